Source: an optimization exercise on an open RTL-to-GDS flow (aim: small area, a short achievable clock period and few clock cycles). Production flows keep margins and buffers that such runs may drop. RTL that was checked went through simulation tests only; none was proved equivalent to the original. Order is by start time. A run may have started before the one above it ended, and the first run may already hold edits. Some runs may be left out. An edit can pass the tests and still lose a function that they never use. For runs 4 to 8 and 26, only the layout was checked, not whether the RTL still works. No activity file was given, so power comes from the tool's default toggle rates.

## flow/config.mk

```make
export PLATFORM = sky130hd
export DESIGN_NAME = page_codec
export DESIGN_NICKNAME = page_codec
export VERILOG_FILES = /design/flow/design.v
export SDC_FILE = /design/flow/constraint.sdc
export NUM_CORES = 4
export LEC_CHECK = 0
export CAP_MARGIN = 20
export CORE_MARGIN = 2
export CORE_UTILIZATION = 40
export PLACE_DENSITY = 0.6
export SLEW_MARGIN = 20
```

## flow/run.sh

```bash
#!/bin/bash
# synth_recipe.tcl (not shown) runs the flow's synth.tcl, then flattens the netlist and writes it again
# the make line also repeats each setting of config.mk as NAME=value (left out here)
make -C /OpenROAD-flow-scripts/flow DESIGN_CONFIG=/design/flow/config.mk WORK_HOME=/design/flow/orfs CLKGATE_MAP_FILE= SYNTH_SCRIPT=/design/flow/synth_recipe.tcl finish
```

## flow/design.v

```verilog
module light_dec (
    input  wire [23:0] stored,
    output reg  [17:0] data,
    output reg  [2:0]  status
);
    localparam [2:0] ST_OK     = 3'd0;   
    localparam [2:0] ST_CHECK  = 3'd1;   
    localparam [2:0] ST_DATA   = 3'd2;   
    localparam [2:0] ST_POISON = 3'd3;   
    localparam [2:0] ST_UNCORR = 3'd4;   
    localparam [17:0] M0 = 18'h003FF;
    localparam [17:0] M1 = 18'h0FC0F;
    localparam [17:0] M2 = 18'h31C71;
    localparam [17:0] M3 = 18'h36592;
    localparam [17:0] M4 = 18'h1AAA4;
    localparam [17:0] M5 = 18'h2D348;
    wire [17:0] d = stored[17:0];
    wire [5:0]  recomputed = {^(d & M5), ^(d & M4), ^(d & M3),
                              ^(d & M2), ^(d & M1), ^(d & M0)};
    wire [5:0]  syn = stored[23:18] ^ recomputed;
    function [5:0] column(input integer bit_i);
        column = {M5[bit_i], M4[bit_i], M3[bit_i], M2[bit_i], M1[bit_i], M0[bit_i]};
    endfunction
    integer i;
    reg     hit;
    always @(*) begin
        data   = d;
        status = ST_UNCORR;
        hit    = 1'b0;
        if (syn == 6'd0) begin
            status = ST_OK;
        end else if (syn == 6'b000011) begin
            status = ST_POISON;
        end else if (syn == 6'b000001 || syn == 6'b000010 || syn == 6'b000100 ||
                     syn == 6'b001000 || syn == 6'b010000 || syn == 6'b100000) begin
            status = ST_CHECK;
        end else begin
            for (i = 0; i < 18; i = i + 1) begin
                if (syn == column(i)) begin
                    data[i] = ~d[i];
                    hit     = 1'b1;
                end
            end
            if (hit)
                status = ST_DATA;
        end
    end
endmodule
module page_codec (
    input  wire         clk,
    input  wire         rst,         
    input  wire         in_valid,
    output wire         in_ready,
    input  wire [23:0]  in_word,
    output reg          w_valid,
    output reg  [17:0]  w_data,
    output reg  [2:0]   w_status,
    output reg          pg_done,
    output wire [287:0] pg_check,    
    output wire [287:0] pg_syn,      
    output wire         pg_nz,       
    output reg  [7:0]   pg_uncorr    
);
    localparam NCHK = 32;
    function [8:0] gf_mul(input [8:0] a, input [8:0] b);
        integer k;
        reg [8:0] acc, sh;
        begin
            acc = 9'd0;
            sh  = a;
            for (k = 0; k < 9; k = k + 1) begin
                if (b[k])
                    acc = acc ^ sh;
                sh = {sh[7:0], 1'b0} ^ (sh[8] ? 9'h011 : 9'h000);
            end
            gf_mul = acc;
        end
    endfunction
    function [8:0] gen_coef(input integer i);
        case (i)
             1: gen_coef = 9'h197;  2: gen_coef = 9'h02D;  3: gen_coef = 9'h008;  4: gen_coef = 9'h186;
             5: gen_coef = 9'h0DB;  6: gen_coef = 9'h1B0;  7: gen_coef = 9'h085;  8: gen_coef = 9'h143;
             9: gen_coef = 9'h19E; 10: gen_coef = 9'h1E8; 11: gen_coef = 9'h067; 12: gen_coef = 9'h0A8;
            13: gen_coef = 9'h03D; 14: gen_coef = 9'h1BD; 15: gen_coef = 9'h063; 16: gen_coef = 9'h193;
            17: gen_coef = 9'h0BA; 18: gen_coef = 9'h01C; 19: gen_coef = 9'h130; 20: gen_coef = 9'h1C9;
            21: gen_coef = 9'h1C6; 22: gen_coef = 9'h146; 23: gen_coef = 9'h09A; 24: gen_coef = 9'h036;
            25: gen_coef = 9'h1C4; 26: gen_coef = 9'h0DF; 27: gen_coef = 9'h179; 28: gen_coef = 9'h0A7;
            29: gen_coef = 9'h05E; 30: gen_coef = 9'h04B; 31: gen_coef = 9'h0BC; 32: gen_coef = 9'h04E;
            default: gen_coef = 9'h000;
        endcase
    endfunction
    function [8:0] alpha_pow(input integer j);
        case (j)
             0: alpha_pow = 9'h001;  1: alpha_pow = 9'h002;  2: alpha_pow = 9'h004;  3: alpha_pow = 9'h008;
             4: alpha_pow = 9'h010;  5: alpha_pow = 9'h020;  6: alpha_pow = 9'h040;  7: alpha_pow = 9'h080;
             8: alpha_pow = 9'h100;  9: alpha_pow = 9'h011; 10: alpha_pow = 9'h022; 11: alpha_pow = 9'h044;
            12: alpha_pow = 9'h088; 13: alpha_pow = 9'h110; 14: alpha_pow = 9'h031; 15: alpha_pow = 9'h062;
            16: alpha_pow = 9'h0C4; 17: alpha_pow = 9'h188; 18: alpha_pow = 9'h101; 19: alpha_pow = 9'h013;
            20: alpha_pow = 9'h026; 21: alpha_pow = 9'h04C; 22: alpha_pow = 9'h098; 23: alpha_pow = 9'h130;
            24: alpha_pow = 9'h071; 25: alpha_pow = 9'h0E2; 26: alpha_pow = 9'h1C4; 27: alpha_pow = 9'h199;
            28: alpha_pow = 9'h123; 29: alpha_pow = 9'h057; 30: alpha_pow = 9'h0AE; 31: alpha_pow = 9'h15C;
            default: alpha_pow = 9'h000;
        endcase
    endfunction
    assign in_ready = 1'b1;
    wire accept = in_valid && in_ready;
    wire [17:0] dec_data;
    wire [2:0]  dec_status;
    light_dec u_dec (.stored(in_word), .data(dec_data), .status(dec_status));
    wire [8:0] sym_lo = dec_data[8:0];     
    wire [8:0] sym_hi = dec_data[17:9];    
    reg  [7:0] word_idx;                   
    wire       first_word = (word_idx == 8'd0);
    wire       last_word  = (word_idx == 8'd239);
    wire       data_word  = (word_idx < 8'd224);
    always @(posedge clk) begin
        if (rst) begin
            word_idx <= 8'd0;
        end else if (accept) begin
            word_idx <= last_word ? 8'd0 : word_idx + 8'd1;
        end
    end
    always @(posedge clk) begin
        if (rst) begin
            w_valid  <= 1'b0;
            w_data   <= 18'd0;
            w_status <= 3'd0;
        end else begin
            w_valid <= accept;
            if (accept) begin
                w_data   <= dec_data;
                w_status <= dec_status;
            end
        end
    end
    reg  [8:0] rem     [0:NCHK-1];
    wire [8:0] rem_in  [0:NCHK-1];    
    wire [8:0] rem_mid [0:NCHK-1];    
    wire [8:0] rem_nxt [0:NCHK-1];    
    wire [8:0] fb_lo = sym_lo ^ rem_in[0];
    wire [8:0] fb_hi = sym_hi ^ rem_mid[0];
    genvar gi;
    generate
        for (gi = 0; gi < NCHK; gi = gi + 1) begin : g_enc
            assign rem_in[gi] = first_word ? 9'd0 : rem[gi];
            if (gi < NCHK - 1) begin : g_shift
                assign rem_mid[gi] = rem_in[gi + 1]  ^ gf_mul(fb_lo, gen_coef(gi + 1));
                assign rem_nxt[gi] = rem_mid[gi + 1] ^ gf_mul(fb_hi, gen_coef(gi + 1));
            end else begin : g_last
                assign rem_mid[gi] = gf_mul(fb_lo, gen_coef(gi + 1));
                assign rem_nxt[gi] = gf_mul(fb_hi, gen_coef(gi + 1));
            end
            always @(posedge clk) begin
                if (rst)
                    rem[gi] <= 9'd0;
                else if (accept && data_word)
                    rem[gi] <= rem_nxt[gi];
            end
        end
        for (gi = 0; gi < NCHK / 2; gi = gi + 1) begin : g_chk_out
            assign pg_check[18*gi +: 18] = {rem[2*gi + 1], rem[2*gi]};
        end
    endgenerate
    reg  [8:0] syn [0:NCHK-1];
    generate
        for (gi = 0; gi < NCHK; gi = gi + 1) begin : g_syn
            wire [8:0] s_in  = first_word ? 9'd0 : syn[gi];
            wire [8:0] s_mid = gf_mul(s_in,  alpha_pow(gi)) ^ sym_lo;
            wire [8:0] s_nxt = gf_mul(s_mid, alpha_pow(gi)) ^ sym_hi;
            always @(posedge clk) begin
                if (rst)
                    syn[gi] <= 9'd0;
                else if (accept)
                    syn[gi] <= s_nxt;
            end
            assign pg_syn[9*gi +: 9] = syn[gi];
        end
    endgenerate
    assign pg_nz = |pg_syn;
    reg [7:0] uncorr_cnt;
    wire      is_uncorr = (dec_status == 3'd4);
    always @(posedge clk) begin
        if (rst) begin
            uncorr_cnt <= 8'd0;
            pg_uncorr  <= 8'd0;
            pg_done    <= 1'b0;
        end else begin
            pg_done <= accept && last_word;
            if (accept) begin
                uncorr_cnt <= (first_word ? 8'd0 : uncorr_cnt) + {7'd0, is_uncorr};
                if (last_word)
                    pg_uncorr <= (first_word ? 8'd0 : uncorr_cnt) + {7'd0, is_uncorr};
            end
        end
    end
endmodule
```

## flow/constraint.sdc

```tcl
create_clock -name core_clock -period 10.0 [get_ports {clk}]
set_input_delay 2.0000 -clock core_clock [delete_from_list [all_inputs] [get_ports {clk}]]
set_output_delay 2.0000 -clock core_clock [all_outputs]
set_load 0.01 [all_outputs]
```

==> impl_metrics.csv, run 1 <==
group,metric,value,unit
place,gp_congestion,1.05,
sta,fin_skew,0.0448,ns
cts,cts-root-buf,"clkbuf_16",
cts,cts_made_buffers,83,
logic_synthesis,yosysMostFrequentCell,"xnor2_1",
layout,nNetsFinal,6499,
run_status,outcome,"complete, no violations",
setup_path,cp-end-kind,"flip-flop",
worst_hold_path,holdCritPathClass,"reg2reg",
global_routing,grt_max_degree,212,
setup_path,startpoint_type,"input pin",
logic_synthesis,async_flop_share,0,
setup_path,arrival,8.86,ns
global_routing,track_usage,0.394,
logic_synthesis,synthTopCellsByArea,"xnor2_1 (32%), dfxtp_1 (24%), xor2_1 (9.8%)",
route,avgViaCountPerCell,5.61,
global_routing,grtUsageMet1,0.479,
logic_synthesis,synth_area_leader_cell,"xnor2_1",
die,io_pins,636,
sta,maxSlewHeadroom,0.175,
route,wl,266000,um
die,die_w,363,um
place,dp_hpwl,197000,um
logic_synthesis,synth_cell_types,71,
sta,slew_violations,0,
logic_synthesis,synth_seq_cells,623,
route,post-route-drc-count,0,
cts,ctsLongestPathBuffers,3,
global_routing,top_usage_layer,"met2",
logic_synthesis,yosys-top-cells-count,"xnor2_1 (1,891), nor2_1 (695), nand2_1 (664)",
logic_synthesis,postSynthAreaPerCell,8.57,um2
route,vias,46000,
cts,clk_pin_slew,0.06,ns
sta,hold_viol_final,0,
setup_path,criticalPathCategory,"in2reg",
die,coreArea,128000,um2
setup_path,crit_required,10.52,ns
logic_synthesis,synth-main-ff-cell,"dfxtp_1",
logic_synthesis,syn-num-nets,6031,
logic_synthesis,yosysTopAreaCellShare,0.322,
sta,fmax,120,MHz
cts,cts_setup_buffers,0,
die,num_rows,131,
global_routing,gr-usage-met3,0.0770,
sta,tns,0,ns
cts,clock_latency,0.72,ns
sta,hold_slack,0.464,ns
route,routedWlPerCell,32.5,um
cts,postCtsHoldBufs,0,
global_routing,antenna_found_initial,8,
sta,fin_crit_sh,0.834,
sta,period_needed,8.34,ns
global_routing,gr-usage-met2,0.619,
route,ant_nets,0,
global_routing,grt_pass1_wl,363000,um
die,initial_core_util,0.403,
cts,cts_tree,"done",
global_routing,first_global_vias,43400,
sta,rsz0062_at_grt,"false",
logic_synthesis,synth_enable_flop_cells,0,
flow_run,drv_cap,0,
cts,htreeDepth,3,
layout,drive_above_1_share,0.0744,
sta,setup_violations,0,
cts,clkSinkCount,623,
route,drt_iter0_drc,5350,
route,first_pass_iters,6,
logic_synthesis,yosysSeqAreaShare,0.243,
setup_path,cp_max_fo,12,
logic_synthesis,synth-warning-count,4,
global_routing,gr-total-overflow,0,
die,die_h,363,um
cts,ctsResizeCount,0,
logic_synthesis,netlist_instances,6000,
logic_synthesis,synthesis.area,51400,um2
sta,tightestPinTransition,1.23,ns
place,io_buffer_count,634,
layout,synthToLayoutAreaGrowth,22.5,%
die,dieArea,131000,um2
critical path, stage by stage:
cell and delay, ns:
clkdlybuf4s50_1 0.54, xnor2_1 0.31, xnor3_1 0.45, xnor2_1 0.75, nand2_1 0.53, nor2_1 0.46
xnor2_2 0.16, buf_4 0.28, xnor3_2 0.52, xnor2_4 0.51, buf_4 0.33, xnor2_2 0.15
buf_4 0.26, xnor2_1 0.57, xor2_1 0.30, xnor2_1 0.53, o21ai_0 0.17
sequential cells by signal (all words and copies together), names as in the netlist:
register	cells
pg_done	1
w_data	18
pg_uncorr	8
w_valid	1
syn	288
rem	288
w_status	3
uncorr_cnt	8
word_idx	8
layout make-up:
| class | instances | area (um2) |
|---|---|---|
| Inverter | 8 | 30.0 |
| Antenna cell | 2 | 5.00 |
| Timing Repair Buffer | 824 | 7890 |
| Multi-Input combinational cell | 4928 | 37700 |
| Fill cell | 12300 | 64500 |
| Sequential cell | 623 | 12500 |
| Clock inverter | 33 | 382 |
| Tap cell | 1662 | 2080 |
| Clock buffer | 119 | 2430 |
per-stage QoR:
stage,instances,instance area [um2],util,worst slack [ns]
finish,8199,63000,0.494,1.66
global placement,8044,60100,0.471,1.13
global route,8197,63000,0.494,1.44
detailed placement,8045,60100,0.472,1.15
CTS,8197,62900,0.494,1.84
floorplan,6000,51400,-,3.10
worst paths after layout:
path / cells past startpoint / from / end / slack (ns)
setup / recovery: 17 / in_word[9] / rem[29][1] / 1.66
hold / removal: 2 / w_status[0] / w_status[0] / 0.46
setup reg to reg: 17 / word_idx[0] / rem[29][1] / 3.41
hold reg to reg: 2 / w_status[0] / w_status[0] / 0.46
layer usage:
metal	routed length, um	share of wire	up-vias
met3	23300	0.087	645
met5	31	0.00012	-
met1	102000	0.38	22500
met4	22900	0.086	6
met2	118000	0.44	2558
li1	-	-	20300
logic make-up after synthesis:
kind of cell,count (synthesis),synth area share
simple gates,1581,0.126
other cells,1,0.0000729
fa+ha+maj,4,0.000973
flops,623,0.243
mux,169,0.0331
xor+xnor,2641,0.493
compound gates,532,0.0695
buf+inv,449,0.0349
cells in the final DEF, fill, tap and decap left out, types with 141 or more instances in the layout:
cell type,netlist,routed
xnor2_1,1891,1837
nor2_1,695,695
nand2_1,664,661
clkdlybuf4s50_1,0,632
dfxtp_1,623,623
xor2_1,575,574
a211oi_1,278,278
buf_4,10,181
mux2i_1,160,160
a21oi_1,141,141
Testbench counts, summed over its fixed seeds: cycles 30,728.
Power of run 1 is left out: the tool's default activity adds up to more than one toggle a clock period on the data nets, which glitch-free logic cannot reach.
==> inputs of run 2 (changes only) <==
--- a/flow/design.v
+++ b/flow/design.v
@@ -58,8 +58,8 @@
     output reg          pg_done,
     output wire [287:0] pg_check,    
     output wire [287:0] pg_syn,      
-    output wire         pg_nz,       
-    output reg  [7:0]   pg_uncorr    
+    output reg          pg_nz,       
+    output wire [7:0]   pg_uncorr    
 );
     localparam NCHK = 32;
     function [8:0] gf_mul(input [8:0] a, input [8:0] b);
@@ -90,53 +90,60 @@
         endcase
     endfunction
     function [8:0] alpha_pow(input integer j);
-        case (j)
-             0: alpha_pow = 9'h001;  1: alpha_pow = 9'h002;  2: alpha_pow = 9'h004;  3: alpha_pow = 9'h008;
-             4: alpha_pow = 9'h010;  5: alpha_pow = 9'h020;  6: alpha_pow = 9'h040;  7: alpha_pow = 9'h080;
-             8: alpha_pow = 9'h100;  9: alpha_pow = 9'h011; 10: alpha_pow = 9'h022; 11: alpha_pow = 9'h044;
-            12: alpha_pow = 9'h088; 13: alpha_pow = 9'h110; 14: alpha_pow = 9'h031; 15: alpha_pow = 9'h062;
-            16: alpha_pow = 9'h0C4; 17: alpha_pow = 9'h188; 18: alpha_pow = 9'h101; 19: alpha_pow = 9'h013;
-            20: alpha_pow = 9'h026; 21: alpha_pow = 9'h04C; 22: alpha_pow = 9'h098; 23: alpha_pow = 9'h130;
-            24: alpha_pow = 9'h071; 25: alpha_pow = 9'h0E2; 26: alpha_pow = 9'h1C4; 27: alpha_pow = 9'h199;
-            28: alpha_pow = 9'h123; 29: alpha_pow = 9'h057; 30: alpha_pow = 9'h0AE; 31: alpha_pow = 9'h15C;
-            default: alpha_pow = 9'h000;
-        endcase
+        integer k;
+        reg [8:0] a;
+        begin
+            a = 9'h001;
+            for (k = 0; k < j; k = k + 1)
+                a = {a[7:0], 1'b0} ^ (a[8] ? 9'h011 : 9'h000);
+            alpha_pow = a;
+        end
     endfunction
     assign in_ready = 1'b1;
-    wire accept = in_valid && in_ready;
+    reg  [23:0] in_r;
+    reg         in_v;
+    reg  [7:0]  in_idx;                    
+    always @(posedge clk) begin
+        in_r <= in_word;
+        if (rst) begin
+            in_v   <= 1'b0;
+            in_idx <= 8'd0;
+        end else begin
+            in_v <= in_valid;
+            if (in_valid)
+                in_idx <= (in_idx == 8'd239) ? 8'd0 : in_idx + 8'd1;
+        end
+    end
+    reg in_first, in_last, in_data;        
+    always @(posedge clk) begin
+        if (in_valid) begin
+            in_first <= (in_idx == 8'd0);
+            in_last  <= (in_idx == 8'd239);
+            in_data  <= (in_idx < 8'd224);
+        end
+    end
     wire [17:0] dec_data;
     wire [2:0]  dec_status;
-    light_dec u_dec (.stored(in_word), .data(dec_data), .status(dec_status));
-    wire [8:0] sym_lo = dec_data[8:0];     
-    wire [8:0] sym_hi = dec_data[17:9];    
-    reg  [7:0] word_idx;                   
-    wire       first_word = (word_idx == 8'd0);
-    wire       last_word  = (word_idx == 8'd239);
-    wire       data_word  = (word_idx < 8'd224);
+    light_dec u_dec (.stored(in_r), .data(dec_data), .status(dec_status));
+    reg first_word, last_word, data_word;   
     always @(posedge clk) begin
-        if (rst) begin
-            word_idx <= 8'd0;
-        end else if (accept) begin
-            word_idx <= last_word ? 8'd0 : word_idx + 8'd1;
-        end
+        w_data     <= dec_data;
+        w_status   <= dec_status;
+        first_word <= in_first;
+        last_word  <= in_last;
+        data_word  <= in_data;
+        if (rst)
+            w_valid <= 1'b0;
+        else
+            w_valid <= in_v;
     end
-    always @(posedge clk) begin
-        if (rst) begin
-            w_valid  <= 1'b0;
-            w_data   <= 18'd0;
-            w_status <= 3'd0;
-        end else begin
-            w_valid <= accept;
-            if (accept) begin
-                w_data   <= dec_data;
-                w_status <= dec_status;
-            end
-        end
-    end
+    wire       accept = w_valid;
+    wire [8:0] sym_lo = w_data[8:0];       
+    wire [8:0] sym_hi = w_data[17:9];      
     reg  [8:0] rem     [0:NCHK-1];
-    wire [8:0] rem_in  [0:NCHK-1];    
-    wire [8:0] rem_mid [0:NCHK-1];    
-    wire [8:0] rem_nxt [0:NCHK-1];    
+    wire [8:0] rem_in  [0:NCHK-1];
+    wire [8:0] rem_mid [0:NCHK-1];
+    wire [8:0] rem_nxt [0:NCHK-1];
     wire [8:0] fb_lo = sym_lo ^ rem_in[0];
     wire [8:0] fb_hi = sym_hi ^ rem_mid[0];
     genvar gi;
@@ -151,9 +158,7 @@
                 assign rem_nxt[gi] = gf_mul(fb_hi, gen_coef(gi + 1));
             end
             always @(posedge clk) begin
-                if (rst)
-                    rem[gi] <= 9'd0;
-                else if (accept && data_word)
+                if (accept && data_word)
                     rem[gi] <= rem_nxt[gi];
             end
         end
@@ -162,35 +167,32 @@
         end
     endgenerate
     reg  [8:0] syn [0:NCHK-1];
+    wire [NCHK*9-1:0] syn_nxt_all;
     generate
         for (gi = 0; gi < NCHK; gi = gi + 1) begin : g_syn
             wire [8:0] s_in  = first_word ? 9'd0 : syn[gi];
-            wire [8:0] s_mid = gf_mul(s_in,  alpha_pow(gi)) ^ sym_lo;
-            wire [8:0] s_nxt = gf_mul(s_mid, alpha_pow(gi)) ^ sym_hi;
+            wire [8:0] s_nxt = gf_mul(s_in, alpha_pow(2 * gi)) ^
+                               gf_mul(sym_lo, alpha_pow(gi)) ^ sym_hi;
+            assign syn_nxt_all[9*gi +: 9] = s_nxt;
             always @(posedge clk) begin
-                if (rst)
-                    syn[gi] <= 9'd0;
-                else if (accept)
+                if (accept)
                     syn[gi] <= s_nxt;
             end
             assign pg_syn[9*gi +: 9] = syn[gi];
         end
     endgenerate
-    assign pg_nz = |pg_syn;
-    reg [7:0] uncorr_cnt;
-    wire      is_uncorr = (dec_status == 3'd4);
+    reg  [7:0] uncorr_cnt;
+    wire       is_uncorr = (w_status == 3'd4);
     always @(posedge clk) begin
-        if (rst) begin
-            uncorr_cnt <= 8'd0;
-            pg_uncorr  <= 8'd0;
-            pg_done    <= 1'b0;
-        end else begin
+        if (accept) begin
+            uncorr_cnt <= (first_word ? 8'd0 : uncorr_cnt) + {7'd0, is_uncorr};
+            if (last_word)
+                pg_nz <= |syn_nxt_all;
+        end
+        if (rst)
+            pg_done <= 1'b0;
+        else
             pg_done <= accept && last_word;
-            if (accept) begin
-                uncorr_cnt <= (first_word ? 8'd0 : uncorr_cnt) + {7'd0, is_uncorr};
-                if (last_word)
-                    pg_uncorr <= (first_word ? 8'd0 : uncorr_cnt) + {7'd0, is_uncorr};
-            end
-        end
     end
+    assign pg_uncorr = uncorr_cnt;
 endmodule
==> run 2 against run 1 <==
Net effect: via count is 24% lower; worst setup slack improved by 1.8 ns; clock-buffer cell count is 18 lower; fmax is 28% higher; non-clock buffer count is 44 lower; utilization up 0.84 points; critical path depth shrank 6; register-to-register slack better by 0.09 ns; die area shrank 7.7%; final cell count is 21% lower; first-iteration DRC count fell by 12%; clock skew down 0.0098 ns; critical path type is now reg2reg; largest cell class unchanged.
==> impl_metrics.csv, run 2 <==
group,metric,value,unit
logic_synthesis,postSynthAreaPerCell,11.2,um2
sta,setup_ws,3.50,ns
setup_path,cp-end-kind,"flip-flop",
sta,hold_viol_final,0,
layout,top_regs,"rem (288), syn (288), in_r (24)",
die,die_w,348,um
logic_synthesis,netlist_instances,4221,
layout,nNetsFinal,4927,
layout,multiInputGateArea,28100,um2
cts,cts_tree,"done",
cts,ctsLongestPathBuffers,3,
logic_synthesis,synth-main-ff-cell,"edfxtp_1",
run_status,outcome,"complete, no violations",
cts,cts_made_buffers,80,
global_routing,antenna_found_initial,10,
layout,ff_latch_area,18900,um2
cts,postCtsHoldBufs,0,
logic_synthesis,yosysMostFrequentCell,"xnor2_1",
logic_synthesis,synth_cell_types,54,
layout,nFillCells,10600,
route,wl,210000,um
route,post-route-drc-count,0,
flow_run,drv_cap,0,
sta,period_needed,6.50,ns
logic_synthesis,syn-num-nets,4252,
layout,fin_cells,6497,
layout,drive_above_1_share,0.0759,
route,ant_nets,0,
sta,maxSlewHeadroom,0.155,
sta,hold_slack,0.328,ns
layout,synthToLayoutAreaGrowth,24.7,%
logic_synthesis,synth_area_leader_cell,"edfxtp_1",
route,first_pass_iters,5,
layout,final_common_cell,"xnor2_1",
route,routedWlPerCell,32.3,um
cts,cts-root-buf,"clkbuf_16",
logic_synthesis,yosys-top-cells-count,"xnor2_1 (1,890), edfxtp_1 (588), xor2_1 (398)",
logic_synthesis,synth_enable_flop_cells,588,
logic_synthesis,yosysTopAreaCellShare,0.372,
die,num_rows,126,
cts,clkSinkCount,647,
place,place_ws,3.67,ns
cts,htreeDepth,3,
worst_hold_path,holdCritPathClass,"reg2reg",
logic_synthesis,synth-warning-count,4,
sta,tightestPinTransition,1.26,ns
die,coreArea,118000,um2
cts,clk_pin_slew,0.06,ns
route,drt_iter0_drc,4690,
sta,setup_violations,0,
global_routing,grt_max_degree,184,
place,gp_congestion,0.972,
sta,slew_violations,0,
global_routing,gr-total-overflow,0,
cts,ctsResizeCount,0,
setup_path,criticalPathCategory,"reg2reg",
route,avgViaCountPerCell,5.39,
cts,clock_latency,0.68,ns
cts,cts_setup_buffers,0,
logic_synthesis,async_flop_share,0,
global_routing,first_global_vias,33900,
global_routing,grt_pass1_wl,284000,um
sta,fin_crit_sh,0.650,
setup_path,startpoint_type,"flip-flop",
die,dieArea,121000,um2
place,io_buffer_count,634,
setup_path,crit_required,10.42,ns
die,die_h,348,um
sta,fin_skew,0.0350,ns
setup_path,cp_max_fo,76,
die,initial_core_util,0.403,
route,vias,35000,
global_routing,track_usage,0.338,
setup_path,arrival,6.92,ns
logic_synthesis,synthTopCellsByArea,"edfxtp_1 (37%), xnor2_1 (35%), xor2_1 (7.3%)",
sta,rsz0062_at_grt,"false",
place,dp_hpwl,158000,um
sta,tns,0,ns
sta,fmax,154,MHz
logic_synthesis,synth_seq_cells,647,
layout,layout_common_cells,"xnor2_1 (1,857), clkdlybuf4s50_1 (634), edfxtp_1 (588)",
logic_synthesis,yosysSeqAreaShare,0.397,
logic_synthesis,synthesis.area,47400,um2
place,dp_cells,6350,
die,io_pins,636,
## run 2: per-stage QoR
stage,cell area [um2],util
floorplan,47400,-
global placement,56500,0.480
detailed placement,56500,0.480
CTS,59100,0.502
global route,59100,0.502
finish,59200,0.502
## run 2: cells by family (layout without fill, tap and decap cells)
kind of cell | after synthesis | after routing | synth area share
AOI/OAI and AO/OA | 54 | 54 | 0.00662
xor gates and xnor gates | 2408 | 2408 | 0.477
adders and majority gates | 4 | 4 | 0.00106
muxes | 3 | 3 | 0.000686
other | 1 | 5 | 0.0000791
and+or+nand+nor | 896 | 896 | 0.0994
buffers and inverters | 208 | 944 | 0.0178
DFF | 647 | 647 | 0.397
## run 2: final cells by class
class / count / area share
Antenna cell: 4 / 0.000169
Clock buffer: 101 / 0.0384
Clock inverter: 42 / 0.00635
Inverter: 21 / 0.00133
Multi-Input combinational cell: 3366 / 0.476
Sequential cell: 647 / 0.319
Tap cell: 1536 / 0.0325
Timing Repair Buffer: 780 / 0.127
## run 2: worst paths after layout
path / startpoint / to / slack (ns) / cells after the start
min reg2reg: in_last / last_word / 0.33 / 0
min: in_last / last_word / 0.33 / 0
max: first_word / rem[28][7] / 3.50 / 11
max reg2reg: first_word / rem[28][7] / 3.50 / 11
## run 2: critical path, stage by stage, from the launching register on
cell and delay (ns):
dfxtp_4 0.75, buf_4 0.77, nor2_1 0.39, xnor2_4 0.22
buf_4 0.30, xnor2_2 0.72, xnor3_2 0.84, buf_4 0.40
xor2_2 0.86, xnor2_1 0.32, xnor2_1 0.37, xnor2_1 0.13
## run 2: metal layers
metal  vias up  track usage  share of wire
met1     17400        0.435           0.38
met2      2152        0.540           0.46
li1      15000            -              -
met3       444       0.0585          0.096
met5         -            0        0.00026
met4         8        0.188          0.062
Testbench counts for the RTL of run 2, summed over its fixed seeds: cycles 30,744.
Power of run 2 is left out for the same reason.
==> inputs of run 3 (changes only) <==
==> flow/flow/run.sh (new file) <==
#!/bin/bash
# Standard ORFS layout, with every port buffered by a small, fast buffer
# (sky130_fd_sc_hd__buf_1) instead of the resizer's default choice.
set -euo pipefail
export BUFFER_PORTS_ARGS="-buffer_cell sky130_fd_sc_hd__buf_1"
bash standard.sh > standard_flow.log 2>&1
==> flow/standard.sh (new file) <==
#!/bin/bash
# synth_recipe.tcl (not shown) runs the flow's synth.tcl, then flattens the netlist and writes it again
# the make line also repeats each setting of config.mk as NAME=value (left out here)
make -C /OpenROAD-flow-scripts/flow DESIGN_CONFIG=/design/flow/config.mk WORK_HOME=/design/flow/orfs CLKGATE_MAP_FILE= SYNTH_SCRIPT=/design/flow/synth_recipe.tcl "${@:-finish}"
removed: flow/run.sh
==> run 3 against run 2 <==
Net effect: routed wire length fell by 2.0%; non-clock buffer count fell by 2; synthesized cell count did not move; still clean on timing, DRC and antenna; die area did not move; design area fell by 6.8%; global-route usage fell by 0.77 points; worst setup slack improved by 0.62 ns; fmax rose by 10%; clock skew rose by 0.013 ns; clock-buffer cell count rose by 2; sequential share of layout area rose by 2.3 points.
==> impl_metrics.csv, run 3 <==
group,metric,value,unit
global_routing,gr-total-overflow,0,
logic_synthesis,synthTopCellsByArea,"edfxtp_1 (37%), xnor2_1 (35%), xor2_1 (7.3%)",
setup_path,criticalPathCategory,"reg2reg",
place,place_ws,4.02,ns
logic_synthesis,yosysMostFrequentCell,"xnor2_1",
logic_synthesis,synthesis.area,47400,um2
die,coreArea,118000,um2
worst_hold_path,whs_path_depth,0,
logic_synthesis,synth_seq_cells,647,
cts,cts_tree,"done",
layout,fin_area,55100,um2
logic_synthesis,yosysSeqAreaShare,0.397,
route,routedWlPerCell,31.7,um
global_routing,track_usage,0.331,
sta,setup_violations,0,
place,place_area,52500,um2
sta,slew_violations,0,
global_routing,antenna_found_initial,9,
layout,final_common_cell,"xnor2_1",
route,drt_iter0_drc,4702,
cts,ctsLongestPathBuffers,3,
die,io_pins,636,
place,dp_hpwl,155000,um
cts,cts-root-buf,"clkbuf_16",
cts,cts_setup_buffers,0,
logic_synthesis,synth-warning-count,4,
logic_synthesis,postSynthAreaPerCell,11.2,um2
worst_hold_path,holdCritPathClass,"reg2reg",
setup_path,arrival,6.28,ns
sta,period_needed,5.89,ns
worst_hold_path,min-delay-start,"in_first",
cts,clk_pin_slew,0.06,ns
cts,clkSinkCount,647,
layout,layout_common_cells,"xnor2_1 (1,860), buf_1 (634), edfxtp_1 (588)",
cts,cts_made_buffers,81,
sta,rsz0062_at_grt,"false",
place,gp_congestion,0.982,
setup_path,rrSetupSlack,4.11,ns
sta,fin_skew,0.0479,ns
logic_synthesis,yosys-top-cells-count,"xnor2_1 (1,890), edfxtp_1 (588), xor2_1 (398)",
setup_path,reg2reg_depth,13,
place,io_buffer_count,634,
sta,setup_ws,4.11,ns
cts,clock_latency,0.68,ns
setup_path,startpoint_type,"flip-flop",
sta,tns,0,ns
sta,hold_viol_final,0,
setup_path,setup.worst_path.end,"rem[9][8]",
logic_synthesis,synth-main-ff-cell,"edfxtp_1",
die,dieArea,121000,um2
setup_path,cp_max_fo,155,
setup_path,startpoint,"first_word",
setup_path,r2r-start,"first_word",
route,vias,35300,
logic_synthesis,synth_area_leader_cell,"edfxtp_1",
setup_path,crit_required,10.40,ns
sta,fmax,170,MHz
flow_run,drv_cap,0,
global_routing,grt_max_degree,156,
layout,top_regs,"rem (288), syn (288), in_r (24)",
setup_path,r2r_end,"rem[9][8]",
cts,ctsResizeCount,0,
die,initial_core_util,0.403,
sta,fin_crit_sh,0.589,
logic_synthesis,async_flop_share,0,
cts,htreeDepth,3,
logic_synthesis,synth_cell_types,54,
logic_synthesis,netlist_instances,4221,
die,die_h,348,um
route,avgViaCountPerCell,5.43,
layout,drive_above_1_share,0.0752,
layout,nNetsFinal,4926,
logic_synthesis,synth_enable_flop_cells,588,
cts,postCtsHoldBufs,0,
die,die_w,348,um
layout,synthToLayoutAreaGrowth,16.2,%
layout,final_core_util,0.468,
route,first_pass_iters,5,
run_status,outcome,"complete, no violations",
sta,tightestPinTransition,1.30,ns
logic_synthesis,syn-num-nets,4252,
route,post-route-drc-count,0,
setup_path,cp-end-kind,"flip-flop",
global_routing,grt_pass1_wl,277000,um
logic_synthesis,yosysTopAreaCellShare,0.372,
global_routing,first_global_vias,33700,
sta,maxSlewHeadroom,0.131,
route,ant_nets,0,
route,wl,206000,um
die,num_rows,126,
==> run 3: cell count changes in the layout (fill, tap and decap cells not counted), moves of 2 or more <==
cell,previous run,this run
xnor2_1,1857,1860
buf_4,142,140
xnor2_2,44,41
buf_1,0,634
clkinv_2,12,15
inv_4,4,1
clkdlybuf4s50_1,634,0
clkbuf_8,0,5
clkbuf_16,89,84
==> run 3: critical path: stages, from the launching register on <==
cell     delay [ns]
dfxtp_4        0.54
buf_12         0.48
nor2b_1        0.16
xnor2_2        0.15
buf_4          0.40
xnor3_1        0.69
xnor2_1        0.45
xnor2_4        0.24
buf_4          0.44
xnor2_4        0.15
buf_4          0.47
xnor3_1        0.61
xor2_1         0.58
xnor2_1        0.17
==> run 3: cells by family (layout without fill, tap and decap cells) <==
group | count (synthesis) | after routing | synth area share
adders and majority gates | 4 | 4 | 0.00106
buffers and inverters | 208 | 945 | 0.0178
other | 1 | 4 | 0.0000791
and+or+nand+nor | 896 | 896 | 0.0994
xor gates and xnor gates | 2408 | 2408 | 0.477
DFF | 647 | 647 | 0.397
AOI/OAI and AO/OA | 54 | 54 | 0.00662
muxes | 3 | 3 | 0.000686
==> run 3: metal layers <==
metal	wire, um	global-route usage	share of wire	vias to the layer above
met1	76300	0.417	0.37	17600
li1	-	-	-	15000
met5	26	0	0.00013	-
met2	94400	0.529	0.46	2239
met3	21600	0.0677	0.10	508
met4	13500	0.183	0.066	4
==> run 3: worst min path at each step <==
stage	endpoint	slack (ns)
2_1_floorplan	data_word	0.32
3_3_place_gp	first_word	0.32
3_5_place_dp	first_word	0.33
4_1_cts	first_word	0.34
5_1_grt	first_word	0.37
6_report	first_word	0.34
==> run 3: final cells by class <==
cell class	instances	area [um2]
Timing Repair Buffer	778	3500
Clock buffer	103	2230
Tap cell	1536	1920
Multi-Input combinational cell	3366	28100
Sequential cell	647	18900
Clock inverter	43	380
Fill cell	11200	62700
Antenna cell	3	7.51
Inverter	21	78.8
==> run 3: metrics by stage <==
stage	std cells	hold WS (ns)
floorplan	4221	0.323
global placement	6346	0.325
detailed placement	6347	0.326
CTS	6493	0.341
global route	6494	0.368
finish	6497	0.340
Power of run 3 is left out for the same reason.
==> inputs of run 4 (changes only) <==
--- a/flow/design.v
+++ b/flow/design.v
@@ -126,9 +126,11 @@
     wire [2:0]  dec_status;
     light_dec u_dec (.stored(in_r), .data(dec_data), .status(dec_status));
     reg first_word, last_word, data_word;   
+    reg [8:0] fb_pre;                       
     always @(posedge clk) begin
         w_data     <= dec_data;
         w_status   <= dec_status;
+        fb_pre     <= dec_data[17:9] ^ gf_mul(dec_data[8:0], gen_coef(1));
         first_word <= in_first;
         last_word  <= in_last;
         data_word  <= in_data;
@@ -141,21 +143,27 @@
     wire [8:0] sym_lo = w_data[8:0];       
     wire [8:0] sym_hi = w_data[17:9];      
     reg  [8:0] rem     [0:NCHK-1];
-    wire [8:0] rem_in  [0:NCHK-1];
-    wire [8:0] rem_mid [0:NCHK-1];
     wire [8:0] rem_nxt [0:NCHK-1];
-    wire [8:0] fb_lo = sym_lo ^ rem_in[0];
-    wire [8:0] fb_hi = sym_hi ^ rem_mid[0];
+    wire [8:0] prod_lo [1:NCHK];            
+    wire [8:0] prod_hi [1:NCHK];            
+    wire [8:0] rem0  = first_word ? 9'd0 : rem[0];
+    wire [8:0] rem1  = first_word ? 9'd0 : (rem[1] ^ gf_mul(rem[0], gen_coef(1)));
+    wire [8:0] fb_lo = sym_lo ^ rem0;
+    wire [8:0] fb_hi = fb_pre ^ rem1;
     genvar gi;
     generate
+        for (gi = 1; gi <= NCHK; gi = gi + 1) begin : g_prod
+            assign prod_lo[gi] = gf_mul(fb_lo, gen_coef(gi));
+            assign prod_hi[gi] = gf_mul(fb_hi, gen_coef(gi));
+        end
         for (gi = 0; gi < NCHK; gi = gi + 1) begin : g_enc
-            assign rem_in[gi] = first_word ? 9'd0 : rem[gi];
-            if (gi < NCHK - 1) begin : g_shift
-                assign rem_mid[gi] = rem_in[gi + 1]  ^ gf_mul(fb_lo, gen_coef(gi + 1));
-                assign rem_nxt[gi] = rem_mid[gi + 1] ^ gf_mul(fb_hi, gen_coef(gi + 1));
+            if (gi < NCHK - 2) begin : g_shift
+                assign rem_nxt[gi] = (first_word ? 9'd0 : rem[gi + 2]) ^
+                                     prod_lo[gi + 2] ^ prod_hi[gi + 1];
+            end else if (gi == NCHK - 2) begin : g_last2
+                assign rem_nxt[gi] = prod_lo[gi + 2] ^ prod_hi[gi + 1];
             end else begin : g_last
-                assign rem_mid[gi] = gf_mul(fb_lo, gen_coef(gi + 1));
-                assign rem_nxt[gi] = gf_mul(fb_hi, gen_coef(gi + 1));
+                assign rem_nxt[gi] = prod_hi[gi + 1];
             end
             always @(posedge clk) begin
                 if (accept && data_word)
@@ -170,9 +178,8 @@
     wire [NCHK*9-1:0] syn_nxt_all;
     generate
         for (gi = 0; gi < NCHK; gi = gi + 1) begin : g_syn
-            wire [8:0] s_in  = first_word ? 9'd0 : syn[gi];
-            wire [8:0] s_nxt = gf_mul(s_in, alpha_pow(2 * gi)) ^
-                               gf_mul(sym_lo, alpha_pow(gi)) ^ sym_hi;
+            wire [8:0] s_mul = first_word ? 9'd0 : gf_mul(syn[gi], alpha_pow(2 * gi));
+            wire [8:0] s_nxt = s_mul ^ gf_mul(sym_lo, alpha_pow(gi)) ^ sym_hi;
             assign syn_nxt_all[9*gi +: 9] = s_nxt;
             always @(posedge clk) begin
                 if (accept)
==> flow/flow/run.sh (replaced) <==
#!/bin/bash
# Standard ORFS layout, with every port buffered by a small, fast buffer
# (sky130_fd_sc_hd__buf_1) and timing repair aiming well past the 10 ns clock.
set -euo pipefail
export BUFFER_PORTS_ARGS="-buffer_cell sky130_fd_sc_hd__buf_1"
export SETUP_SLACK_MARGIN=7
bash standard.sh > standard_flow.log 2>&1
==> run 4 against run 3 <==
Net effect: the layout now fails its checks (slew limit); worst setup slack improved by 1.5 ns; hold slack improved by 0.0015 ns; fmax up 33%; critical endpoint is now rem[22][5]; critical path type unchanged.
==> impl_metrics.csv, run 4 <==
group,metric,value,unit
route,routedWlPerCell,38.2,um
logic_synthesis,synth-main-ff-cell,"edfxtp_1",
place,place_ws,4.60,ns
die,die_w,347,um
global_routing,grt_pass1_wl,340000,um
global_routing,track_usage,0.409,
die,die_h,347,um
logic_synthesis,yosysTopAreaCellShare,0.375,
setup_path,crit_path_frequent_cell,"buf_12",
route,wl,296000,um
logic_synthesis,netlist_instances,4157,
sta,setup_ws,5.58,ns
logic_synthesis,synth_enable_flop_cells,588,
layout,nNetsFinal,6172,
sta,period_needed,4.42,ns
sta,tightestPinTransition,1.51,ns
cts,clock_latency,0.72,ns
run_status,outcome,"complete, but fails checks",
layout,top_regs,"rem (288), syn (288), in_r (24)",
global_routing,gr-usage-met3,0.153,
worst_hold_path,holdCritPathClass,"reg2reg",
sta,slew_violations,13,
global_routing,grt_max_degree,168,
setup_path,startpoint_type,"flip-flop",
layout,drive_above_1_share,0.439,
place,dp_hpwl,156000,um
cts,htreeDepth,3,
global_routing,gr-usage-met2,0.595,
route,drt_iter0_drc,8237,
global_routing,grtUsageMet1,0.494,
layout,synthToLayoutAreaGrowth,68.4,%
die,num_rows,125,
route,avgViaCountPerCell,6.05,
logic_synthesis,postSynthAreaPerCell,11.3,um2
sta,setup_violations,0,
place,io_buffer_count,634,
setup_path,cp.depth,15,
setup_path,cpMaxStageDelayCell,"xnor2_2",
logic_synthesis,yosys-top-cells-count,"xnor2_1 (1,839), edfxtp_1 (588), xor2_1 (446)",
cts,ctsLongestPathBuffers,3,
sta,fmax,226,MHz
setup_path,crit_required,10.36,ns
sta,maxSlewHeadroom,-0.00412,
logic_synthesis,synth_cell_types,58,
cts,cts_tree,"done",
route,first_pass_iters,7,
run_status,failed_checks,"slew limit",
place,gp_congestion,0.995,
logic_synthesis,synthTopCellsByArea,"edfxtp_1 (37%), xnor2_1 (34%), xor2_1 (8.3%)",
logic_synthesis,yosysMostFrequentCell,"xnor2_1",
cts,clkSinkCount,656,
worst_hold_path,whs_path_depth,0,
die,io_pins,636,
die,initial_core_util,0.405,
sta,hold_viol_final,0,
setup_path,max_stage_delay,0.66,ns
cts,cts_made_buffers,82,
global_routing,gr-total-overflow,0,
sta,tns,0,ns
cts,postCtsHoldBufs,0,
setup_path,cp-end-kind,"flip-flop",
cts,cts-root-buf,"clkbuf_16",
logic_synthesis,syn-num-nets,4188,
logic_synthesis,async_flop_share,0,
setup_path,path_delay_family,"XOR/XNOR gates",
logic_synthesis,synth-warning-count,4,
setup_path,critPathBufInv,7,
cts,clk_pin_slew,0.07,ns
setup_path,path_cells,"buf_12 > buf_16 > buf_12 > buf_12 > nor2b_4 > xnor2_4 > buf_12 > xnor2_4 > buf_12 > buf_12 > xor2_4 > xor2_4 > xnor2_1 > xnor2_2 > xnor2_2",
layout,final_common_cell,"xnor2_1",
global_routing,first_global_vias,40900,
route,post-route-drc-count,0,
die,dieArea,121000,um2
logic_synthesis,synthesis.area,47100,um2
logic_synthesis,yosysSeqAreaShare,0.403,
setup_path,arrival,4.78,ns
global_routing,top_usage_layer,"met2",
logic_synthesis,synth_area_leader_cell,"edfxtp_1",
route,ant_nets,0,
flow_run,drv_cap,0,
setup_path,criticalPathCategory,"reg2reg",
sta,rsz0062_at_grt,"true",
setup_path,cp_max_fo,7,
layout,layout_common_cells,"xnor2_1 (1,361), buf_4 (820), edfxtp_1 (588)",
route,vias,46800,
sta,fin_crit_sh,0.442,
die,coreArea,117000,um2
layout,nFillCells,7333,
global_routing,antenna_found_initial,33,
sta,fin_skew,0.0521,ns
logic_synthesis,synth_seq_cells,656,
setup_path,reg2reg_depth,15,
run 4: changes by cell type after synthesis, moves of 10 or more:
cell      delta
nand2_1    +147
nand2b_1   -145
xnor2_1     -51
nor2_1      -49
xor2_1      +48
xnor2_2     +19
buf_1       -11
nor3_1      -11
clkbuf_1    -10
mux2i_1     +10
run 4: final cells by class:
| class | instances | area, um2 | area share |
|---|---|---|---|
| antenna | 13 | 32.5 | 0.000410 |
| clock buffer | 100 | 2270 | 0.0286 |
| clock inverter | 48 | 417 | 0.00525 |
| inverter | 15 | 72.6 | 0.000914 |
| multi-input combinational | 3319 | 36200 | 0.456 |
| sequential | 656 | 19100 | 0.241 |
| tap | 1524 | 1910 | 0.0240 |
| timing repair buffer | 2066 | 19400 | 0.244 |
| timing repair inverter | 1 | 8.76 | 0.000110 |
run 4: timing repair:
item	4_1_cts	5_1_grt
setup buffers	930	381
gates resized for setup	1255	888
endpoints found under the setup margin	968	900
gates cloned	20	1
pin swaps	252	336
run 4: cell families (layout without fill, tap and decap cells):
kind of cell	after synthesis	after routing	synth area share
AND/OR/NAND/NOR	832	832	0.0866
AO/OA/AOI/OAI	50	50	0.00664
adder cells (fa/ha/maj)	4	4	0.00106
multiplexers	15	15	0.00329
other	1	14	0.0000796
XOR/XNOR	2417	2417	0.483
buffers and inverters	182	2230	0.0161
flip-flops	656	656	0.403
run 4: final timing paths:
path / end / slack, ns / start
min: first_word / 0.34 / in_first
max: rem[22][5] / 5.58 / first_word
min reg2reg: first_word / 0.34 / in_first
max reg2reg: rem[22][5] / 5.58 / first_word
run 4: layer usage:
layer / routed length (um) / vias up
met1: 93000 / 22500
met2: 117000 / 4967
met4: 35400 / 28
met5: 410 / -
li1: - / 17400
met3: 49600 / 1951
run 4: per-stage QoR:
step	util	area, um2	hold WS, ns	instances
after floorplan	-	48700	0.323	4157
after global placement	0.456	53200	0.325	6246
after detailed placement	0.457	53300	0.328	6249
after CTS	0.616	71800	0.343	7347
after global routing	0.681	79400	0.347	7731
final	0.681	79400	0.341	7742
run 4: worst reg2reg max path, cell delays in order, from the launching register on:
cell and delay, ns:
dfxtp_4 0.40, buf_12 0.17, buf_16 0.15, buf_12 0.14
buf_12 0.16, nor2b_4 0.31, xnor2_4 0.16, buf_12 0.18
xnor2_4 0.25, buf_12 0.17, buf_12 0.16, xor2_4 0.27
xor2_4 0.31, xnor2_1 0.18, xnor2_2 0.66, xnor2_2 0.40
Power of run 4 is left out for the same reason.
==> inputs of run 5 (changes only) <==
--- a/flow/design.v
+++ b/flow/design.v
@@ -110,16 +110,8 @@
             in_idx <= 8'd0;
         end else begin
             in_v <= in_valid;
-            if (in_valid)
+            if (in_v)
                 in_idx <= (in_idx == 8'd239) ? 8'd0 : in_idx + 8'd1;
-        end
-    end
-    reg in_first, in_last, in_data;        
-    always @(posedge clk) begin
-        if (in_valid) begin
-            in_first <= (in_idx == 8'd0);
-            in_last  <= (in_idx == 8'd239);
-            in_data  <= (in_idx < 8'd224);
         end
     end
     wire [17:0] dec_data;
@@ -131,9 +123,9 @@
         w_data     <= dec_data;
         w_status   <= dec_status;
         fb_pre     <= dec_data[17:9] ^ gf_mul(dec_data[8:0], gen_coef(1));
-        first_word <= in_first;
-        last_word  <= in_last;
-        data_word  <= in_data;
+        first_word <= (in_idx == 8'd0);
+        last_word  <= (in_idx == 8'd239);
+        data_word  <= (in_idx < 8'd224);
         if (rst)
             w_valid <= 1'b0;
         else
@@ -147,7 +139,8 @@
     wire [8:0] prod_lo [1:NCHK];            
     wire [8:0] prod_hi [1:NCHK];            
     wire [8:0] rem0  = first_word ? 9'd0 : rem[0];
-    wire [8:0] rem1  = first_word ? 9'd0 : (rem[1] ^ gf_mul(rem[0], gen_coef(1)));
+    reg  [8:0] rem0g;                       
+    wire [8:0] rem1  = first_word ? 9'd0 : (rem[1] ^ rem0g);
     wire [8:0] fb_lo = sym_lo ^ rem0;
     wire [8:0] fb_hi = fb_pre ^ rem1;
     genvar gi;
@@ -155,6 +148,13 @@
         for (gi = 1; gi <= NCHK; gi = gi + 1) begin : g_prod
             assign prod_lo[gi] = gf_mul(fb_lo, gen_coef(gi));
             assign prod_hi[gi] = gf_mul(fb_hi, gen_coef(gi));
+        end
+        wire [8:0] rem0g_nxt = gf_mul(first_word ? 9'd0 : rem[2], gen_coef(1)) ^
+                               gf_mul(fb_lo, gf_mul(gen_coef(2), gen_coef(1))) ^
+                               gf_mul(fb_hi, gf_mul(gen_coef(1), gen_coef(1)));
+        always @(posedge clk) begin
+            if (accept && data_word)
+                rem0g <= rem0g_nxt;
         end
         for (gi = 0; gi < NCHK; gi = gi + 1) begin : g_enc
             if (gi < NCHK - 2) begin : g_shift
==> flow/flow/run.sh (replaced) <==
#!/bin/bash
# Standard ORFS layout, with every port buffered by a small, fast buffer
# (sky130_fd_sc_hd__buf_1) instead of the resizer's default choice.
set -euo pipefail
export BUFFER_PORTS_ARGS="-buffer_cell sky130_fd_sc_hd__buf_1"
bash standard.sh > standard_flow.log 2>&1
--- a/flow/config.mk
+++ b/flow/config.mk
@@ -5,6 +5,7 @@
 export SDC_FILE = /design/flow/constraint.sdc
 export NUM_CORES = 4
 export LEC_CHECK = 0
+export ABC_CLOCK_PERIOD_IN_PS = 3000
 export CAP_MARGIN = 20
 export CORE_MARGIN = 2
 export CORE_UTILIZATION = 40
==> run 5 against run 4 <==
Net effect: the run now finishes clean; routed wire length shrank 30%; critical endpoint is now rem[0][1]; final cell count shrank 16%; hold slack gained 0.17 ns; critical path type unchanged; sequential cell count grew 6; worst setup slack lost 1.2 ns; largest cell class unchanged; synthesized cell count grew 2.4%; sequential share of layout area grew 11 points.
==> impl_metrics.csv, run 5 <==
group,metric,value,unit
logic_synthesis,synthTopCellsByArea,"edfxtp_1 (38%), xnor2_1 (36%), xor2_1 (8.3%)",
layout,fin_cells,6530,
logic_synthesis,synth_cell_types,59,
place,dp_cells,6378,
die,die_w,347,um
die,die_h,347,um
global_routing,grt_max_degree,146,
sta,fin_crit_sh,0.559,
setup_path,cp-end-kind,"flip-flop",
cts,clock_latency,0.69,ns
cts,ctsLongestPathBuffers,3,
cts,cts_setup_buffers,0,
sta,hold_slack,0.513,ns
logic_synthesis,syn-num-nets,4287,
layout,top_regs,"rem (288), syn (288), in_r (24)",
cts,clk_pin_slew,0.07,ns
sta,tns,0,ns
place,io_buffer_count,634,
place,dp_hpwl,156000,um
layout,drive_above_1_share,0.0689,
setup_path,arrival,5.98,ns
die,io_pins,636,
place,place_ws,4.69,ns
sta,rsz0062_at_grt,"false",
die,initial_core_util,0.404,
die,coreArea,117000,um2
sta,tightestPinTransition,1.22,ns
logic_synthesis,yosysMostFrequentCell,"xnor2_1",
die,num_rows,125,
global_routing,track_usage,0.335,
global_routing,gr-total-overflow,0,
sta,setup_violations,0,
setup_path,criticalPathCategory,"reg2reg",
route,wl,208000,um
flow_run,drv_cap,0,
sta,slew_violations,0,
route,drt_iter0_drc,5430,
route,avgViaCountPerCell,5.51,
setup_path,crit_required,10.39,ns
logic_synthesis,yosysSeqAreaShare,0.408,
route,ant_nets,0,
run_status,outcome,"complete, no violations",
logic_synthesis,synth_enable_flop_cells,594,
worst_hold_path,holdCritPathClass,"reg2reg",
logic_synthesis,yosys-top-cells-count,"xnor2_1 (1,962), edfxtp_1 (594), xor2_1 (445)",
logic_synthesis,synth-main-ff-cell,"edfxtp_1",
global_routing,antenna_found_initial,8,
route,routedWlPerCell,31.9,um
logic_synthesis,synth_area_leader_cell,"edfxtp_1",
logic_synthesis,synth_seq_cells,662,
route,vias,36000,
cts,clkSinkCount,662,
logic_synthesis,async_flop_share,0,
logic_synthesis,yosysTopAreaCellShare,0.379,
logic_synthesis,synthesis.area,47100,um2
route,post-route-drc-count,0,
sta,fmax,179,MHz
sta,period_needed,5.59,ns
layout,final_common_cell,"xnor2_1",
layout,synthToLayoutAreaGrowth,16.3,%
layout,nNetsFinal,4969,
cts,cts_tree,"done",
global_routing,first_global_vias,34200,
cts,cts-root-buf,"clkbuf_16",
logic_synthesis,postSynthAreaPerCell,11.1,um2
setup_path,rrSetupSlack,4.41,ns
cts,htreeDepth,3,
cts,postCtsHoldBufs,0,
global_routing,grt_pass1_wl,281000,um
sta,setup_ws,4.41,ns
layout,layout_common_cells,"xnor2_1 (1,923), buf_1 (634), edfxtp_1 (594)",
route,first_pass_iters,5,
setup_path,cp_max_fo,140,
cts,ctsResizeCount,0,
logic_synthesis,netlist_instances,4256,
sta,maxSlewHeadroom,0.183,
sta,hold_viol_final,0,
sta,fin_skew,0.0317,ns
place,gp_congestion,1.01,
cts,cts_made_buffers,82,
die,dieArea,120000,um2
logic_synthesis,synth-warning-count,4,
setup_path,startpoint_type,"flip-flop",
[run 5: cell types whose count changed in the layout (fill, tap and decap cells not counted), sizes merged, moves of 8 or more]
cell	change
buf	-1053
bufbuf	-13
clkbuf	-236
diode	-12
nand2	+12
nor2	+12
nor4	+12
xnor2	+98
xnor3	-31
xor3	-8
[run 5: path summary, 6_finish.rpt]
path | cells after the start | start | end
worst max-delay path | 10 | first_word | rem[0][1]
worst max register to register | 10 | first_word | rem[0][1]
worst min register to register | 1 | in_idx[7] | data_word
worst min-delay path | 1 | in_idx[7] | data_word
[run 5: critical path, stage by stage, from the launching register on]
cell and delay (ns):
dfxtp_4 0.75, buf_12 0.59, nor2_1 0.17, xnor2_2 0.17, buf_4 0.25, xnor2_2 0.53, buf_4 0.36, xor2_1 0.76
xor2_1 0.51, xnor2_1 0.91, xnor2_1 0.14
[run 5: cells by family after synthesis]
| group | Yosys count | synth area share |
|---|---|---|
| muxes | 6 | 0.00128 |
| adders and majority gates | 4 | 0.00106 |
| xor gates and xnor gates | 2469 | 0.476 |
| other | 1 | 0.0000796 |
| buffers and inverters | 193 | 0.0166 |
| and+or+nand+nor | 852 | 0.0876 |
| DFF | 662 | 0.408 |
| AOI/OAI and AO/OA | 69 | 0.00925 |
[run 5: through the flow]
step           area, um2   util
2_1_floorplan      47100      -
3_3_place_gp       52100  0.447
3_5_place_dp       52100  0.447
4_1_cts            54700  0.470
5_1_grt            54800  0.470
6_report           54800  0.470
[run 5: per-layer routing]
metal | global-route usage | part of all wire | vias up
met5 | 0 | 0.00068 | -
met4 | 0.175 | 0.060 | 12
met3 | 0.0879 | 0.12 | 490
met2 | 0.501 | 0.43 | 2467
met1 | 0.442 | 0.39 | 17900
li1 | - | - | 15100
[run 5: area by class of cell]
cell class / instances / area (um2)
well taps: 1524 / 1910
repair buffers: 767 / 3410
fillers: 11000 / 61800
clock buffers: 97 / 2150
diodes: 1 / 2.50
inverters: 24 / 95.1
multi-input cells: 3401 / 27500
flip-flops and latches: 662 / 19200
clock inverters: 54 / 483
Power of run 5 is left out for the same reason.
==> inputs of run 6 (changes only) <==
--- a/flow/design.v
+++ b/flow/design.v
@@ -139,8 +139,7 @@
     wire [8:0] prod_lo [1:NCHK];            
     wire [8:0] prod_hi [1:NCHK];            
     wire [8:0] rem0  = first_word ? 9'd0 : rem[0];
-    reg  [8:0] rem0g;                       
-    wire [8:0] rem1  = first_word ? 9'd0 : (rem[1] ^ rem0g);
+    wire [8:0] rem1  = first_word ? 9'd0 : (rem[1] ^ gf_mul(rem[0], gen_coef(1)));
     wire [8:0] fb_lo = sym_lo ^ rem0;
     wire [8:0] fb_hi = fb_pre ^ rem1;
     genvar gi;
@@ -148,13 +147,6 @@
         for (gi = 1; gi <= NCHK; gi = gi + 1) begin : g_prod
             assign prod_lo[gi] = gf_mul(fb_lo, gen_coef(gi));
             assign prod_hi[gi] = gf_mul(fb_hi, gen_coef(gi));
-        end
-        wire [8:0] rem0g_nxt = gf_mul(first_word ? 9'd0 : rem[2], gen_coef(1)) ^
-                               gf_mul(fb_lo, gf_mul(gen_coef(2), gen_coef(1))) ^
-                               gf_mul(fb_hi, gf_mul(gen_coef(1), gen_coef(1)));
-        always @(posedge clk) begin
-            if (accept && data_word)
-                rem0g <= rem0g_nxt;
         end
         for (gi = 0; gi < NCHK; gi = gi + 1) begin : g_enc
             if (gi < NCHK - 2) begin : g_shift
==> run 6 against run 5 <==
Net effect: still clean on timing, DRC and antenna; utilization shrank 0.054 points; first-iteration DRC count is 0.66% higher; final cell count is 0.38% lower; synthesized cell count down 0.40%; via count shrank 1.0%; clock skew increased by 0.0053 ns; critical path type unchanged.
==> impl_metrics.csv, run 6 <==
group,metric,value,unit
logic_synthesis,synthesis.area,47800,um2
logic_synthesis,synth_comb_area_leader,"XOR/XNOR gates",
logic_synthesis,netlist_instances,4239,
layout,nFillCells,11100,
global_routing,track_usage,0.330,
cts,cts_tree,"done",
setup_path,criticalPathCategory,"reg2reg",
logic_synthesis,synth_xor_area_frac,0.482,
route,post-route-drc-count,0,
layout,layout_common_cells,"xnor2_1 (1,821), buf_1 (634), edfxtp_1 (585)",
global_routing,antenna_found_initial,4,
layout,multiInputGateArea,28500,um2
layout,drive_above_1_share,0.0769,
logic_synthesis,synth-main-ff-cell,"edfxtp_1",
place,dp_hpwl,156000,um
logic_synthesis,muxShareOfSynthArea,0.00325,
sta,setup_violations,0,
cts,cts_made_buffers,82,
cts,clkSinkCount,653,
sta,fin_skew,0.0370,ns
route,vias,35600,
logic_synthesis,yosysSeqAreaShare,0.396,
place,io_buffer_count,634,
worst_hold_path,holdCritPathClass,"reg2reg",
logic_synthesis,synthAdderAreaFrac,0.00105,
logic_synthesis,synth_compound_area_frac,0.00974,
cts,clock_latency,0.68,ns
route,drt_iter0_drc,5466,
route,first_pass_iters,5,
route,ant_nets,0,
sta,slew_violations,0,
global_routing,grt_pass1_wl,278000,um
cts,clk_pin_slew,0.06,ns
logic_synthesis,yosysMostFrequentCell,"xnor2_1",
setup_path,cp_max_fo,22,
cts,ctsResizeCount,0,
sta,tns,0,ns
cts,htreeDepth,3,
global_routing,grt_max_degree,144,
die,num_rows,126,
logic_synthesis,synth_enable_flop_cells,585,
cts,ctsLongestPathBuffers,3,
place,gp_congestion,1.00,
logic_synthesis,synth_seq_cells,653,
layout,nNetsFinal,4935,
logic_synthesis,yosys-top-cells-count,"xnor2_1 (1,854), edfxtp_1 (585), xor2_1 (408)",
die,coreArea,118000,um2
sta,fin_crit_sh,0.572,
layout,final_common_cell,"xnor2_1",
die,initial_core_util,0.404,
setup_path,arrival,6.12,ns
run_status,outcome,"complete, no violations",
die,dieArea,122000,um2
logic_synthesis,async_flop_share,0,
sta,hold_viol_final,0,
layout,synthToLayoutAreaGrowth,16.1,%
layout,antenna_cells,0,
route,wl,207000,um
cts,cts_setup_buffers,0,
route,avgViaCountPerCell,5.48,
logic_synthesis,synthTopCellsByArea,"edfxtp_1 (37%), xnor2_1 (34%), xor2_1 (7.5%)",
logic_synthesis,syn-num-nets,4270,
logic_synthesis,synth_area_leader_cell,"edfxtp_1",
logic_synthesis,synth-warning-count,4,
logic_synthesis,postSynthAreaPerCell,11.3,um2
die,die_w,350,um
logic_synthesis,synth_cell_types,65,
global_routing,gr-total-overflow,0,
die,die_h,350,um
cts,cts-root-buf,"clkbuf_16",
global_routing,first_global_vias,33400,
cts,postCtsHoldBufs,0,
layout,ff_latch_area,19000,um2
route,routedWlPerCell,31.8,um
sta,fmax,175,MHz
sta,period_needed,5.72,ns
sta,maxSlewHeadroom,0.131,
die,io_pins,636,
sta,tightestPinTransition,1.30,ns
logic_synthesis,yosysTopAreaCellShare,0.368,
setup_path,cp-end-kind,"flip-flop",
flow_run,drv_cap,0,
setup_path,crit_required,10.40,ns
setup_path,startpoint_type,"flip-flop",
layout,top_regs,"rem (288), syn (288), in_r (24)",
sta,rsz0062_at_grt,"false",
logic_synthesis,synthSimpleGateAreaFrac,0.0911,
## run 6: cell count changes in the layout (fill, tap and decap cells not counted), moves of 7 or more
cell and change:
buf_4 -8, or4_1 -9, xor2_2 +10, xor3_1 +15
xnor3_1 +43, nand2_1 -10, xnor2_2 +7, xnor2_1 -102
xor2_1 -37, xnor2_4 +9, nor2b_1 +15, edfxtp_1 -9
## run 6: layer usage
layer / GRT usage / vias up / routed length, um
li1: - / 15100 / -
met1: 0.447 / 17500 / 82100
met2: 0.497 / 2503 / 90100
met3: 0.0730 / 464 / 23300
met4: 0.161 / 0 / 11600
met5: 0 / - / 0
## run 6: area by class of cell
cell class	instances	share of cell area
tap	1536	0.0346
sequential	653	0.341
timing repair buffer	759	0.0603
clock inverter	49	0.00881
inverter	18	0.00131
multi-input combinational	3390	0.513
clock buffer	100	0.0401
## run 6: stage by stage
stage	utilization	cell area [um2]	hold slack (ns)	worst slack, ns	cells
3_3_place_gp	0.446	52700	0.475	4.19	6354
5_1_grt	0.469	55500	0.544	4.26	6505
3_5_place_dp	0.446	52800	0.473	4.23	6355
6_report	0.469	55500	0.494	4.28	6505
2_1_floorplan	-	47800	0.423	1.69	4239
4_1_cts	0.469	55500	0.494	4.19	6504
## run 6: cell families (layout without fill, tap and decap cells)
group,after synthesis,after routing
buf+inv,196,926
simple gates,880,880
compound gates,75,75
mux,15,15
flops,653,653
fa+ha+maj,4,4
xor+xnor,2415,2415
other cells,1,1
## run 6: path summary, 6_finish.rpt
path	startpoint	to	depth (start not counted)	slack, ns
worst max register to register	w_data[7]	pg_nz	9	4.28
worst min-delay path	in_idx[7]	data_word	1	0.49
worst min register to register	in_idx[7]	data_word	1	0.49
worst max-delay path	w_data[7]	pg_nz	9	4.28
## run 6: worst max-delay path, cell delays in order, from the launching register on
cell       delay, ns
dfxtp_2         0.56
xnor2_2         0.82
xor2_1          0.90
xor2_1          0.32
xnor2_1         0.23
nor4_1          0.93
nand4_1         0.33
a2111oi_0       0.89
and4b_1         0.35
nand4_1         0.11
Power of run 6 is left out for the same reason.
==> inputs of run 7 (changes only) <==
--- a/flow/design.v
+++ b/flow/design.v
@@ -118,12 +118,14 @@
     wire [2:0]  dec_status;
     light_dec u_dec (.stored(in_r), .data(dec_data), .status(dec_status));
     reg first_word, last_word, data_word;   
+    reg cont_word;                          
     reg [8:0] fb_pre;                       
     always @(posedge clk) begin
         w_data     <= dec_data;
         w_status   <= dec_status;
         fb_pre     <= dec_data[17:9] ^ gf_mul(dec_data[8:0], gen_coef(1));
         first_word <= (in_idx == 8'd0);
+        cont_word  <= (in_idx != 8'd0);
         last_word  <= (in_idx == 8'd239);
         data_word  <= (in_idx < 8'd224);
         if (rst)
@@ -138,8 +140,9 @@
     wire [8:0] rem_nxt [0:NCHK-1];
     wire [8:0] prod_lo [1:NCHK];            
     wire [8:0] prod_hi [1:NCHK];            
-    wire [8:0] rem0  = first_word ? 9'd0 : rem[0];
-    wire [8:0] rem1  = first_word ? 9'd0 : (rem[1] ^ gf_mul(rem[0], gen_coef(1)));
+    wire [8:0] rem0  = cont_word ? rem[0] : 9'd0;
+    reg  [8:0] rem0g;                       
+    wire [8:0] rem1  = cont_word ? (rem[1] ^ rem0g) : 9'd0;
     wire [8:0] fb_lo = sym_lo ^ rem0;
     wire [8:0] fb_hi = fb_pre ^ rem1;
     genvar gi;
@@ -147,6 +150,13 @@
         for (gi = 1; gi <= NCHK; gi = gi + 1) begin : g_prod
             assign prod_lo[gi] = gf_mul(fb_lo, gen_coef(gi));
             assign prod_hi[gi] = gf_mul(fb_hi, gen_coef(gi));
+        end
+        wire [8:0] rem0g_nxt = gf_mul(first_word ? 9'd0 : rem[2], gen_coef(1)) ^
+                               gf_mul(fb_lo, gf_mul(gen_coef(2), gen_coef(1))) ^
+                               gf_mul(fb_hi, gf_mul(gen_coef(1), gen_coef(1)));
+        always @(posedge clk) begin
+            if (accept && data_word)
+                rem0g <= rem0g_nxt;
         end
         for (gi = 0; gi < NCHK; gi = gi + 1) begin : g_enc
             if (gi < NCHK - 2) begin : g_shift
--- a/flow/config.mk
+++ b/flow/config.mk
@@ -10,4 +10,5 @@
 export CORE_MARGIN = 2
 export CORE_UTILIZATION = 40
 export PLACE_DENSITY = 0.6
+export SETUP_SLACK_MARGIN = 5
 export SLEW_MARGIN = 20
==> run 7 against run 6 <==
Net effect: still clean; routed wire length up 3.4%; die area increased by 0.69%; hold slack worse by 0.015 ns; critical path depth up 1; worst setup slack gained 0.86 ns; design area rose by 0.52%; utilization down 0.31 points; area after synthesis up 0.70%; via count is 0.49% higher; clock skew is 0.015 ns higher; sequential cell count rose by 10; non-clock buffer count decreased by 8; critical path type unchanged; largest cell class unchanged.
==> impl_metrics.csv, run 7 <==
group,metric,value,unit
cts,postCtsHoldBufs,0,
die,die_w,351,um
setup_path,startpoint,"first_word",
sta,fmax,206,MHz
sta,maxSlewHeadroom,0.187,
sta,rsz0062_at_grt,"false",
layout,nNetsFinal,4922,
logic_synthesis,synthTopCellsByArea,"edfxtp_1 (37%), xnor2_1 (35%), xor2_1 (7.2%)",
layout,final_common_cell,"xnor2_1",
layout,nFillCells,11400,
cts,clkSinkCount,663,
die,initial_core_util,0.402,
sta,setup_violations,0,
global_routing,gr-total-overflow,0,
layout,top_regs,"rem (288), syn (288), in_r (24)",
cts,ctsResizeCount,2,
cts,cts_tree,"done",
route,post-route-drc-count,0,
place,place_area,53100,um2
place,gp_congestion,1.00,
die,io_pins,636,
cts,htreeDepth,3,
logic_synthesis,yosysSeqAreaShare,0.399,
setup_path,startpoint_type,"flip-flop",
global_routing,track_usage,0.339,
logic_synthesis,async_flop_share,0,
route,avgViaCountPerCell,5.45,
layout,drive_above_1_share,0.0789,
worst_hold_path,holdCritPathClass,"reg2reg",
logic_synthesis,synth_enable_flop_cells,594,
logic_synthesis,synth_seq_cells,663,
cts,clock_latency,0.70,ns
cts,cts_made_buffers,83,
logic_synthesis,postSynthAreaPerCell,11.4,um2
setup_path,arrival,5.27,ns
cts,clk_pin_slew,0.07,ns
die,num_rows,127,
logic_synthesis,synth_cell_types,71,
setup_path,cp-end-kind,"flip-flop",
setup_path,crit_required,10.41,ns
die,coreArea,120000,um2
sta,tightestPinTransition,1.21,ns
place,io_buffer_count,634,
layout,final_core_util,0.466,
cts,ctsLongestPathBuffers,3,
logic_synthesis,synth-main-ff-cell,"edfxtp_1",
global_routing,antenna_found_initial,7,
cts,cts-root-buf,"clkbuf_16",
cts,cts_setup_buffers,0,
logic_synthesis,yosysTopAreaCellShare,0.371,
layout,synthToLayoutAreaGrowth,15.9,%
logic_synthesis,synthesis.area,48100,um2
global_routing,grt_max_degree,145,
sta,hold_slack,0.479,ns
sta,period_needed,4.86,ns
logic_synthesis,netlist_instances,4225,
sta,hold_viol_final,0,
logic_synthesis,yosysMostFrequentCell,"xnor2_1",
route,ant_nets,0,
layout,layout_common_cells,"xnor2_1 (1,901), buf_1 (634), edfxtp_1 (594)",
route,wl,214000,um
setup_path,cp_max_fo,73,
run_status,outcome,"complete, no violations",
place,dp_hpwl,160000,um
route,first_pass_iters,5,
flow_run,drv_cap,0,
worst_hold_path,min-delay-start,"in_idx[7]",
route,drt_iter0_drc,4986,
sta,slew_violations,0,
die,dieArea,123000,um2
global_routing,first_global_vias,34300,
die,die_h,351,um
logic_synthesis,yosys-top-cells-count,"xnor2_1 (1,919), edfxtp_1 (594), xor2_1 (393)",
layout,fin_area,55800,um2
sta,tns,0,ns
setup_path,criticalPathCategory,"reg2reg",
setup_path,r2r-start,"first_word",
sta,fin_crit_sh,0.486,
sta,fin_skew,0.0516,ns
logic_synthesis,synth_area_leader_cell,"edfxtp_1",
logic_synthesis,synth-warning-count,4,
route,vias,35800,
logic_synthesis,syn-num-nets,4256,
global_routing,grt_pass1_wl,287000,um
route,routedWlPerCell,32.6,um
run 7: cell families after synthesis:
group,count (synthesis),share of synthesized area
AO/OA/AOI/OAI,61,0.00801
XOR/XNOR,2471,0.488
adder cells (fa/ha/maj),4,0.00104
buffers and inverters,186,0.0177
flip-flops,663,0.399
multiplexers,6,0.00148
other,1,0.0000779
AND/OR/NAND/NOR,833,0.0844
run 7: path summary, 6_finish.rpt:
path,to,slack (ns),cells past startpoint
worst min register to register,data_word,0.48,1
worst max-delay path,pg_nz,5.14,10
worst min-delay path,data_word,0.48,1
worst max register to register,pg_nz,5.14,10
run 7: layout make-up:
class	count	area, um2	share of cell area
Clock inverter	45	353	0.00632
Timing Repair Buffer	751	3310	0.0594
Clock buffer	106	2290	0.0410
Inverter	16	66.3	0.00119
Tap cell	1612	2020	0.0362
Antenna cell	3	7.51	0.000135
Sequential cell	663	19200	0.345
Multi-Input combinational cell	3376	28500	0.511
run 7: metal layers:
layer / vias up / GRT usage / part of all wire
li1: 15000 / - / -
met1: 17800 / 0.430 / 0.37
met2: 2459 / 0.533 / 0.45
met3: 492 / 0.0784 / 0.11
met4: 6 / 0.188 / 0.064
met5: - / 0 / 0.00021
run 7: worst max-delay path, stage by stage, from the launching register on:
cell and delay (ns):
dfxtp_4 0.92, buf_6 0.57, nor2b_1 0.12, xnor2_1 0.17, nor4_1 0.68, or3b_2 0.49, nand4b_1 0.20, nor4_1 0.50
nand4_1 0.22, nor3b_1 0.55, nand4_1 0.18
run 7: stage by stage:
stage          worst slack [ns]  instances
3_5_place_dp               4.69       6418
5_1_grt                    5.09       6569
3_3_place_gp               4.80       6418
4_1_cts                    5.11       6569
2_1_floorplan              3.28       4225
6_report                   5.14       6572
Power of run 7 is left out for the same reason.
==> inputs of run 8 (changes only) <==
--- a/flow/flow/run.sh
+++ b/flow/flow/run.sh
@@ -3,4 +3,5 @@
 # (sky130_fd_sc_hd__buf_1) instead of the resizer's default choice.
 set -euo pipefail
 export BUFFER_PORTS_ARGS="-buffer_cell sky130_fd_sc_hd__buf_1"
+export SETUP_SLACK_MARGIN=6
 bash standard.sh > standard_flow.log 2>&1
--- a/flow/config.mk
+++ b/flow/config.mk
@@ -10,5 +10,4 @@
 export CORE_MARGIN = 2
 export CORE_UTILIZATION = 40
 export PLACE_DENSITY = 0.6
-export SETUP_SLACK_MARGIN = 5
 export SLEW_MARGIN = 20
==> run 8 against run 7 <==
Net effect: still clean on timing, DRC and antenna; largest cell class unchanged; sequential share of layout area fell by 0.32 points; first-iteration DRC count grew 1.8%; worst setup slack better by 0.69 ns; clock-buffer cell count did not move; register-to-register slack gained 0.69 ns; clock skew shrank 0.0061 ns; routed wire length is 0.40% higher; synthesized cell count unchanged.
==> impl_metrics.csv, run 8 <==
group,metric,value,unit
route,first_pass_iters,5,
logic_synthesis,yosysMostFrequentCell,"xnor2_1",
global_routing,antenna_found_initial,6,
logic_synthesis,synthesis.area,48100,um2
route,drt_iter0_drc,5074,
sta,setup_violations,0,
layout,nFillCells,11300,
route,wl_met3,24400,um
logic_synthesis,synth_seq_cells,663,
layout,layout_common_cells,"xnor2_1 (1,891), buf_1 (634), edfxtp_1 (594)",
setup_path,cpMaxStageDelayCell,"or4b_2",
setup_path,crit_required,10.41,ns
setup_path,crit_path_frequent_cell,"nand4_1",
sta,tightestPinTransition,1.22,ns
global_routing,grt_pass1_wl,288000,um
logic_synthesis,syn-num-nets,4256,
cts,htreeDepth,3,
setup_path,cp_max_fo,30,
die,io_pins,636,
global_routing,grt_max_degree,145,
route,vias,35800,
global_routing,gr-total-overflow,0,
sta,period_needed,4.17,ns
layout,nNetsFinal,4941,
setup_path,max_stage_delay,0.65,ns
setup_path,rrSetupSlack,5.83,ns
logic_synthesis,async_flop_share,0,
die,die_h,351,um
route,routedWlPerCell,32.6,um
layout,ff_latch_area,19300,um2
logic_synthesis,yosys-top-cells-count,"xnor2_1 (1,919), edfxtp_1 (594), xor2_1 (393)",
setup_path,arrival,4.58,ns
cts,clock_latency,0.69,ns
sta,maxSlewHeadroom,0.184,
route,topRoutingLayerUsed,"met5",
setup_path,startpoint_type,"flip-flop",
route,ant_nets,0,
place,io_buffer_count,634,
global_routing,first_global_vias,34400,
worst_hold_path,holdCritPathClass,"reg2reg",
setup_path,reg2reg_depth,9,
cts,cts_tree,"done",
logic_synthesis,netlist_instances,4225,
layout,top_regs,"rem (288), syn (288), in_r (24)",
sta,fin_crit_sh,0.417,
global_routing,track_usage,0.341,
setup_path,startpoint,"w_data[10]",
route,post-route-drc-count,0,
flow_run,drv_cap,0,
logic_synthesis,synth_enable_flop_cells,594,
logic_synthesis,synth_cell_types,71,
logic_synthesis,synth-warning-count,4,
route,avgViaCountPerCell,5.44,
logic_synthesis,synth-main-ff-cell,"edfxtp_1",
sta,hold_viol_final,0,
logic_synthesis,synthTopCellsByArea,"edfxtp_1 (37%), xnor2_1 (35%), xor2_1 (7.2%)",
layout,synthToLayoutAreaGrowth,17.0,%
die,coreArea,120000,um2
die,num_rows,127,
sta,fmax,240,MHz
logic_synthesis,synth_area_leader_cell,"edfxtp_1",
die,dieArea,123000,um2
logic_synthesis,yosysSeqAreaShare,0.399,
die,die_w,351,um
layout,multiInputGateArea,28800,um2
setup_path,cp-end-kind,"flip-flop",
run_status,outcome,"complete, no violations",
cts,postCtsHoldBufs,0,
sta,tns,0,ns
route,wl,215000,um
logic_synthesis,yosysTopAreaCellShare,0.371,
cts,cts_made_buffers,83,
sta,slew_violations,0,
logic_synthesis,postSynthAreaPerCell,11.4,um2
route,route.met2.wl,97400,um
cts,cts-root-buf,"clkbuf_16",
die,initial_core_util,0.402,
sta,fin_skew,0.0454,ns
layout,drive_above_1_share,0.0886,
setup_path,r2r-start,"w_data[10]",
place,gp_congestion,1.00,
layout,final_common_cell,"xnor2_1",
cts,clkSinkCount,663,
route,wl_met1,79700,um
sta,rsz0062_at_grt,"true",
setup_path,setup.worst_path.end,"pg_nz",
cts,ctsLongestPathBuffers,3,
setup_path,criticalPathCategory,"reg2reg",
setup_path,r2r_end,"pg_nz",
cts,clk_pin_slew,0.06,ns
setup_path,path_cells,"buf_4 > xor2_1 > xnor2_1 > or4b_2 > or4_1 > nor4_1 > nand4_1 > nor3b_2 > nand4_1",
place,dp_hpwl,160000,um
-- run 8: metrics by stage --
step | instances | utilization | cell area [um2] | hold WS [ns] | setup slack [ns]
after CTS | 6588 | 0.470 | 56200 | 0.483 | 5.88
after floorplan | 4225 | - | 48100 | 0.428 | 3.28
after detailed placement | 6418 | 0.444 | 53100 | 0.467 | 4.69
after global placement | 6418 | 0.443 | 53100 | 0.468 | 4.80
final | 6589 | 0.471 | 56300 | 0.485 | 5.83
after global routing | 6588 | 0.471 | 56300 | 0.507 | 5.83
-- run 8: per-layer routing --
metal,GRT usage,up-vias
li1,-,15100
met1,0.431,17900
met2,0.537,2409
met3,0.0822,501
met4,0.184,4
met5,0,-
-- run 8: cell families (layout without fill, tap and decap cells) --
kind of cell | after synthesis | count (layout) | share of synthesized area
adder cells (fa/ha/maj) | 4 | 4 | 0.00104
multiplexers | 6 | 6 | 0.00148
AND/OR/NAND/NOR | 833 | 833 | 0.0844
buffers and inverters | 186 | 937 | 0.0177
flip-flops | 663 | 663 | 0.399
XOR/XNOR | 2471 | 2471 | 0.488
other | 1 | 2 | 0.0000779
AO/OA/AOI/OAI | 61 | 61 | 0.00801
-- run 8: timing repair --
item / 4_1_cts / 5_1_grt
pin swaps: 8 / 2
endpoints found under the setup margin: 130 / 31
setup buffers: 19 / 0
endpoints found under the hold margin: 0 / 0
cloned: 0 / 0
resized for setup: 41 / 14
-- run 8: worst min-delay path by stage --
stage                     slack (ns)       from        end  cells after the start
final                           0.48  in_idx[7]  data_word                      1
after detailed placement        0.47  in_idx[7]  data_word                      1
after global placement          0.47  in_idx[7]  data_word                      1
after floorplan                 0.43  in_idx[7]  data_word                      1
after global routing            0.51  in_idx[7]  data_word                      1
after CTS                       0.48  in_idx[7]  data_word                      1
-- run 8: area by class of cell --
cell class | instances | share of cell area
clock buffer | 106 | 0.0406
timing repair buffer | 770 | 0.0630
tap | 1612 | 0.0358
antenna | 1 | 0.0000444
clock inverter | 45 | 0.00626
multi-input combinational | 3376 | 0.511
inverter | 16 | 0.00118
sequential | 663 | 0.342
-- run 8: worst max-delay path: cells and delay by family, from the launching register on --
| kind | cells | cell delay [ns] |
|---|---|---|
| flops | 1 | 0.31 |
| buf+inv | 1 | 0.55 |
| simple gates | 6 | 2.27 |
| xor+xnor | 2 | 0.74 |
Power of run 8 is left out for the same reason.
==> inputs of run 9 (changes only) <==
--- a/flow/design.v
+++ b/flow/design.v
@@ -58,7 +58,7 @@
     output reg          pg_done,
     output wire [287:0] pg_check,    
     output wire [287:0] pg_syn,      
-    output reg          pg_nz,       
+    output wire         pg_nz,       
     output wire [7:0]   pg_uncorr    
 );
     localparam NCHK = 32;
@@ -118,14 +118,18 @@
     wire [2:0]  dec_status;
     light_dec u_dec (.stored(in_r), .data(dec_data), .status(dec_status));
     reg first_word, last_word, data_word;   
-    reg cont_word;                          
+    reg chk_first;                          
+    reg fb_rem;                             
+    reg [8:0] fb_pre_lo;                    
     reg [8:0] fb_pre;                       
     always @(posedge clk) begin
         w_data     <= dec_data;
         w_status   <= dec_status;
-        fb_pre     <= dec_data[17:9] ^ gf_mul(dec_data[8:0], gen_coef(1));
+        fb_pre_lo  <= (in_idx < 8'd224) ? dec_data[8:0] : 9'd0;
+        fb_pre     <= (in_idx < 8'd224) ? (dec_data[17:9] ^ gf_mul(dec_data[8:0], gen_coef(1))) : 9'd0;
+        fb_rem     <= (in_idx != 8'd0) && (in_idx < 8'd224);
+        chk_first  <= (in_idx == 8'd224);
         first_word <= (in_idx == 8'd0);
-        cont_word  <= (in_idx != 8'd0);
         last_word  <= (in_idx == 8'd239);
         data_word  <= (in_idx < 8'd224);
         if (rst)
@@ -140,11 +144,9 @@
     wire [8:0] rem_nxt [0:NCHK-1];
     wire [8:0] prod_lo [1:NCHK];            
     wire [8:0] prod_hi [1:NCHK];            
-    wire [8:0] rem0  = cont_word ? rem[0] : 9'd0;
     reg  [8:0] rem0g;                       
-    wire [8:0] rem1  = cont_word ? (rem[1] ^ rem0g) : 9'd0;
-    wire [8:0] fb_lo = sym_lo ^ rem0;
-    wire [8:0] fb_hi = fb_pre ^ rem1;
+    wire [8:0] fb_lo = fb_pre_lo ^ (fb_rem ? rem[0] : 9'd0);
+    wire [8:0] fb_hi = fb_pre    ^ (fb_rem ? (rem[1] ^ rem0g) : 9'd0);
     genvar gi;
     generate
         for (gi = 1; gi <= NCHK; gi = gi + 1) begin : g_prod
@@ -155,7 +157,7 @@
                                gf_mul(fb_lo, gf_mul(gen_coef(2), gen_coef(1))) ^
                                gf_mul(fb_hi, gf_mul(gen_coef(1), gen_coef(1)));
         always @(posedge clk) begin
-            if (accept && data_word)
+            if (accept)
                 rem0g <= rem0g_nxt;
         end
         for (gi = 0; gi < NCHK; gi = gi + 1) begin : g_enc
@@ -163,12 +165,13 @@
                 assign rem_nxt[gi] = (first_word ? 9'd0 : rem[gi + 2]) ^
                                      prod_lo[gi + 2] ^ prod_hi[gi + 1];
             end else if (gi == NCHK - 2) begin : g_last2
-                assign rem_nxt[gi] = prod_lo[gi + 2] ^ prod_hi[gi + 1];
+                assign rem_nxt[gi] = (data_word ? 9'd0 : rem[0]) ^
+                                     prod_lo[gi + 2] ^ prod_hi[gi + 1];
             end else begin : g_last
-                assign rem_nxt[gi] = prod_hi[gi + 1];
+                assign rem_nxt[gi] = (data_word ? 9'd0 : rem[1]) ^ prod_hi[gi + 1];
             end
             always @(posedge clk) begin
-                if (accept && data_word)
+                if (accept)
                     rem[gi] <= rem_nxt[gi];
             end
         end
@@ -176,13 +179,18 @@
             assign pg_check[18*gi +: 18] = {rem[2*gi + 1], rem[2*gi]};
         end
     endgenerate
+    reg  nz_acc;
+    wire chk_diff = |{rem[1] ^ sym_hi, rem[0] ^ sym_lo};
+    always @(posedge clk) begin
+        if (accept && !data_word)
+            nz_acc <= (chk_first ? 1'b0 : nz_acc) | chk_diff;
+    end
+    assign pg_nz = nz_acc;
     reg  [8:0] syn [0:NCHK-1];
-    wire [NCHK*9-1:0] syn_nxt_all;
     generate
         for (gi = 0; gi < NCHK; gi = gi + 1) begin : g_syn
             wire [8:0] s_mul = first_word ? 9'd0 : gf_mul(syn[gi], alpha_pow(2 * gi));
             wire [8:0] s_nxt = s_mul ^ gf_mul(sym_lo, alpha_pow(gi)) ^ sym_hi;
-            assign syn_nxt_all[9*gi +: 9] = s_nxt;
             always @(posedge clk) begin
                 if (accept)
                     syn[gi] <= s_nxt;
@@ -195,8 +203,6 @@
     always @(posedge clk) begin
         if (accept) begin
             uncorr_cnt <= (first_word ? 8'd0 : uncorr_cnt) + {7'd0, is_uncorr};
-            if (last_word)
-                pg_nz <= |syn_nxt_all;
         end
         if (rst)
             pg_done <= 1'b0;
==> flow/flow/run.sh (replaced) <==
#!/bin/bash
# Standard ORFS layout, with every port buffered by a small, fast buffer
# (sky130_fd_sc_hd__buf_1) instead of the resizer's default choice.
set -euo pipefail
export BUFFER_PORTS_ARGS="-buffer_cell sky130_fd_sc_hd__buf_1"
export SETUP_SLACK_MARGIN=7
bash standard.sh > standard_flow.log 2>&1
==> run 9 against run 8 <==
Net effect: critical path depth shrank 7; highest routed layer unchanged; register-to-register slack gained 0.81 ns; first-iteration DRC count grew 7.3%; sequential cell count grew 10; global-route usage grew 0.65 points.
==> impl_metrics.csv, run 9 <==
group,metric,value,unit
die,die_w,347,um
setup_path,max_stage_delay,0.52,ns
setup_path,r2r-start,"rem[1][3]",
global_routing,antenna_found_initial,8,
cts,postCtsHoldBufs,0,
setup_path,crit_path_frequent_cell,"buf_6",
layout,synthToLayoutAreaGrowth,48.3,%
sta,setup_violations,0,
layout,nFillCells,9339,
setup_path,arrival,1.54,ns
route,post-route-drc-count,0,
logic_synthesis,synth_seq_cells,673,
place,dp_hpwl,148000,um
cts,cts_tree,"done",
route,first_pass_iters,6,
die,io_pins,636,
global_routing,top_usage_layer,"met2",
route,vias,38900,
sta,fmax,282,MHz
logic_synthesis,yosysSeqAreaShare,0.413,
layout,top_regs,"rem (288), syn (288), in_r (24)",
logic_synthesis,netlist_instances,4117,
sta,slew_violations,0,
route,ant_nets,0,
logic_synthesis,postSynthAreaPerCell,11.4,um2
layout,layout_common_cells,"xnor2_1 (1,766), buf_4 (918), edfxtp_1 (594)",
logic_synthesis,synthesis.area,47000,um2
global_routing,gr-total-overflow,0,
global_routing,track_usage,0.347,
sta,fin_crit_sh,0.354,
setup_path,startpoint,"rem[0][0]",
global_routing,gr-usage-met3,0.0918,
setup_path,setup.worst_path.end,"pg_check[0]",
route,drt_iter0_drc,5446,
route,routedWlPerCell,30.1,um
setup_path,r2r_end,"rem[14][0]",
logic_synthesis,synth-warning-count,4,
route,avgViaCountPerCell,5.28,
logic_synthesis,yosys-top-cells-count,"xnor2_1 (1,971), edfxtp_1 (594), xor2_1 (462)",
die,initial_core_util,0.404,
global_routing,grtUsageMet1,0.445,
route,wl,222000,um
sta,fin_skew,0.0508,ns
global_routing,gr-usage-met2,0.531,
layout,nNetsFinal,5811,
die,dieArea,120000,um2
place,dp_cells,6237,
global_routing,first_global_vias,36500,
sta,tns,0,ns
layout,drive_above_1_share,0.376,
cts,ctsLongestPathBuffers,3,
logic_synthesis,synth-main-ff-cell,"edfxtp_1",
global_routing,grt_pass1_wl,292000,um
worst_hold_path,holdCritPathClass,"reg2reg",
setup_path,reg2reg_depth,13,
setup_path,cp-end-kind,"output pin",
cts,clk_pin_slew,0.06,ns
sta,period_needed,3.54,ns
logic_synthesis,synth_cell_types,56,
sta,maxSlewHeadroom,0.187,
setup_path,cpMaxStageDelayCell,"edfxtp_1",
sta,rsz0062_at_grt,"true",
layout,final_common_cell,"xnor2_1",
setup_path,startpoint_type,"flip-flop",
setup_path,criticalPathCategory,"reg2out",
logic_synthesis,yosysMostFrequentCell,"xnor2_1",
flow_run,drv_cap,0,
place,gp_congestion,1.01,
cts,htreeDepth,3,
setup_path,path_cells,"buf_6 > buf_6",
sta,tightestPinTransition,1.21,ns
logic_synthesis,synth_area_leader_cell,"edfxtp_1",
setup_path,crit_required,8.00,ns
cts,cts-root-buf,"clkbuf_16",
layout,fin_cells,7376,
logic_synthesis,yosysTopAreaCellShare,0.380,
die,die_h,347,um
run_status,outcome,"complete, no violations",
logic_synthesis,synthTopCellsByArea,"edfxtp_1 (38%), xnor2_1 (37%), xor2_1 (8.6%)",
layout,final_core_util,0.599,
cts,clkSinkCount,673,
place,io_buffer_count,634,
logic_synthesis,synth_enable_flop_cells,594,
die,num_rows,125,
logic_synthesis,async_flop_share,0,
sta,hold_viol_final,0,
global_routing,grt_max_degree,180,
die,coreArea,116000,um2
cts,clock_latency,0.70,ns
logic_synthesis,syn-num-nets,4148,
setup_path,rrSetupSlack,6.64,ns
cts,cts_made_buffers,85,
setup_path,cp_max_fo,2,
[run 9: changes by cell type after synthesis, moves of 40 or more]
cell and delta:
nor2_1 +40, xnor2_1 +52, nand2b_1 +139, xnor3_1 -41, nand2_1 -182, nor4_1 -50
xor2_1 +69
[run 9: logic make-up (layout without fill, tap and decap cells)]
group	after synthesis	in the layout	synth area share
other	1	3	0.0000798
and+or+nand+nor	734	734	0.0800
adders and majority gates	4	4	0.00107
DFF	673	673	0.413
buffers and inverters	172	1905	0.0155
xor gates and xnor gates	2509	2509	0.486
muxes	6	6	0.00170
AOI/OAI and AO/OA	18	18	0.00234
[run 9: area by class of cell]
| cell class | instances | area, um2 | share of cell area |
|---|---|---|---|
| Clock buffer | 107 | 2280 | 0.0327 |
| Clock inverter | 50 | 692 | 0.00993 |
| Tap cell | 1524 | 1910 | 0.0274 |
| Multi-Input combinational cell | 3272 | 31200 | 0.448 |
| Timing Repair Buffer | 1735 | 14000 | 0.201 |
| Inverter | 13 | 48.8 | 0.000701 |
| Sequential cell | 673 | 19500 | 0.280 |
| Antenna cell | 2 | 5.00 | 0.0000719 |
[run 9: critical path: cells and delay by family, from the launching register on]
family,cells,cell delay (ns)
buf+inv,2,0.32
flops,1,0.52
[run 9: worst min path at each step]
stage	startpoint	to	depth (start not counted)
after floorplan	last_word	pg_done	1
final	in_idx[6]	in_idx[6]	2
after global placement	in_idx[6]	in_idx[6]	2
after CTS	in_idx[6]	in_idx[6]	2
after global routing	in_idx[7]	in_idx[7]	2
after detailed placement	in_idx[6]	in_idx[6]	2
[run 9: stage by stage]
step / instance area, um2 / setup WS, ns / hold slack [ns]
after detailed placement: 52100 / 5.38 / 0.514
after floorplan: 47000 / 3.77 / 0.437
final: 69700 / 6.46 / 0.519
after global routing: 69600 / 6.48 / 0.573
after CTS: 64100 / 6.47 / 0.522
after global placement: 52000 / 5.16 / 0.495
[run 9: repair_timing]
| item | in CTS | in global routing |
|---|---|---|
| pin swaps | 68 | 117 |
| gates cloned | 7 | 5 |
| resized for setup | 869 | 651 |
| setup endpoints to repair | 1298 | 1241 |
| setup buffers | 621 | 347 |
[run 9: metal layers]
metal,vias up,share of wire,wire [um]
met1,19100,0.37,82400
li1,16300,-,-
met2,2756,0.44,97200
met5,-,0.00025,56
met4,10,0.070,15500
met3,714,0.12,26900
Testbench counts for the RTL of run 9, summed over its fixed seeds: cycles 30,744.
Power of run 9 is left out for the same reason.
==> inputs of run 10 (changes only) <==
==> flow/flow/run.sh (replaced) <==
#!/bin/bash
# Standard ORFS layout, with every port buffered by a small, fast buffer
# (sky130_fd_sc_hd__buf_1) instead of the resizer's default choice.
set -euo pipefail
export BUFFER_PORTS_ARGS="-buffer_cell sky130_fd_sc_hd__buf_1"
export SETUP_SLACK_MARGIN=6.5
bash standard.sh > standard_flow.log 2>&1
==> run 10 against run 9 <==
Net effect: still clean on timing, DRC and antenna; first-iteration DRC count is 20% lower; sequential share of layout area is 6.4 points higher; register-to-register slack worse by 0.23 ns; die area stayed put; non-clock buffer count is 911 lower; via count is 12% lower; area after synthesis stayed put; utilization is 11 points lower; final cell count is 13% lower; hold slack worse by 0.0072 ns; design area is 19% lower; clock-buffer cell count stayed put; critical path type is now reg2reg; critical endpoint is now rem[28][3].
==> impl_metrics.csv, run 10 <==
group,metric,value,unit
die,io_pins,636,
setup_path,max_stage_delay,0.75,ns
place,dp_hpwl,147000,um
logic_synthesis,async_flop_share,0,
setup_path,r2r-start,"rem[1][1]",
sta,fin_skew,0.0435,ns
sta,hold_viol_final,0,
global_routing,grt_pass1_wl,274000,um
sta,rsz0062_at_grt,"true",
logic_synthesis,synth-main-ff-cell,"edfxtp_1",
route,drt_iter0_drc,4339,
setup_path,startpoint_type,"flip-flop",
worst_hold_path,holdCritPathClass,"reg2reg",
logic_synthesis,yosysTopAreaCellShare,0.380,
setup_path,cp-end-kind,"flip-flop",
place,place_ws,5.65,ns
logic_synthesis,synth_area_leader_cell,"edfxtp_1",
layout,drive_above_1_share,0.108,
cts,htreeDepth,3,
setup_path,reg2reg_depth,9,
cts,clk_pin_slew,0.06,ns
setup_path,path_delay_family,"XOR/XNOR gates",
sta,tns,0,ns
setup_path,rrSetupSlack,6.41,ns
setup_path,arrival,3.94,ns
layout,synthToLayoutAreaGrowth,20.2,%
route,routedWlPerCell,31.5,um
die,die_h,347,um
global_routing,gr-total-overflow,0,
logic_synthesis,synth_enable_flop_cells,594,
sta,maxSlewHeadroom,0.200,
logic_synthesis,postSynthAreaPerCell,11.4,um2
die,num_rows,125,
layout,layout_common_cells,"xnor2_1 (1,914), buf_1 (615), edfxtp_1 (594)",
layout,nNetsFinal,4899,
setup_path,path_cells,"xor2_1 > nand2_1 > xor2_4 > buf_4 > xnor2_2 > buf_4 > xor2_2 > xnor2_1 > xnor2_1",
route,post-route-drc-count,0,
route,first_pass_iters,6,
setup_path,cp.depth,9,
flow_run,drv_cap,0,
setup_path,critPathBufInv,2,
sta,fmax,278,MHz
setup_path,crit_required,10.34,ns
place,io_buffer_count,634,
logic_synthesis,netlist_instances,4117,
route,vias,34200,
die,coreArea,116000,um2
setup_path,cp_max_fo,14,
layout,fin_area,56500,um2
sta,period_needed,3.59,ns
sta,slew_violations,0,
die,die_w,347,um
setup_path,criticalPathCategory,"reg2reg",
cts,cts_tree,"done",
logic_synthesis,synth_seq_cells,673,
logic_synthesis,synth_cell_types,56,
cts,cts_made_buffers,84,
cts,clkSinkCount,673,
logic_synthesis,yosysSeqAreaShare,0.413,
logic_synthesis,syn-num-nets,4148,
setup_path,startpoint,"rem[1][1]",
cts,ctsLongestPathBuffers,3,
setup_path,r2r_end,"rem[28][3]",
place,place_area,52100,um2
sta,fin_crit_sh,0.359,
die,initial_core_util,0.404,
logic_synthesis,yosysMostFrequentCell,"xnor2_1",
route,ant_nets,0,
cts,postCtsHoldBufs,0,
sta,tightestPinTransition,1.20,ns
layout,top_regs,"rem (288), syn (288), in_r (24)",
sta,setup_violations,0,
sta,setup_ws,6.41,ns
global_routing,antenna_found_initial,6,
cts,cts-root-buf,"clkbuf_16",
logic_synthesis,yosys-top-cells-count,"xnor2_1 (1,971), edfxtp_1 (594), xor2_1 (462)",
global_routing,grt_max_degree,174,
place,gp_congestion,0.970,
setup_path,setup.worst_path.end,"rem[28][3]",
global_routing,first_global_vias,32700,
cts,clock_latency,0.69,ns
route,wl,203000,um
setup_path,cpMaxStageDelayCell,"xnor2_1",
sta,hold_slack,0.512,ns
logic_synthesis,synth-warning-count,4,
global_routing,track_usage,0.328,
run_status,outcome,"complete, no violations",
logic_synthesis,synthesis.area,47000,um2
route,avgViaCountPerCell,5.30,
layout,final_common_cell,"xnor2_1",
die,dieArea,120000,um2
logic_synthesis,synthTopCellsByArea,"edfxtp_1 (38%), xnor2_1 (37%), xor2_1 (8.6%)",
run 10: cell counts after synthesis:
No cell type changed its count.
run 10: what timing repair did:
item	CTS	global route
setup endpoints to repair	270	79
setup buffers	61	4
pin swaps	9	1
cloned	2	1
resized for setup	129	55
run 10: kinds of logic after synthesis:
logic type / after synthesis / synth area share
other cells: 1 / 0.0000798
mux: 6 / 0.00170
xor+xnor: 2509 / 0.486
buf+inv: 172 / 0.0155
fa+ha+maj: 4 / 0.00107
compound gates: 18 / 0.00234
flops: 673 / 0.413
simple gates: 734 / 0.0800
run 10: layer usage:
layer  GRT usage  share of wire  vias up  routed length [um]
li1            -              -    14500                   -
met3      0.0822           0.11      411               22500
met4       0.159          0.054        4               11000
met2       0.495           0.44     2187               88800
met5     0.00840        0.00073        -                 148
met1       0.439           0.40    17000               80800
run 10: per-stage QoR:
| stage | instances | utilization |
|---|---|---|
| floorplan | 4117 | - |
| global placement | 6237 | 0.447 |
| detailed placement | 6238 | 0.447 |
| CTS | 6448 | 0.482 |
| global route | 6453 | 0.485 |
| finish | 6454 | 0.485 |
run 10: area by class of cell:
type	count	area, um2
fill	10900	59900
multi-input combinational	3272	28200
sequential	673	19400
timing repair buffer	824	4300
clock buffer	107	2250
tap	1524	1910
clock inverter	40	297
inverter	13	48.8
antenna	1	2.50
run 10: worst register-to-register path, stage by stage, from the launching register on:
cell and delay [ns]:
edfxtp_1 0.51, xor2_1 0.22, nand2_1 0.15, xor2_4 0.15
buf_4 0.46, xnor2_2 0.19, buf_4 0.33, xor2_2 0.24
xnor2_1 0.75, xnor2_1 0.28
run 10: worst min-delay path by stage:
stage,from,slack [ns],depth (start not counted),endpoint
2_1_floorplan,last_word,0.44,1,pg_done
3_3_place_gp,in_idx[6],0.50,2,in_idx[6]
3_5_place_dp,in_idx[6],0.51,2,in_idx[6]
4_1_cts,in_idx[6],0.51,2,in_idx[6]
5_1_grt,last_word,0.56,1,pg_done
6_report,in_idx[6],0.51,2,in_idx[6]
Power of run 10 is left out for the same reason.
==> inputs of run 11 (changes only) <==
==> flow/flow/run.sh (replaced) <==
#!/bin/bash
# Standard ORFS layout, with every port buffered by a small, fast buffer
# (sky130_fd_sc_hd__buf_2) instead of the resizer's default choice.
set -euo pipefail
export BUFFER_PORTS_ARGS="-buffer_cell sky130_fd_sc_hd__buf_2"
export SETUP_SLACK_MARGIN=6.5
bash standard.sh > standard_flow.log 2>&1
--- a/flow/config.mk
+++ b/flow/config.mk
@@ -9,5 +9,7 @@
 export CAP_MARGIN = 20
 export CORE_MARGIN = 2
 export CORE_UTILIZATION = 40
+export CTS_CLUSTER_DIAMETER = 100
+export CTS_CLUSTER_SIZE = 20
 export PLACE_DENSITY = 0.6
 export SLEW_MARGIN = 20
==> run 11 against run 10 <==
Net effect: final cell count down 1.0%; via count down 1.4%; synthesized cell count did not move; register-to-register slack worse by 0.07 ns; area after synthesis unchanged; global-route usage down 0.37 points.
==> impl_metrics.csv, run 11 <==
group,metric,value,unit
worst_hold_path,whs_path_depth,2,
worst_hold_path,holdPathEnd,"in_idx[6]",
die,die_w,347,um
global_routing,antenna_found_initial,7,
sta,fmax,273,MHz
cts,htreeDepth,2,
logic_synthesis,syn-num-nets,4148,
global_routing,first_global_vias,32400,
cts,cts-root-buf,"clkbuf_16",
cts,clock_latency,0.69,ns
route,ant_nets,0,
sta,maxSlewHeadroom,0.179,
logic_synthesis,synth_area_leader_cell,"edfxtp_1",
logic_synthesis,synth-main-ff-cell,"edfxtp_1",
logic_synthesis,synth_seq_cells,673,
layout,drive_above_1_share,0.224,
place,io_buffer_count,634,
place,dp_hpwl,147000,um
logic_synthesis,yosysMostFrequentCell,"xnor2_1",
global_routing,grt_pass1_wl,272000,um
place,gp_congestion,0.964,
setup_path,max_stage_delay,0.69,ns
setup_path,crit_required,10.44,ns
layout,final_common_cell,"xnor2_1",
logic_synthesis,postSynthAreaPerCell,11.4,um2
cts,cts_tree,"done",
route,vias,33700,
sta,slew_violations,0,
die,num_rows,125,
setup_path,criticalPathCategory,"reg2reg",
die,coreArea,116000,um2
route,avgViaCountPerCell,5.27,
logic_synthesis,synth-warning-count,4,
worst_hold_path,min-delay-start,"in_idx[6]",
setup_path,arrival,4.11,ns
cts,clkSinkCount,673,
setup_path,path_cells,"nand2_1 > xor2_2 > buf_4 > xnor2_2 > buf_4 > xor2_1 > xnor2_1 > xnor2_1",
layout,layout_common_cells,"xnor2_1 (1,922), buf_2 (633), edfxtp_1 (594)",
logic_synthesis,async_flop_share,0,
logic_synthesis,synth_cell_types,56,
setup_path,cp_max_fo,14,
route,first_pass_iters,5,
layout,top_regs,"rem (288), syn (288), in_r (24)",
layout,multiInputGateArea,28100,um2
setup_path,r2r-start,"rem[0][5]",
flow_run,drv_cap,0,
sta,fin_crit_sh,0.367,
sta,tns,0,ns
logic_synthesis,netlist_instances,4117,
logic_synthesis,yosysTopAreaCellShare,0.380,
global_routing,gr-total-overflow,0,
layout,synthToLayoutAreaGrowth,19.2,%
setup_path,startpoint_type,"flip-flop",
worst_hold_path,holdCritPathClass,"reg2reg",
route,post-route-drc-count,0,
layout,ff_latch_area,19400,um2
logic_synthesis,yosys-top-cells-count,"xnor2_1 (1,971), edfxtp_1 (594), xor2_1 (462)",
die,die_h,347,um
setup_path,r2r_end,"rem[23][2]",
layout,nNetsFinal,4871,
setup_path,cpMaxStageDelayCell,"xor2_1",
die,initial_core_util,0.404,
cts,clk_pin_slew,0.10,ns
route,routedWlPerCell,31.6,um
sta,fin_skew,0.0582,ns
layout,antenna_cells,0,
logic_synthesis,yosysSeqAreaShare,0.413,
cts,cts_made_buffers,43,
logic_synthesis,synthesis.area,47000,um2
global_routing,track_usage,0.325,
setup_path,cp-end-kind,"flip-flop",
cts,ctsLongestPathBuffers,3,
sta,rsz0062_at_grt,"true",
setup_path,rrSetupSlack,6.33,ns
setup_path,reg2reg_depth,8,
sta,tightestPinTransition,1.23,ns
global_routing,grt_max_degree,194,
logic_synthesis,synth_enable_flop_cells,594,
die,io_pins,636,
sta,hold_viol_final,0,
run_status,outcome,"complete, no violations",
layout,nFillCells,10900,
route,drt_iter0_drc,4278,
die,dieArea,120000,um2
sta,period_needed,3.67,ns
sta,setup_violations,0,
layout,final_core_util,0.481,
route,wl,202000,um
logic_synthesis,synthTopCellsByArea,"edfxtp_1 (38%), xnor2_1 (37%), xor2_1 (8.6%)",
run 11: changes by cell type in the layout (fill, tap and decap cells not counted), moves of 6 or more:
| cell | previous run | this run |
|---|---|---|
| xnor2_2 | 63 | 55 |
| buf_6 | 12 | 19 |
| clkinv_1 | 13 | 5 |
| clkinv_2 | 17 | 4 |
| clkbuf_16 | 87 | 46 |
| clkbuf_1 | 18 | 6 |
| buf_1 | 615 | 0 |
| xor2_2 | 48 | 42 |
| buf_4 | 146 | 155 |
| buf_2 | 15 | 633 |
| xnor2_1 | 1914 | 1922 |
run 11: stage by stage:
| stage | setup WS, ns | hold slack [ns] | instances | area, um2 |
|---|---|---|---|---|
| 6_report | 6.33 | 0.521 | 6388 | 56000 |
| 5_1_grt | 6.39 | 0.565 | 6388 | 56000 |
| 4_1_cts | 6.34 | 0.524 | 6360 | 55300 |
| 3_5_place_dp | 5.55 | 0.515 | 6240 | 52900 |
| 3_3_place_gp | 5.11 | 0.497 | 6238 | 52800 |
| 2_1_floorplan | 3.77 | 0.437 | 4117 | 47000 |
run 11: cells by family (layout without fill, tap and decap cells):
family / after synthesis / in the layout / synth area share
DFF: 673 / 673 / 0.413
other: 1 / 1 / 0.0000798
and+or+nand+nor: 734 / 734 / 0.0800
AOI/OAI and AO/OA: 18 / 18 / 0.00234
muxes: 6 / 7 / 0.00170
xor gates and xnor gates: 2509 / 2509 / 0.486
buffers and inverters: 172 / 918 / 0.0155
adders and majority gates: 4 / 4 / 0.00107
run 11: how the worst max path moves through the flow:
stage	cells after the start	slack, ns	to	start
floorplan	0	3.77	w_valid	w_valid
global placement	9	5.11	rem[25][8]	rem[1][1]
detailed placement	10	5.55	rem[24][6]	fb_rem
CTS	10	6.34	rem[24][6]	fb_rem
global route	11	6.39	rem[12][5]	fb_rem
finish	8	6.33	rem[23][2]	rem[0][5]
run 11: what timing repair did:
action / 4_1_cts / 5_1_grt
cloned: 2 / 3
setup endpoints to repair: 450 / 135
setup buffers: 49 / 25
hold buffers: 0 / 0
pin swaps: 6 / 1
resized for setup: 96 / 55
run 11: layer usage:
metal  GRT usage  vias to the layer above  share of wire
li1            -                    14400              -
met1       0.436                    16900           0.40
met2       0.501                     1970           0.44
met3      0.0770                      356           0.10
met4       0.136                        4          0.051
met5           0                        -        0.00014
run 11: worst max-delay path: cells and delay by family, from the launching register on:
kind,cells,cell delay (ns)
buffers and inverters,2,0.88
DFF,1,0.59
xor gates and xnor gates,5,1.73
and+or+nand+nor,1,0.19
run 11: area by class of cell:
class / instances / area share
timing repair buffer: 836 / 0.0919
tap: 1524 / 0.0341
clock inverter: 18 / 0.00257
sequential: 673 / 0.347
clock buffer: 51 / 0.0203
inverter: 13 / 0.000872
multi-input combinational: 3273 / 0.503
Power of run 11 is left out for the same reason.
==> inputs of run 12 (changes only) <==
--- a/flow/config.mk
+++ b/flow/config.mk
@@ -8,8 +8,6 @@
 export ABC_CLOCK_PERIOD_IN_PS = 3000
 export CAP_MARGIN = 20
 export CORE_MARGIN = 2
-export CORE_UTILIZATION = 40
-export CTS_CLUSTER_DIAMETER = 100
-export CTS_CLUSTER_SIZE = 20
-export PLACE_DENSITY = 0.6
+export CORE_UTILIZATION = 55
+export PLACE_DENSITY = 0.7
 export SLEW_MARGIN = 20
==> run 12 against run 11 <==
Net effect: routed wire length shrank 5.1%; synthesized cell count is the same; largest cell class unchanged; clock-buffer cell count grew 46; sequential share of layout area shrank 0.41 points; critical path depth is the same; sequential cell count is the same; still clean on timing, DRC and antenna; non-clock buffer count shrank 14.
==> impl_metrics.csv, run 12 <==
group,metric,value,unit
cts,clock_latency,0.65,ns
cts,cts_made_buffers,78,
cts,htreeDepth,3,
route,routedWlPerCell,31.6,um
sta,fmax,279,MHz
global_routing,track_usage,0.429,
die,dieArea,87800,um2
sta,fin_skew,0.0266,ns
cts,postCtsHoldBufs,0,
logic_synthesis,synthesis.area,47000,um2
setup_path,crit_path_frequent_cell,"xnor2_1",
setup_path,r2r-start,"rem[0][1]",
global_routing,first_global_vias,32900,
layout,top_regs,"rem (288), syn (288), in_r (24)",
sta,maxSlewHeadroom,0.243,
route,first_pass_iters,5,
route,vias,34300,
run_status,outcome,"complete, no violations",
sta,period_needed,3.58,ns
layout,drive_above_1_share,0.232,
layout,final_common_cell,"xnor2_1",
setup_path,cp_max_fo,20,
place,gp_congestion,1.03,
logic_synthesis,synthTopCellsByArea,"edfxtp_1 (38%), xnor2_1 (37%), xor2_1 (8.6%)",
setup_path,r2r_end,"rem[0][3]",
flow_run,drv_cap,0,
logic_synthesis,synth-warning-count,4,
setup_path,crit_required,10.36,ns
route,post-route-drc-count,0,
worst_hold_path,whs_path_depth,1,
die,coreArea,84900,um2
cts,ctsLongestPathBuffers,3,
sta,tightestPinTransition,1.13,ns
logic_synthesis,yosys-top-cells-count,"xnor2_1 (1,971), edfxtp_1 (594), xor2_1 (462)",
setup_path,startpoint_type,"flip-flop",
worst_hold_path,holdPathEnd,"pg_done",
cts,cts_tree,"done",
cts,clkSinkCount,673,
setup_path,cp-end-kind,"flip-flop",
setup_path,path_cells,"nand2_1 > xor2_4 > buf_6 > xnor2_2 > xnor2_1 > xnor2_1 > xnor2_1 > xnor2_1",
setup_path,reg2reg_depth,8,
sta,rsz0062_at_grt,"true",
sta,hold_viol_final,0,
logic_synthesis,yosysMostFrequentCell,"xnor2_1",
logic_synthesis,yosysTopAreaCellShare,0.380,
die,die_h,296,um
setup_path,path_delay_family,"XOR/XNOR gates",
layout,layout_common_cells,"xnor2_1 (1,914), buf_2 (634), edfxtp_1 (594)",
global_routing,grt_max_degree,197,
cts,cts-root-buf,"clkbuf_16",
place,io_buffer_count,634,
setup_path,arrival,3.95,ns
die,num_rows,107,
place,dp_hpwl,141000,um
worst_hold_path,holdCritPathClass,"reg2reg",
logic_synthesis,yosysSeqAreaShare,0.413,
logic_synthesis,postSynthAreaPerCell,11.4,um2
cts,clk_pin_slew,0.06,ns
layout,nNetsFinal,4892,
worst_hold_path,min-delay-start,"last_word",
logic_synthesis,synth_enable_flop_cells,594,
logic_synthesis,async_flop_share,0,
setup_path,cpMaxStageDelayCell,"xnor2_2",
sta,slew_violations,0,
sta,tns,0,ns
setup_path,rrSetupSlack,6.42,ns
sta,setup_violations,0,
layout,synthToLayoutAreaGrowth,20.6,%
die,initial_core_util,0.553,
logic_synthesis,netlist_instances,4117,
die,die_w,296,um
logic_synthesis,synth_cell_types,56,
die,io_pins,636,
global_routing,antenna_found_initial,7,
sta,fin_crit_sh,0.358,
route,wl,192000,um
route,avgViaCountPerCell,5.65,
global_routing,gr-total-overflow,0,
route,drt_iter0_drc,4160,
setup_path,critPathBufInv,1,
global_routing,grt_pass1_wl,260000,um
setup_path,max_stage_delay,0.94,ns
logic_synthesis,syn-num-nets,4148,
setup_path,criticalPathCategory,"reg2reg",
logic_synthesis,synth_seq_cells,673,
route,ant_nets,0,
logic_synthesis,synth-main-ff-cell,"edfxtp_1",
logic_synthesis,synth_area_leader_cell,"edfxtp_1",
## run 12: cell counts after synthesis
Identical to the previous run, type by type.
## run 12: worst max-delay path by stage
stage | from | endpoint | slack, ns | depth (start not counted)
2_1_floorplan | w_valid | w_valid | 3.77 | 0
3_3_place_gp | fb_rem | rem[7][2] | 5.16 | 9
3_5_place_dp | fb_rem | rem[22][6] | 5.43 | 10
4_1_cts | fb_rem | rem[22][6] | 6.23 | 10
5_1_grt | in_r[9] | fb_pre[5] | 6.41 | 9
6_report | rem[0][1] | rem[0][3] | 6.42 | 8
## run 12: what timing repair did
item                       CTS  global route
cloned                       0             1
setup buffers               33            27
resized for setup          109            48
pin swaps                    9             8
setup endpoints to repair  457            83
## run 12: cell families after synthesis
| family | after synthesis | synth area share |
|---|---|---|
| other cells | 1 | 0.0000798 |
| fa+ha+maj | 4 | 0.00107 |
| buf+inv | 172 | 0.0155 |
| xor+xnor | 2509 | 0.486 |
| mux | 6 | 0.00170 |
| simple gates | 734 | 0.0800 |
| compound gates | 18 | 0.00234 |
| flops | 673 | 0.413 |
## run 12: metrics by stage
stage	hold WS [ns]	cells	setup slack [ns]	utilization	area (um2)
detailed placement	0.454	5864	5.43	0.618	52400
global route	0.490	6064	6.41	0.667	56600
floorplan	0.437	4117	3.77	-	47000
global placement	0.459	5860	5.16	0.617	52300
CTS	0.479	6036	6.23	0.660	56000
finish	0.472	6066	6.42	0.667	56600
## run 12: routing by layer
layer	up-vias	GRT usage	wire length [um]
li1	14500	-	-
met1	16900	0.550	70600
met2	2283	0.673	86900
met3	545	0.0893	20500
met4	4	0.248	13500
met5	-	0	26
## run 12: area by class of cell
type | count | area, um2
flip-flops and latches | 673 | 19400
multi-input cells | 3273 | 28200
diodes | 2 | 5.00
inverters | 13 | 48.8
well taps | 1144 | 1430
fillers | 6927 | 28200
clock inverters | 42 | 507
clock buffers | 97 | 2090
repair buffers | 822 | 4870
## run 12: worst register-to-register path, cell delays in order, from the launching register on
cell	delay, ns
edfxtp_1	0.58
nand2_1	0.20
xor2_4	0.19
buf_6	0.24
xnor2_2	0.96
xnor2_1	0.33
xnor2_1	0.22
xnor2_1	0.47
xnor2_1	0.12
Power of run 12 is left out for the same reason.
==> inputs of run 13 (changes only) <==
--- a/flow/design.v
+++ b/flow/design.v
@@ -141,35 +141,46 @@
     wire [8:0] sym_lo = w_data[8:0];       
     wire [8:0] sym_hi = w_data[17:9];      
     reg  [8:0] rem     [0:NCHK-1];
+    reg  [8:0] rem0g;                       
+    reg  [8:0] fbq_lo, fbq_hi;              
     wire [8:0] rem_nxt [0:NCHK-1];
-    wire [8:0] prod_lo [1:NCHK];            
-    wire [8:0] prod_hi [1:NCHK];            
-    reg  [8:0] rem0g;                       
+    wire [8:0] rem_full [2:NCHK+1];         
     wire [8:0] fb_lo = fb_pre_lo ^ (fb_rem ? rem[0] : 9'd0);
     wire [8:0] fb_hi = fb_pre    ^ (fb_rem ? (rem[1] ^ rem0g) : 9'd0);
     genvar gi;
     generate
-        for (gi = 1; gi <= NCHK; gi = gi + 1) begin : g_prod
-            assign prod_lo[gi] = gf_mul(fb_lo, gen_coef(gi));
-            assign prod_hi[gi] = gf_mul(fb_hi, gen_coef(gi));
-        end
-        wire [8:0] rem0g_nxt = gf_mul(first_word ? 9'd0 : rem[2], gen_coef(1)) ^
+        for (gi = 2; gi < NCHK; gi = gi + 1) begin : g_full
+            if (gi < NCHK - 1) begin : g_two
+                assign rem_full[gi] = rem[gi] ^ gf_mul(fbq_lo, gen_coef(gi + 2)) ^
+                                                gf_mul(fbq_hi, gen_coef(gi + 1));
+            end else begin : g_one
+                assign rem_full[gi] = rem[gi] ^ gf_mul(fbq_hi, gen_coef(gi + 1));
+            end
+        end
+        assign rem_full[NCHK]     = 9'd0;
+        assign rem_full[NCHK + 1] = 9'd0;
+        wire [8:0] full2 = first_word ? 9'd0 : rem_full[2];
+        wire [8:0] full3 = first_word ? 9'd0 : rem_full[3];
+        assign rem_nxt[0] = full2 ^ gf_mul(fb_lo, gen_coef(2)) ^ gf_mul(fb_hi, gen_coef(1));
+        assign rem_nxt[1] = full3 ^ gf_mul(fb_lo, gen_coef(3)) ^ gf_mul(fb_hi, gen_coef(2));
+        wire [8:0] rem0g_nxt = gf_mul(full2, gen_coef(1)) ^
                                gf_mul(fb_lo, gf_mul(gen_coef(2), gen_coef(1))) ^
                                gf_mul(fb_hi, gf_mul(gen_coef(1), gen_coef(1)));
+        for (gi = 2; gi < NCHK; gi = gi + 1) begin : g_lag
+            if (gi < NCHK - 2) begin : g_shift
+                assign rem_nxt[gi] = first_word ? 9'd0 : rem_full[gi + 2];
+            end else begin : g_wrap
+                assign rem_nxt[gi] = data_word ? 9'd0 : rem[gi - (NCHK - 2)];
+            end
+        end
         always @(posedge clk) begin
-            if (accept)
-                rem0g <= rem0g_nxt;
+            if (accept) begin
+                rem0g  <= rem0g_nxt;
+                fbq_lo <= fb_lo;
+                fbq_hi <= fb_hi;
+            end
         end
         for (gi = 0; gi < NCHK; gi = gi + 1) begin : g_enc
-            if (gi < NCHK - 2) begin : g_shift
-                assign rem_nxt[gi] = (first_word ? 9'd0 : rem[gi + 2]) ^
-                                     prod_lo[gi + 2] ^ prod_hi[gi + 1];
-            end else if (gi == NCHK - 2) begin : g_last2
-                assign rem_nxt[gi] = (data_word ? 9'd0 : rem[0]) ^
-                                     prod_lo[gi + 2] ^ prod_hi[gi + 1];
-            end else begin : g_last
-                assign rem_nxt[gi] = (data_word ? 9'd0 : rem[1]) ^ prod_hi[gi + 1];
-            end
             always @(posedge clk) begin
                 if (accept)
                     rem[gi] <= rem_nxt[gi];
==> flow/flow/run.sh (replaced) <==
#!/bin/bash
# Standard ORFS layout, with every port buffered by a small, fast buffer
# (sky130_fd_sc_hd__buf_1) instead of the resizer's default choice.
set -euo pipefail
export BUFFER_PORTS_ARGS="-buffer_cell sky130_fd_sc_hd__buf_1"
export SETUP_SLACK_MARGIN=6.5
bash standard.sh > standard_flow.log 2>&1
--- a/flow/config.mk
+++ b/flow/config.mk
@@ -8,6 +8,6 @@
 export ABC_CLOCK_PERIOD_IN_PS = 3000
 export CAP_MARGIN = 20
 export CORE_MARGIN = 2
-export CORE_UTILIZATION = 55
-export PLACE_DENSITY = 0.7
+export CORE_UTILIZATION = 40
+export PLACE_DENSITY = 0.6
 export SLEW_MARGIN = 20
==> run 13 against run 12 <==
Net effect: sequential share of layout area grew 1.8 points; utilization shrank 19 points; final cell count grew 7.2%; worst setup slack lost 0.017 ns; design area shrank 2.2%; area after synthesis shrank 0.23%; routed wire length shrank 1.9%; fmax shrank 0.46%; critical path type unchanged; critical endpoint is now rem[2][4].
==> impl_metrics.csv, run 13 <==
group,metric,value,unit
run_status,outcome,"complete, no violations",
logic_synthesis,yosysTopAreaCellShare,0.392,
layout,synthToLayoutAreaGrowth,18.1,%
logic_synthesis,synth_seq_cells,691,
setup_path,cp-end-kind,"flip-flop",
sta,hold_viol_final,0,
sta,tns,0,ns
sta,maxSlewHeadroom,0.188,
logic_synthesis,synth_cell_types,47,
die,num_rows,125,
cts,cts_tree,"done",
global_routing,track_usage,0.305,
layout,final_common_cell,"xnor2_1",
logic_synthesis,yosysSeqAreaShare,0.426,
logic_synthesis,postSynthAreaPerCell,11.2,um2
setup_path,crit_required,10.39,ns
global_routing,grt_pass1_wl,258000,um
die,die_w,346,um
sta,fin_skew,0.0313,ns
cts,clock_latency,0.68,ns
route,post-route-drc-count,0,
logic_synthesis,synth_area_leader_cell,"edfxtp_1",
sta,tightestPinTransition,1.21,ns
logic_synthesis,synth_enable_flop_cells,612,
global_routing,first_global_vias,32700,
setup_path,arrival,3.99,ns
layout,layout_common_cells,"xnor2_1 (1,827), xor2_1 (623), buf_1 (615)",
place,gp_congestion,0.997,
global_routing,gr-total-overflow,0,
global_routing,antenna_found_initial,4,
layout,nFillCells,10800,
cts,ctsLongestPathBuffers,3,
sta,rsz0062_at_grt,"true",
cts,htreeDepth,3,
worst_hold_path,whs_path_depth,1,
layout,top_regs,"rem (288), syn (288), in_r (24)",
route,ant_nets,0,
route,first_pass_iters,5,
setup_path,startpoint_type,"flip-flop",
logic_synthesis,synthTopCellsByArea,"edfxtp_1 (39%), xnor2_1 (35%), xor2_1 (12%)",
cts,postCtsHoldBufs,0,
logic_synthesis,netlist_instances,4196,
sta,fmax,278,MHz
route,routedWlPerCell,28.9,um
logic_synthesis,yosysMostFrequentCell,"xnor2_1",
pwr,ir_drop,288,uV
logic_synthesis,synth-main-ff-cell,"edfxtp_1",
route,vias,33800,
logic_synthesis,synthesis.area,46900,um2
route,avgViaCountPerCell,5.20,
setup_path,cp_max_fo,15,
route,drt_iter0_drc,4067,
layout,antenna_cells,0,
sta,slew_violations,0,
die,dieArea,120000,um2
logic_synthesis,async_flop_share,0,
cts,clkSinkCount,691,
pwr,leakagePower,18.1,nW
die,io_pins,636,
layout,multiInputGateArea,26800,um2
sta,period_needed,3.60,ns
flow_run,drv_cap,0,
global_routing,grt_max_degree,142,
layout,nNetsFinal,4944,
logic_synthesis,yosys-top-cells-count,"xnor2_1 (1,862), xor2_1 (645), edfxtp_1 (612)",
route,wl,188000,um
layout,final_core_util,0.476,
worst_hold_path,holdCritPathClass,"reg2reg",
place,io_buffer_count,634,
setup_path,criticalPathCategory,"reg2reg",
logic_synthesis,syn-num-nets,4227,
die,die_h,346,um
cts,clk_pin_slew,0.06,ns
logic_synthesis,synth-warning-count,4,
die,initial_core_util,0.403,
cts,cts-root-buf,"clkbuf_16",
layout,ff_latch_area,20000,um2
place,dp_hpwl,139000,um
sta,fin_crit_sh,0.360,
sta,setup_violations,0,
pwr,p_per_area,316,nW/um2
cts,cts_made_buffers,83,
setup_path,reg2reg_depth,8,
layout,drive_above_1_share,0.0860,
die,coreArea,116000,um2
## run 13: changes by cell type after synthesis, sizes merged, moves of 18 or more
cell,delta
edfxtp,+18
inv,+20
nand2b,-132
nor2,+257
nor2b,-133
xnor2,-121
xor2,+161
## run 13: power breakdown
part | switching (mW) | internal [mW]
Clock | 1.33 | 1.81
Combinational | 5.54 | 4.36
Sequential | 0.442 | 4.01
## run 13: kinds of logic (layout without fill, tap and decap cells)
logic type / count (synthesis) / count (layout) / share of synthesized area
AO/OA/AOI/OAI: 21 / 21 / 0.00312
XOR/XNOR: 2553 / 2553 / 0.488
adder cells (fa/ha/maj): 4 / 4 / 0.00107
buffers and inverters: 203 / 985 / 0.0171
flip-flops: 691 / 691 / 0.426
multiplexers: 4 / 4 / 0.000881
other: 1 / 1 / 0.0000800
AND/OR/NAND/NOR: 719 / 719 / 0.0642
## run 13: per-layer routing
metal | up-vias | global-route usage | routed length, um
li1 | 14700 | - | -
met1 | 16800 | 0.413 | 76600
met3 | 370 | 0.0711 | 19300
met2 | 1942 | 0.462 | 82300
met4 | 0 | 0.141 | 9670
met5 | - | 0 | 0
## run 13: worst max-delay path: stages (launching register included)
cell      delay (ns)
edfxtp_1        0.33
buf_4           0.42
xnor2_2         0.16
buf_4           0.27
xnor2_2         0.98
xnor2_1         0.41
xnor2_1         0.49
xnor2_1         0.17
nor2_1          0.05
## run 13: area by class of cell
class / instances / share of cell area
inverters: 32 / 0.00217
clock inverters: 43 / 0.00814
clock buffers: 107 / 0.0408
well taps: 1524 / 0.0344
multi-input cells: 3302 / 0.484
repair buffers: 803 / 0.0697
flip-flops and latches: 691 / 0.361
## run 13: repair_timing
| item | in CTS | in global routing |
|---|---|---|
| gates cloned | 1 | 0 |
| resized for setup | 52 | 39 |
| setup buffers | 27 | 12 |
| endpoints found under the setup margin | 378 | 137 |
| pin swaps | 3 | 5 |
## run 13: stage by stage
step	std cells	hold WS, ns	area [um2]	worst slack, ns	power (mW)
2_1_floorplan	4196	0.437	46900	3.65	11.5
3_3_place_gp	6310	0.456	51700	5.89	14.1
3_5_place_dp	6312	0.473	51800	5.91	14.1
4_1_cts	6490	0.494	55000	6.35	17.4
5_1_grt	6502	0.513	55400	6.35	18.2
6_report	6502	0.493	55400	6.40	17.5
## run 13: final timing paths
| check | start | slack, ns | to |
|---|---|---|---|
| min reg2reg | in_idx[7] | 0.49 | first_word |
| max | fbq_lo[5] | 6.40 | rem[2][4] |
| min | in_idx[7] | 0.49 | first_word |
| max reg2reg | fbq_lo[5] | 6.40 | rem[2][4] |
Testbench counts for the RTL of run 13, summed over its fixed seeds: cycles 30,744.
==> inputs of run 14 (changes only) <==
==> flow/flow/run.sh (replaced) <==
#!/bin/bash
# Standard ORFS layout, with every port buffered by a small, fast buffer
# (sky130_fd_sc_hd__buf_1) instead of the resizer's default choice.
set -euo pipefail
export BUFFER_PORTS_ARGS="-buffer_cell sky130_fd_sc_hd__buf_1"
export SETUP_SLACK_MARGIN=6.8
bash standard.sh > standard_flow.log 2>&1
==> run 14 against run 13 <==
Net effect: first-iteration DRC count grew 2.9%; largest cell class unchanged; sequential power is 4% lower; worst setup slack gained 0.18 ns; design area increased by 15%; die area unchanged; non-clock buffer count grew 775; area after synthesis stayed put; still clean on timing, DRC and antenna; synthesized cell count stayed put; critical endpoint is now pg_check[19].
==> impl_metrics.csv, run 14 <==
group,metric,value,unit
run_status,outcome,"complete, no violations",
sta,tightestPinTransition,1.15,ns
logic_synthesis,yosys-top-cells-count,"xnor2_1 (1,862), xor2_1 (645), edfxtp_1 (612)",
die,num_rows,125,
sta,rsz0062_at_grt,"true",
place,gp_congestion,0.997,
cts,postCtsHoldBufs,0,
pwr,switching_power,7.62,mW
setup_path,critPathBufInv,1,
pwr,leakagePower,23.8,nW
logic_synthesis,synth_enable_flop_cells,612,
setup_path,path_delay_family,"flip-flops",
logic_synthesis,yosysMostFrequentCell,"xnor2_1",
die,dieArea,120000,um2
setup_path,criticalPathCategory,"reg2out",
route,routedWlPerCell,27.4,um
sta,setup_ws,6.58,ns
global_routing,grt_pass1_wl,272000,um
flow_run,drv_cap,0,
route,drt_iter0_drc,4186,
global_routing,gr-usage-met3,0.0749,
route,avgViaCountPerCell,5.13,
layout,top_regs,"rem (288), syn (288), in_r (24)",
cts,htreeDepth,3,
sta,hold_viol_final,0,
layout,nNetsFinal,5719,
layout,antenna_cells,0,
logic_synthesis,syn-num-nets,4227,
global_routing,gr-total-overflow,0,
setup_path,cpMaxStageDelayCell,"edfxtp_1",
route,ant_nets,0,
layout,final_common_cell,"xnor2_1",
global_routing,track_usage,0.320,
place,dp_hpwl,139000,um
logic_synthesis,synthSimpleGateAreaFrac,0.0642,
setup_path,arrival,1.42,ns
pwr,ir_drop,289,uV
cts,cts-root-buf,"clkbuf_16",
route,post-route-drc-count,0,
setup_path,cp-end-kind,"output pin",
pwr,seq_power_share,0.233,
cts,cts_tree,"done",
die,die_w,346,um
pwr,intPower,10.8,mW
cts,clkSinkCount,691,
sta,period_needed,3.42,ns
place,place_ws,5.91,ns
logic_synthesis,async_flop_share,0,
layout,synthToLayoutAreaGrowth,35.4,%
global_routing,grtUsageMet1,0.423,
sta,setup_violations,0,
global_routing,first_global_vias,35900,
cts,ctsLongestPathBuffers,3,
sta,maxSlewHeadroom,0.232,
logic_synthesis,synth_cell_types,47,
cts,clock_latency,0.67,ns
logic_synthesis,yosysSeqAreaShare,0.426,
logic_synthesis,synth_area_leader_cell,"edfxtp_1",
layout,final_core_util,0.546,
setup_path,cp_max_fo,2,
logic_synthesis,netlist_instances,4196,
logic_synthesis,synth-main-ff-cell,"edfxtp_1",
route,first_pass_iters,7,
sta,fin_skew,0.0302,ns
sta,slew_violations,0,
logic_synthesis,muxShareOfSynthArea,0.000881,
logic_synthesis,postSynthAreaPerCell,11.2,um2
global_routing,antenna_found_initial,1,
logic_synthesis,yosysTopAreaCellShare,0.392,
logic_synthesis,synth_xor_area_frac,0.488,
route,wl,199000,um
die,die_h,346,um
setup_path,startpoint_type,"flip-flop",
sta,hold_slack,0.485,ns
die,io_pins,636,
logic_synthesis,synth_comb_area_leader,"XOR/XNOR gates",
logic_synthesis,synthAdderAreaFrac,0.00107,
global_routing,grt_max_degree,142,
worst_hold_path,holdCritPathClass,"reg2reg",
pwr,p_per_area,290,nW/um2
layout,drive_above_1_share,0.301,
setup_path,max_stage_delay,0.54,ns
sta,fmax,292,MHz
layout,layout_common_cells,"xnor2_1 (1,805), buf_4 (909), edfxtp_1 (612)",
sta,fin_crit_sh,0.342,
logic_synthesis,synthesis.area,46900,um2
place,dp_cells,6312,
cts,clk_pin_slew,0.06,ns
place,io_buffer_count,634,
layout,fin_cells,7277,
global_routing,gr-usage-met2,0.485,
pwr,swShare,0.414,
logic_synthesis,synthTopCellsByArea,"edfxtp_1 (39%), xnor2_1 (35%), xor2_1 (12%)",
route,vias,37300,
setup_path,path_cells,"buf_1",
setup_path,crit_required,8.00,ns
logic_synthesis,synth_compound_area_frac,0.00312,
pwr,power_frac_comb,0.596,
pwr,pwr-share-clk,0.171,
global_routing,top_usage_layer,"met2",
die,initial_core_util,0.403,
logic_synthesis,synth_seq_cells,691,
sta,tns,0,ns
cts,cts_made_buffers,83,
logic_synthesis,synth-warning-count,4,
die,coreArea,116000,um2
run 14: changes by cell type in the layout (fill, tap and decap cells not counted), moves of 9 or more:
cell	before	now
xnor2_2	41	55
xor2_1	623	610
xor2_2	20	29
buf_2	12	36
xnor2_1	1827	1805
buf_6	7	185
buf_4	149	909
dfxtp_1	62	50
clkbuf_2	8	283
buf_1	615	148
run 14: cells by family after synthesis:
kind of cell | count (synthesis)
and+or+nand+nor | 719
adders and majority gates | 4
xor gates and xnor gates | 2553
AOI/OAI and AO/OA | 21
buffers and inverters | 203
DFF | 691
muxes | 4
other | 1
run 14: cell type report:
cell class | instances | area, um2
Clock buffer | 107 | 2260
Clock inverter | 43 | 450
Fill cell | 10100 | 52800
Inverter | 32 | 120
Multi-Input combinational cell | 3302 | 27300
Sequential cell | 691 | 20000
Tap cell | 1524 | 1910
Timing Repair Buffer | 1578 | 11400
run 14: routing by layer:
metal	up-vias	share of wire
li1	16300	-
met1	18300	0.39
met2	2247	0.44
met3	474	0.11
met4	0	0.063
met5	-	0
run 14: power by group through the flow:
stage	Combinational, mW	Clock, mW	Sequential, mW
2_1_floorplan	7.03	0	4.44
3_3_place_gp	9.57	0	4.53
3_5_place_dp	9.61	0	4.52
4_1_cts	10.5	3.17	4.28
5_1_grt	11.5	3.27	4.31
6_report	11.0	3.14	4.29
run 14: worst paths after layout:
check / start / slack, ns / endpoint / cells past startpoint
min reg2reg: in_idx[7] / 0.48 / first_word / 1
min: in_idx[7] / 0.48 / first_word / 1
max: rem[2][1] / 6.58 / pg_check[19] / 1
max reg2reg: fbq_lo[6] / 6.67 / rem0g[4] / 11
run 14: per-stage QoR:
step	power [mW]	area [um2]
2_1_floorplan	11.5	46900
3_3_place_gp	14.1	51700
3_5_place_dp	14.1	51800
4_1_cts	18.0	60900
5_1_grt	19.1	63400
6_report	18.4	63400
run 14: what timing repair did:
action | CTS | global route
pin swaps | 13 | 15
resized for setup | 579 | 397
gates cloned | 1 | 0
setup buffers | 595 | 219
setup endpoints to repair | 1158 | 839
run 14: worst reg2reg max path: cells and delay by family (launching register included):
kind                      cells  cell delay, ns
xor gates and xnor gates      7            1.79
buffers and inverters         3            0.70
DFF                           1            0.48
and+or+nand+nor               1            0.10
==> inputs of run 15 (changes only) <==
==> flow/flow/run.sh (replaced) <==
#!/bin/bash
# Standard ORFS layout, with every port buffered by a small, fast buffer
# (sky130_fd_sc_hd__buf_1) instead of the resizer's default choice.
set -euo pipefail
export BUFFER_PORTS_ARGS="-buffer_cell sky130_fd_sc_hd__buf_1"
export SETUP_SLACK_MARGIN=6.5
bash standard.sh > standard_flow.log 2>&1
--- a/flow/config.mk
+++ b/flow/config.mk
@@ -8,6 +8,6 @@
 export ABC_CLOCK_PERIOD_IN_PS = 3000
 export CAP_MARGIN = 20
 export CORE_MARGIN = 2
-export CORE_UTILIZATION = 40
-export PLACE_DENSITY = 0.6
+export CORE_UTILIZATION = 60
+export PLACE_DENSITY = 0.8
 export SLEW_MARGIN = 20
==> run 15 against run 14 <==
Net effect: synthesized cell count unchanged; design area decreased by 14%; clock skew is 0.011 ns lower; critical endpoint is now rem[2][3]; largest power group unchanged.
==> impl_metrics.csv, run 15 <==
group,metric,value,unit
route,vias,34600,
setup_path,cpMaxStageDelayCell,"xor2_1",
logic_synthesis,async_flop_share,0,
layout,nNetsFinal,4927,
logic_synthesis,yosysSeqAreaShare,0.426,
layout,synthToLayoutAreaGrowth,16.2,%
setup_path,critPathBufInv,1,
route,routedWlPerCell,29.5,um
route,wl,177000,um
cts,ctsLongestPathBuffers,3,
die,io_pins,636,
pwr,switching_power,7.26,mW
place,io_buffer_count,634,
die,coreArea,77300,um2
layout,top_regs,"rem (288), syn (288), in_r (24)",
cts,cts_tree,"done",
sta,hold_viol_final,0,
worst_hold_path,holdCritPathClass,"reg2reg",
logic_synthesis,synth-warning-count,4,
pwr,seq_power_share,0.256,
worst_hold_path,min-delay-start,"in_idx[7]",
pwr,swShare,0.418,
sta,slew_violations,0,
setup_path,cp-end-kind,"flip-flop",
logic_synthesis,yosysTopAreaCellShare,0.392,
logic_synthesis,postSynthAreaPerCell,11.2,um2
route,drt_iter0_drc,5077,
sta,rsz0062_at_grt,"true",
logic_synthesis,synth_compound_area_frac,0.00312,
layout,final_common_cell,"xnor2_1",
layout,layout_common_cells,"xnor2_1 (1,835), buf_1 (631), xor2_1 (621)",
setup_path,reg2reg_depth,6,
layout,drive_above_1_share,0.0776,
setup_path,arrival,3.89,ns
cts,cts_made_buffers,79,
setup_path,path_delay_family,"XOR/XNOR gates",
setup_path,startpoint_type,"flip-flop",
die,die_h,283,um
worst_hold_path,whs_path_depth,1,
cts,clkSinkCount,691,
logic_synthesis,synthTopCellsByArea,"edfxtp_1 (39%), xnor2_1 (35%), xor2_1 (12%)",
logic_synthesis,muxShareOfSynthArea,0.000881,
route,post-route-drc-count,0,
global_routing,grt_max_degree,195,
place,dp_hpwl,130000,um
setup_path,crit_required,10.35,ns
cts,clock_latency,0.65,ns
logic_synthesis,synth_xor_area_frac,0.488,
global_routing,track_usage,0.428,
cts,htreeDepth,3,
pwr,leakagePower,17.9,nW
flow_run,drv_cap,0,
setup_path,path_cells,"buf_4 > xnor2_2 > xor2_1 > xor2_1 > xnor2_1 > nor2_1",
sta,setup_violations,0,
logic_synthesis,synth_seq_cells,691,
global_routing,gr-total-overflow,0,
sta,fin_crit_sh,0.354,
logic_synthesis,syn-num-nets,4227,
die,dieArea,80400,um2
sta,period_needed,3.54,ns
route,first_pass_iters,7,
pwr,finalPower,17.4,mW
setup_path,criticalPathCategory,"reg2reg",
pwr,p_per_area,319,nW/um2
route,avgViaCountPerCell,5.77,
setup_path,r2r-start,"fbq_hi[0]",
layout,nFillCells,5904,
pwr,pwr-share-clk,0.176,
cts,clk_pin_slew,0.06,ns
logic_synthesis,synth-main-ff-cell,"edfxtp_1",
setup_path,rrSetupSlack,6.46,ns
route,ant_nets,0,
setup_path,startpoint,"fbq_hi[0]",
logic_synthesis,netlist_instances,4196,
pwr,power_frac_comb,0.568,
logic_synthesis,yosys-top-cells-count,"xnor2_1 (1,862), xor2_1 (645), edfxtp_1 (612)",
sta,fmax,283,MHz
setup_path,cp_max_fo,9,
logic_synthesis,synth_comb_area_leader,"XOR/XNOR gates",
logic_synthesis,synth_cell_types,47,
logic_synthesis,synth_area_leader_cell,"edfxtp_1",
logic_synthesis,yosysMostFrequentCell,"xnor2_1",
die,die_w,283,um
pwr,intPower,10.1,mW
global_routing,antenna_found_initial,3,
logic_synthesis,synthesis.area,46900,um2
sta,maxSlewHeadroom,0.144,
logic_synthesis,synthAdderAreaFrac,0.00107,
cts,cts-root-buf,"clkbuf_16",
sta,tightestPinTransition,1.28,ns
setup_path,r2r_end,"rem[2][3]",
setup_path,max_stage_delay,0.79,ns
worst_hold_path,holdPathEnd,"first_word",
logic_synthesis,synthSimpleGateAreaFrac,0.0642,
die,initial_core_util,0.606,
sta,tns,0,ns
place,gp_congestion,1.05,
sta,fin_skew,0.0196,ns
pwr,ir_drop,237,uV
logic_synthesis,synth_enable_flop_cells,612,
global_routing,first_global_vias,33200,
cts,postCtsHoldBufs,0,
run_status,outcome,"complete, no violations",
setup_path,crit_path_frequent_cell,"xor2_1",
die,num_rows,102,
global_routing,grt_pass1_wl,246000,um
## run 15: worst max path at each step
stage          slack, ns  cells past startpoint         to
2_1_floorplan       3.65                      0    w_valid
3_3_place_gp        6.03                      8  rem[2][4]
3_5_place_dp        5.86                      8  rem[2][4]
4_1_cts             6.32                      9   rem0g[4]
5_1_grt             6.39                     10   rem0g[4]
6_report            6.46                      6  rem[2][3]
## run 15: through the flow
stage	util	instances	setup WS [ns]	area, um2	hold WS (ns)
6_report	0.704	6002	6.46	54400	0.467
3_5_place_dp	0.662	5828	5.86	51200	0.449
4_1_cts	0.700	5986	6.32	54100	0.470
5_1_grt	0.704	6001	6.39	54400	0.491
2_1_floorplan	-	4196	3.65	46900	0.437
3_3_place_gp	0.661	5826	6.03	51100	0.456
## run 15: power by group through the flow
stage	clock network (mW)	logic [mW]	registers, mW
3_3_place_gp	0	9.41	4.50
6_report	3.05	9.87	4.45
3_5_place_dp	0	9.48	4.50
5_1_grt	3.16	10.4	4.46
4_1_cts	3.06	9.61	4.43
2_1_floorplan	0	7.03	4.44
## run 15: final cells by class
type                    instances  area (um2)  area share
inverters                      32         120     0.00221
multi-input cells            3302       26700       0.490
clock inverters                50         577      0.0106
well taps                    1040        1300      0.0239
flip-flops and latches        691       20000       0.367
diodes                          1        2.50   0.0000460
clock buffers                  96        2060      0.0379
repair buffers                790        3700      0.0679
## run 15: cells by family (layout without fill, tap and decap cells)
group / after synthesis / count (layout)
buffers and inverters: 203 / 968
AOI/OAI and AO/OA: 21 / 21
other: 1 / 2
xor gates and xnor gates: 2553 / 2553
adders and majority gates: 4 / 4
and+or+nand+nor: 719 / 719
DFF: 691 / 691
muxes: 4 / 4
## run 15: repair_timing
action / 4_1_cts / 5_1_grt
endpoints found under the setup margin: 48 / 23
resized for setup: 34 / 29
setup buffers: 12 / 14
cloned: 0 / 1
pin swaps: 0 / 4
## run 15: routing by layer
| layer | global-route usage | routed length (um) | vias up |
|---|---|---|---|
| met4 | 0.226 | 11300 | 2 |
| met1 | 0.565 | 64500 | 16900 |
| met2 | 0.638 | 76400 | 2605 |
| li1 | - | - | 14600 |
| met5 | 0 | 13 | - |
| met3 | 0.125 | 24500 | 519 |
==> inputs of run 16 (changes only) <==
==> flow/flow/run.sh (replaced) <==
#!/bin/bash
# Standard ORFS layout, with every port buffered by a small, fast buffer
# (sky130_fd_sc_hd__buf_2) instead of the resizer's default choice.
set -euo pipefail
export BUFFER_PORTS_ARGS="-buffer_cell sky130_fd_sc_hd__buf_2"
export SETUP_SLACK_MARGIN=6.6
bash standard.sh > standard_flow.log 2>&1
--- a/flow/config.mk
+++ b/flow/config.mk
@@ -8,6 +8,6 @@
 export ABC_CLOCK_PERIOD_IN_PS = 3000
 export CAP_MARGIN = 20
 export CORE_MARGIN = 2
-export CORE_UTILIZATION = 60
-export PLACE_DENSITY = 0.8
+export CORE_UTILIZATION = 40
+export PLACE_DENSITY = 0.85
 export SLEW_MARGIN = 20
==> run 16 against run 15 <==
Net effect: first-iteration DRC count is 3.6% lower; sequential cell count stayed put; critical endpoint is now rem[5][4]; highest routed layer is now met4; global-route usage is 12 points lower; total power is 4.4% higher; clock-buffer cell count is 2 higher; combinational power is 5% higher; via count is 3.6% higher.
==> impl_metrics.csv, run 16 <==
group,metric,value,unit
run_status,outcome,"complete, no violations",
logic_synthesis,synth_enable_flop_cells,612,
layout,fin_area,58100,um2
sta,fmax,287,MHz
route,wl,195000,um
layout,nFillCells,10200,
setup_path,crit_required,10.40,ns
sta,fin_crit_sh,0.348,
pwr,power_frac_comb,0.574,
sta,rsz0062_at_grt,"true",
global_routing,grt_pass1_wl,265000,um
worst_hold_path,holdCritPathClass,"reg2reg",
layout,synthToLayoutAreaGrowth,24.1,%
route,first_pass_iters,7,
cts,htreeDepth,3,
layout,drive_above_1_share,0.246,
pwr,swShare,0.417,
place,io_buffer_count,634,
layout,layout_common_cells,"xnor2_1 (1,828), xor2_1 (620), buf_2 (613)",
worst_hold_path,whs_path_depth,1,
place,gp_congestion,1.06,
setup_path,arrival,3.88,ns
sta,tightestPinTransition,1.27,ns
logic_synthesis,netlist_instances,4196,
pwr,leakagePower,21.1,nW
die,io_pins,636,
sta,tns,0,ns
die,dieArea,120000,um2
logic_synthesis,synthesis.area,46900,um2
pwr,p_per_area,312,nW/um2
setup_path,reg2reg_depth,8,
global_routing,track_usage,0.312,
logic_synthesis,synth_cell_types,47,
cts,clk_pin_slew,0.07,ns
die,coreArea,116000,um2
sta,setup_violations,0,
die,die_w,346,um
setup_path,cp-end-kind,"flip-flop",
logic_synthesis,postSynthAreaPerCell,11.2,um2
global_routing,first_global_vias,34200,
logic_synthesis,yosysSeqAreaShare,0.426,
route,drt_iter0_drc,4895,
pwr,ir_drop,250,uV
cts,ctsLongestPathBuffers,3,
layout,top_regs,"rem (288), syn (288), in_r (24)",
cts,cts_tree,"done",
place,dp_hpwl,139000,um
cts,clkSinkCount,691,
cts,cts-root-buf,"clkbuf_16",
sta,hold_viol_final,0,
logic_synthesis,yosys-top-cells-count,"xnor2_1 (1,862), xor2_1 (645), edfxtp_1 (612)",
route,routedWlPerCell,29.0,um
sta,setup_ws,6.52,ns
sta,slew_violations,0,
place,place_area,52500,um2
logic_synthesis,yosysMostFrequentCell,"xnor2_1",
sta,period_needed,3.48,ns
cts,clock_latency,0.69,ns
sta,fin_skew,0.0334,ns
logic_synthesis,synthTopCellsByArea,"edfxtp_1 (39%), xnor2_1 (35%), xor2_1 (12%)",
logic_synthesis,yosysTopAreaCellShare,0.392,
route,vias,35900,
setup_path,cp_max_fo,15,
logic_synthesis,synth_seq_cells,691,
pwr,pwr-share-clk,0.185,
place,place_ws,5.92,ns
flow_run,drv_cap,0,
logic_synthesis,async_flop_share,0,
die,initial_core_util,0.403,
logic_synthesis,synth-warning-count,4,
pwr,intPower,10.6,mW
pwr,switching_power,7.56,mW
route,avgViaCountPerCell,5.34,
setup_path,startpoint_type,"flip-flop",
layout,final_core_util,0.500,
sta,hold_slack,0.523,ns
logic_synthesis,synth_area_leader_cell,"edfxtp_1",
logic_synthesis,synth-main-ff-cell,"edfxtp_1",
global_routing,antenna_found_initial,5,
route,post-route-drc-count,0,
setup_path,criticalPathCategory,"reg2reg",
route,ant_nets,0,
layout,nNetsFinal,5157,
die,num_rows,125,
die,die_h,346,um
global_routing,gr-total-overflow,0,
pwr,seq_power_share,0.241,
layout,final_common_cell,"xnor2_1",
logic_synthesis,syn-num-nets,4227,
sta,maxSlewHeadroom,0.150,
global_routing,grt_max_degree,168,
cts,cts_made_buffers,82,
run 16: changes by cell type in the layout (fill, tap and decap cells not counted), moves of 4 or more:
cell / previous run / this run
clkbuf_1: 16 / 8
clkinv_1: 18 / 5
xnor2_1: 1835 / 1828
buf_1: 631 / 0
xnor2_2: 35 / 39
clkbuf_8: 0 / 4
clkinvlp_4: 3 / 7
buf_2: 1 / 613
clkbuf_16: 81 / 86
buf_6: 4 / 26
buf_4: 142 / 365
run 16: cell type report:
class	count	area (um2)	area share
inverters	32	120	0.00207
repair buffers	1017	6370	0.110
diodes	2	5.00	0.0000861
flip-flops and latches	691	20000	0.344
well taps	1524	1910	0.0328
multi-input cells	3302	26800	0.461
clock inverters	50	721	0.0124
clock buffers	98	2240	0.0385
run 16: per-stage QoR:
stage	total power [mW]	instances
global route	18.8	6714
detailed placement	14.2	6304
finish	18.1	6716
CTS	17.8	6629
global placement	14.1	6304
floorplan	11.5	4196
run 16: worst paths after layout:
path,from,slack (ns),to
hold reg to reg,last_word,0.52,pg_done
setup reg to reg,fbq_lo[5],6.52,rem[5][4]
setup / recovery,fbq_lo[5],6.52,rem[5][4]
hold / removal,last_word,0.52,pg_done
run 16: timing repair:
item	in CTS	in global routing
endpoints found under the setup margin	311	159
pin swaps	4	7
cloned	2	0
resized for setup	80	37
setup buffers	175	85
hold buffers	0	0
run 16: worst max-delay path, cell delays in order, from the launching register on:
cell,delay [ns]
edfxtp_1,0.32
buf_4,0.42
xor2_1,0.17
buf_4,0.28
xnor2_1,0.92
xor2_1,0.19
xnor2_1,0.64
xnor2_1,0.22
nor2_1,0.07
run 16: routing by layer:
layer | wire length, um | part of all wire | track usage
met1 | 73900 | 0.38 | 0.408
met2 | 83500 | 0.43 | 0.470
met3 | 23000 | 0.12 | 0.0742
met4 | 14400 | 0.074 | 0.186
met5 | 0 | 0 | 0
run 16: cells by family (layout without fill, tap and decap cells):
logic type / Yosys count / in the layout / share of synthesized area
other: 1 / 3 / 0.0000800
AOI/OAI and AO/OA: 21 / 21 / 0.00312
adders and majority gates: 4 / 4 / 0.00107
and+or+nand+nor: 719 / 719 / 0.0642
buffers and inverters: 203 / 1197 / 0.0171
xor gates and xnor gates: 2553 / 2553 / 0.488
DFF: 691 / 691 / 0.426
muxes: 4 / 4 / 0.000881
run 16: power groups by stage:
| stage | combinational, mW | sequential, mW | clock, mW |
|---|---|---|---|
| floorplan | 7.03 | 4.44 | 0 |
| finish | 10.4 | 4.37 | 3.35 |
| CTS | 10.1 | 4.37 | 3.38 |
| global placement | 9.56 | 4.52 | 0 |
| global route | 10.9 | 4.38 | 3.49 |
| detailed placement | 9.65 | 4.52 | 0 |
==> inputs of run 17 (changes only) <==
==> flow/flow/run.sh (replaced) <==
#!/bin/bash
# Standard ORFS layout, with every port buffered by a small, fast buffer
# (sky130_fd_sc_hd__buf_1) instead of the resizer's default choice.
set -euo pipefail
export BUFFER_PORTS_ARGS="-buffer_cell sky130_fd_sc_hd__buf_1"
export SETUP_SLACK_MARGIN=6.5
bash standard.sh > standard_flow.log 2>&1
--- a/flow/config.mk
+++ b/flow/config.mk
@@ -8,6 +8,6 @@
 export ABC_CLOCK_PERIOD_IN_PS = 3000
 export CAP_MARGIN = 20
 export CORE_MARGIN = 2
-export CORE_UTILIZATION = 40
-export PLACE_DENSITY = 0.85
+export CORE_UTILIZATION = 60
+export PLACE_DENSITY = 0.9
 export SLEW_MARGIN = 20
==> run 17 against run 16 <==
Net effect: non-clock buffer count down 229; clock power decreased by 9.0%; total power shrank 3.5%; critical path type is now reg2out; critical endpoint is now pg_check[27]; largest power group unchanged.
==> impl_metrics.csv, run 17 <==
group,metric,value,unit
global_routing,grt_pass1_wl,249000,um
place,io_buffer_count,634,
route,ant_nets,0,
route,post-route-drc-count,0,
pwr,leakagePower,18.0,nW
setup_path,critPathBufInv,1,
logic_synthesis,synth_comb_area_leader,"XOR/XNOR gates",
setup_path,reg2reg_depth,9,
sta,hold_viol_final,0,
logic_synthesis,muxShareOfSynthArea,0.000881,
place,gp_congestion,1.06,
setup_path,r2r-start,"fbq_hi[4]",
setup_path,path_delay_family,"flip-flops",
logic_synthesis,yosysMostFrequentCell,"xnor2_1",
route,vias,35200,
logic_synthesis,yosysTopAreaCellShare,0.392,
sta,fmax,284,MHz
setup_path,cp-end-kind,"output pin",
global_routing,first_global_vias,34100,
pwr,finalPower,17.5,mW
setup_path,path_cells,"buf_1",
logic_synthesis,synthTopCellsByArea,"edfxtp_1 (39%), xnor2_1 (35%), xor2_1 (12%)",
sta,period_needed,3.52,ns
worst_hold_path,holdPathEnd,"first_word",
route,first_pass_iters,5,
sta,slew_violations,0,
die,die_h,283,um
die,coreArea,77300,um2
layout,layout_common_cells,"xnor2_1 (1,829), buf_1 (632), xor2_1 (627)",
setup_path,startpoint,"rem[3][0]",
global_routing,grt_max_degree,202,
cts,cts-root-buf,"clkbuf_16",
setup_path,max_stage_delay,0.64,ns
logic_synthesis,synth_compound_area_frac,0.00312,
layout,top_regs,"rem (288), syn (288), in_r (24)",
sta,hold_slack,0.486,ns
route,drt_iter0_drc,5268,
logic_synthesis,syn-num-nets,4227,
setup_path,r2r_end,"rem[7][6]",
setup_path,rrSetupSlack,6.48,ns
setup_path,cp_max_fo,2,
global_routing,antenna_found_initial,4,
worst_hold_path,whs_path_depth,1,
die,io_pins,636,
logic_synthesis,synth_enable_flop_cells,612,
cts,postCtsHoldBufs,0,
sta,tns,0,ns
layout,fin_cells,6001,
sta,fin_skew,0.0375,ns
pwr,ir_drop,282,uV
global_routing,gr-total-overflow,0,
worst_hold_path,min-delay-start,"in_idx[7]",
sta,fin_crit_sh,0.352,
pwr,p_per_area,321,nW/um2
die,initial_core_util,0.606,
layout,final_common_cell,"xnor2_1",
cts,clk_pin_slew,0.06,ns
run_status,outcome,"complete, no violations",
logic_synthesis,synth_xor_area_frac,0.488,
cts,htreeDepth,3,
setup_path,crit_required,8.00,ns
route,wl,178000,um
logic_synthesis,synth_area_leader_cell,"edfxtp_1",
sta,maxSlewHeadroom,0.126,
logic_synthesis,netlist_instances,4196,
layout,drive_above_1_share,0.0778,
global_routing,track_usage,0.432,
sta,setup_violations,0,
route,avgViaCountPerCell,5.87,
worst_hold_path,holdCritPathClass,"reg2reg",
place,dp_cells,5822,
setup_path,arrival,1.52,ns
cts,clock_latency,0.67,ns
logic_synthesis,yosys-top-cells-count,"xnor2_1 (1,862), xor2_1 (645), edfxtp_1 (612)",
die,num_rows,102,
cts,cts_tree,"done",
setup_path,criticalPathCategory,"reg2out",
die,die_w,283,um
die,dieArea,80400,um2
logic_synthesis,yosysSeqAreaShare,0.426,
layout,nFillCells,5609,
logic_synthesis,synthSimpleGateAreaFrac,0.0642,
logic_synthesis,async_flop_share,0,
cts,cts_made_buffers,79,
setup_path,cpMaxStageDelayCell,"edfxtp_1",
route,routedWlPerCell,29.7,um
logic_synthesis,synthAdderAreaFrac,0.00107,
sta,tightestPinTransition,1.30,ns
layout,nNetsFinal,4925,
logic_synthesis,synthesis.area,46900,um2
flow_run,drv_cap,0,
layout,synthToLayoutAreaGrowth,16.3,%
logic_synthesis,postSynthAreaPerCell,11.2,um2
logic_synthesis,synth-warning-count,4,
cts,clkSinkCount,691,
logic_synthesis,synth-main-ff-cell,"edfxtp_1",
setup_path,startpoint_type,"flip-flop",
sta,rsz0062_at_grt,"true",
logic_synthesis,synth_seq_cells,691,
logic_synthesis,synth_cell_types,47,
place,dp_hpwl,129000,um
cts,ctsLongestPathBuffers,3,
-- run 17: cell counts after synthesis --
No cell type changed its count.
-- run 17: report_power, final --
part / internal (mW) / leakage (nW) / switching (mW)
Clock: 1.75 / 1.31 / 1.30
Sequential: 4.01 / 6.39 / 0.424
Combinational: 4.34 / 10.3 / 5.67
Total: 10.1 / 18.0 / 7.40
-- run 17: repair_timing --
item	in CTS	in global routing
gates resized for setup	44	16
gates cloned	1	0
setup endpoints to repair	117	27
setup buffers	17	12
pin swaps	4	3
-- run 17: logic make-up (layout without fill, tap and decap cells) --
family                   Yosys count  count (layout)
other                              1               2
AO/OA/AOI/OAI                     21              21
AND/OR/NAND/NOR                  719             719
flip-flops                       691             691
XOR/XNOR                        2553            2553
multiplexers                       4               4
adder cells (fa/ha/maj)            4               4
buffers and inverters            203             967
-- run 17: worst max path at each step --
stage,to,cells after the start
6_report,pg_check[27],1
5_1_grt,rem0g[4],10
4_1_cts,fb_pre[0],9
3_5_place_dp,rem[2][4],8
3_3_place_gp,rem[2][4],8
2_1_floorplan,w_valid,0
-- run 17: cell type report --
class,count,area [um2],area share
tap,1040,1300,0.0239
sequential,691,20000,0.367
timing repair buffer,788,3730,0.0684
multi-input combinational,3302,26700,0.490
antenna,1,2.50,0.0000459
clock buffer,100,2140,0.0392
clock inverter,47,536,0.00983
inverter,32,120,0.00220
-- run 17: per-layer routing --
| layer | routed length (um) | vias to the layer above | global-route usage |
|---|---|---|---|
| li1 | - | 14700 | - |
| met1 | 62100 | 17000 | 0.544 |
| met2 | 78300 | 2844 | 0.656 |
| met3 | 23700 | 715 | 0.123 |
| met4 | 14100 | 8 | 0.277 |
| met5 | 50 | - | 0 |
-- run 17: metrics by stage --
step	instance area (um2)	utilization	setup slack [ns]
global route	54500	0.704	6.41
CTS	54200	0.701	6.47
floorplan	46900	-	3.65
global placement	51100	0.661	5.92
finish	54500	0.704	6.48
detailed placement	51200	0.661	5.71
==> inputs of run 18 (changes only) <==
--- a/flow/config.mk
+++ b/flow/config.mk
@@ -8,6 +8,6 @@
 export ABC_CLOCK_PERIOD_IN_PS = 3000
 export CAP_MARGIN = 20
 export CORE_MARGIN = 2
-export CORE_UTILIZATION = 60
-export PLACE_DENSITY = 0.9
+export CORE_UTILIZATION = 40
+export PLACE_DENSITY = 0.85
 export SLEW_MARGIN = 20
==> run 18 against run 17 <==
Net effect: still clean; combinational power hardly changed; register-to-register slack better by 0.04 ns; via count is 2.0% lower; non-clock buffer count is 6 higher; hold slack better by 0.016 ns; first-iteration DRC count is 18% lower; clock skew is 0.0042 ns higher; utilization is 23 points lower; sequential cell count stayed put; fmax is 1.2% higher.
==> impl_metrics.csv, run 18 <==
group,metric,value,unit
run_status,outcome,"complete, no violations",
logic_synthesis,syn-num-nets,4227,
die,initial_core_util,0.403,
cts,cts_made_buffers,83,
sta,tns,0,ns
global_routing,grt_max_degree,158,
setup_path,criticalPathCategory,"reg2out",
global_routing,antenna_found_initial,5,
layout,ff_latch_area,20000,um2
cts,clock_latency,0.69,ns
setup_path,startpoint_type,"flip-flop",
sta,hold_viol_final,0,
setup_path,max_stage_delay,0.52,ns
logic_synthesis,synth_seq_cells,691,
cts,cts_tree,"done",
logic_synthesis,synthesis.area,46900,um2
sta,fin_skew,0.0418,ns
sta,setup_violations,0,
logic_synthesis,synth-warning-count,4,
logic_synthesis,synth_cell_types,47,
logic_synthesis,async_flop_share,0,
sta,rsz0062_at_grt,"false",
logic_synthesis,synth_enable_flop_cells,612,
cts,clkSinkCount,691,
pwr,finalPower,17.6,mW
global_routing,first_global_vias,33700,
place,place_ws,5.78,ns
logic_synthesis,netlist_instances,4196,
layout,final_common_cell,"xnor2_1",
die,die_h,346,um
route,first_pass_iters,5,
sta,slew_violations,0,
setup_path,critPathBufInv,1,
route,avgViaCountPerCell,5.32,
layout,multiInputGateArea,26800,um2
logic_synthesis,yosys-top-cells-count,"xnor2_1 (1,862), xor2_1 (645), edfxtp_1 (612)",
logic_synthesis,yosysMostFrequentCell,"xnor2_1",
pwr,p_per_area,317,nW/um2
setup_path,r2r_end,"rem[23][5]",
cts,ctsLongestPathBuffers,3,
route,ant_nets,0,
global_routing,gr-total-overflow,0,
flow_run,drv_cap,0,
route,drt_iter0_drc,4309,
worst_hold_path,whs_path_depth,1,
sta,maxSlewHeadroom,0.196,
layout,drive_above_1_share,0.0871,
worst_hold_path,holdPathEnd,"first_word",
layout,synthToLayoutAreaGrowth,18.1,%
logic_synthesis,yosysSeqAreaShare,0.426,
logic_synthesis,synth_area_leader_cell,"edfxtp_1",
sta,fmax,287,MHz
setup_path,r2r-start,"fbq_hi[4]",
die,coreArea,116000,um2
global_routing,grt_pass1_wl,258000,um
place,io_buffer_count,634,
global_routing,track_usage,0.304,
cts,cts-root-buf,"clkbuf_16",
sta,period_needed,3.48,ns
sta,fin_crit_sh,0.348,
pwr,ir_drop,245,uV
setup_path,rrSetupSlack,6.52,ns
pwr,leakagePower,18.1,nW
worst_hold_path,holdCritPathClass,"reg2reg",
cts,postCtsHoldBufs,0,
die,num_rows,125,
sta,tightestPinTransition,1.20,ns
sta,setup_ws,6.52,ns
layout,layout_common_cells,"xnor2_1 (1,823), xor2_1 (628), edfxtp_1 (612)",
setup_path,crit_required,8.00,ns
logic_synthesis,synth-main-ff-cell,"edfxtp_1",
place,dp_hpwl,138000,um
layout,top_regs,"rem (288), syn (288), in_r (24)",
route,wl,188000,um
route,post-route-drc-count,0,
place,gp_congestion,1.04,
setup_path,path_cells,"buf_1",
logic_synthesis,postSynthAreaPerCell,11.2,um2
die,die_w,346,um
route,vias,34600,
setup_path,cp-end-kind,"output pin",
layout,nFillCells,10500,
worst_hold_path,min-delay-start,"in_idx[7]",
logic_synthesis,synthTopCellsByArea,"edfxtp_1 (39%), xnor2_1 (35%), xor2_1 (12%)",
setup_path,arrival,1.48,ns
layout,final_core_util,0.476,
setup_path,reg2reg_depth,7,
cts,htreeDepth,3,
route,routedWlPerCell,29.0,um
setup_path,cpMaxStageDelayCell,"edfxtp_1",
die,io_pins,636,
die,dieArea,120000,um2
setup_path,path_delay_family,"flip-flops",
cts,clk_pin_slew,0.06,ns
layout,nNetsFinal,4935,
logic_synthesis,yosysTopAreaCellShare,0.392,
setup_path,cp_max_fo,2,
[run 18: layout make-up]
cell class | instances | share of cell area
multi-input cells | 3302 | 0.484
flip-flops and latches | 691 | 0.361
repair buffers | 794 | 0.0678
clock buffers | 101 | 0.0416
well taps | 1524 | 0.0345
clock inverters | 51 | 0.00852
inverters | 32 | 0.00217
diodes | 2 | 0.0000904
[run 18: logic make-up after synthesis]
kind of cell / count (synthesis) / synth area share
other cells: 1 / 0.0000800
mux: 4 / 0.000881
buf+inv: 203 / 0.0171
simple gates: 719 / 0.0642
flops: 691 / 0.426
compound gates: 21 / 0.00312
fa+ha+maj: 4 / 0.00107
xor+xnor: 2553 / 0.488
[run 18: report_power, final]
group / leakage (nW) / internal (mW) / switching (mW)
logic: 10.4 / 4.36 / 5.63
clock network: 1.35 / 1.79 / 1.36
registers: 6.39 / 4.01 / 0.427
total: 18.1 / 10.2 / 7.42
[run 18: worst max path at each step]
stage               cells past startpoint       endpoint        from  slack, ns
floorplan                               0        w_valid     w_valid       3.65
global placement                        8     rem[11][0]   fbq_hi[6]       5.52
CTS                                     9       rem0g[1]   rem[1][3]       6.47
global route                           11       rem0g[4]   fbq_hi[7]       6.45
finish                                  1  pg_check[181]  rem[20][1]       6.52
detailed placement                      8      rem[2][4]   fbq_hi[6]       5.78
[run 18: layer usage]
metal  track usage  vias up  share of wire
met2         0.454     2331           0.43
met5             0        -        0.00012
met3        0.0872      543           0.12
met1         0.390    17000           0.38
li1              -    14700              -
met4         0.178        4          0.069
[run 18: per-stage QoR]
step / cell area, um2 / hold slack [ns] / std cells
floorplan: 46900 / 0.437 / 4196
global placement: 51700 / 0.448 / 6306
detailed placement: 51800 / 0.470 / 6306
CTS: 55100 / 0.480 / 6492
global route: 55300 / 0.509 / 6495
finish: 55300 / 0.502 / 6497
[run 18: what timing repair did]
item                       in CTS  in global routing
setup buffers                  34                  3
pin swaps                       3                  1
setup endpoints to repair     148                 24
resized for setup              60                 35
==> inputs of run 19 (changes only) <==
--- a/flow/config.mk
+++ b/flow/config.mk
@@ -9,5 +9,6 @@
 export CAP_MARGIN = 20
 export CORE_MARGIN = 2
 export CORE_UTILIZATION = 40
+export CTS_BUF_LIST = sky130_fd_sc_hd__clkbuf_8
 export PLACE_DENSITY = 0.85
 export SLEW_MARGIN = 20
==> run 19 against run 18 <==
Net effect: register-to-register slack worse by 0.02 ns; clock power down 13%; synthesized cell count unchanged; combinational power up 4%; final cell count up 7.0%; first-iteration DRC count up 7.4%; total power down 0.29%; worst setup slack worse by 0.13 ns; sequential share of layout area down 1.9 points.
==> impl_metrics.csv, run 19 <==
group,metric,value,unit
die,dieArea,120000,um2
flow_run,drv_cap,0,
setup_path,cpMaxStageDelayCell,"edfxtp_1",
pwr,seq_power_share,0.247,
global_routing,grt_max_degree,158,
sta,maxSlewHeadroom,0.178,
cts,postCtsHoldBufs,0,
worst_hold_path,holdCritPathClass,"reg2reg",
pwr,swShare,0.430,
die,coreArea,116000,um2
route,ant_nets,0,
layout,layout_common_cells,"xnor2_1 (1,827), xor2_1 (628), edfxtp_1 (612)",
layout,nFillCells,10200,
route,vias,37000,
place,io_buffer_count,634,
logic_synthesis,synth_area_leader_cell,"edfxtp_1",
logic_synthesis,synth_cell_types,47,
route,first_pass_iters,5,
layout,nNetsFinal,5359,
die,io_pins,636,
place,dp_hpwl,138000,um
sta,fmax,277,MHz
global_routing,first_global_vias,35900,
global_routing,gr-total-overflow,0,
setup_path,path_delay_family,"flip-flops",
die,die_h,346,um
pwr,power_frac_comb,0.596,
global_routing,antenna_found_initial,5,
sta,tns,0,ns
route,avgViaCountPerCell,5.32,
layout,synthToLayoutAreaGrowth,24.6,%
logic_synthesis,synth-warning-count,4,
run_status,outcome,"complete, no violations",
setup_path,max_stage_delay,0.55,ns
logic_synthesis,postSynthAreaPerCell,11.2,um2
logic_synthesis,netlist_instances,4196,
setup_path,startpoint_type,"flip-flop",
pwr,ir_drop,218,uV
setup_path,critPathBufInv,1,
die,initial_core_util,0.403,
sta,hold_slack,0.496,ns
logic_synthesis,syn-num-nets,4227,
setup_path,cp-end-kind,"output pin",
cts,clock_latency,0.86,ns
route,post-route-drc-count,0,
die,num_rows,125,
setup_path,arrival,1.61,ns
sta,hold_viol_final,0,
setup_path,path_cells,"clkbuf_2",
pwr,leakagePower,20.6,nW
logic_synthesis,async_flop_share,0,
pwr,finalPower,17.5,mW
sta,setup_violations,0,
sta,tightestPinTransition,1.22,ns
logic_synthesis,yosysTopAreaCellShare,0.392,
cts,cts_tree,"done",
logic_synthesis,yosys-top-cells-count,"xnor2_1 (1,862), xor2_1 (645), edfxtp_1 (612)",
cts,cts-root-buf,"clkbuf_8",
route,drt_iter0_drc,4629,
cts,clkSinkCount,691,
setup_path,cp_max_fo,2,
pwr,pwr-share-clk,0.157,
logic_synthesis,yosysSeqAreaShare,0.426,
logic_synthesis,yosysMostFrequentCell,"xnor2_1",
layout,top_regs,"rem (288), syn (288), in_r (24)",
setup_path,crit_required,8.00,ns
layout,final_common_cell,"xnor2_1",
global_routing,grt_pass1_wl,268000,um
cts,htreeDepth,3,
sta,slew_violations,0,
sta,rsz0062_at_grt,"true",
logic_synthesis,synthesis.area,46900,um2
layout,drive_above_1_share,0.188,
cts,cts_made_buffers,121,
logic_synthesis,synthTopCellsByArea,"edfxtp_1 (39%), xnor2_1 (35%), xor2_1 (12%)",
layout,final_core_util,0.503,
die,die_w,346,um
route,routedWlPerCell,28.3,um
sta,fin_skew,0.112,ns
cts,ctsLongestPathBuffers,3,
logic_synthesis,synth_seq_cells,691,
pwr,intPower,9.99,mW
logic_synthesis,synth_enable_flop_cells,612,
logic_synthesis,synth-main-ff-cell,"edfxtp_1",
pwr,p_per_area,300,nW/um2
sta,period_needed,3.61,ns
route,wl,197000,um
pwr,switching_power,7.53,mW
place,place_ws,5.78,ns
sta,setup_ws,6.39,ns
setup_path,criticalPathCategory,"reg2out",
place,gp_congestion,1.04,
global_routing,track_usage,0.314,
sta,fin_crit_sh,0.361,
cts,clk_pin_slew,0.06,ns
[run 19: cell counts after synthesis]
No cell type changed its count.
[run 19: per-layer routing]
layer	up-vias	GRT usage	share of wire
li1	15600	-	-
met1	17900	0.401	0.37
met2	2788	0.473	0.43
met3	668	0.0835	0.12
met4	4	0.195	0.074
met5	-	0	0.00016
[run 19: path summary, 6_finish.rpt]
path | depth (start not counted) | startpoint | to | slack (ns)
hold reg to reg | 1 | in_idx[7] | first_word | 0.50
setup / recovery | 1 | rem[25][7] | pg_check[232] | 6.39
hold / removal | 1 | in_idx[7] | first_word | 0.50
setup reg to reg | 8 | fbq_hi[4] | rem[20][5] | 6.50
[run 19: area by class of cell]
type,instances,area [um2],share of cell area
Clock inverter,90,657,0.0112
Timing Repair Buffer,1180,7250,0.124
Inverter,32,120,0.00206
Antenna cell,3,7.51,0.000129
Tap cell,1524,1910,0.0326
Clock buffer,127,1750,0.0299
Multi-Input combinational cell,3302,26700,0.458
Sequential cell,691,20000,0.342
[run 19: logic make-up after synthesis]
| kind of cell | count (synthesis) | share of synthesized area |
|---|---|---|
| compound gates | 21 | 0.00312 |
| mux | 4 | 0.000881 |
| xor+xnor | 2553 | 0.488 |
| flops | 691 | 0.426 |
| fa+ha+maj | 4 | 0.00107 |
| other cells | 1 | 0.0000800 |
| simple gates | 719 | 0.0642 |
| buf+inv | 203 | 0.0171 |
[run 19: what timing repair did]
| item | 4_1_cts | 5_1_grt |
|---|---|---|
| gates resized for setup | 296 | 70 |
| setup buffers | 363 | 60 |
| endpoints found under the setup margin | 489 | 126 |
| pin swaps | 3 | 2 |
[run 19: power by group through the flow]
stage / sequential (mW) / combinational, mW / clock, mW
after floorplan: 4.44 / 7.03 / 0
after global placement: 4.52 / 9.44 / 0
after detailed placement: 4.52 / 9.58 / 0
after CTS: 4.31 / 10.2 / 2.77
after global routing: 4.34 / 11.0 / 2.88
final: 4.33 / 10.4 / 2.75
[run 19: through the flow]
step	cell area, um2	instances
floorplan	46900	4196
global placement	51700	6306
detailed placement	51800	6306
CTS	57700	6886
global route	58400	6948
finish	58400	6949
==> inputs of run 20 (changes only) <==
--- a/flow/config.mk
+++ b/flow/config.mk
@@ -5,10 +5,10 @@
 export SDC_FILE = /design/flow/constraint.sdc
 export NUM_CORES = 4
 export LEC_CHECK = 0
+export ABC_AREA = 1
 export ABC_CLOCK_PERIOD_IN_PS = 3000
 export CAP_MARGIN = 20
 export CORE_MARGIN = 2
 export CORE_UTILIZATION = 40
-export CTS_BUF_LIST = sky130_fd_sc_hd__clkbuf_8
 export PLACE_DENSITY = 0.85
 export SLEW_MARGIN = 20
==> run 20 against run 19 <==
Net effect: still clean on timing, DRC and antenna; routed wire length increased by 9.6%; hold slack got worse by 0.055 ns; first-iteration DRC count increased by 38%; design area decreased by 0.17%; non-clock buffer count decreased by 351; total power decreased by 12%; sequential cell count unchanged; clock power increased by 15%; die area increased by 6.3%; global-route usage increased by 1.1 points; sequential power about the same; register-to-register slack got worse by 0.02 ns; critical path type unchanged.
==> impl_metrics.csv, run 20 <==
group,metric,value,unit
die,coreArea,124000,um2
die,num_rows,129,
sta,fin_crit_sh,0.353,
sta,period_needed,3.53,ns
cts,clock_latency,0.70,ns
layout,nNetsFinal,5933,
pwr,leakagePower,22.8,nW
layout,top_regs,"rem (288), syn (288), in_r (24)",
cts,cts_made_buffers,84,
route,drt_iter0_drc,6388,
global_routing,grt_max_degree,185,
setup_path,path_cells,"buf_1",
die,dieArea,128000,um2
sta,hold_slack,0.441,ns
sta,setup_ws,6.47,ns
logic_synthesis,syn-num-nets,5189,
sta,maxSlewHeadroom,0.154,
logic_synthesis,synthTopCellsByArea,"edfxtp_1 (37%), xor2_1 (25%), xnor2_1 (12%)",
setup_path,crit_required,8.00,ns
route,routedWlPerCell,28.4,um
worst_hold_path,whs_path_depth,2,
setup_path,cp_max_fo,2,
worst_hold_path,min-delay-start,"last_word",
cts,cts-root-buf,"clkbuf_16",
setup_path,startpoint_type,"flip-flop",
setup_path,cp-end-kind,"output pin",
setup_path,max_stage_delay,0.63,ns
route,vias,42500,
setup_path,reg2reg_depth,12,
route,ant_nets,0,
die,die_w,357,um
route,first_pass_iters,8,
logic_synthesis,synth_enable_flop_cells,612,
setup_path,cp.depth,1,
logic_synthesis,synth-warning-count,4,
route,avgViaCountPerCell,5.59,
logic_synthesis,postSynthAreaPerCell,9.67,um2
worst_hold_path,holdCritPathClass,"reg2reg",
global_routing,first_global_vias,39500,
logic_synthesis,synth-main-ff-cell,"edfxtp_1",
global_routing,track_usage,0.326,
sta,tns,0,ns
die,die_h,357,um
sta,slew_violations,0,
die,initial_core_util,0.403,
cts,clkSinkCount,691,
global_routing,gr-total-overflow,0,
logic_synthesis,yosysSeqAreaShare,0.400,
setup_path,startpoint,"rem[3][0]",
setup_path,cpMaxStageDelayCell,"edfxtp_1",
run_status,outcome,"complete, no violations",
layout,fin_area,58300,um2
route,post-route-drc-count,0,
logic_synthesis,yosysTopAreaCellShare,0.368,
cts,htreeDepth,3,
place,dp_hpwl,160000,um
setup_path,criticalPathCategory,"reg2out",
route,wl,216000,um
sta,setup_violations,0,
cts,cts_tree,"done",
sta,tightestPinTransition,1.27,ns
place,place_ws,5.65,ns
place,place_area,54200,um2
place,io_buffer_count,634,
sta,fmax,283,MHz
setup_path,path_delay_family,"flip-flops",
setup_path,critPathBufInv,1,
layout,layout_common_cells,"xor2_1 (1,438), xnor2_1 (673), edfxtp_1 (612)",
logic_synthesis,yosysMostFrequentCell,"xor2_1",
layout,drive_above_1_share,0.108,
die,io_pins,636,
logic_synthesis,synth_seq_cells,691,
layout,final_common_cell,"xor2_1",
sta,hold_viol_final,0,
global_routing,grt_pass1_wl,294000,um
setup_path,arrival,1.53,ns
logic_synthesis,synthesis.area,49900,um2
logic_synthesis,yosys-top-cells-count,"xor2_1 (1,451), xnor2_1 (677), edfxtp_1 (612)",
sta,rsz0062_at_grt,"true",
cts,ctsLongestPathBuffers,3,
layout,synthToLayoutAreaGrowth,16.9,%
logic_synthesis,synth_cell_types,53,
global_routing,antenna_found_initial,18,
logic_synthesis,synth_area_leader_cell,"edfxtp_1",
place,gp_congestion,1.07,
logic_synthesis,netlist_instances,5158,
pwr,p_per_area,264,nW/um2
logic_synthesis,async_flop_share,0,
cts,clk_pin_slew,0.06,ns
cts,postCtsHoldBufs,0,
pwr,ir_drop,269,uV
layout,nFillCells,11400,
flow_run,drv_cap,0,
sta,fin_skew,0.0221,ns
setup_path,r2r-start,"fbq_hi[7]",
## run 20: per-stage QoR
stage	cells	utilization	power [mW]
final	7606	0.472	15.4
after global routing	7603	0.472	16.0
after CTS	7568	0.468	15.1
after detailed placement	7334	0.438	11.9
after global placement	7333	0.438	11.7
after floorplan	5158	-	9.76
## run 20: cells by family (layout without fill, tap and decap cells)
logic type,after synthesis,in the layout,share of synthesized area
simple gates,1099,1099,0.0981
other cells,1,4,0.0000752
buf+inv,553,1361,0.0448
fa+ha+maj,4,4,0.00100
flops,691,691,0.400
xor+xnor,2177,2177,0.391
compound gates,633,633,0.0648
## run 20: power breakdown
group	switching [mW]	internal (mW)	total, mW
sequential	0.405	3.92	4.33
combinational	4.98	2.95	7.94
clock	1.36	1.79	3.15
## run 20: final timing paths
| check | slack (ns) | to |
|---|---|---|
| hold / removal | 0.44 | pg_done |
| hold reg to reg | 0.44 | pg_done |
| setup / recovery | 6.47 | pg_check[27] |
| setup reg to reg | 6.48 | rem[13][2] |
## run 20: routing by layer
| metal | track usage | vias to the layer above | share of wire |
|---|---|---|---|
| li1 | - | 18000 | - |
| met1 | 0.417 | 20300 | 0.37 |
| met2 | 0.458 | 3294 | 0.41 |
| met3 | 0.111 | 849 | 0.14 |
| met4 | 0.233 | 14 | 0.088 |
| met5 | 0.00185 | - | 0.00048 |
## run 20: repair_timing
action	in CTS	in global routing
setup buffers	81	34
hold endpoints to repair	0	0
setup endpoints to repair	439	194
gates cloned	3	0
resized for setup	83	31
## run 20: layout make-up
type	count	area, um2	share of cell area
flip-flops and latches	691	20000	0.343
inverters	382	1470	0.0251
diodes	3	7.51	0.000129
clock buffers	106	2270	0.0389
multi-input cells	3914	27900	0.478
repair buffers	829	4190	0.0719
clock inverters	44	449	0.00770
well taps	1637	2050	0.0351
==> inputs of run 21 (changes only) <==
==> flow/flow/run.sh (replaced) <==
#!/bin/bash
# Standard ORFS layout, with every port buffered by a small, fast buffer
# (sky130_fd_sc_hd__buf_1) instead of the resizer's default choice, and a
# clock tree with fewer levels.
set -euo pipefail
export BUFFER_PORTS_ARGS="-buffer_cell sky130_fd_sc_hd__buf_1"
export SETUP_SLACK_MARGIN=6.5
export CTS_ARGS="-repair_clock_nets"
bash standard.sh > standard_flow.log 2>&1
--- a/flow/config.mk
+++ b/flow/config.mk
@@ -5,7 +5,6 @@
 export SDC_FILE = /design/flow/constraint.sdc
 export NUM_CORES = 4
 export LEC_CHECK = 0
-export ABC_AREA = 1
 export ABC_CLOCK_PERIOD_IN_PS = 3000
 export CAP_MARGIN = 20
 export CORE_MARGIN = 2
==> run 21 against run 20 <==
Net effect: first-iteration DRC count decreased by 30%; worst setup slack lost 0.064 ns; area after synthesis is 6.0% lower; global-route usage shrank 2.0 points; final cell count down 14%; register-to-register slack worse by 0.08 ns; design area shrank 4.9%; die area shrank 6.0%.
==> impl_metrics.csv, run 21 <==
group,metric,value,unit
setup_path,r2r_end,"rem0g[1]",
setup_path,r2r-start,"rem[1][3]",
route,routedWlPerCell,28.9,um
route,wl,189000,um
cts,cts_tree,"done",
global_routing,gr-usage-met3,0.0848,
logic_synthesis,yosys-top-cells-count,"xnor2_1 (1,862), xor2_1 (645), edfxtp_1 (612)",
layout,fin_area,55500,um2
setup_path,crit_path_frequent_cell,"xnor2_1",
layout,top_regs,"rem (288), syn (288), in_r (24)",
global_routing,gr-total-overflow,0,
logic_synthesis,yosysTopAreaCellShare,0.392,
route,first_pass_iters,5,
logic_synthesis,synth_comb_area_leader,"XOR/XNOR gates",
logic_synthesis,synth-main-ff-cell,"edfxtp_1",
pwr,finalPower,17.5,mW
global_routing,grt_max_degree,158,
setup_path,path_delay_family,"XOR/XNOR gates",
pwr,ir_drop,233,uV
sta,hold_viol_final,0,
setup_path,rrSetupSlack,6.40,ns
cts,htreeDepth,6,
worst_hold_path,whs_path_depth,1,
global_routing,gr-usage-met2,0.458,
run_status,outcome,"complete, no violations",
sta,tightestPinTransition,1.18,ns
die,initial_core_util,0.403,
setup_path,critPathBufInv,1,
global_routing,grt_pass1_wl,258000,um
route,avgViaCountPerCell,5.33,
sta,fin_skew,0.0428,ns
worst_hold_path,holdPathEnd,"first_word",
die,io_pins,636,
place,io_buffer_count,634,
setup_path,max_stage_delay,0.82,ns
setup_path,startpoint_type,"flip-flop",
layout,layout_common_cells,"xnor2_1 (1,826), xor2_1 (626), edfxtp_1 (612)",
sta,tns,0,ns
cts,cts_made_buffers,81,
place,gp_congestion,1.04,
sta,setup_violations,0,
cts,cts-root-buf,"clkbuf_16",
route,ant_nets,0,
sta,maxSlewHeadroom,0.206,
logic_synthesis,postSynthAreaPerCell,11.2,um2
setup_path,cp-end-kind,"flip-flop",
logic_synthesis,synth_xor_area_frac,0.488,
global_routing,grtUsageMet1,0.394,
worst_hold_path,holdCritPathClass,"reg2reg",
global_routing,antenna_found_initial,3,
cts,ctsLongestPathBuffers,3,
logic_synthesis,synthesis.area,46900,um2
layout,drive_above_1_share,0.0954,
sta,rsz0062_at_grt,"true",
die,num_rows,125,
sta,fin_crit_sh,0.360,
die,die_h,346,um
logic_synthesis,synthSimpleGateAreaFrac,0.0642,
logic_synthesis,yosysSeqAreaShare,0.426,
logic_synthesis,muxShareOfSynthArea,0.000881,
logic_synthesis,synthTopCellsByArea,"edfxtp_1 (39%), xnor2_1 (35%), xor2_1 (12%)",
flow_run,drv_cap,0,
layout,nFillCells,10500,
logic_synthesis,netlist_instances,4196,
pwr,p_per_area,315,nW/um2
logic_synthesis,synth-warning-count,4,
pwr,leakagePower,18.3,nW
logic_synthesis,synth_seq_cells,691,
sta,fmax,278,MHz
cts,clock_latency,0.73,ns
place,dp_hpwl,138000,um
die,dieArea,120000,um2
setup_path,reg2reg_depth,9,
die,coreArea,116000,um2
route,vias,34700,
layout,nNetsFinal,4977,
logic_synthesis,async_flop_share,0,
route,drt_iter0_drc,4460,
setup_path,crit_required,10.45,ns
worst_hold_path,min-delay-start,"in_idx[7]",
die,die_w,346,um
logic_synthesis,synth_cell_types,47,
place,place_area,51800,um2
sta,slew_violations,0,
global_routing,track_usage,0.305,
cts,clk_pin_slew,0.06,ns
setup_path,cpMaxStageDelayCell,"xnor2_1",
setup_path,path_cells,"buf_4 > xor2_1 > nand2_1 > xor2_1 > xnor2_1 > xnor2_1 > xnor2_1 > xnor2_1 > xor2_1",
layout,synthToLayoutAreaGrowth,18.4,%
layout,final_common_cell,"xnor2_1",
logic_synthesis,synth_area_leader_cell,"edfxtp_1",
logic_synthesis,synth_enable_flop_cells,612,
setup_path,criticalPathCategory,"reg2reg",
logic_synthesis,synth_compound_area_frac,0.00312,
logic_synthesis,yosysMostFrequentCell,"xnor2_1",
logic_synthesis,synthAdderAreaFrac,0.00107,
sta,period_needed,3.60,ns
setup_path,arrival,4.04,ns
cts,postCtsHoldBufs,0,
global_routing,top_usage_layer,"met2",
cts,clkSinkCount,691,
global_routing,first_global_vias,33700,
route,post-route-drc-count,0,
logic_synthesis,syn-num-nets,4227,
setup_path,cp_max_fo,6,
run 21: changes by cell type after synthesis, moves of 29 or more:
cell      delta
a21oi_1    -311
or2_2      -102
xor2_1     -806
clkbuf_1    +29
nand2_1    -538
inv_1      -307
nor2b_1     +57
nor2_1     +350
inv_2       -31
nand3_1    -118
o21ai_0    -280
xnor2_1   +1185
nand2_2     -31
run 21: cell families after synthesis:
family | Yosys count
muxes | 4
DFF | 691
buffers and inverters | 203
adders and majority gates | 4
AOI/OAI and AO/OA | 21
xor gates and xnor gates | 2553
and+or+nand+nor | 719
other | 1
run 21: worst max path at each step:
stage,from,to,slack [ns],cells after the start
floorplan,w_valid,w_valid,3.65,0
global placement,fbq_hi[6],rem[11][0],5.52,8
detailed placement,fbq_hi[6],rem[2][4],5.78,8
CTS,syn[2][7],pg_syn[25],6.50,1
global route,rem[1][3],rem0g[1],6.42,9
finish,rem[1][3],rem0g[1],6.40,9
run 21: area by class of cell:
type	instances	area [um2]	area share
Timing Repair Buffer	838	4120	0.0743
Multi-Input combinational cell	3302	26700	0.482
Clock buffer	89	2060	0.0371
Sequential cell	691	20000	0.360
Clock inverter	39	531	0.00956
Tap cell	1524	1910	0.0344
Inverter	32	120	0.00217
Antenna cell	1	2.50	0.0000451
run 21: per-layer routing:
| metal | vias to the layer above | wire length [um] |
|---|---|---|
| li1 | 14700 | - |
| met1 | 17000 | 72100 |
| met2 | 2459 | 81100 |
| met3 | 515 | 22500 |
| met4 | 2 | 12800 |
| met5 | - | 14 |
run 21: metrics by stage:
step                       util  setup WS (ns)  cells  hold WS [ns]
after floorplan               -           3.65   4196         0.437
after global placement    0.445           5.52   6306         0.448
after detailed placement  0.445           5.78   6306         0.470
after CTS                 0.475           6.50   6499         0.481
after global routing      0.477           6.42   6515         0.510
final                     0.477           6.40   6516         0.492
run 21: power by group:
group / switching [mW] / leakage [nW] / internal (mW)
Sequential: 0.409 / 6.39 / 4.00
Clock: 1.25 / 1.24 / 1.79
Combinational: 5.66 / 10.6 / 4.38
Total: 7.32 / 18.3 / 10.2
run 21: timing repair:
item,CTS,global route
pin swaps,3,1
gates cloned,0,0
setup buffers,65,16
resized for setup,80,29
endpoints found under the setup margin,172,32
run 21: worst reg2reg max path, cell delays in order (launching register included):
cell and delay (ns):
edfxtp_1 0.48, buf_4 0.21, xor2_1 0.16, nand2_1 0.08, xor2_1 0.57, xnor2_1 0.46
xnor2_1 0.82, xnor2_1 0.23, xnor2_1 0.18, xor2_1 0.15
==> inputs of run 22 (changes only) <==
--- a/flow/flow/run.sh
+++ b/flow/flow/run.sh
@@ -5,5 +5,5 @@
 set -euo pipefail
 export BUFFER_PORTS_ARGS="-buffer_cell sky130_fd_sc_hd__buf_1"
 export SETUP_SLACK_MARGIN=6.5
-export CTS_ARGS="-repair_clock_nets"
+export CTS_ARGS="-sink_clustering_enable -repair_clock_nets -sink_clustering_size 25 -sink_clustering_max_diameter 80"
 bash standard.sh > standard_flow.log 2>&1
==> run 22 against run 21 <==
Net effect: still clean on timing, DRC and antenna; clock skew is 0.040 ns higher; first-iteration DRC count grew 0.90%; utilization shrank 0.99 points; fmax up 0.40%; hold slack better by 0.0038 ns; routed wire length fell by 0.74%; via count down 0.48%; worst setup slack gained 0.014 ns; clock power down 25%; sequential power is essentially flat; highest routed layer unchanged.
==> impl_metrics.csv, run 22 <==
group,metric,value,unit
logic_synthesis,synthTopCellsByArea,"edfxtp_1 (39%), xnor2_1 (35%), xor2_1 (12%)",
die,die_w,346,um
pwr,p_per_area,307,nW/um2
route,ant_nets,0,
setup_path,arrival,4.03,ns
global_routing,gr-total-overflow,0,
layout,nNetsFinal,4919,
cts,postCtsHoldBufs,0,
logic_synthesis,netlist_instances,4196,
logic_synthesis,syn-num-nets,4227,
global_routing,grt_max_degree,158,
worst_hold_path,holdCritPathClass,"reg2reg",
place,io_buffer_count,634,
layout,ff_latch_area,20000,um2
sta,setup_violations,0,
cts,cts_made_buffers,47,
pwr,seq_power_share,0.265,
sta,maxSlewHeadroom,0.167,
pwr,pwr-share-clk,0.136,
route,first_pass_iters,5,
logic_synthesis,synth_enable_flop_cells,612,
logic_synthesis,synth_cell_types,47,
setup_path,max_stage_delay,0.81,ns
pwr,ir_drop,202,uV
sta,fmax,279,MHz
sta,fin_crit_sh,0.358,
route,avgViaCountPerCell,5.36,
sta,fin_skew,0.0830,ns
route,post-route-drc-count,0,
route,routedWlPerCell,29.0,um
route,drt_iter0_drc,4500,
logic_synthesis,synth_area_leader_cell,"edfxtp_1",
cts,ctsLongestPathBuffers,3,
sta,period_needed,3.58,ns
layout,drive_above_1_share,0.0823,
layout,top_regs,"rem (288), syn (288), in_r (24)",
cts,clk_pin_slew,0.12,ns
setup_path,crit_required,10.45,ns
die,coreArea,116000,um2
setup_path,cp_max_fo,16,
run_status,outcome,"complete, no violations",
logic_synthesis,synthesis.area,46900,um2
pwr,intPower,9.39,mW
pwr,leakagePower,17.7,nW
sta,hold_viol_final,0,
die,io_pins,636,
cts,cts_tree,"done",
flow_run,drv_cap,0,
layout,final_common_cell,"xnor2_1",
layout,multiInputGateArea,26700,um2
global_routing,track_usage,0.301,
pwr,power_frac_comb,0.599,
setup_path,startpoint_type,"flip-flop",
logic_synthesis,synth-main-ff-cell,"edfxtp_1",
pwr,switching_power,7.29,mW
die,initial_core_util,0.403,
die,die_h,346,um
sta,tns,0,ns
route,vias,34500,
cts,clock_latency,0.71,ns
layout,layout_common_cells,"xnor2_1 (1,830), xor2_1 (628), edfxtp_1 (612)",
logic_synthesis,synth_seq_cells,691,
cts,htreeDepth,2,
global_routing,first_global_vias,33100,
logic_synthesis,async_flop_share,0,
setup_path,cpMaxStageDelayCell,"xor2_1",
logic_synthesis,yosysSeqAreaShare,0.426,
logic_synthesis,yosysTopAreaCellShare,0.392,
layout,synthToLayoutAreaGrowth,15.9,%
place,gp_congestion,1.04,
logic_synthesis,synth-warning-count,4,
cts,clkSinkCount,691,
logic_synthesis,postSynthAreaPerCell,11.2,um2
logic_synthesis,yosys-top-cells-count,"xnor2_1 (1,862), xor2_1 (645), edfxtp_1 (612)",
setup_path,cp-end-kind,"flip-flop",
place,dp_hpwl,138000,um
setup_path,criticalPathCategory,"reg2reg",
sta,rsz0062_at_grt,"true",
setup_path,rrSetupSlack,6.42,ns
logic_synthesis,yosysMostFrequentCell,"xnor2_1",
die,dieArea,120000,um2
global_routing,grt_pass1_wl,256000,um
sta,tightestPinTransition,1.25,ns
pwr,finalPower,16.7,mW
layout,nFillCells,10600,
setup_path,path_cells,"buf_4 > xor2_1 > buf_4 > xnor2_2 > xor2_1 > xnor2_1 > xnor2_1 > nor2_1",
global_routing,antenna_found_initial,4,
pwr,swShare,0.437,
cts,cts-root-buf,"clkbuf_16",
die,num_rows,125,
sta,slew_violations,0,
route,wl,187000,um
run 22: cell count changes in the layout (fill, tap and decap cells not counted), sizes merged:
cell / change
diode: +1
inv: +13
clkinv: -4
clkbuf: -37
clkinvlp: -5
bufinv: -10
buf: -24
run 22: layout make-up:
type | instances | share of cell area
diodes | 2 | 0.0000921
inverters | 32 | 0.00221
well taps | 1524 | 0.0351
multi-input cells | 3302 | 0.491
repair buffers | 814 | 0.0721
clock inverters | 33 | 0.00832
flip-flops and latches | 691 | 0.368
clock buffers | 52 | 0.0228
run 22: cells by family after synthesis:
| group | share of synthesized area |
|---|---|
| DFF | 0.426 |
| AOI/OAI and AO/OA | 0.00312 |
| buffers and inverters | 0.0171 |
| xor gates and xnor gates | 0.488 |
| other | 0.0000800 |
| and+or+nand+nor | 0.0642 |
| muxes | 0.000881 |
| adders and majority gates | 0.00107 |
run 22: per-stage QoR:
step,area (um2),util,setup WS [ns],cells,hold WS [ns]
floorplan,46900,-,3.65,4196,0.437
global placement,51700,0.445,5.52,6306,0.448
detailed placement,51800,0.445,5.78,6306,0.470
CTS,54100,0.465,6.48,6432,0.486
global route,54300,0.467,6.37,6448,0.516
finish,54300,0.467,6.42,6450,0.496
run 22: routing by layer:
layer / wire length [um] / vias up / GRT usage
li1: - / 14600 / -
met1: 71600 / 16900 / 0.394
met2: 80200 / 2508 / 0.453
met3: 22700 / 521 / 0.0764
met4: 12600 / 4 / 0.167
met5: 24 / - / 0
run 22: path summary, 6_finish.rpt:
kind / from / end / depth (start not counted)
hold / removal: in_idx[7] / first_word / 1
hold reg to reg: in_idx[7] / first_word / 1
setup reg to reg: fbq_hi[6] / rem[20][5] / 8
setup / recovery: fbq_hi[6] / rem[20][5] / 8
run 22: critical path, delay by kind of cell, from the launching register on:
family | cells | cell delay, ns
xor+xnor | 5 | 2.23
buf+inv | 2 | 0.72
flops | 1 | 0.33
simple gates | 1 | 0.06
run 22: timing repair:
action,4_1_cts,5_1_grt
setup endpoints to repair,152,29
resized for setup,66,21
pin swaps,4,4
setup buffers,41,16
run 22: power by group through the flow:
| stage | logic [mW] | clock network [mW] | registers (mW) |
|---|---|---|---|
| floorplan | 7.03 | 0 | 4.44 |
| global placement | 9.44 | 0 | 4.52 |
| detailed placement | 9.58 | 0 | 4.52 |
| CTS | 9.80 | 2.29 | 4.41 |
| global route | 10.5 | 2.38 | 4.44 |
| finish | 9.99 | 2.27 | 4.42 |
==> inputs of run 23 (changes only) <==
--- a/flow/flow/run.sh
+++ b/flow/flow/run.sh
@@ -5,5 +5,5 @@
 set -euo pipefail
 export BUFFER_PORTS_ARGS="-buffer_cell sky130_fd_sc_hd__buf_1"
 export SETUP_SLACK_MARGIN=6.5
-export CTS_ARGS="-sink_clustering_enable -repair_clock_nets -sink_clustering_size 25 -sink_clustering_max_diameter 80"
+export CTS_ARGS="-sink_clustering_enable -repair_clock_nets -sink_clustering_size 20 -sink_clustering_max_diameter 100"
 bash standard.sh > standard_flow.log 2>&1
==> run 23 against run 22 <==
Net effect: combinational power about the same; clock skew down 0.044 ns; die area unchanged; final cell count down 0.62%; non-clock buffer count down 19; design area down 0.96%; critical path depth down 7; clock power down 15%.
==> impl_metrics.csv, run 23 <==
group,metric,value,unit
sta,hold_viol_final,0,
global_routing,track_usage,0.300,
setup_path,cpMaxStageDelayCell,"edfxtp_1",
setup_path,path_delay_family,"flip-flops",
global_routing,gr-usage-met3,0.0739,
global_routing,top_usage_layer,"met2",
pwr,leakagePower,17.4,nW
sta,tns,0,ns
layout,nNetsFinal,4897,
sta,fmax,286,MHz
layout,layout_common_cells,"xnor2_1 (1,829), xor2_1 (627), edfxtp_1 (612)",
sta,tightestPinTransition,1.16,ns
run_status,outcome,"complete, no violations",
logic_synthesis,synthTopCellsByArea,"edfxtp_1 (39%), xnor2_1 (35%), xor2_1 (12%)",
route,vias,34100,
flow_run,drv_cap,0,
sta,setup_violations,0,
setup_path,cp_max_fo,2,
die,coreArea,116000,um2
logic_synthesis,synth_area_leader_cell,"edfxtp_1",
global_routing,antenna_found_initial,3,
logic_synthesis,syn-num-nets,4227,
cts,cts_made_buffers,44,
setup_path,path_cells,"buf_1",
cts,cts_tree,"done",
logic_synthesis,synth-main-ff-cell,"edfxtp_1",
place,io_buffer_count,634,
route,routedWlPerCell,29.1,um
worst_hold_path,holdCritPathClass,"reg2reg",
logic_synthesis,synth_enable_flop_cells,612,
global_routing,grt_max_degree,158,
global_routing,gr-usage-met2,0.451,
global_routing,grt_pass1_wl,255000,um
layout,drive_above_1_share,0.0735,
die,die_w,346,um
setup_path,critPathBufInv,1,
place,dp_cells,6306,
logic_synthesis,netlist_instances,4196,
sta,fin_skew,0.0391,ns
die,io_pins,636,
sta,maxSlewHeadroom,0.220,
route,ant_nets,0,
pwr,ir_drop,202,uV
sta,fin_crit_sh,0.349,
logic_synthesis,synth_seq_cells,691,
logic_synthesis,yosysTopAreaCellShare,0.392,
die,initial_core_util,0.403,
die,num_rows,125,
route,drt_iter0_drc,4406,
route,avgViaCountPerCell,5.32,
layout,synthToLayoutAreaGrowth,14.8,%
sta,period_needed,3.49,ns
route,post-route-drc-count,0,
die,die_h,346,um
cts,cts-root-buf,"clkbuf_16",
logic_synthesis,yosysMostFrequentCell,"xnor2_1",
global_routing,gr-total-overflow,0,
layout,top_regs,"rem (288), syn (288), in_r (24)",
setup_path,arrival,1.49,ns
setup_path,cp-end-kind,"output pin",
setup_path,crit_required,8.00,ns
setup_path,max_stage_delay,0.61,ns
sta,slew_violations,0,
logic_synthesis,yosysSeqAreaShare,0.426,
cts,clk_pin_slew,0.09,ns
cts,ctsLongestPathBuffers,3,
logic_synthesis,yosys-top-cells-count,"xnor2_1 (1,862), xor2_1 (645), edfxtp_1 (612)",
cts,clkSinkCount,691,
pwr,p_per_area,303,nW/um2
route,first_pass_iters,5,
die,dieArea,120000,um2
place,gp_congestion,1.04,
place,dp_hpwl,138000,um
logic_synthesis,async_flop_share,0,
global_routing,first_global_vias,33000,
layout,final_common_cell,"xnor2_1",
cts,clock_latency,0.66,ns
logic_synthesis,synth-warning-count,4,
setup_path,startpoint_type,"flip-flop",
logic_synthesis,postSynthAreaPerCell,11.2,um2
logic_synthesis,synth_cell_types,47,
global_routing,grtUsageMet1,0.393,
setup_path,criticalPathCategory,"reg2out",
layout,fin_cells,6410,
route,wl,187000,um
cts,postCtsHoldBufs,0,
sta,rsz0062_at_grt,"true",
cts,htreeDepth,2,
logic_synthesis,synthesis.area,46900,um2
-- run 23: logic make-up after synthesis --
logic type / count (synthesis) / synth area share
other cells: 1 / 0.0000800
fa+ha+maj: 4 / 0.00107
buf+inv: 203 / 0.0171
compound gates: 21 / 0.00312
mux: 4 / 0.000881
xor+xnor: 2553 / 0.488
flops: 691 / 0.426
simple gates: 719 / 0.0642
-- run 23: path summary, 6_finish.rpt --
check | from | to | slack [ns] | cells after the start
setup / recovery | rem[12][1] | pg_check[109] | 6.51 | 1
hold / removal | in_idx[7] | first_word | 0.50 | 1
setup reg to reg | fbq_hi[7] | rem0g[4] | 6.54 | 11
hold reg to reg | in_idx[7] | first_word | 0.50 | 1
-- run 23: timing repair --
item,in CTS,in global routing
pin swaps,3,2
hold endpoints to repair,0,0
setup buffers,33,5
endpoints found under the setup margin,145,23
gates resized for setup,59,25
-- run 23: where the power goes --
group	internal, mW	switching (mW)	total, mW
logic	4.35	5.61	9.96
registers	4.00	0.429	4.43
clock network	0.830	1.11	1.94
total	9.18	7.15	16.3
-- run 23: cell type report --
cell class,instances,area [um2]
antenna,1,2.50
clock buffer,51,1130
sequential,691,20000
multi-input combinational,3302,26800
tap,1524,1910
fill,10700,62400
inverter,32,120
clock inverter,14,150
timing repair buffer,795,3750
-- run 23: per-stage QoR --
step	power [mW]	instance area [um2]	setup WS, ns	util	hold slack, ns
2_1_floorplan	11.5	46900	3.65	-	0.437
3_3_place_gp	14.0	51700	5.52	0.445	0.448
3_5_place_dp	14.1	51800	5.78	0.445	0.470
4_1_cts	16.2	53600	6.50	0.461	0.484
5_1_grt	17.0	53800	6.43	0.463	0.514
6_report	16.3	53800	6.51	0.463	0.504
-- run 23: layer usage --
layer  up-vias  routed length [um]
met5         -                  13
met1     16700               71400
li1      14600                   -
met2      2329               80100
met4         2               12700
met3       492               22400
==> inputs of run 24 (changes only) <==
--- a/flow/flow/run.sh
+++ b/flow/flow/run.sh
@@ -4,6 +4,6 @@
 # clock tree with fewer levels.
 set -euo pipefail
 export BUFFER_PORTS_ARGS="-buffer_cell sky130_fd_sc_hd__buf_1"
-export SETUP_SLACK_MARGIN=6.5
+export SETUP_SLACK_MARGIN=6.65
 export CTS_ARGS="-sink_clustering_enable -repair_clock_nets -sink_clustering_size 20 -sink_clustering_max_diameter 100"
 bash standard.sh > standard_flow.log 2>&1
==> run 24 against run 23 <==
Net effect: still clean on timing, DRC and antenna; routed wire length is 3.5% higher; synthesized cell count stayed put; combinational power is 5% higher; sequential share of layout area is 2.0 points lower; clock skew hardly changed; hold slack worse by 0.0064 ns; sequential cell count stayed put; area after synthesis stayed put; critical path depth is 10 higher; via count is 5.5% higher; critical path type is now reg2reg; largest power group unchanged; highest routed layer unchanged.
==> impl_metrics.csv, run 24 <==
group,metric,value,unit
pwr,leakagePower,19.5,nW
cts,cts-root-buf,"clkbuf_16",
setup_path,startpoint_type,"flip-flop",
die,coreArea,116000,um2
die,die_h,346,um
logic_synthesis,synth_cell_types,47,
cts,cts_made_buffers,44,
logic_synthesis,synth-warning-count,4,
route,wl,193000,um
route,avgViaCountPerCell,5.33,
global_routing,track_usage,0.309,
cts,postCtsHoldBufs,0,
sta,setup_ws,6.55,ns
setup_path,crit_required,10.40,ns
place,io_buffer_count,634,
cts,ctsLongestPathBuffers,3,
global_routing,grt_pass1_wl,263000,um
layout,nNetsFinal,5231,
sta,setup_violations,0,
sta,tightestPinTransition,1.18,ns
place,dp_hpwl,138000,um
layout,layout_common_cells,"xnor2_1 (1,821), xor2_1 (622), edfxtp_1 (612)",
sta,maxSlewHeadroom,0.209,
global_routing,grt_max_degree,158,
layout,drive_above_1_share,0.163,
layout,final_core_util,0.490,
sta,fmax,290,MHz
pwr,p_per_area,294,nW/um2
global_routing,first_global_vias,34700,
layout,antenna_cells,0,
cts,htreeDepth,2,
die,dieArea,120000,um2
route,post-route-drc-count,0,
cts,clock_latency,0.66,ns
setup_path,arrival,3.85,ns
die,die_w,346,um
logic_synthesis,postSynthAreaPerCell,11.2,um2
layout,top_regs,"rem (288), syn (288), in_r (24)",
die,num_rows,125,
sta,rsz0062_at_grt,"true",
setup_path,critPathBufInv,4,
setup_path,cp-end-kind,"flip-flop",
logic_synthesis,synth_area_leader_cell,"edfxtp_1",
layout,final_common_cell,"xnor2_1",
logic_synthesis,yosysSeqAreaShare,0.426,
logic_synthesis,netlist_instances,4196,
sta,slew_violations,0,
logic_synthesis,yosysMostFrequentCell,"xnor2_1",
setup_path,criticalPathCategory,"reg2reg",
run_status,outcome,"complete, no violations",
route,first_pass_iters,6,
setup_path,path_delay_family,"XOR/XNOR gates",
layout,synthToLayoutAreaGrowth,21.4,%
place,gp_congestion,1.04,
logic_synthesis,synth_seq_cells,691,
sta,fin_skew,0.0392,ns
worst_hold_path,holdCritPathClass,"reg2reg",
logic_synthesis,async_flop_share,0,
pwr,ir_drop,201,uV
route,ant_nets,0,
setup_path,cpMaxStageDelayCell,"edfxtp_1",
die,io_pins,636,
sta,hold_viol_final,0,
sta,period_needed,3.45,ns
setup_path,cp_max_fo,12,
setup_path,path_cells,"buf_4 > buf_4 > xnor2_2 > buf_4 > xor2_1 > buf_4 > xnor2_1 > xnor2_1 > xnor2_1 > nor2_1 > xnor2_1",
logic_synthesis,synth-main-ff-cell,"edfxtp_1",
logic_synthesis,synthTopCellsByArea,"edfxtp_1 (39%), xnor2_1 (35%), xor2_1 (12%)",
route,vias,35900,
sta,fin_crit_sh,0.345,
logic_synthesis,yosys-top-cells-count,"xnor2_1 (1,862), xor2_1 (645), edfxtp_1 (612)",
route,routedWlPerCell,28.7,um
logic_synthesis,yosysTopAreaCellShare,0.392,
route,drt_iter0_drc,4582,
setup_path,max_stage_delay,0.53,ns
logic_synthesis,syn-num-nets,4227,
cts,clkSinkCount,691,
logic_synthesis,synthesis.area,46900,um2
cts,clk_pin_slew,0.09,ns
global_routing,antenna_found_initial,4,
cts,cts_tree,"done",
global_routing,gr-total-overflow,0,
flow_run,drv_cap,0,
sta,tns,0,ns
place,place_ws,5.78,ns
die,initial_core_util,0.403,
logic_synthesis,synth_enable_flop_cells,612,
[run 24: cell counts after synthesis]
Identical to the previous run, type by type.
[run 24: logic make-up after synthesis]
kind of cell / Yosys count / synth area share
xor+xnor: 2553 / 0.488
buf+inv: 203 / 0.0171
mux: 4 / 0.000881
fa+ha+maj: 4 / 0.00107
other cells: 1 / 0.0000800
flops: 691 / 0.426
simple gates: 719 / 0.0642
compound gates: 21 / 0.00312
[run 24: final cells by class]
type                    count  area, um2
fillers                 10300      59300
multi-input cells        3302      26900
flip-flops and latches    691      20000
repair buffers           1129       6710
well taps                1524       1910
clock buffers              51       1130
clock inverters            14        150
inverters                  32        120
[run 24: report_power, final]
part / switching, mW / total (mW) / leakage (nW) / internal (mW)
Combinational: 5.85 / 10.5 / 12.5 / 4.62
Sequential: 0.325 / 4.32 / 6.39 / 4.00
Clock: 1.12 / 1.95 / 0.628 / 0.830
Total: 7.29 / 16.7 / 19.5 / 9.44
[run 24: path summary, 6_finish.rpt]
| check | slack, ns | from | endpoint | depth (start not counted) |
|---|---|---|---|---|
| setup / recovery | 6.55 | fbq_lo[6] | rem[1][7] | 11 |
| hold / removal | 0.50 | in_idx[7] | first_word | 1 |
| setup reg to reg | 6.55 | fbq_lo[6] | rem[1][7] | 11 |
| hold reg to reg | 0.50 | in_idx[7] | first_word | 1 |
[run 24: worst register-to-register path, cell delays in order (launching register included)]
cell	delay [ns]
edfxtp_1	0.53
buf_4	0.23
buf_4	0.16
xnor2_2	0.42
buf_4	0.36
xor2_1	0.48
buf_4	0.27
xnor2_1	0.14
xnor2_1	0.15
xnor2_1	0.17
nor2_1	0.11
xnor2_1	0.18
[run 24: per-stage QoR]
stage,power [mW],area [um2],std cells,hold WS (ns)
3_3_place_gp,14.0,51700,6306,0.448
3_5_place_dp,14.1,51800,6306,0.470
4_1_cts,16.4,56200,6678,0.484
5_1_grt,17.4,56900,6743,0.514
6_report,16.7,56900,6743,0.498
2_1_floorplan,11.5,46900,4196,0.437
[run 24: what timing repair did]
action / 4_1_cts / 5_1_grt
pin swaps: 5 / 9
gates resized for setup: 268 / 55
setup buffers: 307 / 64
endpoints found under the setup margin: 465 / 116
[run 24: metal layers]
layer  GRT usage  share of wire
met1       0.398           0.38
met2       0.467           0.43
met4       0.185          0.073
met5           0        0.00012
met3      0.0785           0.12
==> inputs of run 25 (changes only) <==
--- a/flow/flow/run.sh
+++ b/flow/flow/run.sh
@@ -4,6 +4,6 @@
 # clock tree with fewer levels.
 set -euo pipefail
 export BUFFER_PORTS_ARGS="-buffer_cell sky130_fd_sc_hd__buf_1"
-export SETUP_SLACK_MARGIN=6.65
+export SETUP_SLACK_MARGIN=6.3
 export CTS_ARGS="-sink_clustering_enable -repair_clock_nets -sink_clustering_size 20 -sink_clustering_max_diameter 100"
 bash standard.sh > standard_flow.log 2>&1
==> run 25 against run 24 <==
Net effect: fmax shrank 7.7%; clock power is essentially flat; global-route usage shrank 1.0 points; register-to-register slack lost 0.29 ns; first-iteration DRC count shrank 5.1%; sequential cell count is the same; total power shrank 3.1%; critical endpoint is now rem[26][2]; highest routed layer unchanged.
==> impl_metrics.csv, run 25 <==
group,metric,value,unit
sta,maxSlewHeadroom,0.173,
global_routing,track_usage,0.298,
layout,drive_above_1_share,0.0610,
setup_path,startpoint_type,"flip-flop",
setup_path,cp-end-kind,"flip-flop",
cts,ctsLongestPathBuffers,3,
die,coreArea,116000,um2
setup_path,r2r-start,"fbq_hi[5]",
cts,htreeDepth,2,
global_routing,gr-total-overflow,0,
route,routedWlPerCell,29.1,um
sta,tns,0,ns
global_routing,antenna_found_initial,5,
die,die_h,346,um
cts,clkSinkCount,691,
die,initial_core_util,0.403,
die,die_w,346,um
pwr,p_per_area,304,nW/um2
setup_path,r2r_end,"rem[26][2]",
setup_path,setup.worst_path.end,"rem[26][2]",
sta,hold_viol_final,0,
sta,slew_violations,0,
layout,layout_common_cells,"xnor2_1 (1,835), buf_1 (633), xor2_1 (630)",
setup_path,criticalPathCategory,"reg2reg",
logic_synthesis,yosys-top-cells-count,"xnor2_1 (1,862), xor2_1 (645), edfxtp_1 (612)",
worst_hold_path,holdCritPathClass,"reg2reg",
sta,fin_crit_sh,0.374,
setup_path,rrSetupSlack,6.26,ns
setup_path,arrival,4.13,ns
sta,setup_violations,0,
sta,fin_skew,0.0359,ns
place,gp_congestion,1.04,
route,ant_nets,0,
global_routing,grt_max_degree,158,
logic_synthesis,synth_cell_types,47,
place,io_buffer_count,634,
sta,rsz0062_at_grt,"true",
sta,period_needed,3.74,ns
place,place_area,51800,um2
global_routing,grt_pass1_wl,254000,um
cts,clk_pin_slew,0.09,ns
logic_synthesis,yosysTopAreaCellShare,0.392,
pwr,leakagePower,17.1,nW
route,drt_iter0_drc,4348,
logic_synthesis,synth-main-ff-cell,"edfxtp_1",
logic_synthesis,synth_area_leader_cell,"edfxtp_1",
logic_synthesis,synth_seq_cells,691,
die,dieArea,120000,um2
route,avgViaCountPerCell,5.35,
logic_synthesis,async_flop_share,0,
place,dp_hpwl,138000,um
cts,clock_latency,0.66,ns
logic_synthesis,synthesis.area,46900,um2
flow_run,drv_cap,0,
die,num_rows,125,
layout,final_common_cell,"xnor2_1",
setup_path,startpoint,"fbq_hi[5]",
layout,top_regs,"rem (288), syn (288), in_r (24)",
sta,fmax,268,MHz
route,post-route-drc-count,0,
logic_synthesis,synthTopCellsByArea,"edfxtp_1 (39%), xnor2_1 (35%), xor2_1 (12%)",
cts,cts_made_buffers,44,
logic_synthesis,postSynthAreaPerCell,11.2,um2
logic_synthesis,netlist_instances,4196,
run_status,outcome,"complete, no violations",
route,first_pass_iters,8,
logic_synthesis,synth-warning-count,4,
pwr,ir_drop,202,uV
sta,tightestPinTransition,1.24,ns
route,vias,34200,
route,wl,186000,um
cts,cts-root-buf,"clkbuf_16",
global_routing,first_global_vias,32800,
logic_synthesis,yosysMostFrequentCell,"xnor2_1",
layout,fin_area,53400,um2
logic_synthesis,synth_enable_flop_cells,612,
layout,nNetsFinal,4878,
layout,synthToLayoutAreaGrowth,13.9,%
cts,cts_tree,"done",
setup_path,crit_required,10.39,ns
die,io_pins,636,
setup_path,reg2reg_depth,7,
logic_synthesis,syn-num-nets,4227,
setup_path,cp_max_fo,12,
logic_synthesis,yosysSeqAreaShare,0.426,
[run 25: cell counts after synthesis]
Identical to the previous run, type by type.
[run 25: kinds of logic after synthesis]
family,Yosys count,synth area share
other,1,0.0000800
XOR/XNOR,2553,0.488
flip-flops,691,0.426
AND/OR/NAND/NOR,719,0.0642
buffers and inverters,203,0.0171
adder cells (fa/ha/maj),4,0.00107
multiplexers,4,0.000881
AO/OA/AOI/OAI,21,0.00312
[run 25: final cells by class]
cell class | instances | area [um2]
clock buffers | 51 | 1130
diodes | 1 | 2.50
repair buffers | 776 | 3530
fillers | 10700 | 62800
multi-input cells | 3302 | 26600
well taps | 1524 | 1910
flip-flops and latches | 691 | 20000
inverters | 32 | 120
clock inverters | 14 | 150
[run 25: metrics by stage]
step,power [mW],setup slack (ns),hold slack [ns],instances,util
after floorplan,11.5,3.65,0.437,4196,-
after global placement,14.0,5.52,0.448,6306,0.445
after detailed placement,14.1,5.78,0.470,6306,0.445
after CTS,16.1,6.32,0.484,6385,0.458
after global routing,16.9,6.22,0.514,6390,0.459
final,16.2,6.26,0.495,6391,0.459
[run 25: worst max-delay path, stage by stage, from the launching register on]
cell,delay [ns]
edfxtp_1,0.68
buf_4,0.36
xnor2_2,0.78
xor2_1,0.73
xnor2_1,0.32
xnor2_1,0.35
xor2_1,0.20
nor2_1,0.05
[run 25: where the power goes]
group	switching [mW]	internal [mW]
combinational	5.53	4.29
sequential	0.458	4.00
clock	1.11	0.830
total	7.10	9.12
[run 25: timing repair]
| item | in CTS | in global routing |
|---|---|---|
| resized for setup | 12 | 7 |
| endpoints found under the setup margin | 83 | 6 |
| pin swaps | 1 | 1 |
| setup buffers | 14 | 5 |
| gates cloned | 0 | 0 |
| hold buffers | 0 | 0 |
[run 25: worst min-delay path by stage]
stage / startpoint / end / cells after the start
detailed placement: in_idx[7] / first_word / 1
finish: in_idx[7] / first_word / 1
global placement: in_idx[7] / first_word / 1
CTS: in_idx[7] / first_word / 1
floorplan: last_word / pg_done / 1
global route: in_idx[7] / first_word / 1
[run 25: routing by layer]
| metal | share of wire | wire [um] | GRT usage | up-vias |
|---|---|---|---|---|
| li1 | - | - | - | 14500 |
| met1 | 0.39 | 71600 | 0.391 | 16800 |
| met2 | 0.43 | 79700 | 0.449 | 2332 |
| met3 | 0.12 | 21900 | 0.0748 | 501 |
| met4 | 0.068 | 12700 | 0.168 | 4 |
| met5 | 0.00014 | 26 | 0 | - |
==> inputs of run 26 (changes only) <==
--- a/flow/design.v
+++ b/flow/design.v
@@ -163,7 +163,11 @@
         wire [8:0] full3 = first_word ? 9'd0 : rem_full[3];
         assign rem_nxt[0] = full2 ^ gf_mul(fb_lo, gen_coef(2)) ^ gf_mul(fb_hi, gen_coef(1));
         assign rem_nxt[1] = full3 ^ gf_mul(fb_lo, gen_coef(3)) ^ gf_mul(fb_hi, gen_coef(2));
-        wire [8:0] rem0g_nxt = gf_mul(full2, gen_coef(1)) ^
+        wire [8:0] full2g = first_word ? 9'd0 :
+                            (gf_mul(rem[2], gen_coef(1)) ^
+                             gf_mul(fbq_lo, gf_mul(gen_coef(4), gen_coef(1))) ^
+                             gf_mul(fbq_hi, gf_mul(gen_coef(3), gen_coef(1))));
+        wire [8:0] rem0g_nxt = full2g ^
                                gf_mul(fb_lo, gf_mul(gen_coef(2), gen_coef(1))) ^
                                gf_mul(fb_hi, gf_mul(gen_coef(1), gen_coef(1)));
         for (gi = 2; gi < NCHK; gi = gi + 1) begin : g_lag
--- a/flow/flow/run.sh
+++ b/flow/flow/run.sh
@@ -4,6 +4,6 @@
 # clock tree with fewer levels.
 set -euo pipefail
 export BUFFER_PORTS_ARGS="-buffer_cell sky130_fd_sc_hd__buf_1"
-export SETUP_SLACK_MARGIN=6.3
+export SETUP_SLACK_MARGIN=6.5
 export CTS_ARGS="-sink_clustering_enable -repair_clock_nets -sink_clustering_size 20 -sink_clustering_max_diameter 100"
 bash standard.sh > standard_flow.log 2>&1
==> run 26 against run 25 <==
Net effect: global-route usage grew 1.1 points; clock skew is 0.044 ns higher; total power decreased by 0.92%; final cell count increased by 2.2%; utilization is 0.56 points higher; sequential share of layout area decreased by 0.87 points; area after synthesis increased by 0.89%; worst setup slack better by 0.11 ns; non-clock buffer count grew 48; via count grew 4.3%; critical path type unchanged.
==> impl_metrics.csv, run 26 <==
group,metric,value,unit
place,gp_congestion,1.06,
global_routing,track_usage,0.309,
pwr,ir_drop,227,uV
logic_synthesis,async_flop_share,0,
sta,setup_violations,0,
route,vias,35700,
die,coreArea,118000,um2
cts,htreeDepth,2,
pwr,finalPower,16.1,mW
worst_hold_path,min-delay-start,"in_idx[7]",
logic_synthesis,netlist_instances,4277,
setup_path,cp-end-kind,"flip-flop",
die,dieArea,121000,um2
route,routedWlPerCell,29.6,um
layout,synthToLayoutAreaGrowth,15.6,%
sta,period_needed,3.63,ns
logic_synthesis,synth_area_leader_cell,"edfxtp_1",
global_routing,gr-usage-met2,0.485,
layout,layout_common_cells,"xnor2_1 (1,873), edfxtp_1 (612), buf_1 (607)",
logic_synthesis,yosysSeqAreaShare,0.422,
global_routing,grtUsageMet1,0.372,
layout,final_common_cell,"xnor2_1",
logic_synthesis,yosysMostFrequentCell,"xnor2_1",
route,first_pass_iters,6,
global_routing,first_global_vias,34200,
worst_hold_path,holdPathEnd,"first_word",
sta,maxSlewHeadroom,0.115,
route,drt_iter0_drc,5339,
die,die_h,348,um
sta,hold_viol_final,0,
logic_synthesis,synth-warning-count,4,
logic_synthesis,yosys-top-cells-count,"xnor2_1 (1,910), xor2_1 (618), edfxtp_1 (612)",
global_routing,grt_max_degree,196,
pwr,p_per_area,294,nW/um2
logic_synthesis,syn-num-nets,4308,
place,io_buffer_count,634,
cts,clk_pin_slew,0.09,ns
layout,nFillCells,10700,
sta,rsz0062_at_grt,"false",
logic_synthesis,synthesis.area,47300,um2
run_status,outcome,"complete, no violations",
layout,drive_above_1_share,0.0809,
cts,cts_made_buffers,45,
global_routing,antenna_found_initial,6,
setup_path,rrSetupSlack,6.37,ns
setup_path,arrival,4.02,ns
die,die_w,348,um
global_routing,top_usage_layer,"met2",
setup_path,startpoint_type,"flip-flop",
sta,fin_skew,0.0800,ns
worst_hold_path,whs_path_depth,1,
global_routing,gr-usage-met3,0.0989,
worst_hold_path,holdCritPathClass,"reg2reg",
setup_path,r2r_end,"rem0g[7]",
sta,tns,0,ns
flow_run,drv_cap,0,
route,post-route-drc-count,0,
logic_synthesis,synth_seq_cells,691,
global_routing,gr-total-overflow,0,
pwr,leakagePower,17.6,nW
cts,clkSinkCount,691,
logic_synthesis,synth_cell_types,60,
cts,cts_tree,"done",
sta,tightestPinTransition,1.32,ns
logic_synthesis,synthTopCellsByArea,"edfxtp_1 (39%), xnor2_1 (35%), xor2_1 (11%)",
global_routing,grt_pass1_wl,264000,um
route,ant_nets,0,
sta,fin_crit_sh,0.363,
layout,nNetsFinal,4999,
logic_synthesis,yosysTopAreaCellShare,0.389,
place,dp_hpwl,141000,um
die,initial_core_util,0.402,
setup_path,reg2reg_depth,9,
logic_synthesis,synth-main-ff-cell,"edfxtp_1",
route,wl,193000,um
cts,clock_latency,0.70,ns
logic_synthesis,synth_enable_flop_cells,612,
logic_synthesis,postSynthAreaPerCell,11.1,um2
cts,ctsLongestPathBuffers,3,
setup_path,crit_required,10.39,ns
route,avgViaCountPerCell,5.46,
sta,fmax,276,MHz
die,io_pins,636,
setup_path,cp_max_fo,15,
setup_path,r2r-start,"fbq_lo[5]",
layout,top_regs,"rem (288), syn (288), in_r (24)",
setup_path,startpoint,"fbq_lo[5]",
sta,slew_violations,0,
setup_path,criticalPathCategory,"reg2reg",
cts,cts-root-buf,"clkbuf_16",
die,num_rows,126,
[run 26: cell count changes in the layout (fill, tap and decap cells not counted), moves of 7 or more]
cell / delta
xnor2_1: +38
buf_4: +34
xor2_1: -33
buf_1: -26
buf_2: +13
nor2_1: +13
clkbuf_2: +12
o211ai_1: +11
nor3_1: -9
buf_6: +7
o31ai_1: +7
[run 26: cells by family after synthesis]
logic type,share of synthesized area
other cells,0.0000793
buf+inv,0.0175
compound gates,0.00958
flops,0.422
xor+xnor,0.482
mux,0.000873
simple gates,0.0665
fa+ha+maj,0.00106
[run 26: cell type report]
class                           instances  area (um2)  area share
Clock buffer                           59        1200      0.0219
Clock inverter                         14         191     0.00350
Multi-Input combinational cell       3374       27200       0.498
Tap cell                             1536        1920      0.0351
Inverter                               32         120     0.00220
Antenna cell                            4        10.0    0.000183
Sequential cell                       691       20000       0.366
Timing Repair Buffer                  824        4030      0.0737
[run 26: routing by layer]
layer,vias up,share of wire
met3,632,0.14
met1,17300,0.34
met4,6,0.072
met5,-,0.00032
li1,14900,-
met2,2779,0.45
[run 26: timing repair]
item                                    4_1_cts  5_1_grt
hold buffers                                  0        0
setup buffers                                47       20
gates cloned                                  0        1
pin swaps                                     4        5
gates resized for setup                      65       46
endpoints found under the setup margin      275       49
[run 26: worst max-delay path by stage]
stage	end	slack, ns	depth (start not counted)
4_1_cts	rem[10][6]	6.49	7
6_report	rem0g[7]	6.37	9
5_1_grt	fb_pre[0]	6.48	9
3_5_place_dp	rem[15][4]	5.62	4
3_3_place_gp	rem[15][4]	5.68	4
2_1_floorplan	w_valid	3.65	0
[run 26: power breakdown]
group / switching [mW] / total [mW] / internal [mW]
registers: 0.376 / 4.31 / 3.94
clock network: 1.13 / 2.03 / 0.903
logic: 5.59 / 9.72 / 4.13
[run 26: critical path: stages, from the launching register on]
cell,delay (ns)
edfxtp_1,0.33
buf_4,0.47
xnor2_2,0.12
buf_4,0.25
xnor2_4,0.60
xor2_1,0.87
xnor2_1,0.22
nor2_1,0.17
xnor2_1,0.11
xnor2_1,0.13
[run 26: metrics by stage]
| stage | hold slack (ns) | setup WS (ns) | std cells | utilization | area [um2] |
|---|---|---|---|---|---|
| 2_1_floorplan | 0.437 | 3.65 | 4277 | - | 47300 |
| 3_3_place_gp | 0.453 | 5.68 | 6389 | 0.443 | 52200 |
| 3_5_place_dp | 0.460 | 5.62 | 6389 | 0.444 | 52200 |
| 4_1_cts | 0.470 | 6.49 | 6509 | 0.461 | 54300 |
| 5_1_grt | 0.508 | 6.48 | 6530 | 0.465 | 54700 |
| 6_report | 0.467 | 6.37 | 6534 | 0.465 | 54700 |
==> inputs of run 27 (changes only) <==
--- a/flow/design.v
+++ b/flow/design.v
@@ -163,11 +163,7 @@
         wire [8:0] full3 = first_word ? 9'd0 : rem_full[3];
         assign rem_nxt[0] = full2 ^ gf_mul(fb_lo, gen_coef(2)) ^ gf_mul(fb_hi, gen_coef(1));
         assign rem_nxt[1] = full3 ^ gf_mul(fb_lo, gen_coef(3)) ^ gf_mul(fb_hi, gen_coef(2));
-        wire [8:0] full2g = first_word ? 9'd0 :
-                            (gf_mul(rem[2], gen_coef(1)) ^
-                             gf_mul(fbq_lo, gf_mul(gen_coef(4), gen_coef(1))) ^
-                             gf_mul(fbq_hi, gf_mul(gen_coef(3), gen_coef(1))));
-        wire [8:0] rem0g_nxt = full2g ^
+        wire [8:0] rem0g_nxt = gf_mul(full2, gen_coef(1)) ^
                                gf_mul(fb_lo, gf_mul(gen_coef(2), gen_coef(1))) ^
                                gf_mul(fb_hi, gf_mul(gen_coef(1), gen_coef(1)));
         for (gi = 2; gi < NCHK; gi = gi + 1) begin : g_lag
--- a/flow/config.mk
+++ b/flow/config.mk
@@ -9,5 +9,5 @@
 export CAP_MARGIN = 20
 export CORE_MARGIN = 2
 export CORE_UTILIZATION = 40
-export PLACE_DENSITY = 0.85
+export PLACE_DENSITY = 0.92
 export SLEW_MARGIN = 20
==> run 27 against run 26 <==
Net effect: fmax increased by 2.1%; still clean; clock-buffer cell count decreased by 8; combinational power increased by 5%; non-clock buffer count increased by 20.
==> impl_metrics.csv, run 27 <==
group,metric,value,unit
run_status,outcome,"complete, no violations",
sta,fmax,282,MHz
place,dp_cells,6317,
place,dp_hpwl,142000,um
global_routing,grt_pass1_wl,264000,um
layout,layout_common_cells,"xnor2_1 (1,836), xor2_1 (627), edfxtp_1 (612)",
logic_synthesis,yosysTopAreaCellShare,0.392,
pwr,p_per_area,305,nW/um2
sta,tns,0,ns
logic_synthesis,synth-main-ff-cell,"edfxtp_1",
place,place_ws,5.69,ns
route,vias,34800,
setup_path,crit_required,10.40,ns
die,initial_core_util,0.403,
route,ant_nets,0,
layout,final_common_cell,"xnor2_1",
die,dieArea,120000,um2
route,avgViaCountPerCell,5.38,
logic_synthesis,synth_enable_flop_cells,612,
layout,antenna_cells,0,
cts,clk_pin_slew,0.09,ns
global_routing,track_usage,0.312,
layout,multiInputGateArea,26600,um2
layout,nNetsFinal,4948,
place,io_buffer_count,634,
logic_synthesis,netlist_instances,4196,
die,num_rows,125,
sta,setup_ws,6.45,ns
layout,fin_cells,6461,
setup_path,criticalPathCategory,"reg2reg",
route,post-route-drc-count,0,
layout,top_regs,"rem (288), syn (288), in_r (24)",
flow_run,drv_cap,0,
cts,cts-root-buf,"clkbuf_16",
sta,maxSlewHeadroom,0.154,
pwr,finalPower,16.6,mW
logic_synthesis,synth_area_leader_cell,"edfxtp_1",
logic_synthesis,synth_cell_types,47,
sta,hold_slack,0.471,ns
global_routing,first_global_vias,33500,
logic_synthesis,synth_seq_cells,691,
global_routing,grt_max_degree,211,
layout,nFillCells,10600,
logic_synthesis,yosys-top-cells-count,"xnor2_1 (1,862), xor2_1 (645), edfxtp_1 (612)",
cts,postCtsHoldBufs,0,
logic_synthesis,async_flop_share,0,
route,wl,193000,um
die,die_h,346,um
logic_synthesis,synthTopCellsByArea,"edfxtp_1 (39%), xnor2_1 (35%), xor2_1 (12%)",
cts,clkSinkCount,691,
logic_synthesis,synthesis.area,46900,um2
sta,slew_violations,0,
die,coreArea,116000,um2
place,gp_congestion,1.07,
sta,tightestPinTransition,1.27,ns
cts,cts_tree,"done",
logic_synthesis,syn-num-nets,4227,
logic_synthesis,postSynthAreaPerCell,11.2,um2
cts,cts_made_buffers,46,
setup_path,arrival,3.95,ns
setup_path,cp_max_fo,14,
sta,setup_violations,0,
die,die_w,346,um
layout,drive_above_1_share,0.0816,
logic_synthesis,yosysMostFrequentCell,"xnor2_1",
sta,fin_skew,0.0624,ns
route,routedWlPerCell,29.9,um
setup_path,startpoint_type,"flip-flop",
layout,synthToLayoutAreaGrowth,16.0,%
cts,clock_latency,0.69,ns
sta,period_needed,3.55,ns
route,drt_iter0_drc,4674,
setup_path,cp-end-kind,"flip-flop",
logic_synthesis,synth-warning-count,4,
die,io_pins,636,
sta,fin_crit_sh,0.355,
pwr,leakagePower,17.7,nW
worst_hold_path,holdCritPathClass,"reg2reg",
global_routing,gr-total-overflow,0,
logic_synthesis,yosysSeqAreaShare,0.426,
global_routing,antenna_found_initial,5,
cts,ctsLongestPathBuffers,3,
sta,rsz0062_at_grt,"true",
route,first_pass_iters,5,
cts,htreeDepth,2,
sta,hold_viol_final,0,
pwr,ir_drop,214,uV
layout,ff_latch_area,20000,um2
==> run 27: cell count changes in the layout (fill, tap and decap cells not counted), moves of 9 or more <==
cell / change
xor2_1: +30
nor3_1: +9
o211ai_1: -11
xnor2_1: -37
buf_4: +18
nor2_1: -14
==> run 27: where the power goes <==
part | switching [mW] | internal (mW) | total, mW
combinational | 5.75 | 4.42 | 10.2
clock | 1.16 | 0.876 | 2.03
sequential | 0.403 | 4.00 | 4.40
==> run 27: kinds of logic after synthesis <==
kind of cell,count (synthesis),share of synthesized area
simple gates,719,0.0642
fa+ha+maj,4,0.00107
xor+xnor,2553,0.488
mux,4,0.000881
flops,691,0.426
compound gates,21,0.00312
buf+inv,203,0.0171
other cells,1,0.0000800
==> run 27: area by class of cell <==
class / count / share of cell area
flip-flops and latches: 691 / 0.368
inverters: 32 / 0.00221
clock inverters: 17 / 0.00398
clock buffers: 51 / 0.0215
well taps: 1524 / 0.0351
repair buffers: 844 / 0.0792
multi-input cells: 3302 / 0.490
==> run 27: stage by stage <==
stage                     instance area, um2  utilization
after floorplan                        46900            -
after global placement                 51800        0.446
after detailed placement               51800        0.446
after CTS                              54000        0.465
after global routing                   54400        0.468
final                                  54400        0.468
==> run 27: what timing repair did <==
item | 4_1_cts | 5_1_grt
setup buffers | 43 | 28
gates cloned | 4 | 0
gates resized for setup | 71 | 24
pin swaps | 0 | 9
endpoints found under the setup margin | 207 | 33
==> run 27: path summary, 6_finish.rpt <==
path                            startpoint         end  slack [ns]  cells past startpoint
worst min-delay path             last_word     pg_done        0.47                      1
worst min register to register   last_word     pg_done        0.47                      1
worst max-delay path             fbq_lo[8]  rem[25][6]        6.45                      8
worst max register to register   fbq_lo[8]  rem[25][6]        6.45                      8
==> run 27: per-layer routing <==
| metal | routed length [um] | vias to the layer above | GRT usage | share of wire |
|---|---|---|---|---|
| met3 | 23000 | 547 | 0.0787 | 0.12 |
| met2 | 82500 | 2565 | 0.469 | 0.43 |
| li1 | - | 14600 | - | - |
| met5 | 0 | - | 0 | 0 |
| met4 | 14100 | 0 | 0.187 | 0.073 |
| met1 | 73500 | 17000 | 0.404 | 0.38 |
==> run 27: critical path, stage by stage, from the launching register on <==
cell	delay, ns
edfxtp_1	0.49
buf_4	0.23
xor2_4	0.20
buf_4	0.27
xnor2_2	0.99
xor2_1	0.20
xnor2_1	0.66
xnor2_1	0.19
nor2_1	0.05
Testbench counts for the RTL of run 27, summed over its fixed seeds: cycles 30,744.
==> inputs of run 28 (changes only) <==
--- a/flow/config.mk
+++ b/flow/config.mk
@@ -9,5 +9,6 @@
 export CAP_MARGIN = 20
 export CORE_MARGIN = 2
 export CORE_UTILIZATION = 40
-export PLACE_DENSITY = 0.92
+export GPL_ROUTABILITY_DRIVEN = 0
+export PLACE_DENSITY = 0.85
 export SLEW_MARGIN = 20
==> run 28 against run 27 <==
Net effect: clock-buffer cell count rose by 3; via count rose by 1.5%; highest routed layer is now met5; sequential share of layout area grew 0.48 points; worst setup slack lost 0.050 ns; clock skew hardly changed; hold slack improved by 0.019 ns; clock power fell by 4%; sequential cell count did not move.
==> impl_metrics.csv, run 28 <==
group,metric,value,unit
logic_synthesis,syn-num-nets,4227,
cts,clkSinkCount,691,
global_routing,antenna_found_initial,6,
route,avgViaCountPerCell,5.50,
setup_path,crit_path_frequent_cell,"xnor2_1",
sta,maxSlewHeadroom,0.174,
cts,cts_tree,"done",
setup_path,cp_max_fo,10,
logic_synthesis,synth_seq_cells,691,
die,initial_core_util,0.403,
sta,hold_viol_final,0,
die,dieArea,120000,um2
setup_path,cp-end-kind,"flip-flop",
logic_synthesis,yosysSeqAreaShare,0.426,
route,drt_iter0_drc,5871,
logic_synthesis,yosys-top-cells-count,"xnor2_1 (1,862), xor2_1 (645), edfxtp_1 (612)",
sta,fmax,278,MHz
place,io_buffer_count,634,
die,coreArea,116000,um2
pwr,p_per_area,305,nW/um2
logic_synthesis,yosysMostFrequentCell,"xnor2_1",
die,num_rows,125,
logic_synthesis,yosysTopAreaCellShare,0.392,
setup_path,cp.depth,8,
logic_synthesis,synthesis.area,46900,um2
global_routing,first_global_vias,33700,
place,dp_hpwl,133000,um
cts,clk_pin_slew,0.10,ns
setup_path,criticalPathCategory,"reg2reg",
sta,period_needed,3.60,ns
cts,postCtsHoldBufs,0,
route,wl,183000,um
layout,nNetsFinal,4903,
layout,synthToLayoutAreaGrowth,14.5,%
sta,rsz0062_at_grt,"true",
sta,tns,0,ns
logic_synthesis,synth_enable_flop_cells,612,
logic_synthesis,netlist_instances,4196,
cts,cts-root-buf,"clkbuf_16",
layout,final_common_cell,"xnor2_1",
layout,layout_common_cells,"xnor2_1 (1,839), xor2_1 (626), edfxtp_1 (612)",
route,routedWlPerCell,28.4,um
layout,final_core_util,0.462,
setup_path,critPathBufInv,2,
setup_path,crit_required,10.38,ns
route,post-route-drc-count,0,
sta,setup_violations,0,
setup_path,path_delay_family,"XOR/XNOR gates",
setup_path,startpoint_type,"flip-flop",
cts,htreeDepth,2,
cts,cts_made_buffers,43,
logic_synthesis,synth-warning-count,4,
global_routing,grt_max_degree,165,
sta,tightestPinTransition,1.24,ns
global_routing,grt_pass1_wl,251000,um
die,die_w,346,um
global_routing,gr-total-overflow,0,
pwr,finalPower,16.4,mW
setup_path,arrival,3.98,ns
logic_synthesis,postSynthAreaPerCell,11.2,um2
route,vias,35300,
die,die_h,346,um
sta,slew_violations,0,
run_status,outcome,"complete, no violations",
worst_hold_path,whs_path_depth,1,
sta,fin_crit_sh,0.360,
route,first_pass_iters,7,
setup_path,max_stage_delay,0.89,ns
pwr,ir_drop,292,uV
global_routing,track_usage,0.292,
setup_path,cpMaxStageDelayCell,"xnor2_1",
route,ant_nets,0,
worst_hold_path,holdCritPathClass,"reg2reg",
die,io_pins,636,
layout,top_regs,"rem (288), syn (288), in_r (24)",
setup_path,path_cells,"buf_4 > xor2_1 > buf_4 > xnor2_1 > xor2_1 > xnor2_1 > xnor2_1 > nor2_1",
pwr,leakagePower,17.3,nW
logic_synthesis,synth_area_leader_cell,"edfxtp_1",
layout,drive_above_1_share,0.0734,
logic_synthesis,synth_cell_types,47,
logic_synthesis,async_flop_share,0,
cts,clock_latency,0.68,ns
cts,ctsLongestPathBuffers,3,
flow_run,drv_cap,0,
logic_synthesis,synthTopCellsByArea,"edfxtp_1 (39%), xnor2_1 (35%), xor2_1 (12%)",
logic_synthesis,synth-main-ff-cell,"edfxtp_1",
setup_path,reg2reg_depth,8,
sta,fin_skew,0.0623,ns
run 28: layout make-up:
cell class                      count  area (um2)
Clock inverter                      9         128
Fill cell                       10400       62500
Clock buffer                       54        1160
Timing Repair Buffer              802        3790
Sequential cell                   691       20000
Inverter                           32         120
Tap cell                         1524        1910
Antenna cell                        3        7.51
Multi-Input combinational cell   3302       26600
run 28: logic make-up (layout without fill, tap and decap cells):
family | after synthesis | count (layout) | share of synthesized area
simple gates | 719 | 719 | 0.0642
other cells | 1 | 4 | 0.0000800
fa+ha+maj | 4 | 4 | 0.00107
xor+xnor | 2553 | 2553 | 0.488
compound gates | 21 | 21 | 0.00312
buf+inv | 203 | 897 | 0.0171
mux | 4 | 4 | 0.000881
flops | 691 | 691 | 0.426
run 28: routing by layer:
layer | track usage | up-vias | share of wire
li1 | - | 14600 | -
met1 | 0.358 | 16900 | 0.35
met2 | 0.420 | 2997 | 0.41
met3 | 0.114 | 836 | 0.15
met4 | 0.201 | 6 | 0.087
met5 | 0 | - | 0.00038
run 28: report_power, final:
| group | switching [mW] | internal [mW] |
|---|---|---|
| Combinational | 5.65 | 4.33 |
| Sequential | 0.428 | 4.00 |
| Clock | 1.09 | 0.863 |
run 28: stage by stage:
step	instances	instance area, um2	hold WS (ns)	setup WS [ns]
3_5_place_dp	6295	51600	0.457	6.17
3_3_place_gp	6295	51600	0.448	6.27
2_1_floorplan	4196	46900	0.437	3.65
4_1_cts	6393	53300	0.483	6.44
6_report	6417	53700	0.490	6.40
5_1_grt	6414	53700	0.509	6.50
run 28: worst paths after layout:
kind	startpoint	end	slack, ns
worst min-delay path	in_idx[7]	first_word	0.49
worst max register to register	fbq_lo[7]	rem[13][8]	6.40
worst max-delay path	fbq_lo[7]	rem[13][8]	6.40
worst min register to register	in_idx[7]	first_word	0.49
run 28: repair_timing:
action	in CTS	in global routing
setup buffers	35	20
endpoints found under the setup margin	127	113
gates resized for setup	39	43
pin swaps	0	2
cloned	0	0
==> inputs of run 29 (changes only) <==
==> flow/config.mk (replaced) <==
export PLATFORM = sky130hd
export DESIGN_NAME = page_codec
export DESIGN_NICKNAME = page_codec
export VERILOG_FILES = /design/flow/design.v
export SDC_FILE = /design/flow/constraint.sdc
export NUM_CORES = 4
export LEC_CHECK = 0
export ABC_CLOCK_PERIOD_IN_PS = 4500
export CAP_MARGIN = 20
export CORE_MARGIN = 2
export CORE_UTILIZATION = 40
export PLACE_DENSITY = 0.85
export SLEW_MARGIN = 20
==> run 29 against run 28 <==
Net effect: combinational power about the same; non-clock buffer count down 7; sequential power about the same; routed wire length up 2.3%; register-to-register slack better by 0.14 ns.
==> impl_metrics.csv, run 29 <==
group,metric,value,unit
run_status,outcome,"complete, no violations",
logic_synthesis,yosys-top-cells-count,"xnor2_1 (1,862), xor2_1 (645), edfxtp_1 (612)",
logic_synthesis,netlist_instances,4196,
die,die_w,346,um
place,place_area,51800,um2
layout,fin_cells,6410,
sta,fin_skew,0.0391,ns
logic_synthesis,synthTopCellsByArea,"edfxtp_1 (39%), xnor2_1 (35%), xor2_1 (12%)",
setup_path,cp_max_fo,2,
logic_synthesis,yosysMostFrequentCell,"xnor2_1",
pwr,leakagePower,17.4,nW
die,num_rows,125,
cts,clk_pin_slew,0.09,ns
cts,clock_latency,0.66,ns
sta,tns,0,ns
worst_hold_path,holdCritPathClass,"reg2reg",
sta,setup_violations,0,
logic_synthesis,synthSimpleGateAreaFrac,0.0642,
route,routedWlPerCell,29.1,um
logic_synthesis,synth-main-ff-cell,"edfxtp_1",
setup_path,criticalPathCategory,"reg2out",
sta,hold_viol_final,0,
logic_synthesis,synthAdderAreaFrac,0.00107,
setup_path,arrival,1.49,ns
die,die_h,346,um
cts,cts-root-buf,"clkbuf_16",
layout,final_common_cell,"xnor2_1",
logic_synthesis,synth_xor_area_frac,0.488,
layout,nNetsFinal,4897,
layout,final_core_util,0.463,
pwr,ir_drop,202,uV
logic_synthesis,synth_cell_types,47,
die,initial_core_util,0.403,
logic_synthesis,yosysSeqAreaShare,0.426,
layout,top_regs,"rem (288), syn (288), in_r (24)",
global_routing,track_usage,0.300,
route,first_pass_iters,5,
logic_synthesis,synth-warning-count,4,
layout,layout_common_cells,"xnor2_1 (1,829), xor2_1 (627), edfxtp_1 (612)",
setup_path,path_cells,"buf_1",
sta,rsz0062_at_grt,"true",
route,drt_iter0_drc,4406,
route,vias,34100,
route,wl,187000,um
layout,synthToLayoutAreaGrowth,14.8,%
logic_synthesis,synth_seq_cells,691,
sta,maxSlewHeadroom,0.220,
global_routing,grt_pass1_wl,255000,um
setup_path,critPathBufInv,1,
global_routing,grt_max_degree,158,
cts,htreeDepth,2,
logic_synthesis,synth_comb_area_leader,"XOR/XNOR gates",
setup_path,max_stage_delay,0.61,ns
sta,tightestPinTransition,1.16,ns
global_routing,antenna_found_initial,3,
route,post-route-drc-count,0,
logic_synthesis,syn-num-nets,4227,
place,dp_cells,6306,
die,io_pins,636,
sta,fin_crit_sh,0.349,
logic_synthesis,muxShareOfSynthArea,0.000881,
global_routing,gr-total-overflow,0,
route,avgViaCountPerCell,5.32,
sta,hold_slack,0.504,ns
layout,multiInputGateArea,26800,um2
die,coreArea,116000,um2
setup_path,startpoint_type,"flip-flop",
sta,slew_violations,0,
cts,postCtsHoldBufs,0,
cts,cts_made_buffers,44,
setup_path,cp-end-kind,"output pin",
cts,clkSinkCount,691,
cts,cts_tree,"done",
place,io_buffer_count,634,
die,dieArea,120000,um2
logic_synthesis,synth_enable_flop_cells,612,
logic_synthesis,synthesis.area,46900,um2
layout,drive_above_1_share,0.0735,
logic_synthesis,yosysTopAreaCellShare,0.392,
route,ant_nets,0,
flow_run,drv_cap,0,
place,gp_congestion,1.04,
logic_synthesis,postSynthAreaPerCell,11.2,um2
setup_path,crit_required,8.00,ns
layout,fin_area,53800,um2
setup_path,path_delay_family,"flip-flops",
cts,ctsLongestPathBuffers,3,
sta,fmax,286,MHz
setup_path,cpMaxStageDelayCell,"edfxtp_1",
sta,period_needed,3.49,ns
place,dp_hpwl,138000,um
sta,setup_ws,6.51,ns
layout,ff_latch_area,20000,um2
place,place_ws,5.78,ns
global_routing,first_global_vias,33000,
logic_synthesis,synth_compound_area_frac,0.00312,
layout,nFillCells,10700,
pwr,finalPower,16.3,mW
logic_synthesis,async_flop_share,0,
pwr,p_per_area,303,nW/um2
logic_synthesis,synth_area_leader_cell,"edfxtp_1",
## run 29: cell types whose count changed in the layout (fill, tap and decap cells not counted), sizes merged
cell / before / now
clkbuf: 67 / 53
diode: 3 / 1
buf: 789 / 793
clkinv: 3 / 5
bufinv: 1 / 0
inv: 37 / 41
## run 29: metal layers
metal / up-vias / wire [um] / global-route usage
met5: - / 13 / 0
met4: 2 / 12700 / 0.168
met3: 492 / 22400 / 0.0739
met2: 2329 / 80100 / 0.451
met1: 16700 / 71400 / 0.393
li1: 14600 / - / -
## run 29: final timing paths
kind | from | end | slack [ns] | cells after the start
worst max-delay path | rem[12][1] | pg_check[109] | 6.51 | 1
worst min-delay path | in_idx[7] | first_word | 0.50 | 1
worst max register to register | fbq_hi[7] | rem0g[4] | 6.54 | 11
worst min register to register | in_idx[7] | first_word | 0.50 | 1
## run 29: cell type report
cell class / instances / share of cell area
multi-input combinational: 3302 / 0.497
sequential: 691 / 0.372
timing repair buffer: 795 / 0.0697
inverter: 32 / 0.00223
clock inverter: 14 / 0.00279
clock buffer: 51 / 0.0210
antenna: 1 / 0.0000465
tap: 1524 / 0.0354
## run 29: worst register-to-register path: stages, from the launching register on
cell      delay [ns]
edfxtp_1        0.35
buf_6           0.34
xor2_2          0.20
buf_6           0.35
xor2_1          0.34
xnor2_2         0.21
nor2_4          0.10
xor2_1          0.21
xnor2_1         0.29
xnor2_1         0.12
xnor2_1         0.32
xnor3_1         0.37
## run 29: logic make-up after synthesis
family,Yosys count
AO/OA/AOI/OAI,21
multiplexers,4
buffers and inverters,203
AND/OR/NAND/NOR,719
flip-flops,691
XOR/XNOR,2553
other,1
adder cells (fa/ha/maj),4
## run 29: timing repair
item,4_1_cts,5_1_grt
pin swaps,3,2
endpoints found under the setup margin,145,23
resized for setup,59,25
gates cloned,0,0
setup buffers,33,5
## run 29: report_power, final
part	leakage [nW]	switching, mW	total, mW	internal (mW)
Combinational	10.3	5.61	9.96	4.35
Clock	0.628	1.11	1.94	0.830
Sequential	6.39	0.429	4.43	4.00
Total	17.4	7.15	16.3	9.18
==> inputs of run 30 (changes only) <==
--- a/flow/config.mk
+++ b/flow/config.mk
@@ -5,7 +5,7 @@
 export SDC_FILE = /design/flow/constraint.sdc
 export NUM_CORES = 4
 export LEC_CHECK = 0
-export ABC_CLOCK_PERIOD_IN_PS = 4500
+export ABC_CLOCK_PERIOD_IN_PS = 2000
 export CAP_MARGIN = 20
 export CORE_MARGIN = 2
 export CORE_UTILIZATION = 40
==> run 30 against run 29 <==
Net effect: global-route usage unchanged; via count unchanged; register-to-register slack about the same; highest routed layer unchanged; synthesized cell count unchanged; clock skew unchanged; critical path type unchanged; critical path depth unchanged; largest power group unchanged; non-clock buffer count unchanged; hold slack unchanged; first-iteration DRC count unchanged; routed wire length unchanged.
==> impl_metrics.csv, run 30 <==
group,metric,value,unit
run_status,outcome,"complete, no violations",
logic_synthesis,synth_cell_types,47,
cts,clk_pin_slew,0.09,ns
layout,drive_above_1_share,0.0735,
route,drt_iter0_drc,4406,
route,topRoutingLayerUsed,"met5",
logic_synthesis,synthTopCellsByArea,"edfxtp_1 (39%), xnor2_1 (35%), xor2_1 (12%)",
setup_path,arrival,1.49,ns
layout,layout_common_cells,"xnor2_1 (1,829), xor2_1 (627), edfxtp_1 (612)",
die,io_pins,636,
setup_path,r2r_end,"rem0g[4]",
logic_synthesis,postSynthAreaPerCell,11.2,um2
route,wl_met3,22400,um
layout,nNetsFinal,4897,
logic_synthesis,synth_seq_cells,691,
global_routing,first_global_vias,33000,
setup_path,cp.depth,1,
setup_path,cpMaxStageDelayCell,"edfxtp_1",
cts,postCtsHoldBufs,0,
global_routing,grt_max_degree,158,
logic_synthesis,yosys-top-cells-count,"xnor2_1 (1,862), xor2_1 (645), edfxtp_1 (612)",
setup_path,cp_max_fo,2,
logic_synthesis,syn-num-nets,4227,
setup_path,path_cells,"buf_1",
layout,final_common_cell,"xnor2_1",
logic_synthesis,async_flop_share,0,
global_routing,gr-total-overflow,0,
setup_path,startpoint,"rem[12][1]",
pwr,ir_drop,202,uV
route,vias,34100,
cts,cts-root-buf,"clkbuf_16",
die,die_w,346,um
logic_synthesis,synth-warning-count,4,
sta,fmax,286,MHz
setup_path,setup.worst_path.end,"pg_check[109]",
sta,setup_ws,6.51,ns
setup_path,r2r-start,"fbq_hi[7]",
pwr,leakagePower,17.4,nW
logic_synthesis,netlist_instances,4196,
global_routing,grt_pass1_wl,255000,um
cts,htreeDepth,2,
route,route.met2.wl,80100,um
logic_synthesis,synthesis.area,46900,um2
cts,ctsLongestPathBuffers,3,
place,io_buffer_count,634,
setup_path,startpoint_type,"flip-flop",
layout,top_regs,"rem (288), syn (288), in_r (24)",
logic_synthesis,yosysSeqAreaShare,0.426,
layout,final_core_util,0.463,
setup_path,rrSetupSlack,6.54,ns
logic_synthesis,yosysTopAreaCellShare,0.392,
route,avgViaCountPerCell,5.32,
die,dieArea,120000,um2
logic_synthesis,synth_enable_flop_cells,612,
place,dp_hpwl,138000,um
logic_synthesis,synth-main-ff-cell,"edfxtp_1",
logic_synthesis,synth_area_leader_cell,"edfxtp_1",
pwr,finalPower,16.3,mW
die,die_h,346,um
flow_run,drv_cap,0,
cts,clkSinkCount,691,
sta,fin_skew,0.0391,ns
route,wl,187000,um
route,ant_nets,0,
setup_path,path_delay_family,"flip-flops",
sta,tns,0,ns
route,wl_met1,71400,um
cts,clock_latency,0.66,ns
layout,synthToLayoutAreaGrowth,14.8,%
worst_hold_path,holdCritPathClass,"reg2reg",
route,post-route-drc-count,0,
sta,period_needed,3.49,ns
setup_path,max_stage_delay,0.61,ns
die,coreArea,116000,um2
sta,hold_viol_final,0,
sta,rsz0062_at_grt,"true",
setup_path,critPathBufInv,1,
place,gp_congestion,1.04,
die,num_rows,125,
setup_path,reg2reg_depth,11,
pwr,p_per_area,303,nW/um2
global_routing,track_usage,0.300,
die,initial_core_util,0.403,
logic_synthesis,yosysMostFrequentCell,"xnor2_1",
cts,cts_made_buffers,44,
sta,slew_violations,0,
setup_path,cp-end-kind,"output pin",
sta,fin_crit_sh,0.349,
place,place_ws,5.78,ns
sta,tightestPinTransition,1.16,ns
route,first_pass_iters,5,
sta,maxSlewHeadroom,0.220,
route,routedWlPerCell,29.1,um
setup_path,criticalPathCategory,"reg2out",
cts,cts_tree,"done",
sta,setup_violations,0,
sta,hold_slack,0.504,ns
setup_path,crit_required,8.00,ns
global_routing,antenna_found_initial,3,
==> run 30: cell counts after synthesis <==
No cell type changed its count.
==> run 30: power breakdown <==
part | leakage (nW) | total [mW] | switching [mW] | internal [mW]
Clock | 0.628 | 1.94 | 1.11 | 0.830
Sequential | 6.39 | 4.43 | 0.429 | 4.00
Combinational | 10.3 | 9.96 | 5.61 | 4.35
Total | 17.4 | 16.3 | 7.15 | 9.18
==> run 30: cells by family (layout without fill, tap and decap cells) <==
| kind of cell | Yosys count | after routing | share of synthesized area |
|---|---|---|---|
| AO/OA/AOI/OAI | 21 | 21 | 0.00312 |
| XOR/XNOR | 2553 | 2553 | 0.488 |
| adder cells (fa/ha/maj) | 4 | 4 | 0.00107 |
| buffers and inverters | 203 | 892 | 0.0171 |
| flip-flops | 691 | 691 | 0.426 |
| multiplexers | 4 | 4 | 0.000881 |
| other | 1 | 2 | 0.0000800 |
| AND/OR/NAND/NOR | 719 | 719 | 0.0642 |
==> run 30: metal layers <==
layer  GRT usage  vias to the layer above
met5           0                        -
met4       0.168                        2
met3      0.0739                      492
met2       0.451                     2329
met1       0.393                    16700
li1            -                    14600
==> run 30: how the worst min path moves through the flow <==
stage                          from         end  slack, ns  cells after the start
after floorplan           last_word     pg_done       0.44                      1
after global placement    in_idx[7]  first_word       0.45                      1
after detailed placement  in_idx[7]  first_word       0.47                      1
after CTS                 in_idx[7]  first_word       0.48                      1
after global routing      in_idx[7]  first_word       0.51                      1
final                     in_idx[7]  first_word       0.50                      1
==> run 30: what timing repair did <==
item,CTS,global route
cloned,0,0
pin swaps,3,2
setup buffers,33,5
resized for setup,59,25
endpoints found under the setup margin,145,23
==> run 30: cell type report <==
class / count / area [um2]
antenna: 1 / 2.50
clock buffer: 51 / 1130
clock inverter: 14 / 150
fill: 10700 / 62400
inverter: 32 / 120
multi-input combinational: 3302 / 26800
sequential: 691 / 20000
tap: 1524 / 1910
timing repair buffer: 795 / 3750
==> run 30: metrics by stage <==
stage | instances | instance area (um2)
5_1_grt | 6409 | 53800
2_1_floorplan | 4196 | 46900
4_1_cts | 6404 | 53600
3_3_place_gp | 6306 | 51700
3_5_place_dp | 6306 | 51800
6_report | 6410 | 53800

-- static timing again, ports no longer ideal --
The flow's constraints put no driver on any port. The routed layouts listed below were extracted and timed again, unchanged, in two steps.
Step 1: set_driving_cell puts a clkbuf_16 on clk and a buf_2 on each other input, an assumption about the parent block.
Step 2 times the ports against the registers' clock, not the clock port: input delays grow and output delays shrink by t, the midpoint of the rising clock arrivals with the driver on.
Slacks: no drivers / after step 1 / after step 2; pairs: no drivers / after step 1.
run	t (ns)	setup slack, ns	worst data-port slew with drivers (ns)
run 1	0.778	1.659 / 1.717 / 0.940	0.05
run 2	0.742	3.496 / 3.496 / 3.496	0.08
run 3	0.738	4.112 / 4.112 / 4.112	0.08
run 4	0.785	5.580 / 5.580 / 5.580	0.05
run 5	0.752	4.411 / 4.411 / 4.411	0.03
run 6	0.750	4.279 / 4.279 / 4.279	0.04
run 7	0.754	5.140 / 5.140 / 5.140	0.04
run 8	0.750	5.831 / 5.831 / 5.831	0.04
run 9	0.762	6.458 / 6.375 / 6.635	0.04
run 10	0.752	6.406 / 6.406 / 6.406	0.04
run 11	0.746	6.332 / 6.332 / 6.332	0.04
run 12	0.716	6.417 / 6.417 / 6.417	0.04
run 13	0.734	6.401 / 6.401 / 6.401	0.05
run 14	0.732	6.581 / 6.507 / 6.674	0.06
run 15	0.708	6.462 / 6.438 / 6.462	0.04
run 16	0.752	6.521 / 6.472 / 6.521	0.04
run 17	0.718	6.479 / 6.407 / 6.480	0.07
run 18	0.741	6.520 / 6.445 / 6.521	0.03
run 19	0.881	6.385 / 6.307 / 6.498	0.03
run 20	0.770	6.468 / 6.391 / 6.484	0.08
run 21	0.781	6.404 / 6.404 / 6.404	0.03
run 22	0.738	6.418 / 6.397 / 6.418	0.03
run 23	0.716	6.505 / 6.432 / 6.540	0.03
run 24	0.718	6.551 / 6.490 / 6.551	0.03
run 25	0.717	6.263 / 6.263 / 6.263	0.03
run 26	0.718	6.374 / 6.374 / 6.374	0.03
run 27	0.722	6.450 / 6.412 / 6.450	0.04
run 28	0.715	6.400 / 6.398 / 6.400	0.04
run 29	0.716	6.505 / 6.432 / 6.540	0.03
run 30	0.716	6.505 / 6.432 / 6.540	0.03
The setup slack of run 1, which loses most, moves by +0.058 ns with the drivers and by -0.719 ns with both steps.
